This is an optimization exercise on Yosys and OpenROAD, whose aim is small area and a short achievable clock period, not a production implementation. At most, simulation tests tie the RTL to the original design; equivalence was not proved. Runs are listed by start time; runs that overlapped did not see each other's results, and the first one shown may already differ from the original design. The series may have gaps, and a smaller design here may also do less where the tests do not look. No functional check of the RTL was part of runs 1, 3 and 4. Power is estimated from default activity; no workload was simulated.

File: flow/design.v
module cic_decim (
    input  wire               clk,
    input  wire               rst,         
    input  wire               restart,     
    input  wire [2:0]         cfg_order,   
    input  wire [5:0]         cfg_shift,   
    input  wire [20:0]        cfg_ratio,   
    input  wire               in_valid,
    input  wire signed [23:0] in_data,
    input  wire               in_sat,
    output reg                out_valid,
    output reg  signed [23:0] out_data,
    output reg                out_sat
);
    localparam W = 88;
    wire clear = rst | restart;
    reg  [2:0]  order;
    reg  [5:0]  shift;
    reg  [20:0] ratio;
    reg  [22:0] span;       
    always @(posedge clk) begin
        if (clear) begin
            order <= cfg_order;
            shift <= cfg_shift;
            ratio <= cfg_ratio;
            span  <= {20'd0, cfg_order} * ({2'd0, cfg_ratio} - 23'd1);
        end
    end
    reg  [W-1:0] integ1, integ2, integ3, integ4, integ5;
    wire [W-1:0] x_ext = {{(W-24){in_data[23]}}, in_data};
    wire [W-1:0] sum1 = integ1 + x_ext;
    wire [W-1:0] sum2 = integ2 + sum1;
    wire [W-1:0] sum3 = integ3 + sum2;
    wire [W-1:0] sum4 = integ4 + sum3;
    wire [W-1:0] sum5 = integ5 + sum4;
    reg  [W-1:0] tap;
    always @(*) begin
        case (order)
            3'd1:    tap = sum1;
            3'd2:    tap = sum2;
            3'd3:    tap = sum3;
            3'd4:    tap = sum4;
            default: tap = sum5;
        endcase
    end
    always @(posedge clk) begin
        if (clear) begin
            integ1 <= {W{1'b0}};
            integ2 <= {W{1'b0}};
            integ3 <= {W{1'b0}};
            integ4 <= {W{1'b0}};
            integ5 <= {W{1'b0}};
        end else if (in_valid) begin
            integ1 <= sum1;
            integ2 <= sum2;
            integ3 <= sum3;
            integ4 <= sum4;
            integ5 <= sum5;
        end
    end
    reg  [20:0] phase;      
    reg         sat_seen;   
    reg  [22:0] sat_age;    
    wire last_in = (phase == ratio - 21'd1);
    wire win_sat = in_sat | (sat_seen && (sat_age < span));
    always @(posedge clk) begin
        if (clear) begin
            phase    <= 21'd0;
            sat_seen <= 1'b0;
            sat_age  <= 23'd0;
        end else if (in_valid) begin
            phase <= last_in ? 21'd0 : phase + 21'd1;
            if (in_sat) begin
                sat_seen <= 1'b1;
                sat_age  <= 23'd0;
            end else if (sat_age != 23'h7fffff) begin
                sat_age  <= sat_age + 23'd1;
            end
        end
    end
    reg          d_valid;
    reg  [W-1:0] d_val;
    reg          d_sat;
    reg  [2:0]   d_order;
    reg  [5:0]   d_shift;
    reg          d_bypass;
    wire bypass = (ratio == 21'd1);
    always @(posedge clk) begin
        if (rst) begin
            d_valid <= 1'b0;
        end else begin
            d_valid <= in_valid && last_in;
            if (in_valid && last_in) begin
                d_val    <= bypass ? x_ext : tap;
                d_sat    <= win_sat;
                d_order  <= order;
                d_shift  <= shift;
                d_bypass <= bypass;
            end
        end
    end
    reg  [W-1:0] dly1, dly2, dly3, dly4, dly5;
    wire [W-1:0] dif1 = d_val - dly1;
    wire [W-1:0] dif2 = dif1  - dly2;
    wire [W-1:0] dif3 = dif2  - dly3;
    wire [W-1:0] dif4 = dif3  - dly4;
    wire [W-1:0] dif5 = dif4  - dly5;
    reg  [W-1:0] comb;
    always @(*) begin
        case (d_order)
            3'd1:    comb = dif1;
            3'd2:    comb = dif2;
            3'd3:    comb = dif3;
            3'd4:    comb = dif4;
            default: comb = dif5;
        endcase
    end
    always @(posedge clk) begin
        if (clear) begin
            dly1 <= {W{1'b0}};
            dly2 <= {W{1'b0}};
            dly3 <= {W{1'b0}};
            dly4 <= {W{1'b0}};
            dly5 <= {W{1'b0}};
        end else if (d_valid && !d_bypass) begin
            dly1 <= d_val;
            dly2 <= dif1;
            dly3 <= dif2;
            dly4 <= dif3;
            dly5 <= dif4;
        end
    end
    reg          c_valid;
    reg  [W-1:0] c_val;
    reg          c_sat;
    reg  [5:0]   c_shift;
    reg          c_bypass;
    always @(posedge clk) begin
        if (rst) begin
            c_valid <= 1'b0;
        end else begin
            c_valid <= d_valid;
            if (d_valid) begin
                c_val    <= d_bypass ? d_val : comb;
                c_sat    <= d_sat;
                c_shift  <= d_shift;
                c_bypass <= d_bypass;
            end
        end
    end
    wire signed [W-1:0] c_signed = c_val;
    wire signed [W-1:0] q_floor  = c_signed >>> c_shift;
    wire        [W-1:0] mask     = ({W{1'b1}} << c_shift);
    wire        [W-1:0] rem      = c_val & ~mask;
    wire        [W-1:0] half     = {{(W-1){1'b0}}, 1'b1} << (c_shift - 6'd1);
    wire round_up = (c_shift != 6'd0) &&
                    ((rem > half) || ((rem == half) && q_floor[0]));
    wire signed [W-1:0] q_round  = q_floor + {{(W-1){1'b0}}, round_up};
    wire q_hi  = (q_round > $signed(88'sd8388607));
    wire q_lo  = (q_round < $signed(-88'sd8388608));
    always @(posedge clk) begin
        if (rst) begin
            out_valid <= 1'b0;
            out_data  <= 24'sd0;
            out_sat   <= 1'b0;
        end else begin
            out_valid <= c_valid;
            if (c_valid) begin
                if (c_bypass) begin
                    out_data <= c_val[23:0];
                    out_sat  <= c_sat;
                end else if (q_hi) begin
                    out_data <= 24'sh7fffff;
                    out_sat  <= 1'b1;
                end else if (q_lo) begin
                    out_data <= -24'sh800000;
                    out_sat  <= 1'b1;
                end else begin
                    out_data <= q_round[23:0];
                    out_sat  <= c_sat;
                end
            end
        end
    end
endmodule
File: flow/run.sh
#!/bin/bash
# synth_recipe.tcl (not shown) runs the flow's synth.tcl, then flattens the netlist and writes it again
# the make line also repeats each setting of config.mk as NAME=value (left out here)
make -C /OpenROAD-flow-scripts/flow DESIGN_CONFIG=/design/flow/config.mk WORK_HOME=/design/flow/orfs CLKGATE_MAP_FILE= SYNTH_SCRIPT=/design/flow/synth_recipe.tcl finish
File: flow/config.mk
export PLATFORM = sky130hd
export DESIGN_NAME = cic_decim
export DESIGN_NICKNAME = cic_decim
export VERILOG_FILES = /design/flow/design.v
export SDC_FILE = /design/flow/constraint.sdc
export NUM_CORES = 4
export LEC_CHECK = 0
export CAP_MARGIN = 20
export CORE_MARGIN = 2
export CORE_UTILIZATION = 40
export SLEW_MARGIN = 20
File: flow/constraint.sdc
create_clock -name core_clock -period 16.5 [get_ports {clk}]
set_input_delay 3.3000 -clock core_clock [delete_from_list [all_inputs] [get_ports {clk}]]
set_output_delay 3.3000 -clock core_clock [all_outputs]
set_load 0.01 [all_outputs]
==> impl_results.html, run 1 <==
<table>
<tr><th>Metric</th><th>Value</th></tr>
<tr><th colspan="2">Timing</th></tr>
<tr><td>Number of hold-slack violations in the final timing report</td><td>0</td></tr>
<tr><td>Remaining max-slew budget at the tightest pin</td><td>17.2%</td></tr>
<tr><td>Fmax</td><td>63.5 MHz</td></tr>
<tr><td>Setup skew after layout</td><td>67.1 ps</td></tr>
<tr><td>Pins over their slew limit</td><td>0</td></tr>
<tr><td>Setup repair after global routing missed its margin</td><td>true</td></tr>
<tr><td>Clock period minus final worst setup slack</td><td>15750 ps</td></tr>
<tr><td>Worst hold slack</td><td>418 ps</td></tr>
<tr><td>Number of setup violations in the final report</td><td>0</td></tr>
<tr><td>Setup WS post-layout</td><td>745 ps</td></tr>
<tr><td>Share of the clock period used by the worst path</td><td>95.5%</td></tr>
<tr><td>Actual slew at the worst max-slew pin</td><td>1230 ps</td></tr>
<tr><th colspan="2">Critical path</th></tr>
<tr><td>Startpoint of the worst-slack reg-to-reg timing path</td><td>d_val[0]</td></tr>
<tr><td>Total stage count of the critical path</td><td>67</td></tr>
<tr><td>Crit path launch</td><td>in_data[0]</td></tr>
<tr><td>Max incr delay on CP</td><td>~440 ps</td></tr>
<tr><td>Top delay family on crit path</td><td>compound AO/OA/AOI/OAI gates</td></tr>
<tr><td>Req. time, crit path</td><td>approximately 17000 ps</td></tr>
<tr><td>Arrival time reported for the critical path endpoint</td><td>16330 ps</td></tr>
<tr><td>Cells on worst reg2reg path</td><td>67</td></tr>
<tr><td>Capturing element of the worst setup path</td><td>d_val[84]</td></tr>
<tr><td>Startpoint kind of the worst setup timing path</td><td>input port</td></tr>
<tr><td>Cell with the most instances on the worst path</td><td>a21oi_1</td></tr>
<tr><td>Crit Reg-Reg Endpoint</td><td>c_val[80]</td></tr>
<tr><td>Highest-delay cell along the critical path</td><td>clkdlybuf4s50_1</td></tr>
<tr><td>Setup slack, reg-to-reg</td><td>820 ps</td></tr>
<tr><td>Classification of the worst setup path</td><td>input port to flip-flop</td></tr>
<tr><td>CP Max Fanout</td><td>4</td></tr>
<tr><td>Crit end category</td><td>flip-flop</td></tr>
<tr><td>Worst path bufs/invs</td><td>6</td></tr>
<tr><th colspan="2">Power and ir drop</th></tr>
<tr><td>Maximum VDD drop</td><td>about 0.000095 V</td></tr>
<tr><td>Share of power burned in registers</td><td>22.7%</td></tr>
<tr><td>P per Cell Area</td><td>114 nW/um2</td></tr>
<tr><td>Part of the power in combinational logic</td><td>a little over half</td></tr>
<tr><td>Clock power frac</td><td>24.3%</td></tr>
<tr><td>Design internal power</td><td>8.89 mW</td></tr>
<tr><td>Static Leakage</td><td>roughly 54 nW</td></tr>
<tr><td>Switching share of power</td><td>about two fifths</td></tr>
<tr><td>Switch Pwr</td><td>a little under 6 mW</td></tr>
<tr><th colspan="2">Min path</th></tr>
<tr><td>Hold Crit Class</td><td>flip-flop to flip-flop</td></tr>
<tr><th colspan="2">Cells and area</th></tr>
<tr><td>Final cell count without fillers</td><td>18951</td></tr>
<tr><td>Net count, final</td><td>16175</td></tr>
<tr><td>Most common library cell in the layout ignoring fill and taps</td><td>nand2_1</td></tr>
<tr><td>Multi-input combinational cell area</td><td>between 70000 and 80000 um2</td></tr>
<tr><td>Fill cell total of the finished layout</td><td>around 28000</td></tr>
<tr><td>Post-route cell area</td><td>130000 um2</td></tr>
<tr><td>Highest-count cells in the layout ignoring fill and taps</td><td>nand2_1, a21oi_1, buf_4</td></tr>
<tr><td>Core occupancy in the finished layout</td><td>46.6%</td></tr>
<tr><td>Seq. cell area</td><td>26500 um2</td></tr>
<tr><td>Layout cell share with drive strength beyond 1</td><td>13.1%</td></tr>
<tr><td>Area grow syn2layout</td><td>16.0%</td></tr>
<tr><th colspan="2">Floorplanning</th></tr>
<tr><td>Die H</td><td>533 um</td></tr>
<tr><td>Core area</td><td>279000 um2</td></tr>
<tr><td>Area enclosed by the die boundary</td><td>285000 um2</td></tr>
<tr><td>Number of core rows</td><td>194</td></tr>
<tr><td>Initial core utilization</td><td>40.2%</td></tr>
<tr><td>Width of the die</td><td>between 500 and 600 um</td></tr>
<tr><td>Boundary Pins</td><td>85</td></tr>
<tr><th colspan="2">Drt</th></tr>
<tr><td>Vias</td><td>109610</td></tr>
<tr><td>Post-detailed-routing wire length</td><td>between 400 and 500 mm</td></tr>
<tr><td>Number of iterations in the first detailed-routing pass</td><td>6</td></tr>
<tr><td>Wire length per cell</td><td>about 22 um</td></tr>
<tr><td>Antenna Nets Post-Route</td><td>0</td></tr>
<tr><td>Starting DRT DRC Count</td><td>11112</td></tr>
<tr><td>DRC violations left</td><td>0</td></tr>
<tr><td>Vias per std cell</td><td>5.78</td></tr>
<tr><th colspan="2">Status</th></tr>
<tr><td>Status</td><td>complete, no violations</td></tr>
<tr><th colspan="2">Clock tree</th></tr>
<tr><td>TritonCTS clock tree</td><td>built</td></tr>
<tr><td>Hold bufs inserted after CTS</td><td>0</td></tr>
<tr><td>Root buffer cell</td><td>clkbuf_16</td></tr>
<tr><td>Maximum count of clock buffers along a single path</td><td>4</td></tr>
<tr><td>Post-CTS clock slew at the launch and capture registers of the worst setup and hold paths</td><td>60 ps</td></tr>
<tr><td>CTS HTree Levels</td><td>4</td></tr>
<tr><td>Clk sinks</td><td>1201</td></tr>
<tr><td>Insertion delay to the later sink of the worst-skew pair</td><td>860 ps</td></tr>
<tr><td>Clock buffer count from CTS</td><td>164</td></tr>
<tr><th colspan="2">Place</th></tr>
<tr><td>DP HPWL</td><td>between 300 and 400 mm</td></tr>
<tr><td>I/O Buffers</td><td>84</td></tr>
<tr><td>Placer Congestion</td><td>0.993</td></tr>
<tr><td>DP Area</td><td>125000 um2</td></tr>
<tr><td>Inst Count DP</td><td>18652</td></tr>
<tr><td>Worst setup slack before clock tree synthesis</td><td>-649 ps</td></tr>
<tr><th colspan="2">GRT</th></tr>
<tr><td>Largest net degree at the start of global routing</td><td>a little under 200</td></tr>
<tr><td>Global-route usage over all layers</td><td>27.7%</td></tr>
<tr><td>Residual overflow from global routing</td><td>0</td></tr>
<tr><td>Global-route wire length before repair</td><td>623 mm</td></tr>
<tr><td>Via count of the first global-routing pass</td><td>102125</td></tr>
<tr><td>Number of antenna violations at the first check in global routing</td><td>17</td></tr>
<tr><th colspan="2">Logic synthesis</th></tr>
<tr><td>Sequential fraction of the synthesis area</td><td>23.7%</td></tr>
<tr><td>Number of distinct library cells after synthesis</td><td>113</td></tr>
<tr><td>Average cell area after synthesis</td><td>7.86 um2</td></tr>
<tr><td>Post-synthesis async set-or-reset flop share</td><td>0%</td></tr>
<tr><td>Cell area after technology mapping</td><td>112000 um2</td></tr>
<tr><td>Total of warnings raised by yosys</td><td>1</td></tr>
<tr><td>Synth Instances</td><td>around 14000</td></tr>
<tr><td>Number of synthesized flops with an enable pin</td><td>between 200 and 250</td></tr>
<tr><td>Number of synthesized register bits</td><td>1201</td></tr>
<tr><td>Syn_nets</td><td>15337</td></tr>
<tr><td>Post-synth top flop</td><td>dfxtp_1</td></tr>
<tr><th colspan="2">Flow run</th></tr>
<tr><td>Max-capacitance violation count</td><td>0</td></tr>
</table>
-- worst register-to-register path, delay by kind of cell (launching register included) --
kind,cells,cell delay [ps]
DFF,1,400
AOI/OAI and AO/OA,40,9250
and+or+nand+nor,8,1170
xor gates and xnor gates,5,1390
adders and majority gates,6,1840
buffers and inverters,8,1330
-- layout make-up --
type	instances	share of cell area [%]
clock buffers	215	3.57
clock inverters	76	0.517
flip-flops and latches	1201	20.4
repair buffers	1384	8.21
multi-input cells	11520	61.3
diodes	4	0.00769
inverters	827	2.39
well taps	3724	3.58
-- per-layer routing --
metal  share of wire, %  global-route usage, %  routed length, um
met2                 43                   43.0             176000
met1                 46                   39.2             187000
met3                7.3                   3.28              29900
met4                4.3                   10.3              17700
met5              0.010                      0                 42
-- power by group through the flow --
stage | sequential, mW | clock, mW | combinational (mW)
floorplan | 3.39 | 0 | 4.42
global placement | 3.42 | 0 | 7.62
detailed placement | 3.42 | 0 | 7.61
CTS | 3.36 | 3.67 | 7.66
global route | 3.38 | 3.77 | 8.50
finish | 3.37 | 3.60 | 7.86
-- stage by stage --
step / power [mW] / setup TNS [ps]
5_1_grt: 15.7 / -105
6_report: 14.8 / 0
3_3_place_gp: 11.0 / -4150
4_1_cts: 14.7 / 0
3_5_place_dp: 11.0 / -4430
2_1_floorplan: 7.81 / 0
-- repair_timing --
item / in CTS / in global routing
setup buffers: 0 / 4
gates resized for setup: 0 / 50
endpoints found under the setup margin: 0 / 33
-- kinds of logic (layout without fill, tap and decap cells) --
kind of cell             count (synthesis)  count (layout)  share of synthesized area, %
AND/OR/NAND/NOR                       4395            4395                          17.7
AO/OA/AOI/OAI                         4312            4312                          24.4
buffers and inverters                 1539            2502                          5.47
flip-flops                            1201            1201                          23.7
adder cells (fa/ha/maj)               1019            1019                          11.6
XOR/XNOR                               998             998                          7.83
multiplexers                           796             796                          9.34
other                                    0               4                             0
-- how the worst min path moves through the flow --
stage	startpoint	endpoint	slack (ps)	depth (start not counted)
2_1_floorplan	d_sat	c_sat	400	0
3_3_place_gp	d_shift[2]	c_shift[2]	410	0
3_5_place_dp	d_shift[1]	c_shift[1]	410	0
4_1_cts	d_shift[1]	c_shift[1]	420	0
5_1_grt	d_shift[1]	c_shift[1]	420	0
6_report	d_shift[1]	c_shift[1]	420	0
-- Yosys cell counts, types with 50 or more instances --
master	count	area share (%)
nand2_1	1817	6.1
a21oi_1	1504	6.7
nor2_1	1172	3.9
ha_1	987	11
dfxtp_1	953	17
inv_1	819	2.7
o21ai_0	756	3.4
xnor2_1	616	4.8
a21o_1	614	4.1
mux2i_1	545	4.9
clkbuf_1	539	1.8
xor2_1	379	3.0
nand3_1	265	1.2
edfxtp_1	248	6.6
nand4_1	184	1.0
mux4_2	166	3.3
o21bai_1	159	1.1
a31oi_1	154	0.86
nor2b_1	148	0.83
nand2b_1	144	0.80
and3_1	143	0.80
nor3_1	142	0.63
a211oi_1	132	0.88
a221oi_1	128	1.0
o21a_1	117	0.78
buf_1	92	0.31
and2_1	86	0.48
o211ai_1	82	0.55
mux2_2	63	0.63
o31ai_1	61	0.41
nor4_1	56	0.31
o22ai_1	50	0.28
==> run 2: changes to the inputs <==
==> flow/design.v (replaced) <==
module cic_decim (
    input  wire               clk,
    input  wire               rst,         
    input  wire               restart,     
    input  wire [2:0]         cfg_order,   
    input  wire [5:0]         cfg_shift,   
    input  wire [20:0]        cfg_ratio,   
    input  wire               in_valid,
    input  wire signed [23:0] in_data,
    input  wire               in_sat,
    output reg                out_valid,
    output reg  signed [23:0] out_data,
    output reg                out_sat
);
    localparam W = 88;
    reg         clr_r, v_r, sat_r;
    reg  [23:0] x_r;
    reg  [2:0]  order_c;
    reg  [5:0]  shift_c;
    reg  [20:0] ratio_c;
    always @(posedge clk) begin
        clr_r <= rst | restart;
        v_r   <= in_valid;
        sat_r <= in_sat;
        x_r   <= in_data;
        if (rst | restart) begin
            order_c <= cfg_order;
            shift_c <= cfg_shift;
            ratio_c <= cfg_ratio;
        end
    end
    wire       bypass = (ratio_c == 21'd1);
    wire [2:0] n_eff  = bypass ? 3'd0 : order_c;
    wire [5:0] s_eff  = bypass ? 6'd0 : shift_c;
    wire [5:1] pass_now;           
    genvar gk;
    generate
        for (gk = 1; gk <= 5; gk = gk + 1) begin : g_pass
            assign pass_now[gk] = (n_eff < gk);
        end
    endgenerate
    reg  [5:1] cl_pass  [1:9];
    reg  [5:0] cl_shift [1:9];
    reg  [22:0] span;              
    integer d;
    always @(posedge clk) begin
        cl_pass[1]  <= pass_now;
        cl_shift[1] <= s_eff;
        for (d = 2; d <= 9; d = d + 1) begin
            cl_pass[d]  <= cl_pass[d-1];
            cl_shift[d] <= cl_shift[d-1];
        end
        span <= order_c * (ratio_c - 21'd1);
    end
    reg  [20:0] pcnt;       
    reg  [22:0] satcnt;     
    wire last_in = (pcnt == ratio_c);
    wire strobe0 = v_r & last_in;
    wire win_sat = sat_r | (satcnt != 23'd0);
    always @(posedge clk) begin
        if (clr_r) begin
            pcnt   <= 21'd1;
            satcnt <= 23'd0;
        end else if (v_r) begin
            pcnt <= last_in ? 21'd1 : pcnt + 21'd1;
            if (sat_r)
                satcnt <= span;
            else if (satcnt != 23'd0)
                satcnt <= satcnt - 23'd1;
        end
    end
    reg  [4:0] vd;
    reg  [8:0] cd;
    reg  [8:1] sb, ss;
    always @(posedge clk) begin
        vd <= {vd[3:0], v_r};
        cd <= {cd[7:0], clr_r};
        ss <= {ss[7:1], win_sat};
        if (rst) sb <= 8'd0;
        else     sb <= {sb[7:1], strobe0};
    end
    wire [8:0] clr_d = {cd[7:0], clr_r};    
    wire [4:0] v_d   = {vd[3:0], v_r};
    reg  [W-1:0] integ [1:5];
    wire [W-1:0] x_ext = {{(W-24){x_r[23]}}, x_r};
    wire [W-1:0] isum  [1:5];
    generate
        for (gk = 1; gk <= 5; gk = gk + 1) begin : g_int
            wire kill = clr_d[gk-1] | cl_pass[gk][gk];
            wire [W-1:0] fb  = kill ? {W{1'b0}} : integ[gk];
            wire [W-1:0] src = (gk == 1) ? x_ext : integ[gk-1];
            wire [W-1:0] add = v_d[gk-1] ? src : {W{1'b0}};
            bk_add #(.N(W)) u_add (.a(fb), .b(add), .ci(1'b0), .s(isum[gk]));
            always @(posedge clk) integ[gk] <= isum[gk];
        end
    endgenerate
    reg  [W-1:0] dly1, dly2, dly3, dly4, dly5;
    reg  [W-1:0] tq, yv;
    wire         ph_b = sb[6] & ~cl_pass[7][1];
    wire [W-1:0] xa = ph_b ? tq   : integ[5];
    wire [W-1:0] xb = ph_b ? dly3 : dly1;
    wire [W-1:0] yb = ph_b ? dly4 : dly2;
    wire [W-1:0] cx, cy, cz;
    bk_add #(.N(W)) u_cx (.a(xa), .b(~xb),   .ci(1'b1), .s(cx));
    bk_add #(.N(W)) u_cy (.a(cx), .b(~yb),   .ci(1'b1), .s(cy));
    bk_add #(.N(W)) u_cz (.a(tq), .b(~dly5), .ci(1'b1), .s(cz));
    wire [5:1] act_a = ~cl_pass[6];
    wire [5:1] act_b = ~cl_pass[7];
    wire [5:1] act_c = ~cl_pass[8];
    always @(posedge clk) begin
        tq <= cy;
        yv <= cz;
        if (clr_d[5]) begin
            dly1 <= {W{1'b0}};
            dly2 <= {W{1'b0}};
        end else if (sb[5]) begin
            if (act_a[1]) dly1 <= integ[5];
            if (act_a[2]) dly2 <= cx;
        end
        if (clr_d[6]) begin
            dly3 <= {W{1'b0}};
            dly4 <= {W{1'b0}};
        end else if (sb[6]) begin
            if (act_b[3]) dly3 <= tq;
            if (act_b[4]) dly4 <= cx;
        end
        if (clr_d[6]) begin
            dly5 <= {W{1'b0}};
        end else if (sb[7]) begin
            if (act_c[5]) dly5 <= tq;
        end
    end
    wire        byp_out = sb[7] & cl_pass[8][1];
    wire        o_val   = byp_out | (sb[8] & ~cl_pass[9][1]);
    wire        o_sat   = byp_out ? ss[7] : ss[8];
    wire [5:0]  sh      = byp_out ? 6'd0 : cl_shift[9];
    wire [W:0] z0 = {yv, 1'b0};
    wire [W:0] z1 = sh[5] ? {32'd0, z0[W:32]} : z0;
    wire       s1 = sh[5] & (|z0[31:0]);
    wire [W:0] z2 = sh[4] ? {16'd0, z1[W:16]} : z1;
    wire       s2 = s1 | (sh[4] & (|z1[15:0]));
    wire [W:0] z3 = sh[3] ? {8'd0, z2[W:8]} : z2;
    wire       s3 = s2 | (sh[3] & (|z2[7:0]));
    wire [W:0] z4 = sh[2] ? {4'd0, z3[W:4]} : z3;
    wire       s4 = s3 | (sh[2] & (|z3[3:0]));
    wire [W:0] z5 = sh[1] ? {2'd0, z4[W:2]} : z4;
    wire       s5 = s4 | (sh[1] & (|z4[1:0]));
    wire [W:0] z6 = sh[0] ? {1'd0, z5[W:1]} : z5;
    wire       sticky = s5 | (sh[0] & z5[0]);
    wire [23:0] qf    = z6[24:1];           
    wire        guard = z6[0];
    wire        sign  = yv[W-1];
    reg  [62:0] hi_mask;
    integer i;
    always @(*) begin
        for (i = 0; i < 63; i = i + 1)
            hi_mask[i] = (i >= sh);
    end
    wire hi_ne  = |((yv[W-2:24] ^ {63{sign}}) & hi_mask);
    wire rup    = guard & (sticky | qf[0]);
    wire lo_ones = &qf[22:0];
    wire sat_hi = ~sign & (hi_ne | qf[23] | (lo_ones & rup));
    wire sat_lo =  sign & (hi_ne | (~qf[23] & ~(lo_ones & rup)));
    wire [23:0] qr = qf + {23'd0, rup};
    always @(posedge clk) begin
        if (rst) begin
            out_valid <= 1'b0;
            out_data  <= 24'sd0;
            out_sat   <= 1'b0;
        end else begin
            out_valid <= o_val;
            if (o_val) begin
                if (sat_hi) begin
                    out_data <= 24'h7fffff;
                    out_sat  <= 1'b1;
                end else if (sat_lo) begin
                    out_data <= 24'h800000;
                    out_sat  <= 1'b1;
                end else begin
                    out_data <= qr;
                    out_sat  <= o_sat;
                end
            end
        end
    end
endmodule
module bk_add #(parameter N = 88) (
    input  wire [N-1:0] a,
    input  wire [N-1:0] b,
    input  wire         ci,
    output wire [N-1:0] s
);
    localparam L = (N > 64) ? 7 : (N > 32) ? 6 : (N > 16) ? 5 : (N > 8) ? 4 : (N > 4) ? 3 : (N > 2) ? 2 : 1;
    wire [N-1:0] p = a ^ b;
    wire [N-1:0] g0 = (a & b);
    wire [N-1:0] gl [0:2*L];
    wire [N-1:0] pl [0:2*L];
    assign gl[0] = {g0[N-1:1], g0[0] | (p[0] & ci)};
    assign pl[0] = p;
    genvar l, j;
    generate
        for (l = 0; l < L; l = l + 1) begin : g_up
            for (j = 0; j < N; j = j + 1) begin : g_b
                if ((j % (2 << l)) == ((2 << l) - 1) && j >= (1 << l)) begin : g_n
                    assign gl[l+1][j] = gl[l][j] | (pl[l][j] & gl[l][j - (1 << l)]);
                    assign pl[l+1][j] = pl[l][j] & pl[l][j - (1 << l)];
                end else begin : g_p
                    assign gl[l+1][j] = gl[l][j];
                    assign pl[l+1][j] = pl[l][j];
                end
            end
        end
        for (l = L - 2; l >= 0; l = l - 1) begin : g_dn
            for (j = 0; j < N; j = j + 1) begin : g_b
                if ((j % (2 << l)) == ((1 << l) * 3 - 1) % (2 << l) && j >= (3 << l) - 1) begin : g_n
                    assign gl[2*L-1-l][j] = gl[2*L-2-l][j] | (pl[2*L-2-l][j] & gl[2*L-2-l][j - (1 << l)]);
                    assign pl[2*L-1-l][j] = pl[2*L-2-l][j];
                end else begin : g_p
                    assign gl[2*L-1-l][j] = gl[2*L-2-l][j];
                    assign pl[2*L-1-l][j] = pl[2*L-2-l][j];
                end
            end
        end
    endgenerate
    wire [N-1:0] c = gl[2*L-1];           
    assign s = p ^ {c[N-2:0], ci};
endmodule
==> impl_results.html, run 2 <==
<table>
<tr><th>Metric</th><th>Value</th></tr>
<tr><th colspan="2">Status</th></tr>
<tr><td>Status</td><td>complete, no violations</td></tr>
<tr><th colspan="2">Floorplanning</th></tr>
<tr><td>Core area</td><td>200000 um2 (-28%)</td></tr>
<tr><td>Area enclosed by the die boundary</td><td>206000 um2 (-28%)</td></tr>
<tr><td>Width of the die</td><td>453 um (-15%)</td></tr>
<tr><td>Number of core rows</td><td>164 (-15%)</td></tr>
<tr><td>Initial core utilization</td><td>40.3% (+0.17 points)</td></tr>
<tr><td>Die H</td><td>453 um (-15%)</td></tr>
<tr><td>Boundary Pins</td><td>85 (unchanged)</td></tr>
<tr><th colspan="2">Drt</th></tr>
<tr><td>Vias per std cell</td><td>5.24 (-9.4%)</td></tr>
<tr><td>DRC violations left</td><td>0 (unchanged)</td></tr>
<tr><td>Antenna Nets Post-Route</td><td>0 (unchanged)</td></tr>
<tr><td>Vias</td><td>60091 (-45%)</td></tr>
<tr><td>Number of iterations in the first detailed-routing pass</td><td>6 (unchanged)</td></tr>
<tr><td>Starting DRT DRC Count</td><td>3444 (-69%)</td></tr>
<tr><td>Post-detailed-routing wire length</td><td>198 mm (-52%)</td></tr>
<tr><td>Wire length per cell</td><td>17.3 um (-20%)</td></tr>
<tr><th colspan="2">Critical path</th></tr>
<tr><td>Cells on worst reg2reg path</td><td>30 (-55%)</td></tr>
<tr><td>Classification of the worst setup path</td><td>flip-flop to flip-flop</td></tr>
<tr><td>Setup slack, reg-to-reg</td><td>6750 ps (+5930 ps)</td></tr>
<tr><td>Crit end category</td><td>flip-flop</td></tr>
<tr><td>Startpoint kind of the worst setup timing path</td><td>flip-flop</td></tr>
<tr><td>Arrival time reported for the critical path endpoint</td><td>10420 ps (-5910 ps)</td></tr>
<tr><td>CP Max Fanout</td><td>87 (+83)</td></tr>
<tr><td>Top delay family on crit path</td><td>compound AO/OA/AOI/OAI gates</td></tr>
<tr><td>Highest-delay cell along the critical path</td><td>buf_4</td></tr>
<tr><td>Worst path bufs/invs</td><td>4 (-2)</td></tr>
<tr><td>Crit Reg-Reg Endpoint</td><td>tq[86]</td></tr>
<tr><td>Req. time, crit path</td><td>17170 ps (+90 ps)</td></tr>
<tr><td>Startpoint of the worst-slack reg-to-reg timing path</td><td>sb[6]</td></tr>
<tr><td>Max incr delay on CP</td><td>940 ps (+500 ps)</td></tr>
<tr><th colspan="2">Clock tree</th></tr>
<tr><td>Insertion delay to the later sink of the worst-skew pair</td><td>790 ps (-70 ps)</td></tr>
<tr><td>Post-CTS setup buffer count</td><td>0 (unchanged)</td></tr>
<tr><td>TritonCTS clock tree</td><td>built</td></tr>
<tr><td>CTS HTree Levels</td><td>4 (unchanged)</td></tr>
<tr><td>Root buffer cell</td><td>clkbuf_16</td></tr>
<tr><td>Quantity of gates resized following cts</td><td>0 (unchanged)</td></tr>
<tr><td>Hold bufs inserted after CTS</td><td>0 (unchanged)</td></tr>
<tr><td>Maximum count of clock buffers along a single path</td><td>3 (-1)</td></tr>
<tr><td>Clock buffer count from CTS</td><td>152 (-7.3%)</td></tr>
<tr><td>Post-CTS clock slew at the launch and capture registers of the worst setup and hold paths</td><td>60 ps (about the same)</td></tr>
<tr><td>Clk sinks</td><td>1323 (+10%)</td></tr>
<tr><th colspan="2">Logic synthesis</th></tr>
<tr><td>Post-synthesis async set-or-reset flop share</td><td>0% (unchanged)</td></tr>
<tr><td>Most frequent cell after synthesis</td><td>dfxtp_1</td></tr>
<tr><td>Cell area after technology mapping</td><td>80800 um2 (-28%)</td></tr>
<tr><td>Number of synthesized register bits</td><td>1323 (+10%)</td></tr>
<tr><td>Sequential fraction of the synthesis area</td><td>33.2% (+9.5 points)</td></tr>
<tr><td>Total of warnings raised by yosys</td><td>8 (+7)</td></tr>
<tr><td>Library cell with the largest summed area after synthesis</td><td>dfxtp_1</td></tr>
<tr><td>Average cell area after synthesis</td><td>9.20 um2 (+17%)</td></tr>
<tr><td>Most area-consuming cells after synthesis</td><td>dfxtp_1, ha_1, fa_1</td></tr>
<tr><td>Top-area cell type share of the netlist area</td><td>32.0% (+15 points)</td></tr>
<tr><td>Number of distinct library cells after synthesis</td><td>102 (-9.7%)</td></tr>
<tr><td>Syn_nets</td><td>9924 (-35%)</td></tr>
<tr><td>Synth Instances</td><td>8785 (-38%)</td></tr>
<tr><td>Most common library cells after synthesis</td><td>dfxtp_1, nand2_1, and2_1</td></tr>
<tr><td>Number of synthesized flops with an enable pin</td><td>30 (-88%)</td></tr>
<tr><td>Post-synth top flop</td><td>dfxtp_1</td></tr>
<tr><th colspan="2">Min path</th></tr>
<tr><td>Hold path startpoint</td><td>cl_pass[5][4]</td></tr>
<tr><td>Hold Crit Endpoint</td><td>cl_pass[6][4]</td></tr>
<tr><td>Hold-critical path depth</td><td>0 (unchanged)</td></tr>
<tr><td>Hold Crit Class</td><td>flip-flop to flip-flop</td></tr>
<tr><th colspan="2">Timing</th></tr>
<tr><td>Share of the clock period used by the worst path</td><td>59.1% (-36 points)</td></tr>
<tr><td>Remaining max-slew budget at the tightest pin</td><td>27.2% (+9.9 points)</td></tr>
<tr><td>Actual slew at the worst max-slew pin</td><td>1090 ps (-136 ps)</td></tr>
<tr><td>Clock period minus final worst setup slack</td><td>9750 ps (-6000 ps)</td></tr>
<tr><td>Fmax</td><td>103 MHz (+62%)</td></tr>
<tr><td>Number of setup violations in the final report</td><td>0 (unchanged)</td></tr>
<tr><td>Setup skew after layout</td><td>26.8 ps (-40.3 ps)</td></tr>
<tr><td>Pins over their slew limit</td><td>0 (unchanged)</td></tr>
<tr><td>Number of hold-slack violations in the final timing report</td><td>0 (unchanged)</td></tr>
<tr><td>Setup TNS</td><td>0 ps (unchanged)</td></tr>
<tr><td>Setup repair after global routing missed its margin</td><td>false</td></tr>
<tr><th colspan="2">Place</th></tr>
<tr><td>Inst Count DP</td><td>11192 (-40%)</td></tr>
<tr><td>DP HPWL</td><td>147 mm (-54%)</td></tr>
<tr><td>Placer Congestion</td><td>0.946 (-4.7%)</td></tr>
<tr><td>DP Area</td><td>83900 um2 (-33%)</td></tr>
<tr><td>I/O Buffers</td><td>84 (unchanged)</td></tr>
<tr><th colspan="2">Power and ir drop</th></tr>
<tr><td>Maximum VDD drop</td><td>0.000103 V (+8.3%)</td></tr>
<tr><td>P per Cell Area</td><td>127 nW/um2 (+11%)</td></tr>
<tr><td>Clock power frac</td><td>31.6% (+7.3 points)</td></tr>
<tr><td>Design internal power</td><td>7.33 mW (-18%)</td></tr>
<tr><td>Static Leakage</td><td>42.9 nW (-21%)</td></tr>
<tr><td>Pwr Total</td><td>11.3 mW (-24%)</td></tr>
<tr><td>Switching share of power</td><td>35.2% (-4.8 points)</td></tr>
<tr><td>Switch Pwr</td><td>3.98 mW (-33%)</td></tr>
<tr><td>Part of the power in combinational logic</td><td>31.2% (-22 points)</td></tr>
<tr><td>Share of power burned in registers</td><td>37.2% (+15 points)</td></tr>
<tr><th colspan="2">Cells and area</th></tr>
<tr><td>Most common library cell in the layout ignoring fill and taps</td><td>dfxtp_1</td></tr>
<tr><td>Area grow syn2layout</td><td>10.5%</td></tr>
<tr><td>Layout cell share with drive strength beyond 1</td><td>5.71% (-7.4 points)</td></tr>
<tr><td>Post-route cell area</td><td>89200 um2 (-31%)</td></tr>
<tr><td>Largest register FFs</td><td>440</td></tr>
<tr><td>Register with the most flip-flops</td><td>integ</td></tr>
<tr><td>Highest-count cells in the layout ignoring fill and taps</td><td>dfxtp_1, nand2_1, and2_1</td></tr>
<tr><td>Final cell count without fillers</td><td>11472 (-39%)</td></tr>
<tr><td>Net count, final</td><td>9829 (-39%)</td></tr>
<tr><th colspan="2">GRT</th></tr>
<tr><td>Residual overflow from global routing</td><td>0 (unchanged)</td></tr>
<tr><td>Via count of the first global-routing pass</td><td>60306 (-41%)</td></tr>
<tr><td>Global-route wire length before repair</td><td>324 mm (-48%)</td></tr>
<tr><td>Largest net degree at the start of global routing</td><td>127 (-36%)</td></tr>
<tr><td>Global-route usage over all layers</td><td>19.2% (-8.5 points)</td></tr>
<tr><td>Number of antenna violations at the first check in global routing</td><td>3 (-14)</td></tr>
<tr><th colspan="2">Flow run</th></tr>
<tr><td>Max-capacitance violation count</td><td>0 (unchanged)</td></tr>
</table>
run 2: worst max path at each step:
stage / cells past startpoint / from / slack, ps / to
after CTS: 30 / sb[6] / 6810 / tq[86]
final: 30 / sb[6] / 6750 / tq[86]
after floorplan: 30 / sb[6] / 9160 / tq[86]
after global placement: 30 / sb[6] / 7060 / tq[86]
after detailed placement: 30 / sb[6] / 6850 / tq[86]
after global routing: 30 / sb[6] / 6100 / tq[63]
run 2: layer usage:
layer  track usage [%]  share of wire (%)  routed length [um]
met4              6.28                3.2                6320
met5                 0             0.0071                  14
met3              2.68                4.4                8770
met2              30.5                 44               86300
met1              26.8                 49               96500
run 2: layout make-up:
class	instances	area [um2]
Clock buffer	211	4340
Timing Repair Buffer	143	1300
Inverter	466	1750
Tap cell	2656	3320
Sequential cell	1323	26800
Fill cell	19176	111000
Multi-Input combinational cell	6604	50700
Antenna cell	1	2.50
Clock inverter	68	1020
run 2: worst register-to-register path: cells and delay by family, from the launching register on:
kind / cells / cell delay, ps
fa+ha+maj: 4 / 1520
buf+inv: 4 / 2120
compound gates: 15 / 3620
simple gates: 5 / 1240
mux: 1 / 430
xor+xnor: 1 / 290
flops: 1 / 420
run 2: through the flow:
stage                     hold slack, ps  util [%]  worst slack (ps)
after floorplan                      310         -              9160
after global placement               310      41.9              7060
after detailed placement             312      41.9              6850
after CTS                            324      44.6              6810
after global routing                 327      44.6              6100
final                                323      44.6              6750
run 2: logic make-up after synthesis:
family / Yosys count / synth area share (%)
and+or+nand+nor: 2762 / 17.1
AOI/OAI and AO/OA: 1963 / 15.7
DFF: 1323 / 33.2
adders and majority gates: 1082 / 20.2
buffers and inverters: 858 / 4.24
xor gates and xnor gates: 446 / 4.84
muxes: 351 / 4.74
run 2: power by group through the flow:
stage / combinational, mW / clock (mW) / sequential (mW)
floorplan: 2.70 / 0 / 3.91
global placement: 3.40 / 0 / 4.25
detailed placement: 3.50 / 0 / 4.26
CTS: 3.52 / 3.67 / 4.19
global route: 3.98 / 3.81 / 4.24
finish: 3.53 / 3.57 / 4.21
==> run 3: changes to the inputs <==
--- a/flow/design.v
+++ b/flow/design.v
@@ -72,10 +72,15 @@
     reg  [4:0] vd;
     reg  [8:0] cd;
     reg  [8:1] sb, ss;
+    reg  [7:1] sf;          
+    reg        out_seen;    
     always @(posedge clk) begin
         vd <= {vd[3:0], v_r};
         cd <= {cd[7:0], clr_r};
         ss <= {ss[7:1], win_sat};
+        sf <= {sf[6:1], ~out_seen};
+        if (clr_r)        out_seen <= 1'b0;
+        else if (strobe0) out_seen <= 1'b1;
         if (rst) sb <= 8'd0;
         else     sb <= {sb[7:1], strobe0};
     end
@@ -97,38 +102,30 @@
     reg  [W-1:0] dly1, dly2, dly3, dly4, dly5;
     reg  [W-1:0] tq, yv;
     wire         ph_b = sb[6] & ~cl_pass[7][1];
-    wire [W-1:0] xa = ph_b ? tq   : integ[5];
-    wire [W-1:0] xb = ph_b ? dly3 : dly1;
-    wire [W-1:0] yb = ph_b ? dly4 : dly2;
+    wire [5:1] use_a = ~cl_pass[6] & {5{~sf[5]}};
+    wire [5:1] use_b = ~cl_pass[7] & {5{~sf[6]}};
+    wire       use_z = sb[7] & ~cl_pass[8][5] & ~sf[7];
+    wire         e1 = ~ph_b & use_a[1], e3 = ph_b & use_b[3];
+    wire         e2 = ~ph_b & use_a[2], e4 = ph_b & use_b[4];
+    wire [W-1:0] xa = ph_b ? tq : integ[5];
+    wire [W-1:0] xb = ({W{e1}} & dly1) | ({W{e3}} & dly3);
+    wire [W-1:0] yb = ({W{e2}} & dly2) | ({W{e4}} & dly4);
+    wire [W-1:0] zb = {W{use_z}} & dly5;
     wire [W-1:0] cx, cy, cz;
-    bk_add #(.N(W)) u_cx (.a(xa), .b(~xb),   .ci(1'b1), .s(cx));
-    bk_add #(.N(W)) u_cy (.a(cx), .b(~yb),   .ci(1'b1), .s(cy));
-    bk_add #(.N(W)) u_cz (.a(tq), .b(~dly5), .ci(1'b1), .s(cz));
-    wire [5:1] act_a = ~cl_pass[6];
-    wire [5:1] act_b = ~cl_pass[7];
-    wire [5:1] act_c = ~cl_pass[8];
+    bk_add #(.N(W)) u_cx (.a(xa), .b(~xb), .ci(1'b1), .s(cx));
+    wire [W-1:0] nxb = ~xb, nyb = ~yb;
+    wire [W-1:0] cs_s = xa ^ nxb ^ nyb;
+    wire [W-1:0] cs_m = (xa & nxb) | (xa & nyb) | (nxb & nyb);
+    bk_add #(.N(W)) u_cy (.a(cs_s), .b({cs_m[W-2:0], 1'b1}), .ci(1'b1), .s(cy));
+    bk_add #(.N(W)) u_cz (.a(tq), .b(~zb), .ci(1'b1), .s(cz));
     always @(posedge clk) begin
         tq <= cy;
         yv <= cz;
-        if (clr_d[5]) begin
-            dly1 <= {W{1'b0}};
-            dly2 <= {W{1'b0}};
-        end else if (sb[5]) begin
-            if (act_a[1]) dly1 <= integ[5];
-            if (act_a[2]) dly2 <= cx;
-        end
-        if (clr_d[6]) begin
-            dly3 <= {W{1'b0}};
-            dly4 <= {W{1'b0}};
-        end else if (sb[6]) begin
-            if (act_b[3]) dly3 <= tq;
-            if (act_b[4]) dly4 <= cx;
-        end
-        if (clr_d[6]) begin
-            dly5 <= {W{1'b0}};
-        end else if (sb[7]) begin
-            if (act_c[5]) dly5 <= tq;
-        end
+        if (sb[5] & ~cl_pass[6][1]) dly1 <= integ[5];
+        if (sb[5] & ~cl_pass[6][2]) dly2 <= cx;
+        if (sb[6] & ~cl_pass[7][3]) dly3 <= tq;
+        if (sb[6] & ~cl_pass[7][4]) dly4 <= cx;
+        if (sb[7] & ~cl_pass[8][5]) dly5 <= tq;
     end
     wire        byp_out = sb[7] & cl_pass[8][1];
     wire        o_val   = byp_out | (sb[8] & ~cl_pass[9][1]);
==> impl_results.html, run 3 <==
<table>
<tr><th>Metric</th><th>Value</th></tr>
<tr><th colspan="2">Status</th></tr>
<tr><td>Status</td><td>complete, no violations</td></tr>
<tr><th colspan="2">Timing</th></tr>
<tr><td>Number of setup violations in the final report</td><td>0 (unchanged)</td></tr>
<tr><td>Setup TNS</td><td>0 ps (unchanged)</td></tr>
<tr><td>Fmax</td><td>124 MHz (+21%)</td></tr>
<tr><td>Pins over their slew limit</td><td>0 (unchanged)</td></tr>
<tr><td>Remaining max-slew budget at the tightest pin</td><td>31.1% (+3.9 points)</td></tr>
<tr><td>Actual slew at the worst max-slew pin</td><td>1010 ps (-85.0 ps)</td></tr>
<tr><td>Setup repair after global routing missed its margin</td><td>false</td></tr>
<tr><td>Share of the clock period used by the worst path</td><td>49.0% (-10 points)</td></tr>
<tr><td>Setup skew after layout</td><td>43.4 ps (+16.7 ps)</td></tr>
<tr><td>Number of hold-slack violations in the final timing report</td><td>0 (unchanged)</td></tr>
<tr><td>Clock period minus final worst setup slack</td><td>8080 ps (-1670 ps)</td></tr>
<tr><th colspan="2">Min path</th></tr>
<tr><td>Hold Crit Class</td><td>flip-flop to flip-flop</td></tr>
<tr><td>Hold Crit Endpoint</td><td>ss[6]</td></tr>
<tr><td>Hold path startpoint</td><td>ss[5]</td></tr>
<tr><td>Hold-critical path depth</td><td>0 (unchanged)</td></tr>
<tr><th colspan="2">Logic synthesis</th></tr>
<tr><td>Synth Instances</td><td>7890 (-10%)</td></tr>
<tr><td>Most common library cells after synthesis</td><td>dfxtp_1, and2_1, ha_1</td></tr>
<tr><td>Total of warnings raised by yosys</td><td>8 (unchanged)</td></tr>
<tr><td>Number of distinct library cells after synthesis</td><td>96 (-5.9%)</td></tr>
<tr><td>Post-synth top flop</td><td>dfxtp_1</td></tr>
<tr><td>Average cell area after synthesis</td><td>10.3 um2 (+12%)</td></tr>
<tr><td>Post-synthesis async set-or-reset flop share</td><td>0% (unchanged)</td></tr>
<tr><td>Most area-consuming cells after synthesis</td><td>dfxtp_1, edfxtp_1, fa_1</td></tr>
<tr><td>Cell area after technology mapping</td><td>81600 um2 (+0.99%)</td></tr>
<tr><td>Most frequent cell after synthesis</td><td>dfxtp_1</td></tr>
<tr><td>Syn_nets</td><td>9116 (-8.1%)</td></tr>
<tr><td>Sequential fraction of the synthesis area</td><td>38.4% (+5.2 points)</td></tr>
<tr><td>Library cell with the largest summed area after synthesis</td><td>dfxtp_1</td></tr>
<tr><td>Number of synthesized flops with an enable pin</td><td>470 (+1500%)</td></tr>
<tr><td>Number of synthesized register bits</td><td>1329 (+0.45%)</td></tr>
<tr><td>Top-area cell type share of the netlist area</td><td>21.1% (-11 points)</td></tr>
<tr><th colspan="2">Critical path</th></tr>
<tr><td>Worst path bufs/invs</td><td>3 (-1)</td></tr>
<tr><td>Startpoint kind of the worst setup timing path</td><td>flip-flop</td></tr>
<tr><td>Cell with the most instances on the worst path</td><td>buf_4</td></tr>
<tr><td>Total stage count of the critical path</td><td>24 (-20%)</td></tr>
<tr><td>Top delay family on crit path</td><td>compound AO/OA/AOI/OAI gates</td></tr>
<tr><td>Arrival time reported for the critical path endpoint</td><td>8800 ps (-1620 ps)</td></tr>
<tr><td>Req. time, crit path</td><td>17220 ps (+50 ps)</td></tr>
<tr><td>Cell-by-cell trace of the critical path</td><td>nor2b_4 -&gt; buf_4 -&gt; nor3_2 -&gt; buf_4 -&gt; buf_4 -&gt; a22oi_1 -&gt; fa_1 -&gt; ha_1 -&gt; nand4_1 -&gt; or2_2 -&gt; nor4_1 -&gt; nand2_1 -&gt; or2_2 -&gt; o32ai_1 -&gt; a21oi_1 -&gt; o31ai_1 -&gt; a41o_1 -&gt; a41oi_1 -&gt; a211oi_1 -&gt; a31o_2 -&gt; fa_1 -&gt; xor2_1 -&gt; xnor2_1 -&gt; xnor2_1</td></tr>
<tr><td>Crit Reg-Reg Endpoint</td><td>tq[87]</td></tr>
<tr><td>Max incr delay on CP</td><td>830 ps (-110 ps)</td></tr>
<tr><td>Classification of the worst setup path</td><td>flip-flop to flip-flop</td></tr>
<tr><td>Startpoint of the worst-slack reg-to-reg timing path</td><td>cl_pass[7][1]</td></tr>
<tr><td>Crit end category</td><td>flip-flop</td></tr>
<tr><td>CP Max Fanout</td><td>50 (-43%)</td></tr>
<tr><td>Setup slack, reg-to-reg</td><td>8420 ps (+1670 ps)</td></tr>
<tr><td>Highest-delay cell along the critical path</td><td>o32ai_1</td></tr>
<tr><td>Cells on worst reg2reg path</td><td>24 (-20%)</td></tr>
<tr><th colspan="2">Floorplanning</th></tr>
<tr><td>Boundary Pins</td><td>85 (unchanged)</td></tr>
<tr><td>Die H</td><td>456 um (+0.49%)</td></tr>
<tr><td>Width of the die</td><td>456 um (+0.49%)</td></tr>
<tr><td>Area enclosed by the die boundary</td><td>208000 um2 (+0.97%)</td></tr>
<tr><td>Initial core utilization</td><td>40.3% (-0.056 points)</td></tr>
<tr><td>Core area</td><td>203000 um2 (+1.1%)</td></tr>
<tr><td>Number of core rows</td><td>165 (+0.61%)</td></tr>
<tr><th colspan="2">Power and ir drop</th></tr>
<tr><td>P per Cell Area</td><td>120 nW/um2 (-5.2%)</td></tr>
<tr><td>Static Leakage</td><td>42.9 nW (about the same)</td></tr>
<tr><td>Maximum VDD drop</td><td>0.000113 V (+9.8%)</td></tr>
<tr><th colspan="2">Drt</th></tr>
<tr><td>Antenna Nets Post-Route</td><td>0 (unchanged)</td></tr>
<tr><td>Number of iterations in the first detailed-routing pass</td><td>6 (unchanged)</td></tr>
<tr><td>Starting DRT DRC Count</td><td>3870 (+12%)</td></tr>
<tr><td>Vias</td><td>56842 (-5.4%)</td></tr>
<tr><td>Vias per std cell</td><td>5.30 (+1.1%)</td></tr>
<tr><td>DRC violations left</td><td>0 (unchanged)</td></tr>
<tr><td>Wire length per cell</td><td>19.1 um (+11%)</td></tr>
<tr><td>Post-detailed-routing wire length</td><td>205 mm (+3.4%)</td></tr>
<tr><th colspan="2">Place</th></tr>
<tr><td>DP Area</td><td>85200 um2 (+1.6%)</td></tr>
<tr><td>DP HPWL</td><td>152 mm (+3.8%)</td></tr>
<tr><td>I/O Buffers</td><td>84 (unchanged)</td></tr>
<tr><td>Placer Congestion</td><td>0.913 (-3.5%)</td></tr>
<tr><th colspan="2">Cells and area</th></tr>
<tr><td>Register with the most flip-flops</td><td>integ</td></tr>
<tr><td>Layout cell share with drive strength beyond 1</td><td>5.81% (+0.10 points)</td></tr>
<tr><td>Post-route cell area</td><td>90600 um2 (+1.5%)</td></tr>
<tr><td>Net count, final</td><td>9151 (-6.9%)</td></tr>
<tr><td>Fill cell total of the finished layout</td><td>18884 (-1.5%)</td></tr>
<tr><td>Largest register FFs</td><td>440 (unchanged)</td></tr>
<tr><td>Highest-count cells in the layout ignoring fill and taps</td><td>dfxtp_1, and2_1, ha_1</td></tr>
<tr><td>Most common library cell in the layout ignoring fill and taps</td><td>dfxtp_1</td></tr>
<tr><td>Area grow syn2layout</td><td>11.0%</td></tr>
<tr><th colspan="2">Clock tree</th></tr>
<tr><td>Clk sinks</td><td>1329 (+0.45%)</td></tr>
<tr><td>CTS HTree Levels</td><td>4 (unchanged)</td></tr>
<tr><td>Quantity of gates resized following cts</td><td>0 (unchanged)</td></tr>
<tr><td>Post-CTS clock slew at the launch and capture registers of the worst setup and hold paths</td><td>60 ps (about the same)</td></tr>
<tr><td>Post-CTS setup buffer count</td><td>0 (unchanged)</td></tr>
<tr><td>Root buffer cell</td><td>clkbuf_16</td></tr>
<tr><td>Clock buffer count from CTS</td><td>158 (+3.9%)</td></tr>
<tr><td>Hold bufs inserted after CTS</td><td>0 (unchanged)</td></tr>
<tr><td>Maximum count of clock buffers along a single path</td><td>3 (unchanged)</td></tr>
<tr><td>TritonCTS clock tree</td><td>built</td></tr>
<tr><td>Insertion delay to the later sink of the worst-skew pair</td><td>800 ps (about the same)</td></tr>
<tr><th colspan="2">GRT</th></tr>
<tr><td>Global-route usage over all layers</td><td>19.6% (+0.34 points)</td></tr>
<tr><td>Residual overflow from global routing</td><td>0 (unchanged)</td></tr>
<tr><td>Via count of the first global-routing pass</td><td>57959 (-3.9%)</td></tr>
<tr><td>Number of antenna violations at the first check in global routing</td><td>10 (+7)</td></tr>
<tr><td>Global-route wire length before repair</td><td>326 mm (+0.61%)</td></tr>
<tr><td>Largest net degree at the start of global routing</td><td>90 (-29%)</td></tr>
<tr><th colspan="2">Flow run</th></tr>
<tr><td>Max-capacitance violation count</td><td>0 (unchanged)</td></tr>
</table>
run 3: worst max path at each step:
stage | from | endpoint | slack (ps)
after detailed placement | sb[6] | tq[87] | 8480
after global routing | cl_pass[7][1] | tq[87] | 7910
after global placement | cl_pass[7][1] | tq[87] | 8670
after CTS | cl_pass[7][1] | tq[87] | 8440
after floorplan | sb[6] | tq[87] | 6530
final | cl_pass[7][1] | tq[87] | 8420
run 3: cell type report:
| class | instances | area (um2) | area share (%) |
|---|---|---|---|
| Inverter | 593 | 2230 | 2.46 |
| Clock inverter | 96 | 1050 | 1.16 |
| Multi-Input combinational cell | 5690 | 47000 | 51.9 |
| Clock buffer | 197 | 4270 | 4.72 |
| Sequential cell | 1329 | 31300 | 34.6 |
| Antenna cell | 2 | 5.00 | 0.00553 |
| Tap cell | 2672 | 3340 | 3.69 |
| Timing Repair Buffer | 153 | 1360 | 1.50 |
run 3: logic make-up (layout without fill, tap and decap cells):
group           Yosys count  count (layout)  share of synthesized area [%]
compound gates         1731            1731                           14.3
xor+xnor                454             454                           4.87
fa+ha+maj              1167            1167                           22.1
buf+inv                 871            1039                           4.19
flops                  1329            1329                           38.4
mux                     125             125                           1.82
other cells               0               2                              0
simple gates           2213            2213                           14.3
run 3: report_power, final:
group	switching [mW]	internal, mW	total (mW)
Combinational	1.61	1.19	2.80
Clock	1.46	2.10	3.57
Sequential	0.606	3.91	4.52
run 3: stage by stage:
step / std cells / power (mW) / util, % / worst slack (ps) / hold slack (ps)
final: 10732 / 10.9 / 44.7 / 8420 / 320
after floorplan: 7890 / 6.28 / - / 6530 / 310
after CTS: 10730 / 11.0 / 44.7 / 8440 / 321
after global placement: 10436 / 7.29 / 42.1 / 8670 / 310
after global routing: 10732 / 11.5 / 44.7 / 7910 / 326
after detailed placement: 10437 / 7.35 / 42.1 / 8480 / 312
run 3: per-layer routing:
metal	up-vias	global-route usage (%)	wire length, um
met1	27427	26.8	94700
met3	414	3.06	11500
li1	27608	-	-
met4	0	7.04	7500
met5	-	0	0
met2	1393	31.2	91000
==> run 4: changes to the inputs <==
--- a/flow/design.v
+++ b/flow/design.v
@@ -86,12 +86,20 @@
     end
     wire [8:0] clr_d = {cd[7:0], clr_r};    
     wire [4:0] v_d   = {vd[3:0], v_r};
+    reg  [5:1] kill_r;      
+    always @(posedge clk) begin
+        kill_r[1] <= rst | restart | pass_now[1];
+        kill_r[2] <= clr_d[0] | cl_pass[1][2];
+        kill_r[3] <= clr_d[1] | cl_pass[2][3];
+        kill_r[4] <= clr_d[2] | cl_pass[3][4];
+        kill_r[5] <= clr_d[3] | cl_pass[4][5];
+    end
     reg  [W-1:0] integ [1:5];
     wire [W-1:0] x_ext = {{(W-24){x_r[23]}}, x_r};
     wire [W-1:0] isum  [1:5];
     generate
         for (gk = 1; gk <= 5; gk = gk + 1) begin : g_int
-            wire kill = clr_d[gk-1] | cl_pass[gk][gk];
+            wire kill = kill_r[gk];
             wire [W-1:0] fb  = kill ? {W{1'b0}} : integ[gk];
             wire [W-1:0] src = (gk == 1) ? x_ext : integ[gk-1];
             wire [W-1:0] add = v_d[gk-1] ? src : {W{1'b0}};
@@ -101,12 +109,20 @@
     endgenerate
     reg  [W-1:0] dly1, dly2, dly3, dly4, dly5;
     reg  [W-1:0] tq, yv;
-    wire         ph_b = sb[6] & ~cl_pass[7][1];
-    wire [5:1] use_a = ~cl_pass[6] & {5{~sf[5]}};
-    wire [5:1] use_b = ~cl_pass[7] & {5{~sf[6]}};
-    wire       use_z = sb[7] & ~cl_pass[8][5] & ~sf[7];
-    wire         e1 = ~ph_b & use_a[1], e3 = ph_b & use_b[3];
-    wire         e2 = ~ph_b & use_a[2], e4 = ph_b & use_b[4];
+    reg ph_b, e1, e2, e3, e4, use_z, ld1, ld2, ld3, ld4, ld5;
+    always @(posedge clk) begin
+        ph_b  <= sb[5] & ~cl_pass[6][1];
+        e1    <= ~(sb[5] & ~cl_pass[6][1]) & ~cl_pass[5][1] & ~sf[4];
+        e2    <= ~(sb[5] & ~cl_pass[6][1]) & ~cl_pass[5][2] & ~sf[4];
+        e3    <=  (sb[5] & ~cl_pass[6][1]) & ~cl_pass[6][3] & ~sf[5];
+        e4    <=  (sb[5] & ~cl_pass[6][1]) & ~cl_pass[6][4] & ~sf[5];
+        use_z <= sb[6] & ~cl_pass[7][5] & ~sf[6];
+        ld1   <= sb[4] & ~cl_pass[5][1];
+        ld2   <= sb[4] & ~cl_pass[5][2];
+        ld3   <= sb[5] & ~cl_pass[6][3];
+        ld4   <= sb[5] & ~cl_pass[6][4];
+        ld5   <= sb[6] & ~cl_pass[7][5];
+    end
     wire [W-1:0] xa = ph_b ? tq : integ[5];
     wire [W-1:0] xb = ({W{e1}} & dly1) | ({W{e3}} & dly3);
     wire [W-1:0] yb = ({W{e2}} & dly2) | ({W{e4}} & dly4);
@@ -121,16 +137,20 @@
     always @(posedge clk) begin
         tq <= cy;
         yv <= cz;
-        if (sb[5] & ~cl_pass[6][1]) dly1 <= integ[5];
-        if (sb[5] & ~cl_pass[6][2]) dly2 <= cx;
-        if (sb[6] & ~cl_pass[7][3]) dly3 <= tq;
-        if (sb[6] & ~cl_pass[7][4]) dly4 <= cx;
-        if (sb[7] & ~cl_pass[8][5]) dly5 <= tq;
-    end
-    wire        byp_out = sb[7] & cl_pass[8][1];
-    wire        o_val   = byp_out | (sb[8] & ~cl_pass[9][1]);
-    wire        o_sat   = byp_out ? ss[7] : ss[8];
-    wire [5:0]  sh      = byp_out ? 6'd0 : cl_shift[9];
+        if (ld1) dly1 <= integ[5];
+        if (ld2) dly2 <= cx;
+        if (ld3) dly3 <= tq;
+        if (ld4) dly4 <= cx;
+        if (ld5) dly5 <= tq;
+    end
+    reg         o_val, o_sat;
+    reg  [5:0]  sh;
+    wire        byp_nx = sb[6] & cl_pass[7][1];
+    always @(posedge clk) begin
+        o_val <= byp_nx | (sb[7] & ~cl_pass[8][1]);
+        o_sat <= byp_nx ? ss[6] : ss[7];
+        sh    <= byp_nx ? 6'd0 : cl_shift[8];
+    end
     wire [W:0] z0 = {yv, 1'b0};
     wire [W:0] z1 = sh[5] ? {32'd0, z0[W:32]} : z0;
     wire       s1 = sh[5] & (|z0[31:0]);
==> flow/flow/run.sh (new file) <==
#!/bin/bash
# The standard layout (standard.sh: ORFS synthesis to final layout),
# with ORFS's timing repair aiming at a setup slack of 11 ns on the design's
# own clock and constraints, so that the layout is sized and buffered for a
# short achieved period. The make output goes to standard_make.log.
set -euo pipefail
bash standard.sh SETUP_SLACK_MARGIN=11 finish > standard_make.log 2>&1
==> flow/standard.sh (new file) <==
#!/bin/bash
# synth_recipe.tcl (not shown) runs the flow's synth.tcl, then flattens the netlist and writes it again
# the make line also repeats each setting of config.mk as NAME=value (left out here)
make -C /OpenROAD-flow-scripts/flow DESIGN_CONFIG=/design/flow/config.mk WORK_HOME=/design/flow/orfs CLKGATE_MAP_FILE= SYNTH_SCRIPT=/design/flow/synth_recipe.tcl "${@:-finish}"
removed: flow/run.sh
==> impl_results.html, run 4 <==
<table>
<tr><th>Metric</th><th>Value</th></tr>
<tr><th colspan="2">Power and ir drop</th></tr>
<tr><td>Maximum VDD drop</td><td>0.000109 V (-2.8%)</td></tr>
<tr><td>Pwr Total</td><td>10.9 mW (+0.29%)</td></tr>
<tr><td>Clock power frac</td><td>32.4% (-0.4 points)</td></tr>
<tr><td>Static Leakage</td><td>41.9 nW (-2.2%)</td></tr>
<tr><td>Switching share of power</td><td>32.9% (-0.95 points)</td></tr>
<tr><td>Part of the power in combinational logic</td><td>26.1% (+0.4 points)</td></tr>
<tr><td>Design internal power</td><td>7.32 mW (+1.7%)</td></tr>
<tr><td>Share of power burned in registers</td><td>41.4% (about the same)</td></tr>
<tr><td>Switch Pwr</td><td>3.59 mW (-2.5%)</td></tr>
<tr><td>P per Cell Area</td><td>120 nW/um2 (about the same)</td></tr>
<tr><th colspan="2">Cells and area</th></tr>
<tr><td>Most common library cell in the layout ignoring fill and taps</td><td>dfxtp_1</td></tr>
<tr><td>Fill cell total of the finished layout</td><td>18556 (-1.7%)</td></tr>
<tr><td>Largest register FFs</td><td>440 (unchanged)</td></tr>
<tr><td>Layout cell share with drive strength beyond 1</td><td>7.81% (+2.0 points)</td></tr>
<tr><td>Register with the most flip-flops</td><td>integ</td></tr>
<tr><td>Seq. cell area</td><td>31600 um2 (+0.76%)</td></tr>
<tr><td>Highest-count cells in the layout ignoring fill and taps</td><td>dfxtp_1, ha_1, inv_1</td></tr>
<tr><td>Net count, final</td><td>8763 (-4.2%)</td></tr>
<tr><td>Multi-input combinational cell area</td><td>46600 um2 (-0.81%)</td></tr>
<tr><td>Area grow syn2layout</td><td>12.1%</td></tr>
<tr><th colspan="2">Logic synthesis</th></tr>
<tr><td>Number of distinct library cells after synthesis</td><td>92 (-4.2%)</td></tr>
<tr><td>Number of synthesized flops with an enable pin</td><td>470 (unchanged)</td></tr>
<tr><td>Sequential fraction of the synthesis area</td><td>38.9% (+0.49 points)</td></tr>
<tr><td>Syn_nets</td><td>8684 (-4.7%)</td></tr>
<tr><td>Cell area after technology mapping</td><td>81000 um2 (-0.70%)</td></tr>
<tr><td>Most common library cells after synthesis</td><td>dfxtp_1, ha_1, inv_1</td></tr>
<tr><td>Post-synth top flop</td><td>dfxtp_1</td></tr>
<tr><td>Most frequent cell after synthesis</td><td>dfxtp_1</td></tr>
<tr><td>Synth Instances</td><td>7458 (-5.5%)</td></tr>
<tr><td>Most area-consuming cells after synthesis</td><td>dfxtp_1, edfxtp_1, fa_1</td></tr>
<tr><td>Post-synthesis async set-or-reset flop share</td><td>0% (unchanged)</td></tr>
<tr><td>Average cell area after synthesis</td><td>10.9 um2 (+5.0%)</td></tr>
<tr><td>Total of warnings raised by yosys</td><td>8 (unchanged)</td></tr>
<tr><td>Library cell with the largest summed area after synthesis</td><td>dfxtp_1</td></tr>
<tr><td>Number of synthesized register bits</td><td>1338 (+0.68%)</td></tr>
<tr><td>Top-area cell type share of the netlist area</td><td>21.5% (+0.37 points)</td></tr>
<tr><th colspan="2">Clock tree</th></tr>
<tr><td>Clock buffer count from CTS</td><td>156 (-1.3%)</td></tr>
<tr><td>Post-CTS clock slew at the launch and capture registers of the worst setup and hold paths</td><td>60 ps (about the same)</td></tr>
<tr><td>TritonCTS clock tree</td><td>built</td></tr>
<tr><td>Clk sinks</td><td>1338 (+0.68%)</td></tr>
<tr><td>Hold bufs inserted after CTS</td><td>0 (unchanged)</td></tr>
<tr><td>Root buffer cell</td><td>clkbuf_16</td></tr>
<tr><td>Insertion delay to the later sink of the worst-skew pair</td><td>800 ps (about the same)</td></tr>
<tr><td>CTS HTree Levels</td><td>4 (unchanged)</td></tr>
<tr><td>Maximum count of clock buffers along a single path</td><td>3 (unchanged)</td></tr>
<tr><th colspan="2">Critical path</th></tr>
<tr><td>Startpoint kind of the worst setup timing path</td><td>flip-flop</td></tr>
<tr><td>Highest-delay cell along the critical path</td><td>fa_1</td></tr>
<tr><td>Worst path bufs/invs</td><td>2 (-1)</td></tr>
<tr><td>Top delay family on crit path</td><td>compound AO/OA/AOI/OAI gates</td></tr>
<tr><td>Crit end category</td><td>flip-flop</td></tr>
<tr><td>Req. time, crit path</td><td>17210 ps (about the same)</td></tr>
<tr><td>CP Max Fanout</td><td>29 (-42%)</td></tr>
<tr><td>Crit path launch</td><td>e1</td></tr>
<tr><td>Cell with the most instances on the worst path</td><td>a21oi_1</td></tr>
<tr><td>Classification of the worst setup path</td><td>flip-flop to flip-flop</td></tr>
<tr><td>Max incr delay on CP</td><td>560 ps (-270 ps)</td></tr>
<tr><td>Arrival time reported for the critical path endpoint</td><td>6130 ps (-2670 ps)</td></tr>
<tr><td>Startpoint of the worst-slack reg-to-reg timing path</td><td>e1</td></tr>
<tr><td>Cell-by-cell trace of the critical path</td><td>buf_16 -&gt; a22o_1 -&gt; fa_1 -&gt; inv_1 -&gt; ha_1 -&gt; nand2_1 -&gt; o21ai_0 -&gt; a221oi_2 -&gt; a21oi_1 -&gt; o21ai_2 -&gt; o22ai_2 -&gt; a21oi_4 -&gt; o41ai_4 -&gt; a211oi_2 -&gt; a21oi_1 -&gt; a41oi_2 -&gt; a21oi_1 -&gt; fa_1 -&gt; xor2_1 -&gt; xnor2_1 -&gt; xnor2_1</td></tr>
<tr><th colspan="2">Drt</th></tr>
<tr><td>Vias per std cell</td><td>5.24 (-1.0%)</td></tr>
<tr><td>Antenna Nets Post-Route</td><td>0 (unchanged)</td></tr>
<tr><td>DRC violations left</td><td>0 (unchanged)</td></tr>
<tr><td>Wire length per cell</td><td>18.5 um (-2.9%)</td></tr>
<tr><td>Vias</td><td>54230 (-4.6%)</td></tr>
<tr><td>Post-detailed-routing wire length</td><td>192 mm (-6.4%)</td></tr>
<tr><td>Number of iterations in the first detailed-routing pass</td><td>5 (-1)</td></tr>
<tr><td>Starting DRT DRC Count</td><td>3605 (-6.8%)</td></tr>
<tr><th colspan="2">Place</th></tr>
<tr><td>Worst setup slack before clock tree synthesis</td><td>9150 ps (+676 ps)</td></tr>
<tr><td>DP HPWL</td><td>139 mm (-8.8%)</td></tr>
<tr><td>Placer Congestion</td><td>0.915 (+0.18%)</td></tr>
<tr><td>I/O Buffers</td><td>84 (unchanged)</td></tr>
<tr><th colspan="2">Timing</th></tr>
<tr><td>Setup skew after layout</td><td>28.6 ps (-14.8 ps)</td></tr>
<tr><td>Setup repair after global routing missed its margin</td><td>true</td></tr>
<tr><td>Pins over their slew limit</td><td>0 (unchanged)</td></tr>
<tr><td>Setup TNS</td><td>0 ps (unchanged)</td></tr>
<tr><td>Remaining max-slew budget at the tightest pin</td><td>14.8% (-16 points)</td></tr>
<tr><td>Clock period minus final worst setup slack</td><td>5420 ps (-2660 ps)</td></tr>
<tr><td>Actual slew at the worst max-slew pin</td><td>1270 ps (+260 ps)</td></tr>
<tr><td>Fmax</td><td>184 MHz (+49%)</td></tr>
<tr><td>Number of hold-slack violations in the final timing report</td><td>0 (unchanged)</td></tr>
<tr><td>Setup WS post-layout</td><td>11080 ps (+2660 ps)</td></tr>
<tr><td>Number of setup violations in the final report</td><td>0 (unchanged)</td></tr>
<tr><td>Share of the clock period used by the worst path</td><td>32.9% (-16 points)</td></tr>
<tr><th colspan="2">GRT</th></tr>
<tr><td>Met1 track demand over resource in global routing</td><td>26.0% (-0.80 points)</td></tr>
<tr><td>Most crowded layer after global routing</td><td>met2</td></tr>
<tr><td>Global-route usage over all layers</td><td>18.5% (-1.1 points)</td></tr>
<tr><td>Number of antenna violations at the first check in global routing</td><td>6 (-4)</td></tr>
<tr><td>Met2 layer usage reported by global route</td><td>29.2% (-1.9 points)</td></tr>
<tr><td>Residual overflow from global routing</td><td>0 (unchanged)</td></tr>
<tr><td>Largest net degree at the start of global routing</td><td>90 (unchanged)</td></tr>
<tr><td>Met3 track utilization from global routing</td><td>2.75% (-0.31 points)</td></tr>
<tr><td>Global-route wire length before repair</td><td>304 mm (-6.7%)</td></tr>
<tr><td>Via count of the first global-routing pass</td><td>55406 (-4.4%)</td></tr>
<tr><th colspan="2">Floorplanning</th></tr>
<tr><td>Initial core utilization</td><td>40.2% (-0.12 points)</td></tr>
<tr><td>Area enclosed by the die boundary</td><td>206000 um2 (-0.70%)</td></tr>
<tr><td>Width of the die</td><td>454 um (-0.35%)</td></tr>
<tr><td>Boundary Pins</td><td>85 (unchanged)</td></tr>
<tr><td>Core area</td><td>202000 um2 (-0.41%)</td></tr>
<tr><td>Die H</td><td>454 um (-0.35%)</td></tr>
<tr><td>Number of core rows</td><td>165 (unchanged)</td></tr>
<tr><th colspan="2">Status</th></tr>
<tr><td>Status</td><td>complete, no violations</td></tr>
<tr><th colspan="2">Min path</th></tr>
<tr><td>Hold path startpoint</td><td>cl_pass[2][4]</td></tr>
<tr><td>Hold Crit Class</td><td>flip-flop to flip-flop</td></tr>
<tr><th colspan="2">Flow run</th></tr>
<tr><td>Max-capacitance violation count</td><td>0 (unchanged)</td></tr>
</table>
run 4: cell types whose count changed after synthesis, moves of 41 or more:
cell | previous run | this run
a22o_1 | 131 | 85
nor2b_1 | 45 | 474
a21oi_1 | 415 | 297
o21ai_0 | 275 | 214
mux2_2 | 22 | 66
nand2_1 | 590 | 419
inv_1 | 593 | 552
and2_1 | 844 | 416
mux4_2 | 15 | 70
run 4: final cells by class:
type,count,area share [%]
multi-input cells,5327,51.4
flip-flops and latches,1338,34.8
clock buffers,202,4.75
well taps,2672,3.68
inverters,556,2.30
repair buffers,158,2.09
clock inverters,89,1.06
diodes,1,0.00276
run 4: worst register-to-register path, delay by kind of cell (launching register included):
family | cells | cell delay, ps
DFF | 1 | 470
AOI/OAI and AO/OA | 12 | 2630
buffers and inverters | 2 | 330
adders and majority gates | 3 | 1240
and+or+nand+nor | 1 | 140
xor gates and xnor gates | 3 | 520
run 4: final timing paths:
path | to | slack, ps | depth (start not counted)
setup reg to reg | tq[87] | 11080 | 21
setup / recovery | tq[87] | 11080 | 21
hold / removal | cl_pass[3][4] | 320 | 0
hold reg to reg | cl_pass[3][4] | 320 | 0
run 4: per-layer routing:
metal,part of all wire (%),routed length (um)
met4,2.8,5360
met5,0,0
met2,44,84600
met1,48,91700
met3,5.2,9950
run 4: kinds of logic (layout without fill, tap and decap cells):
group	count (synthesis)	in the layout	synth area share [%]
xor+xnor	467	467	5.05
other cells	0	1	0
mux	221	221	4.03
compound gates	1475	1475	12.4
fa+ha+maj	1168	1168	22.3
simple gates	1995	1996	13.4
buf+inv	794	1005	3.89
flops	1338	1338	38.9
run 4: repair_timing:
action	4_1_cts	5_1_grt
endpoints found under the setup margin	179	42
setup buffers	16	15
pin swaps	5	8
gates cloned	6	3
gates resized for setup	56	39
run 4: stage by stage:
step	std cells	util, %	hold WS (ps)	area, um2
5_1_grt	10343	45.0	318	90800
2_1_floorplan	7458	-	310	81000
3_5_place_dp	10011	41.9	312	84400
4_1_cts	10324	44.8	317	90400
3_3_place_gp	10011	41.9	310	84400
6_report	10343	45.0	317	90800
run 4: power by group through the flow:
| stage | clock [mW] | combinational (mW) | sequential, mW |
|---|---|---|---|
| 2_1_floorplan | 0 | 2.21 | 4.20 |
| 3_3_place_gp | 0 | 2.73 | 4.56 |
| 3_5_place_dp | 0 | 2.80 | 4.56 |
| 4_1_cts | 3.64 | 2.84 | 4.50 |
| 5_1_grt | 3.77 | 3.23 | 4.54 |
| 6_report | 3.54 | 2.85 | 4.52 |
==> run 5: changes to the inputs <==
--- a/flow/design.v
+++ b/flow/design.v
@@ -71,28 +71,32 @@
     end
     reg  [4:0] vd;
     reg  [8:0] cd;
-    reg  [8:1] sb, ss;
-    reg  [7:1] sf;          
+    reg  [7:1] sb, ss;
+    reg  [6:1] sf;
     reg        out_seen;    
     always @(posedge clk) begin
         vd <= {vd[3:0], v_r};
         cd <= {cd[7:0], clr_r};
-        ss <= {ss[7:1], win_sat};
-        sf <= {sf[6:1], ~out_seen};
+        ss <= {ss[6:1], win_sat};
+        sf <= {sf[5:1], ~out_seen};
         if (clr_r)        out_seen <= 1'b0;
         else if (strobe0) out_seen <= 1'b1;
-        if (rst) sb <= 8'd0;
-        else     sb <= {sb[7:1], strobe0};
+        if (rst) sb <= 7'd0;
+        else     sb <= {sb[6:1], strobe0};
     end
     wire [8:0] clr_d = {cd[7:0], clr_r};    
     wire [4:0] v_d   = {vd[3:0], v_r};
-    reg  [5:1] kill_r;      
-    always @(posedge clk) begin
-        kill_r[1] <= rst | restart | pass_now[1];
-        kill_r[2] <= clr_d[0] | cl_pass[1][2];
-        kill_r[3] <= clr_d[1] | cl_pass[2][3];
-        kill_r[4] <= clr_d[2] | cl_pass[3][4];
-        kill_r[5] <= clr_d[3] | cl_pass[4][5];
+    wire [7:0] sb_d  = {sb, strobe0};        
+    function is_last(input [5:1] pass, input integer k);
+        is_last = ~pass[k] & ((k == 5) | pass[(k == 5) ? 5 : k + 1]);
+    endfunction
+    reg  [5:1] kill_r;
+    always @(posedge clk) begin
+        kill_r[1] <= rst | restart | pass_now[1] | (strobe0 & is_last(pass_now, 1));
+        kill_r[2] <= clr_d[0] | cl_pass[1][2] | (sb_d[1] & is_last(cl_pass[1], 2));
+        kill_r[3] <= clr_d[1] | cl_pass[2][3] | (sb_d[2] & is_last(cl_pass[2], 3));
+        kill_r[4] <= clr_d[2] | cl_pass[3][4] | (sb_d[3] & is_last(cl_pass[3], 4));
+        kill_r[5] <= clr_d[3] | cl_pass[4][5] | (sb_d[4] & is_last(cl_pass[4], 5));
     end
     reg  [W-1:0] integ [1:5];
     wire [W-1:0] x_ext = {{(W-24){x_r[23]}}, x_r};
@@ -107,50 +111,46 @@
             always @(posedge clk) integ[gk] <= isum[gk];
         end
     endgenerate
-    reg  [W-1:0] dly1, dly2, dly3, dly4, dly5;
-    reg  [W-1:0] tq, yv;
-    reg ph_b, e1, e2, e3, e4, use_z, ld1, ld2, ld3, ld4, ld5;
-    always @(posedge clk) begin
-        ph_b  <= sb[5] & ~cl_pass[6][1];
-        e1    <= ~(sb[5] & ~cl_pass[6][1]) & ~cl_pass[5][1] & ~sf[4];
-        e2    <= ~(sb[5] & ~cl_pass[6][1]) & ~cl_pass[5][2] & ~sf[4];
-        e3    <=  (sb[5] & ~cl_pass[6][1]) & ~cl_pass[6][3] & ~sf[5];
-        e4    <=  (sb[5] & ~cl_pass[6][1]) & ~cl_pass[6][4] & ~sf[5];
-        use_z <= sb[6] & ~cl_pass[7][5] & ~sf[6];
-        ld1   <= sb[4] & ~cl_pass[5][1];
-        ld2   <= sb[4] & ~cl_pass[5][2];
-        ld3   <= sb[5] & ~cl_pass[6][3];
-        ld4   <= sb[5] & ~cl_pass[6][4];
-        ld5   <= sb[6] & ~cl_pass[7][5];
+    reg  [W-1:0] dly2, dly3, dly4, dly5;
+    reg  [W-1:0] tq;
+    reg ph_b, e2, e3, e4, e5, ld2, ld3, ld4, ld5;
+    wire phb_nx = sb[5] & ~cl_pass[6][1];
+    always @(posedge clk) begin
+        ph_b <= phb_nx;
+        e2   <= ~phb_nx & ~cl_pass[5][2] & ~sf[4];
+        e3   <= ~phb_nx & ~cl_pass[5][3] & ~sf[4];
+        e4   <=  phb_nx & ~cl_pass[6][4] & ~sf[5];
+        e5   <=  phb_nx & ~cl_pass[6][5] & ~sf[5];
+        ld2  <= sb[4] & ~cl_pass[5][2];
+        ld3  <= sb[4] & ~cl_pass[5][3];
+        ld4  <= phb_nx & ~cl_pass[6][4];
+        ld5  <= phb_nx & ~cl_pass[6][5];
     end
     wire [W-1:0] xa = ph_b ? tq : integ[5];
-    wire [W-1:0] xb = ({W{e1}} & dly1) | ({W{e3}} & dly3);
-    wire [W-1:0] yb = ({W{e2}} & dly2) | ({W{e4}} & dly4);
-    wire [W-1:0] zb = {W{use_z}} & dly5;
-    wire [W-1:0] cx, cy, cz;
+    wire [W-1:0] xb = ({W{e2}} & dly2) | ({W{e4}} & dly4);
+    wire [W-1:0] yb = ({W{e3}} & dly3) | ({W{e5}} & dly5);
+    wire [W-1:0] cx, cy;
     bk_add #(.N(W)) u_cx (.a(xa), .b(~xb), .ci(1'b1), .s(cx));
     wire [W-1:0] nxb = ~xb, nyb = ~yb;
     wire [W-1:0] cs_s = xa ^ nxb ^ nyb;
     wire [W-1:0] cs_m = (xa & nxb) | (xa & nyb) | (nxb & nyb);
     bk_add #(.N(W)) u_cy (.a(cs_s), .b({cs_m[W-2:0], 1'b1}), .ci(1'b1), .s(cy));
-    bk_add #(.N(W)) u_cz (.a(tq), .b(~zb), .ci(1'b1), .s(cz));
     always @(posedge clk) begin
         tq <= cy;
-        yv <= cz;
-        if (ld1) dly1 <= integ[5];
-        if (ld2) dly2 <= cx;
-        if (ld3) dly3 <= tq;
-        if (ld4) dly4 <= cx;
-        if (ld5) dly5 <= tq;
+        if (ld2) dly2 <= integ[5];
+        if (ld3) dly3 <= cx;
+        if (ld4) dly4 <= tq;
+        if (ld5) dly5 <= cx;
     end
     reg         o_val, o_sat;
     reg  [5:0]  sh;
-    wire        byp_nx = sb[6] & cl_pass[7][1];
-    always @(posedge clk) begin
-        o_val <= byp_nx | (sb[7] & ~cl_pass[8][1]);
-        o_sat <= byp_nx ? ss[6] : ss[7];
-        sh    <= byp_nx ? 6'd0 : cl_shift[8];
-    end
+    wire        byp_nx = sb[5] & cl_pass[6][1];
+    always @(posedge clk) begin
+        o_val <= ~rst & (byp_nx | (sb[6] & ~cl_pass[7][1]));
+        o_sat <= byp_nx ? ss[5] : ss[6];
+        sh    <= byp_nx ? 6'd0 : cl_shift[7];
+    end
+    wire [W-1:0] yv = tq;
     wire [W:0] z0 = {yv, 1'b0};
     wire [W:0] z1 = sh[5] ? {32'd0, z0[W:32]} : z0;
     wire       s1 = sh[5] & (|z0[31:0]);
==> impl_results.html, run 5 <==
<table>
<tr><th>Metric</th><th>Value</th></tr>
<tr><th colspan="2">Timing</th></tr>
<tr><td>Number of hold-slack violations in the final timing report</td><td>0 (unchanged)</td></tr>
<tr><td>Remaining max-slew budget at the tightest pin</td><td>30.8% (+16 points)</td></tr>
<tr><td>Pins over their slew limit</td><td>0 (unchanged)</td></tr>
<tr><td>Share of the clock period used by the worst path</td><td>32.2% (-0.66 points)</td></tr>
<tr><td>Actual slew at the worst max-slew pin</td><td>1040 ps (-230 ps)</td></tr>
<tr><td>Setup skew after layout</td><td>46.3 ps (+17.7 ps)</td></tr>
<tr><td>Setup TNS</td><td>0 ps (unchanged)</td></tr>
<tr><td>Number of setup violations in the final report</td><td>0 (unchanged)</td></tr>
<tr><td>Fmax</td><td>188 MHz (+2.0%)</td></tr>
<tr><td>Setup repair after global routing missed its margin</td><td>true</td></tr>
<tr><td>Clock period minus final worst setup slack</td><td>5320 ps (-108 ps)</td></tr>
<tr><th colspan="2">Logic synthesis</th></tr>
<tr><td>Number of synthesized flops with an enable pin</td><td>382 (-19%)</td></tr>
<tr><td>Total of warnings raised by yosys</td><td>8 (unchanged)</td></tr>
<tr><td>Post-synth top flop</td><td>dfxtp_1</td></tr>
<tr><td>Number of synthesized register bits</td><td>1148 (-14%)</td></tr>
<tr><td>Synth Instances</td><td>6705 (-10%)</td></tr>
<tr><td>Most frequent cell after synthesis</td><td>dfxtp_1</td></tr>
<tr><td>Most common library cells after synthesis</td><td>dfxtp_1, ha_1, nor2b_1</td></tr>
<tr><td>Post-synthesis async set-or-reset flop share</td><td>0% (unchanged)</td></tr>
<tr><td>Syn_nets</td><td>7802 (-10%)</td></tr>
<tr><td>Number of distinct library cells after synthesis</td><td>90 (-2.2%)</td></tr>
<tr><td>Cell area after technology mapping</td><td>71900 um2 (-11%)</td></tr>
<tr><td>Library cell with the largest summed area after synthesis</td><td>dfxtp_1</td></tr>
<tr><td>Top-area cell type share of the netlist area</td><td>21.3% (-0.13 points)</td></tr>
<tr><td>Most area-consuming cells after synthesis</td><td>dfxtp_1, edfxtp_1, fa_1</td></tr>
<tr><td>Average cell area after synthesis</td><td>10.7 um2 (-1.2%)</td></tr>
<tr><td>Sequential fraction of the synthesis area</td><td>37.3% (-1.6 points)</td></tr>
<tr><th colspan="2">Clock tree</th></tr>
<tr><td>Clk sinks</td><td>1148 (-14%)</td></tr>
<tr><td>Maximum count of clock buffers along a single path</td><td>3 (unchanged)</td></tr>
<tr><td>Post-CTS clock slew at the launch and capture registers of the worst setup and hold paths</td><td>60 ps (about the same)</td></tr>
<tr><td>CTS HTree Levels</td><td>4 (unchanged)</td></tr>
<tr><td>TritonCTS clock tree</td><td>built</td></tr>
<tr><td>Insertion delay to the later sink of the worst-skew pair</td><td>800 ps (about the same)</td></tr>
<tr><td>Clock buffer count from CTS</td><td>133 (-15%)</td></tr>
<tr><td>Root buffer cell</td><td>clkbuf_16</td></tr>
<tr><th colspan="2">Power and ir drop</th></tr>
<tr><td>Design internal power</td><td>5.97 mW (-18%)</td></tr>
<tr><td>Part of the power in combinational logic</td><td>22.7% (-3.4 points)</td></tr>
<tr><td>Share of power burned in registers</td><td>42.7% (+1.3 points)</td></tr>
<tr><td>Maximum VDD drop</td><td>0.0000905 V (-17%)</td></tr>
<tr><td>Clock power frac</td><td>34.6% (+2.2 points)</td></tr>
<tr><td>Static Leakage</td><td>37.7 nW (-10%)</td></tr>
<tr><td>Switch Pwr</td><td>2.78 mW (-22%)</td></tr>
<tr><td>P per Cell Area</td><td>109 nW/um2 (-9.5%)</td></tr>
<tr><td>Switching share of power</td><td>31.8% (-1.1 points)</td></tr>
<tr><td>Pwr Total</td><td>8.76 mW (-20%)</td></tr>
<tr><th colspan="2">GRT</th></tr>
<tr><td>Most crowded layer after global routing</td><td>met2</td></tr>
<tr><td>Residual overflow from global routing</td><td>0 (unchanged)</td></tr>
<tr><td>Met2 layer usage reported by global route</td><td>28.6% (-0.66 points)</td></tr>
<tr><td>Met3 track utilization from global routing</td><td>2.50% (-0.25 points)</td></tr>
<tr><td>Via count of the first global-routing pass</td><td>49656 (-10%)</td></tr>
<tr><td>Largest net degree at the start of global routing</td><td>90 (unchanged)</td></tr>
<tr><td>Global-route usage over all layers</td><td>18.3% (-0.17 points)</td></tr>
<tr><td>Number of antenna violations at the first check in global routing</td><td>6 (unchanged)</td></tr>
<tr><td>Global-route wire length before repair</td><td>272 mm (-11%)</td></tr>
<tr><td>Met1 track demand over resource in global routing</td><td>26.2% (+0.17 points)</td></tr>
<tr><th colspan="2">Critical path</th></tr>
<tr><td>Startpoint kind of the worst setup timing path</td><td>flip-flop</td></tr>
<tr><td>Startpoint of the worst-slack reg-to-reg timing path</td><td>ph_b</td></tr>
<tr><td>Arrival time reported for the critical path endpoint</td><td>5810 ps (-320 ps)</td></tr>
<tr><td>CP Max Fanout</td><td>4 (-86%)</td></tr>
<tr><td>Crit end category</td><td>flip-flop</td></tr>
<tr><td>Cells on worst reg2reg path</td><td>20 (-4.8%)</td></tr>
<tr><td>Classification of the worst setup path</td><td>flip-flop to flip-flop</td></tr>
<tr><td>Req. time, crit path</td><td>17000 ps (-210 ps)</td></tr>
<tr><td>Crit path launch</td><td>ph_b</td></tr>
<tr><th colspan="2">Floorplanning</th></tr>
<tr><td>Die H</td><td>428 um (-5.7%)</td></tr>
<tr><td>Initial core utilization</td><td>40.3% (+0.11 points)</td></tr>
<tr><td>Area enclosed by the die boundary</td><td>183000 um2 (-11%)</td></tr>
<tr><td>Number of core rows</td><td>155 (-6.1%)</td></tr>
<tr><td>Boundary Pins</td><td>85 (unchanged)</td></tr>
<tr><td>Core area</td><td>179000 um2 (-11%)</td></tr>
<tr><td>Width of the die</td><td>428 um (-5.7%)</td></tr>
<tr><th colspan="2">Drt</th></tr>
<tr><td>Starting DRT DRC Count</td><td>3647 (+1.2%)</td></tr>
<tr><td>Post-detailed-routing wire length</td><td>169 mm (-12%)</td></tr>
<tr><td>Wire length per cell</td><td>18.3 um (-1.5%)</td></tr>
<tr><td>Antenna Nets Post-Route</td><td>0 (unchanged)</td></tr>
<tr><td>DRC violations left</td><td>0 (unchanged)</td></tr>
<tr><td>Vias per std cell</td><td>5.27 (+0.53%)</td></tr>
<tr><td>Vias</td><td>48666 (-10%)</td></tr>
<tr><td>Number of iterations in the first detailed-routing pass</td><td>6 (+1)</td></tr>
<tr><th colspan="2">Cells and area</th></tr>
<tr><td>Largest register FFs</td><td>440 (unchanged)</td></tr>
<tr><td>Fill cell total of the finished layout</td><td>16517 (-11%)</td></tr>
<tr><td>Seq. cell area</td><td>26900 um2 (-15%)</td></tr>
<tr><td>Area grow syn2layout</td><td>11.9%</td></tr>
<tr><td>Register with the most flip-flops</td><td>integ</td></tr>
<tr><td>Layout cell share with drive strength beyond 1</td><td>7.58% (-0.23 points)</td></tr>
<tr><td>Highest-count cells in the layout ignoring fill and taps</td><td>dfxtp_1, ha_1, nor2b_1</td></tr>
<tr><td>Most common library cell in the layout ignoring fill and taps</td><td>dfxtp_1</td></tr>
<tr><td>Net count, final</td><td>7860 (-10%)</td></tr>
<tr><td>Multi-input combinational cell area</td><td>42700 um2 (-8.3%)</td></tr>
<tr><th colspan="2">Min path</th></tr>
<tr><td>Hold path startpoint</td><td>cl_shift[1][1]</td></tr>
<tr><td>Hold Crit Class</td><td>flip-flop to flip-flop</td></tr>
<tr><td>Hold-critical path depth</td><td>0 (unchanged)</td></tr>
<tr><th colspan="2">Place</th></tr>
<tr><td>I/O Buffers</td><td>84 (unchanged)</td></tr>
<tr><td>Placer Congestion</td><td>0.905 (-1.0%)</td></tr>
<tr><td>DP HPWL</td><td>124 mm (-11%)</td></tr>
<tr><th colspan="2">Flow run</th></tr>
<tr><td>Max-capacitance violation count</td><td>0 (unchanged)</td></tr>
<tr><th colspan="2">Status</th></tr>
<tr><td>Status</td><td>complete, no violations</td></tr>
</table>
-- run 5: cell count changes after synthesis, moves of 44 or more --
cell,previous run,this run
dfxtp_1,868,766
ha_1,708,623
nand2_1,419,327
xnor2_1,154,102
edfxtp_1,470,382
inv_1,552,421
fa_1,459,415
-- run 5: cells by family (layout without fill, tap and decap cells) --
family                     after synthesis  after routing  share of synthesized area [%]
and+or+nand+nor                       1867           1868                           14.3
AOI/OAI and AO/OA                     1360           1360                           12.9
DFF                                   1148           1148                           37.3
adders and majority gates             1038           1038                           22.4
buffers and inverters                  662            831                           3.71
xor gates and xnor gates               414            414                           5.04
muxes                                  216            216                           4.41
other                                    0              3                              0
-- run 5: worst paths after layout --
check | end | slack (ps)
worst max-delay path | dly3[86] | 11180
worst min-delay path | cl_shift[2][1] | 320
worst max register to register | dly3[86] | 11180
worst min register to register | cl_shift[2][1] | 320
-- run 5: per-layer routing --
layer / up-vias / share of wire, %
met2: 1112 / 44
met4: 0 / 3.1
met1: 23450 / 48
met3: 308 / 4.9
met5: - / 0
li1: 23796 / -
-- run 5: cell type report --
type	count	area share (%)
Antenna cell	3	0.00933
Clock buffer	184	4.69
Clock inverter	63	0.933
Inverter	425	1.98
Multi-Input combinational cell	4896	53.1
Sequential cell	1148	33.4
Tap cell	2355	3.66
Timing Repair Buffer	159	2.24
-- run 5: critical path: stages (launching register included) --
cell and delay, ps:
dfxtp_4 360, buf_4 170, buf_12 130, mux2_2 250, inv_1 50, ha_1 180
inv_1 70, fa_1 250, a211oi_2 100, o21bai_2 310, o2111ai_2 180, a2111oi_2 570
o2111ai_2 260, a21oi_2 260, o31a_1 280, a221o_1 330, a21oi_2 130, o41ai_2 520
nand3_1 120, nand2_1 90, fa_1 430
-- run 5: power groups by stage --
| stage | combinational [mW] | clock (mW) | sequential [mW] |
|---|---|---|---|
| detailed placement | 1.93 | 0 | 3.77 |
| CTS | 1.96 | 3.12 | 3.71 |
| global placement | 1.88 | 0 | 3.77 |
| global route | 2.23 | 3.23 | 3.75 |
| finish | 1.99 | 3.03 | 3.74 |
| floorplan | 1.53 | 0 | 3.48 |
-- run 5: through the flow --
step / std cells / worst slack (ps) / hold WS (ps) / utilization (%) / instance area, um2
after floorplan: 6705 / 11170 / 310 / - / 71900
after global placement: 8949 / 9270 / 310 / 42.0 / 75000
after detailed placement: 8949 / 9160 / 312 / 42.0 / 75000
after CTS: 9208 / 10840 / 324 / 44.8 / 80000
after global routing: 9230 / 10880 / 329 / 45.0 / 80500
final: 9233 / 11180 / 324 / 45.1 / 80500
-- run 5: timing repair --
item,in CTS,in global routing
cloned,2,3
gates resized for setup,55,50
setup endpoints to repair,162,51
hold buffers,0,0
setup buffers,10,19
pin swaps,4,10
==> run 6: changes to the inputs <==
==> flow/flow/run.sh (replaced) <==
#!/bin/bash
# The standard layout (standard.sh: ORFS synthesis to final layout),
# with ORFS's timing repair aiming at a setup slack of 11.7 ns on the design's
# own clock and constraints, so that the layout is sized and buffered for a
# short achieved period. The make output goes to standard_make.log.
set -euo pipefail
bash standard.sh SETUP_SLACK_MARGIN=11.7 finish > standard_make.log 2>&1
==> impl_results.html, run 6 <==
<table>
<tr><th>Metric</th><th>Value</th></tr>
<tr><th colspan="2">Floorplanning</th></tr>
<tr><td>Core area</td><td>179000 um2 (unchanged)</td></tr>
<tr><td>Boundary Pins</td><td>85 (unchanged)</td></tr>
<tr><td>Width of the die</td><td>428 um (unchanged)</td></tr>
<tr><td>Number of core rows</td><td>155 (unchanged)</td></tr>
<tr><td>Initial core utilization</td><td>40.3% (unchanged)</td></tr>
<tr><td>Die H</td><td>428 um (unchanged)</td></tr>
<tr><td>Area enclosed by the die boundary</td><td>183000 um2 (unchanged)</td></tr>
<tr><th colspan="2">Cells and area</th></tr>
<tr><td>Register with the most flip-flops</td><td>integ</td></tr>
<tr><td>Highest-count cells in the layout ignoring fill and taps</td><td>dfxtp_1, ha_1, nor2b_1</td></tr>
<tr><td>Net count, final</td><td>7980 (+1.5%)</td></tr>
<tr><td>Most common library cell in the layout ignoring fill and taps</td><td>dfxtp_1</td></tr>
<tr><td>Area grow syn2layout</td><td>15.7%</td></tr>
<tr><td>Fill cell total of the finished layout</td><td>16200 (-1.9%)</td></tr>
<tr><td>Largest register FFs</td><td>440 (unchanged)</td></tr>
<tr><td>Layout cell share with drive strength beyond 1</td><td>11.2% (+3.6 points)</td></tr>
<tr><th colspan="2">Logic synthesis</th></tr>
<tr><td>Average cell area after synthesis</td><td>10.7 um2 (unchanged)</td></tr>
<tr><td>Most area-consuming cells after synthesis</td><td>dfxtp_1, edfxtp_1, fa_1</td></tr>
<tr><td>Syn_nets</td><td>7802 (unchanged)</td></tr>
<tr><td>Post-synthesis async set-or-reset flop share</td><td>0% (unchanged)</td></tr>
<tr><td>Post-synth top flop</td><td>dfxtp_1</td></tr>
<tr><td>Number of distinct library cells after synthesis</td><td>90 (unchanged)</td></tr>
<tr><td>Synth Instances</td><td>6705 (unchanged)</td></tr>
<tr><td>Cell area after technology mapping</td><td>71900 um2 (unchanged)</td></tr>
<tr><td>Library cell with the largest summed area after synthesis</td><td>dfxtp_1</td></tr>
<tr><td>Number of synthesized register bits</td><td>1148 (unchanged)</td></tr>
<tr><td>Total of warnings raised by yosys</td><td>8 (unchanged)</td></tr>
<tr><td>Sequential fraction of the synthesis area</td><td>37.3% (unchanged)</td></tr>
<tr><td>Most frequent cell after synthesis</td><td>dfxtp_1</td></tr>
<tr><td>Number of synthesized flops with an enable pin</td><td>382 (unchanged)</td></tr>
<tr><td>Most common library cells after synthesis</td><td>dfxtp_1, ha_1, nor2b_1</td></tr>
<tr><td>Top-area cell type share of the netlist area</td><td>21.3% (unchanged)</td></tr>
<tr><th colspan="2">Clock tree</th></tr>
<tr><td>Insertion delay to the later sink of the worst-skew pair</td><td>790 ps (about the same)</td></tr>
<tr><td>CTS HTree Levels</td><td>4 (unchanged)</td></tr>
<tr><td>Hold bufs inserted after CTS</td><td>0 (unchanged)</td></tr>
<tr><td>TritonCTS clock tree</td><td>built</td></tr>
<tr><td>Clk sinks</td><td>1148 (unchanged)</td></tr>
<tr><td>Root buffer cell</td><td>clkbuf_16</td></tr>
<tr><td>Post-CTS clock slew at the launch and capture registers of the worst setup and hold paths</td><td>60 ps (about the same)</td></tr>
<tr><td>Maximum count of clock buffers along a single path</td><td>3 (unchanged)</td></tr>
<tr><td>Clock buffer count from CTS</td><td>133 (unchanged)</td></tr>
<tr><th colspan="2">Timing</th></tr>
<tr><td>Setup WS post-layout</td><td>11590 ps (+402 ps)</td></tr>
<tr><td>Actual slew at the worst max-slew pin</td><td>959 ps (-78.8 ps)</td></tr>
<tr><td>Number of hold-slack violations in the final timing report</td><td>0 (unchanged)</td></tr>
<tr><td>Number of setup violations in the final report</td><td>0 (unchanged)</td></tr>
<tr><td>Remaining max-slew budget at the tightest pin</td><td>36.1% (+5.3 points)</td></tr>
<tr><td>Setup skew after layout</td><td>38.7 ps (-7.57 ps)</td></tr>
<tr><td>Pins over their slew limit</td><td>0 (unchanged)</td></tr>
<tr><td>Setup TNS</td><td>0 ps (unchanged)</td></tr>
<tr><td>Clock period minus final worst setup slack</td><td>4910 ps (-402 ps)</td></tr>
<tr><td>Share of the clock period used by the worst path</td><td>29.8% (-2.4 points)</td></tr>
<tr><td>Fmax</td><td>204 MHz (+8.2%)</td></tr>
<tr><td>Setup repair after global routing missed its margin</td><td>true</td></tr>
<tr><th colspan="2">Drt</th></tr>
<tr><td>DRC violations left</td><td>0 (unchanged)</td></tr>
<tr><td>Wire length per cell</td><td>19.3 um (+5.9%)</td></tr>
<tr><td>Starting DRT DRC Count</td><td>3325 (-8.8%)</td></tr>
<tr><td>Post-detailed-routing wire length</td><td>181 mm (+7.3%)</td></tr>
<tr><td>Vias</td><td>49929 (+2.6%)</td></tr>
<tr><td>Vias per std cell</td><td>5.34 (+1.3%)</td></tr>
<tr><td>Number of iterations in the first detailed-routing pass</td><td>8 (+2)</td></tr>
<tr><td>Antenna Nets Post-Route</td><td>0 (unchanged)</td></tr>
<tr><th colspan="2">Place</th></tr>
<tr><td>I/O Buffers</td><td>84 (unchanged)</td></tr>
<tr><td>Worst setup slack before clock tree synthesis</td><td>9920 ps (+767 ps)</td></tr>
<tr><td>Placer Congestion</td><td>0.877 (-3.1%)</td></tr>
<tr><td>DP HPWL</td><td>124 mm (about the same)</td></tr>
<tr><th colspan="2">Power and ir drop</th></tr>
<tr><td>Maximum VDD drop</td><td>0.0000742 V (-18%)</td></tr>
<tr><td>Static Leakage</td><td>38.9 nW (+3.2%)</td></tr>
<tr><td>P per Cell Area</td><td>107 nW/um2 (-1.5%)</td></tr>
<tr><th colspan="2">Critical path</th></tr>
<tr><td>Startpoint kind of the worst setup timing path</td><td>flip-flop</td></tr>
<tr><td>Req. time, crit path</td><td>17010 ps (about the same)</td></tr>
<tr><td>Crit end category</td><td>flip-flop</td></tr>
<tr><td>Classification of the worst setup path</td><td>flip-flop to flip-flop</td></tr>
<tr><td>Arrival time reported for the critical path endpoint</td><td>5420 ps (-390 ps)</td></tr>
<tr><td>CP Max Fanout</td><td>5 (+1)</td></tr>
<tr><th colspan="2">Flow run</th></tr>
<tr><td>Max-capacitance violation count</td><td>0 (unchanged)</td></tr>
<tr><th colspan="2">GRT</th></tr>
<tr><td>Residual overflow from global routing</td><td>0 (unchanged)</td></tr>
<tr><td>Global-route wire length before repair</td><td>282 mm (+3.7%)</td></tr>
<tr><td>Global-route usage over all layers</td><td>19.1% (+0.86 points)</td></tr>
<tr><td>Largest net degree at the start of global routing</td><td>90 (unchanged)</td></tr>
<tr><td>Via count of the first global-routing pass</td><td>50307 (+1.3%)</td></tr>
<tr><td>Number of antenna violations at the first check in global routing</td><td>4 (-2)</td></tr>
<tr><th colspan="2">Min path</th></tr>
<tr><td>Hold Crit Class</td><td>flip-flop to flip-flop</td></tr>
<tr><th colspan="2">Status</th></tr>
<tr><td>Status</td><td>complete, no violations</td></tr>
</table>
run 6: power breakdown:
part | internal [mW] | switching, mW | total (mW)
sequential | 3.28 | 0.467 | 3.75
combinational | 1.02 | 1.16 | 2.17
clock | 1.75 | 1.24 | 3.00
run 6: kinds of logic (layout without fill, tap and decap cells):
family | Yosys count | in the layout | synth area share [%]
DFF | 1148 | 1148 | 37.3
and+or+nand+nor | 1867 | 1868 | 14.3
adders and majority gates | 1038 | 1038 | 22.4
other | 0 | 6 | 0
xor gates and xnor gates | 414 | 414 | 5.04
muxes | 216 | 216 | 4.41
buffers and inverters | 662 | 948 | 3.71
AOI/OAI and AO/OA | 1360 | 1360 | 12.9
run 6: metrics by stage:
stage / hold slack [ps] / instances / area, um2 / total power, mW / utilization [%]
after floorplan: 310 / 6705 / 72000 / 5.02 / -
after global placement: 310 / 8948 / 75000 / 5.68 / 42.0
after detailed placement: 312 / 8948 / 75000 / 5.73 / 42.0
after CTS: 306 / 9286 / 81800 / 8.87 / 45.8
after global routing: 322 / 9347 / 83200 / 9.34 / 46.6
final: 303 / 9353 / 83200 / 8.92 / 46.6
run 6: critical path, stage by stage, from the launching register on:
cell       delay, ps
dfxtp_4          440
buf_6            120
buf_6            110
mux2_4           320
inv_4             60
ha_4             110
inv_2             30
fa_2             350
a211oi_2         220
o21bai_2         160
o2111ai_4        270
a2111oi_4        130
o2111ai_2        290
a21oi_2          120
o31a_1           340
a221o_2          450
buf_6            150
nand3_4           60
o21bai_4          60
a21oi_2          180
o21bai_2          90
fa_2             400
xor2_2           150
run 6: per-layer routing:
layer / share of wire, % / up-vias / track usage [%]
met5: 0 / - / 0
met4: 3.2 / 0 / 5.95
met3: 5.6 / 334 / 3.00
met2: 45 / 1259 / 30.3
met1: 46 / 24284 / 26.9
li1: - / 24052 / -
run 6: cell type report:
cell class              count  area, um2  area share (%)
well taps                2355       2950            3.54
repair buffers            279       3460            4.16
clock inverters            62        723           0.869
inverters                 425       1600            1.92
flip-flops and latches   1148      26900            32.3
diodes                      6       15.0          0.0180
multi-input cells        4896      43900            52.7
clock buffers             182       3710            4.46
run 6: worst paths after layout:
kind / endpoint / cells after the start / from / slack (ps)
max: dly3[79] / 22 / ph_b / 11590
min: cl_pass[5][1] / 0 / cl_pass[4][1] / 300
min reg2reg: cl_pass[5][1] / 0 / cl_pass[4][1] / 300
max reg2reg: dly3[79] / 22 / ph_b / 11590
run 6: timing repair:
| item | CTS | global route |
|---|---|---|
| pin swaps | 58 | 83 |
| setup buffers | 76 | 50 |
| gates resized for setup | 237 | 163 |
| cloned | 18 | 11 |
| setup endpoints to repair | 369 | 124 |
==> run 7: changes to the inputs <==
--- a/flow/config.mk
+++ b/flow/config.mk
@@ -8,4 +8,6 @@
 export CAP_MARGIN = 20
 export CORE_MARGIN = 2
 export CORE_UTILIZATION = 40
+export CTS_CLUSTER_DIAMETER = 150
+export CTS_CLUSTER_SIZE = 22
 export SLEW_MARGIN = 20
==> impl_results.html, run 7 <==
<table>
<tr><th>Metric</th><th>Value</th></tr>
<tr><th colspan="2">Status</th></tr>
<tr><td>Status</td><td>complete, no violations</td></tr>
<tr><th colspan="2">GRT</th></tr>
<tr><td>Global-route wire length before repair</td><td>278 mm (-1.4%)</td></tr>
<tr><td>Via count of the first global-routing pass</td><td>49548 (-1.5%)</td></tr>
<tr><td>Number of antenna violations at the first check in global routing</td><td>3 (-1)</td></tr>
<tr><td>Largest net degree at the start of global routing</td><td>90 (unchanged)</td></tr>
<tr><td>Residual overflow from global routing</td><td>0 (unchanged)</td></tr>
<tr><td>Global-route usage over all layers</td><td>18.8% (-0.38 points)</td></tr>
<tr><th colspan="2">Timing</th></tr>
<tr><td>Setup repair after global routing missed its margin</td><td>true</td></tr>
<tr><td>Share of the clock period used by the worst path</td><td>29.7% (-0.090 points)</td></tr>
<tr><td>Setup skew after layout</td><td>41.6 ps (+2.90 ps)</td></tr>
<tr><td>Pins over their slew limit</td><td>0 (unchanged)</td></tr>
<tr><td>Clock period minus final worst setup slack</td><td>4900 ps (-14.9 ps)</td></tr>
<tr><td>Number of hold-slack violations in the final timing report</td><td>0 (unchanged)</td></tr>
<tr><td>Actual slew at the worst max-slew pin</td><td>939 ps (-19.6 ps)</td></tr>
<tr><td>Worst hold slack</td><td>327 ps (+24.2 ps)</td></tr>
<tr><td>Remaining max-slew budget at the tightest pin</td><td>37.4% (+1.3 points)</td></tr>
<tr><td>Fmax</td><td>204 MHz (+0.30%)</td></tr>
<tr><td>Number of setup violations in the final report</td><td>0 (unchanged)</td></tr>
<tr><td>Setup TNS</td><td>0 ps (unchanged)</td></tr>
<tr><th colspan="2">Logic synthesis</th></tr>
<tr><td>Sequential fraction of the synthesis area</td><td>37.3% (unchanged)</td></tr>
<tr><td>Number of distinct library cells after synthesis</td><td>90 (unchanged)</td></tr>
<tr><td>Cell area after technology mapping</td><td>71900 um2 (unchanged)</td></tr>
<tr><td>Most area-consuming cells after synthesis</td><td>dfxtp_1, edfxtp_1, fa_1</td></tr>
<tr><td>Number of synthesized register bits</td><td>1148 (unchanged)</td></tr>
<tr><td>Post-synthesis async set-or-reset flop share</td><td>0% (unchanged)</td></tr>
<tr><td>Total of warnings raised by yosys</td><td>8 (unchanged)</td></tr>
<tr><td>Average cell area after synthesis</td><td>10.7 um2 (unchanged)</td></tr>
<tr><td>Syn_nets</td><td>7802 (unchanged)</td></tr>
<tr><td>Top-area cell type share of the netlist area</td><td>21.3% (unchanged)</td></tr>
<tr><td>Synth Instances</td><td>6705 (unchanged)</td></tr>
<tr><td>Most common library cells after synthesis</td><td>dfxtp_1, ha_1, nor2b_1</td></tr>
<tr><td>Number of synthesized flops with an enable pin</td><td>382 (unchanged)</td></tr>
<tr><td>Library cell with the largest summed area after synthesis</td><td>dfxtp_1</td></tr>
<tr><td>Most frequent cell after synthesis</td><td>dfxtp_1</td></tr>
<tr><td>Post-synth top flop</td><td>dfxtp_1</td></tr>
<tr><th colspan="2">Cells and area</th></tr>
<tr><td>Area grow syn2layout</td><td>11.3%</td></tr>
<tr><td>Multi-input combinational cell area</td><td>43800 um2 (-0.18%)</td></tr>
<tr><td>Layout cell share with drive strength beyond 1</td><td>8.93% (-2.3 points)</td></tr>
<tr><td>Register with the most flip-flops</td><td>integ</td></tr>
<tr><td>Core occupancy in the finished layout</td><td>44.8% (-1.8 points)</td></tr>
<tr><td>Highest-count cells in the layout ignoring fill and taps</td><td>dfxtp_1, ha_1, nor2b_1</td></tr>
<tr><td>Fill cell total of the finished layout</td><td>16508 (+1.9%)</td></tr>
<tr><td>Seq. cell area</td><td>26900 um2 (about the same)</td></tr>
<tr><td>Net count, final</td><td>7874 (-1.3%)</td></tr>
<tr><td>Largest register FFs</td><td>440 (unchanged)</td></tr>
<tr><td>Most common library cell in the layout ignoring fill and taps</td><td>dfxtp_1</td></tr>
<tr><td>Final cell count without fillers</td><td>9170 (-2.0%)</td></tr>
<tr><th colspan="2">Critical path</th></tr>
<tr><td>CP Max Fanout</td><td>7 (+2)</td></tr>
<tr><td>Cell with the most instances on the worst path</td><td>a21oi_2</td></tr>
<tr><td>Req. time, crit path</td><td>17090 ps (+80 ps)</td></tr>
<tr><td>Startpoint kind of the worst setup timing path</td><td>flip-flop</td></tr>
<tr><td>Crit end category</td><td>flip-flop</td></tr>
<tr><td>Arrival time reported for the critical path endpoint</td><td>5490 ps (+70 ps)</td></tr>
<tr><td>Highest-delay cell along the critical path</td><td>fa_1</td></tr>
<tr><td>Classification of the worst setup path</td><td>flip-flop to flip-flop</td></tr>
<tr><td>Cell-by-cell trace of the critical path</td><td>buf_12 -&gt; buf_12 -&gt; buf_16 -&gt; buf_4 -&gt; mux2i_2 -&gt; fa_1 -&gt; inv_1 -&gt; ha_1 -&gt; a21o_1 -&gt; a21oi_2 -&gt; o21ai_2 -&gt; a21oi_2 -&gt; o21ai_2 -&gt; a221oi_2 -&gt; o21ai_4 -&gt; o2bb2ai_4 -&gt; o41ai_4 -&gt; a41oi_2 -&gt; a21oi_2 -&gt; fa_2 -&gt; xor2_1 -&gt; xnor2_1 -&gt; xnor2_1</td></tr>
<tr><td>Max incr delay on CP</td><td>600 ps (+150 ps)</td></tr>
<tr><th colspan="2">Drt</th></tr>
<tr><td>Number of iterations in the first detailed-routing pass</td><td>6 (-2)</td></tr>
<tr><td>Antenna Nets Post-Route</td><td>0 (unchanged)</td></tr>
<tr><td>Post-detailed-routing wire length</td><td>178 mm (-1.8%)</td></tr>
<tr><td>DRC violations left</td><td>0 (unchanged)</td></tr>
<tr><td>Vias</td><td>49084 (-1.7%)</td></tr>
<tr><td>Starting DRT DRC Count</td><td>3319 (-0.18%)</td></tr>
<tr><td>Wire length per cell</td><td>19.4 um (+0.17%)</td></tr>
<tr><td>Vias per std cell</td><td>5.35 (+0.27%)</td></tr>
<tr><th colspan="2">Power and ir drop</th></tr>
<tr><td>Maximum VDD drop</td><td>0.0000978 V (+32%)</td></tr>
<tr><td>Static Leakage</td><td>37.3 nW (-4.0%)</td></tr>
<tr><td>P per Cell Area</td><td>93.6 nW/um2 (-13%)</td></tr>
<tr><th colspan="2">Clock tree</th></tr>
<tr><td>Clk sinks</td><td>1148 (unchanged)</td></tr>
<tr><td>TritonCTS clock tree</td><td>built</td></tr>
<tr><td>CTS HTree Levels</td><td>2 (-2)</td></tr>
<tr><td>Insertion delay to the later sink of the worst-skew pair</td><td>740 ps (-50 ps)</td></tr>
<tr><td>Clock buffer count from CTS</td><td>58 (-56%)</td></tr>
<tr><td>Root buffer cell</td><td>clkbuf_16</td></tr>
<tr><td>Hold bufs inserted after CTS</td><td>0 (unchanged)</td></tr>
<tr><td>Post-CTS clock slew at the launch and capture registers of the worst setup and hold paths</td><td>90 ps (+30 ps)</td></tr>
<tr><td>Maximum count of clock buffers along a single path</td><td>3 (unchanged)</td></tr>
<tr><th colspan="2">Floorplanning</th></tr>
<tr><td>Die H</td><td>428 um (unchanged)</td></tr>
<tr><td>Number of core rows</td><td>155 (unchanged)</td></tr>
<tr><td>Width of the die</td><td>428 um (unchanged)</td></tr>
<tr><td>Area enclosed by the die boundary</td><td>183000 um2 (unchanged)</td></tr>
<tr><td>Initial core utilization</td><td>40.3% (unchanged)</td></tr>
<tr><td>Core area</td><td>179000 um2 (unchanged)</td></tr>
<tr><td>Boundary Pins</td><td>85 (unchanged)</td></tr>
<tr><th colspan="2">Min path</th></tr>
<tr><td>Hold Crit Class</td><td>flip-flop to flip-flop</td></tr>
<tr><th colspan="2">Place</th></tr>
<tr><td>DP HPWL</td><td>124 mm (unchanged)</td></tr>
<tr><td>Inst Count DP</td><td>8948 (unchanged)</td></tr>
<tr><td>I/O Buffers</td><td>84 (unchanged)</td></tr>
<tr><td>Placer Congestion</td><td>0.877 (unchanged)</td></tr>
<tr><th colspan="2">Flow run</th></tr>
<tr><td>Max-capacitance violation count</td><td>0 (unchanged)</td></tr>
</table>
[run 7: worst max-delay path, delay by kind of cell, from the launching register on]
family | cells | cell delay, ps
xor gates and xnor gates | 3 | 420
AOI/OAI and AO/OA | 11 | 1910
muxes | 1 | 160
buffers and inverters | 5 | 630
DFF | 1 | 380
adders and majority gates | 3 | 1240
[run 7: per-layer routing]
layer  GRT usage [%]  share of wire (%)
met3            2.30                5.1
met5               0                  0
met4            4.50                2.9
met2            30.3                 45
met1            26.7                 47
[run 7: logic make-up (layout without fill, tap and decap cells)]
group | after synthesis | in the layout | share of synthesized area, %
adders and majority gates | 1038 | 1038 | 22.4
and+or+nand+nor | 1867 | 1868 | 14.3
xor gates and xnor gates | 414 | 414 | 5.04
DFF | 1148 | 1148 | 37.3
other | 0 | 3 | 0
buffers and inverters | 662 | 768 | 3.71
muxes | 216 | 216 | 4.41
AOI/OAI and AO/OA | 1360 | 1360 | 12.9
[run 7: where the power goes]
part | switching (mW) | internal [mW]
registers | 0.462 | 3.28
clock network | 0.957 | 0.664
logic | 1.14 | 0.989
[run 7: per-stage QoR]
stage	setup WS [ps]	area, um2	power [mW]
after floorplan	11670	72000	5.02
after global placement	10030	75000	5.68
after detailed placement	9920	75000	5.73
after CTS	11490	78700	7.46
after global routing	11470	80100	7.89
final	11600	80100	7.49
[run 7: cell type report]
cell class / count / share of cell area, %
Clock inverter: 6 / 0.100
Antenna cell: 3 / 0.00938
Tap cell: 2355 / 3.68
Sequential cell: 1148 / 33.6
Multi-Input combinational cell: 4896 / 54.7
Timing Repair Buffer: 248 / 3.95
Clock buffer: 89 / 1.96
Inverter: 425 / 2.00
[run 7: worst paths after layout]
kind | startpoint | endpoint | slack, ps | depth (start not counted)
worst min register to register | cl_pass[2][1] | cl_pass[3][1] | 330 | 0
worst max-delay path | ph_b | tq[87] | 11600 | 23
worst max register to register | ph_b | tq[87] | 11600 | 23
worst min-delay path | cl_pass[2][1] | cl_pass[3][1] | 330 | 0
[run 7: repair_timing]
action | in CTS | in global routing
endpoints found under the setup margin | 375 | 122
pin swaps | 38 | 75
setup buffers | 64 | 32
resized for setup | 196 | 175
gates cloned | 19 | 9
==> run 8: changes to the inputs <==
--- a/flow/config.mk
+++ b/flow/config.mk
@@ -7,7 +7,7 @@
 export LEC_CHECK = 0
 export CAP_MARGIN = 20
 export CORE_MARGIN = 2
-export CORE_UTILIZATION = 40
-export CTS_CLUSTER_DIAMETER = 150
-export CTS_CLUSTER_SIZE = 22
+export CORE_UTILIZATION = 55
+export CTS_CLUSTER_DIAMETER = 120
+export CTS_CLUSTER_SIZE = 20
 export SLEW_MARGIN = 20
==> impl_results.html, run 8 <==
<table>
<tr><th>Metric</th><th>Value</th></tr>
<tr><th colspan="2">Drt</th></tr>
<tr><td>DRC violations left</td><td>0 (unchanged)</td></tr>
<tr><td>Number of iterations in the first detailed-routing pass</td><td>5 (-1)</td></tr>
<tr><td>Vias per std cell</td><td>5.73 (+7.1%)</td></tr>
<tr><td>Wire length per cell</td><td>20.7 um (+6.8%)</td></tr>
<tr><td>Antenna Nets Post-Route</td><td>0 (unchanged)</td></tr>
<tr><td>Starting DRT DRC Count</td><td>3317 (-0.060%)</td></tr>
<tr><td>Post-detailed-routing wire length</td><td>177 mm (-0.11%)</td></tr>
<tr><td>Vias</td><td>49191 (+0.22%)</td></tr>
<tr><th colspan="2">Critical path</th></tr>
<tr><td>Req. time, crit path</td><td>17060 ps (-30 ps)</td></tr>
<tr><td>Classification of the worst setup path</td><td>flip-flop to flip-flop</td></tr>
<tr><td>Crit end category</td><td>flip-flop</td></tr>
<tr><td>Arrival time reported for the critical path endpoint</td><td>5420 ps (-70 ps)</td></tr>
<tr><td>Startpoint kind of the worst setup timing path</td><td>flip-flop</td></tr>
<tr><td>CP Max Fanout</td><td>7 (unchanged)</td></tr>
<tr><th colspan="2">Logic synthesis</th></tr>
<tr><td>Most area-consuming cells after synthesis</td><td>dfxtp_1, edfxtp_1, fa_1</td></tr>
<tr><td>Number of synthesized register bits</td><td>1148 (unchanged)</td></tr>
<tr><td>Mux share of post-synthesis cell area</td><td>4.41% (unchanged)</td></tr>
<tr><td>Number of distinct library cells after synthesis</td><td>90 (unchanged)</td></tr>
<tr><td>Synth Instances</td><td>6705 (unchanged)</td></tr>
<tr><td>Average cell area after synthesis</td><td>10.7 um2 (unchanged)</td></tr>
<tr><td>Sequential fraction of the synthesis area</td><td>37.3% (unchanged)</td></tr>
<tr><td>Most common library cells after synthesis</td><td>dfxtp_1, ha_1, nor2b_1</td></tr>
<tr><td>Simple-Gate Fraction of Synth Area</td><td>14.3% (unchanged)</td></tr>
<tr><td>Post-synthesis compound-gate area fraction</td><td>12.9% (unchanged)</td></tr>
<tr><td>Post-synth top flop</td><td>dfxtp_1</td></tr>
<tr><td>Post-synthesis async set-or-reset flop share</td><td>0% (unchanged)</td></tr>
<tr><td>Total of warnings raised by yosys</td><td>8 (unchanged)</td></tr>
<tr><td>Share of the synthesized netlist area taken by xor and xnor gates</td><td>5.04% (unchanged)</td></tr>
<tr><td>Most frequent cell after synthesis</td><td>dfxtp_1</td></tr>
<tr><td>Combinational family with the most area after synthesis</td><td>adder cells</td></tr>
<tr><td>Synthesized-area fraction occupied by adder cells</td><td>22.4% (unchanged)</td></tr>
<tr><td>Number of synthesized flops with an enable pin</td><td>382 (unchanged)</td></tr>
<tr><td>Library cell with the largest summed area after synthesis</td><td>dfxtp_1</td></tr>
<tr><td>Syn_nets</td><td>7802 (unchanged)</td></tr>
<tr><td>Top-area cell type share of the netlist area</td><td>21.3% (unchanged)</td></tr>
<tr><td>Cell area after technology mapping</td><td>71900 um2 (unchanged)</td></tr>
<tr><th colspan="2">Power and ir drop</th></tr>
<tr><td>Clock power frac</td><td>23.2% (+1.6 points)</td></tr>
<tr><td>Share of power burned in registers</td><td>49.0% (-0.9 points)</td></tr>
<tr><td>Switch Pwr</td><td>2.60 mW (+1.4%)</td></tr>
<tr><td>Design internal power</td><td>5.05 mW (+2.5%)</td></tr>
<tr><td>Pwr Total</td><td>7.65 mW (+2.1%)</td></tr>
<tr><td>Maximum VDD drop</td><td>0.0000676 V (-31%)</td></tr>
<tr><td>Switching share of power</td><td>34.0% (-0.24 points)</td></tr>
<tr><td>Static Leakage</td><td>37.6 nW (+0.65%)</td></tr>
<tr><td>P per Cell Area</td><td>96.0 nW/um2 (+2.6%)</td></tr>
<tr><td>Part of the power in combinational logic</td><td>27.8% (-0.7 points)</td></tr>
<tr><th colspan="2">Floorplanning</th></tr>
<tr><td>Area enclosed by the die boundary</td><td>134000 um2 (-27%)</td></tr>
<tr><td>Number of core rows</td><td>132 (-15%)</td></tr>
<tr><td>Width of the die</td><td>366 um (-15%)</td></tr>
<tr><td>Boundary Pins</td><td>85 (unchanged)</td></tr>
<tr><td>Die H</td><td>366 um (-15%)</td></tr>
<tr><td>Core area</td><td>130000 um2 (-27%)</td></tr>
<tr><td>Initial core utilization</td><td>55.5% (+15 points)</td></tr>
<tr><th colspan="2">GRT</th></tr>
<tr><td>Met2 layer usage reported by global route</td><td>40.6% (+10 points)</td></tr>
<tr><td>Most crowded layer after global routing</td><td>met2</td></tr>
<tr><td>Largest net degree at the start of global routing</td><td>90 (unchanged)</td></tr>
<tr><td>Met3 track utilization from global routing</td><td>2.81% (+0.51 points)</td></tr>
<tr><td>Via count of the first global-routing pass</td><td>48285 (-2.5%)</td></tr>
<tr><td>Residual overflow from global routing</td><td>0 (unchanged)</td></tr>
<tr><td>Number of antenna violations at the first check in global routing</td><td>4 (+1)</td></tr>
<tr><td>Global-route usage over all layers</td><td>26.1% (+7.3 points)</td></tr>
<tr><td>Global-route wire length before repair</td><td>274 mm (-1.3%)</td></tr>
<tr><td>Met1 track demand over resource in global routing</td><td>38.0% (+11 points)</td></tr>
<tr><th colspan="2">Timing</th></tr>
<tr><td>Pins over their slew limit</td><td>0 (unchanged)</td></tr>
<tr><td>Setup TNS</td><td>0 ps (unchanged)</td></tr>
<tr><td>Share of the clock period used by the worst path</td><td>29.5% (-0.21 points)</td></tr>
<tr><td>Number of hold-slack violations in the final timing report</td><td>0 (unchanged)</td></tr>
<tr><td>Setup repair after global routing missed its margin</td><td>true</td></tr>
<tr><td>Setup WS post-layout</td><td>11640 ps (+34.4 ps)</td></tr>
<tr><td>Clock period minus final worst setup slack</td><td>4860 ps (-34.4 ps)</td></tr>
<tr><td>Number of setup violations in the final report</td><td>0 (unchanged)</td></tr>
<tr><td>Setup skew after layout</td><td>36.8 ps (-4.82 ps)</td></tr>
<tr><td>Fmax</td><td>206 MHz (+0.71%)</td></tr>
<tr><td>Actual slew at the worst max-slew pin</td><td>980 ps (+40.5 ps)</td></tr>
<tr><td>Remaining max-slew budget at the tightest pin</td><td>34.7% (-2.7 points)</td></tr>
<tr><th colspan="2">Place</th></tr>
<tr><td>I/O Buffers</td><td>84 (unchanged)</td></tr>
<tr><td>Worst setup slack before clock tree synthesis</td><td>9600 ps (-327 ps)</td></tr>
<tr><td>DP HPWL</td><td>123 mm (-1.0%)</td></tr>
<tr><td>Placer Congestion</td><td>0.903 (+2.9%)</td></tr>
<tr><th colspan="2">Clock tree</th></tr>
<tr><td>Insertion delay to the later sink of the worst-skew pair</td><td>690 ps (-50 ps)</td></tr>
<tr><td>Hold bufs inserted after CTS</td><td>0 (unchanged)</td></tr>
<tr><td>Clock buffer count from CTS</td><td>68 (+17%)</td></tr>
<tr><td>Maximum count of clock buffers along a single path</td><td>3 (unchanged)</td></tr>
<tr><td>Root buffer cell</td><td>clkbuf_16</td></tr>
<tr><td>TritonCTS clock tree</td><td>built</td></tr>
<tr><td>Clk sinks</td><td>1148 (unchanged)</td></tr>
<tr><td>Post-CTS clock slew at the launch and capture registers of the worst setup and hold paths</td><td>80 ps (about the same)</td></tr>
<tr><td>CTS HTree Levels</td><td>3 (+1)</td></tr>
<tr><th colspan="2">Cells and area</th></tr>
<tr><td>Most common library cell in the layout ignoring fill and taps</td><td>dfxtp_1</td></tr>
<tr><td>Net count, final</td><td>7894 (+0.25%)</td></tr>
<tr><td>Fill cell total of the finished layout</td><td>10668 (-35%)</td></tr>
<tr><td>Largest register FFs</td><td>440 (unchanged)</td></tr>
<tr><td>Area grow syn2layout</td><td>10.8%</td></tr>
<tr><td>Highest-count cells in the layout ignoring fill and taps</td><td>dfxtp_1, ha_1, nor2b_1</td></tr>
<tr><td>Core occupancy in the finished layout</td><td>61.5% (+17 points)</td></tr>
<tr><td>Register with the most flip-flops</td><td>integ</td></tr>
<tr><td>Layout cell share with drive strength beyond 1</td><td>9.09% (+0.16 points)</td></tr>
<tr><th colspan="2">Min path</th></tr>
<tr><td>Hold Crit Class</td><td>flip-flop to flip-flop</td></tr>
<tr><th colspan="2">Status</th></tr>
<tr><td>Status</td><td>complete, no violations</td></tr>
<tr><th colspan="2">Flow run</th></tr>
<tr><td>Max-capacitance violation count</td><td>0 (unchanged)</td></tr>
</table>
==> run 8: cell counts after synthesis <==
Identical to the previous run, type by type.
==> run 8: layout make-up <==
type	instances	area, um2	area share, %
Antenna cell	2	5.00	0.00628
Clock buffer	100	1840	2.31
Tap cell	1742	2180	2.74
Timing Repair Buffer	258	3320	4.17
Multi-Input combinational cell	4896	43800	54.9
Sequential cell	1148	26900	33.7
Clock inverter	7	91.3	0.115
Inverter	425	1600	2.00
==> run 8: timing repair <==
item	in CTS	in global routing
setup endpoints to repair	388	121
resized for setup	217	156
gates cloned	18	12
setup buffers	43	62
hold endpoints to repair	0	0
pin swaps	48	68
==> run 8: routing by layer <==
layer	up-vias	wire length, um
met1	23894	84100
met3	305	8960
li1	23761	-
met2	1231	78200
met4	0	6180
met5	-	0
==> run 8: worst paths after layout <==
kind,from,to,slack (ps),cells after the start
setup / recovery,e2,tq[87],11640,21
setup reg to reg,e2,tq[87],11640,21
hold / removal,cl_pass[2][2],cl_pass[3][2],310,0
hold reg to reg,cl_pass[2][2],cl_pass[3][2],310,0
==> run 8: critical path, stage by stage (launching register included) <==
cell and delay (ps):
dfxtp_4 390, buf_12 160, a22o_4 270, fa_1 530, inv_1 50, ha_1 270
nor2b_4 130, o31a_1 280, o41ai_4 380, nor3_2 120, o21ai_4 210, o21bai_4 100
a31oi_4 280, o21ai_4 120, o2bb2ai_4 210, o41ai_4 100, a41oi_2 210, a21oi_2 90
fa_2 360, xor2_2 180, xnor2_1 180, xnor2_1 90
==> run 8: cells by family after synthesis <==
kind of cell,count (synthesis)
and+or+nand+nor,1867
AOI/OAI and AO/OA,1360
DFF,1148
adders and majority gates,1038
buffers and inverters,662
xor gates and xnor gates,414
muxes,216
==> run 8: power groups by stage <==
| stage | clock (mW) | sequential, mW | combinational [mW] |
|---|---|---|---|
| global route | 1.93 | 3.75 | 2.36 |
| CTS | 1.83 | 3.71 | 2.04 |
| detailed placement | 0 | 3.77 | 1.95 |
| floorplan | 0 | 3.48 | 1.53 |
| finish | 1.77 | 3.75 | 2.13 |
| global placement | 0 | 3.77 | 1.91 |
==> run 8: metrics by stage <==
step | cells | hold WS (ps) | cell area [um2]
final | 8578 | 310 | 79700
after floorplan | 6705 | 310 | 72000
after global routing | 8576 | 310 | 79700
after CTS | 8502 | 307 | 78100
after detailed placement | 8334 | 312 | 74300
after global placement | 8334 | 310 | 74300
==> run 9: changes to the inputs <==
--- a/flow/design.v
+++ b/flow/design.v
@@ -210,35 +210,24 @@
     localparam L = (N > 64) ? 7 : (N > 32) ? 6 : (N > 16) ? 5 : (N > 8) ? 4 : (N > 4) ? 3 : (N > 2) ? 2 : 1;
     wire [N-1:0] p = a ^ b;
     wire [N-1:0] g0 = (a & b);
-    wire [N-1:0] gl [0:2*L];
-    wire [N-1:0] pl [0:2*L];
+    wire [N-1:0] gl [0:L];
+    wire [N-1:0] pl [0:L];
     assign gl[0] = {g0[N-1:1], g0[0] | (p[0] & ci)};
     assign pl[0] = p;
     genvar l, j;
     generate
-        for (l = 0; l < L; l = l + 1) begin : g_up
+        for (l = 0; l < L; l = l + 1) begin : g_lv
             for (j = 0; j < N; j = j + 1) begin : g_b
-                if ((j % (2 << l)) == ((2 << l) - 1) && j >= (1 << l)) begin : g_n
-                    assign gl[l+1][j] = gl[l][j] | (pl[l][j] & gl[l][j - (1 << l)]);
-                    assign pl[l+1][j] = pl[l][j] & pl[l][j - (1 << l)];
+                if ((j >> l) % 2 == 1) begin : g_n
+                    assign gl[l+1][j] = gl[l][j] | (pl[l][j] & gl[l][((j >> l) << l) - 1]);
+                    assign pl[l+1][j] = pl[l][j] & pl[l][((j >> l) << l) - 1];
                 end else begin : g_p
                     assign gl[l+1][j] = gl[l][j];
                     assign pl[l+1][j] = pl[l][j];
                 end
             end
         end
-        for (l = L - 2; l >= 0; l = l - 1) begin : g_dn
-            for (j = 0; j < N; j = j + 1) begin : g_b
-                if ((j % (2 << l)) == ((1 << l) * 3 - 1) % (2 << l) && j >= (3 << l) - 1) begin : g_n
-                    assign gl[2*L-1-l][j] = gl[2*L-2-l][j] | (pl[2*L-2-l][j] & gl[2*L-2-l][j - (1 << l)]);
-                    assign pl[2*L-1-l][j] = pl[2*L-2-l][j];
-                end else begin : g_p
-                    assign gl[2*L-1-l][j] = gl[2*L-2-l][j];
-                    assign pl[2*L-1-l][j] = pl[2*L-2-l][j];
-                end
-            end
-        end
     endgenerate
-    wire [N-1:0] c = gl[2*L-1];           
+    wire [N-1:0] c = gl[L];               
     assign s = p ^ {c[N-2:0], ci};
 endmodule
==> flow/flow/run.sh (replaced) <==
#!/bin/bash
# The standard layout (standard.sh: ORFS synthesis to final layout),
# with ORFS's timing repair aiming at a setup slack of 11.9 ns on the design's
# own clock and constraints, so that the layout is sized and buffered for a
# short achieved period. The make output goes to standard_make.log.
set -euo pipefail
bash standard.sh SETUP_SLACK_MARGIN=11.9 finish > standard_make.log 2>&1
--- a/flow/config.mk
+++ b/flow/config.mk
@@ -7,7 +7,7 @@
 export LEC_CHECK = 0
 export CAP_MARGIN = 20
 export CORE_MARGIN = 2
-export CORE_UTILIZATION = 55
-export CTS_CLUSTER_DIAMETER = 120
-export CTS_CLUSTER_SIZE = 20
+export CORE_UTILIZATION = 40
+export CTS_CLUSTER_DIAMETER = 150
+export CTS_CLUSTER_SIZE = 22
 export SLEW_MARGIN = 20
==> impl_results.html, run 9 <==
<table>
<tr><th>Metric</th><th>Value</th></tr>
<tr><th colspan="2">Status</th></tr>
<tr><td>Status</td><td>complete, no violations</td></tr>
<tr><th colspan="2">Logic synthesis</th></tr>
<tr><td>Post-synthesis async set-or-reset flop share</td><td>0% (unchanged)</td></tr>
<tr><td>Share of the synthesized netlist area taken by xor and xnor gates</td><td>6.81% (+1.8 points)</td></tr>
<tr><td>Syn_nets</td><td>8022 (+2.8%)</td></tr>
<tr><td>Number of synthesized register bits</td><td>1148 (unchanged)</td></tr>
<tr><td>Simple-Gate Fraction of Synth Area</td><td>17.5% (+3.2 points)</td></tr>
<tr><td>Most frequent cell after synthesis</td><td>dfxtp_1</td></tr>
<tr><td>Library cell with the largest summed area after synthesis</td><td>dfxtp_1</td></tr>
<tr><td>Synth Instances</td><td>7177 (+7.0%)</td></tr>
<tr><td>Number of synthesized flops with an enable pin</td><td>382 (unchanged)</td></tr>
<tr><td>Top-area cell type share of the netlist area</td><td>21.5% (+0.20 points)</td></tr>
<tr><td>Sequential fraction of the synthesis area</td><td>37.6% (+0.36 points)</td></tr>
<tr><td>Average cell area after synthesis</td><td>9.93 um2 (-7.5%)</td></tr>
<tr><td>Combinational family with the most area after synthesis</td><td>simple AND/OR/NAND/NOR gates</td></tr>
<tr><td>Most common library cells after synthesis</td><td>dfxtp_1, ha_1, nor2b_1</td></tr>
<tr><td>Number of distinct library cells after synthesis</td><td>97 (+7.8%)</td></tr>
<tr><td>Post-synthesis compound-gate area fraction</td><td>14.8% (+1.9 points)</td></tr>
<tr><td>Most area-consuming cells after synthesis</td><td>dfxtp_1, edfxtp_1, ha_1</td></tr>
<tr><td>Post-synth top flop</td><td>dfxtp_1</td></tr>
<tr><td>Mux share of post-synthesis cell area</td><td>4.46% (+0.049 points)</td></tr>
<tr><td>Cell area after technology mapping</td><td>71300 um2 (-0.95%)</td></tr>
<tr><td>Total of warnings raised by yosys</td><td>8 (unchanged)</td></tr>
<tr><td>Synthesized-area fraction occupied by adder cells</td><td>15.5% (-6.9 points)</td></tr>
<tr><th colspan="2">GRT</th></tr>
<tr><td>Global-route usage over all layers</td><td>19.1% (-7.0 points)</td></tr>
<tr><td>Largest net degree at the start of global routing</td><td>90 (unchanged)</td></tr>
<tr><td>Number of antenna violations at the first check in global routing</td><td>3 (-1)</td></tr>
<tr><td>Via count of the first global-routing pass</td><td>50958 (+5.5%)</td></tr>
<tr><td>Residual overflow from global routing</td><td>0 (unchanged)</td></tr>
<tr><td>Global-route wire length before repair</td><td>281 mm (+2.4%)</td></tr>
<tr><th colspan="2">Place</th></tr>
<tr><td>I/O Buffers</td><td>84 (unchanged)</td></tr>
<tr><td>DP HPWL</td><td>127 mm (+3.6%)</td></tr>
<tr><td>Inst Count DP</td><td>9398 (+13%)</td></tr>
<tr><td>Placer Congestion</td><td>0.909 (+0.62%)</td></tr>
<tr><td>Worst setup slack before clock tree synthesis</td><td>9840 ps (+248 ps)</td></tr>
<tr><td>DP Area</td><td>74300 um2 (about the same)</td></tr>
<tr><th colspan="2">Timing</th></tr>
<tr><td>Clock period minus final worst setup slack</td><td>4610 ps (-250 ps)</td></tr>
<tr><td>Number of setup violations in the final report</td><td>0 (unchanged)</td></tr>
<tr><td>Fmax</td><td>217 MHz (+5.4%)</td></tr>
<tr><td>Setup repair after global routing missed its margin</td><td>true</td></tr>
<tr><td>Pins over their slew limit</td><td>0 (unchanged)</td></tr>
<tr><td>Number of hold-slack violations in the final timing report</td><td>0 (unchanged)</td></tr>
<tr><td>Share of the clock period used by the worst path</td><td>28.0% (-1.5 points)</td></tr>
<tr><td>Worst hold slack</td><td>321 ps (+11.1 ps)</td></tr>
<tr><td>Setup skew after layout</td><td>29.3 ps (-7.54 ps)</td></tr>
<tr><td>Setup TNS</td><td>0 ps (unchanged)</td></tr>
<tr><td>Actual slew at the worst max-slew pin</td><td>1110 ps (+129 ps)</td></tr>
<tr><td>Remaining max-slew budget at the tightest pin</td><td>25.4% (-9.3 points)</td></tr>
<tr><td>Setup WS post-layout</td><td>11890 ps (+250 ps)</td></tr>
<tr><th colspan="2">Drt</th></tr>
<tr><td>Post-detailed-routing wire length</td><td>179 mm (+0.80%)</td></tr>
<tr><td>Vias per std cell</td><td>5.40 (-5.8%)</td></tr>
<tr><td>Wire length per cell</td><td>18.6 um (-10%)</td></tr>
<tr><td>Antenna Nets Post-Route</td><td>0 (unchanged)</td></tr>
<tr><td>Number of iterations in the first detailed-routing pass</td><td>9 (+4)</td></tr>
<tr><td>Vias</td><td>52021 (+5.8%)</td></tr>
<tr><td>Starting DRT DRC Count</td><td>4071 (+23%)</td></tr>
<tr><td>DRC violations left</td><td>0 (unchanged)</td></tr>
<tr><th colspan="2">Floorplanning</th></tr>
<tr><td>Die H</td><td>426 um (+17%)</td></tr>
<tr><td>Area enclosed by the die boundary</td><td>182000 um2 (+36%)</td></tr>
<tr><td>Boundary Pins</td><td>85 (unchanged)</td></tr>
<tr><td>Width of the die</td><td>426 um (+17%)</td></tr>
<tr><td>Initial core utilization</td><td>40.4% (-15 points)</td></tr>
<tr><td>Core area</td><td>176000 um2 (+36%)</td></tr>
<tr><td>Number of core rows</td><td>154 (+17%)</td></tr>
<tr><th colspan="2">Critical path</th></tr>
<tr><td>Max incr delay on CP</td><td>480 ps (-50 ps)</td></tr>
<tr><td>Cells on worst reg2reg path</td><td>19 (-9.5%)</td></tr>
<tr><td>Crit end category</td><td>flip-flop</td></tr>
<tr><td>CP Max Fanout</td><td>9 (+2)</td></tr>
<tr><td>Worst path bufs/invs</td><td>6 (+4)</td></tr>
<tr><td>Req. time, crit path</td><td>17160 ps (+100 ps)</td></tr>
<tr><td>Arrival time reported for the critical path endpoint</td><td>5280 ps (-140 ps)</td></tr>
<tr><td>Top delay family on crit path</td><td>compound AO/OA/AOI/OAI gates</td></tr>
<tr><td>Crit path launch</td><td>ph_b</td></tr>
<tr><td>Total stage count of the critical path</td><td>19 (-9.5%)</td></tr>
<tr><td>Startpoint of the worst-slack reg-to-reg timing path</td><td>ph_b</td></tr>
<tr><td>Highest-delay cell along the critical path</td><td>fa_1</td></tr>
<tr><td>Startpoint kind of the worst setup timing path</td><td>flip-flop</td></tr>
<tr><td>Cell-by-cell trace of the critical path</td><td>buf_12 -&gt; buf_16 -&gt; buf_8 -&gt; mux2_2 -&gt; fa_1 -&gt; ha_1 -&gt; and2_1 -&gt; nor3b_1 -&gt; o211a_1 -&gt; o31ai_4 -&gt; o21ai_2 -&gt; o211ai_1 -&gt; buf_4 -&gt; a2111oi_4 -&gt; o211ai_1 -&gt; buf_4 -&gt; o21ai_4 -&gt; buf_6 -&gt; xor2_1</td></tr>
<tr><td>Classification of the worst setup path</td><td>flip-flop to flip-flop</td></tr>
<tr><th colspan="2">Cells and area</th></tr>
<tr><td>Core occupancy in the finished layout</td><td>44.6% (-17 points)</td></tr>
<tr><td>Most common library cell in the layout ignoring fill and taps</td><td>dfxtp_1</td></tr>
<tr><td>Highest-count cells in the layout ignoring fill and taps</td><td>dfxtp_1, ha_1, nor2b_1</td></tr>
<tr><td>Area grow syn2layout</td><td>10.4%</td></tr>
<tr><td>Post-route cell area</td><td>78700 um2 (-1.3%)</td></tr>
<tr><td>Register with the most flip-flops</td><td>integ</td></tr>
<tr><td>Fill cell total of the finished layout</td><td>16673 (+56%)</td></tr>
<tr><td>Seq. cell area</td><td>26900 um2 (+0.10%)</td></tr>
<tr><td>Largest register FFs</td><td>440 (unchanged)</td></tr>
<tr><td>Final cell count without fillers</td><td>9629 (+12%)</td></tr>
<tr><td>Layout cell share with drive strength beyond 1</td><td>9.37% (+0.29 points)</td></tr>
<tr><td>Net count, final</td><td>8097 (+2.6%)</td></tr>
<tr><td>Multi-input combinational cell area</td><td>43200 um2 (-1.4%)</td></tr>
<tr><th colspan="2">Min path</th></tr>
<tr><td>Hold path startpoint</td><td>cl_shift[6][5]</td></tr>
<tr><td>Hold Crit Class</td><td>flip-flop to flip-flop</td></tr>
<tr><td>Hold-critical path depth</td><td>0 (unchanged)</td></tr>
<tr><th colspan="2">Clock tree</th></tr>
<tr><td>TritonCTS clock tree</td><td>built</td></tr>
<tr><td>CTS HTree Levels</td><td>2 (-1)</td></tr>
<tr><td>Root buffer cell</td><td>clkbuf_16</td></tr>
<tr><td>Hold bufs inserted after CTS</td><td>0 (unchanged)</td></tr>
<tr><td>Post-CTS clock slew at the launch and capture registers of the worst setup and hold paths</td><td>100 ps (+20 ps)</td></tr>
<tr><td>Clock buffer count from CTS</td><td>58 (-15%)</td></tr>
<tr><td>Insertion delay to the later sink of the worst-skew pair</td><td>740 ps (+50 ps)</td></tr>
<tr><td>Maximum count of clock buffers along a single path</td><td>3 (unchanged)</td></tr>
<tr><td>Clk sinks</td><td>1148 (unchanged)</td></tr>
<tr><th colspan="2">Power and ir drop</th></tr>
<tr><td>Static Leakage</td><td>33.6 nW (-11%)</td></tr>
<tr><td>P per Cell Area</td><td>96.7 nW/um2 (+0.80%)</td></tr>
<tr><td>Maximum VDD drop</td><td>0.0000892 V (+32%)</td></tr>
<tr><td>Pwr Total</td><td>7.61 mW (-0.49%)</td></tr>
<tr><th colspan="2">Flow run</th></tr>
<tr><td>Max-capacitance violation count</td><td>0 (unchanged)</td></tr>
</table>
## run 9: cell type report
cell class,instances,area share [%]
diodes,3,0.00954
clock buffers,89,2.01
well taps,2340,3.72
flip-flops and latches,1148,34.2
repair inverters,2,0.0127
repair buffers,251,3.47
multi-input cells,5459,54.9
clock inverters,5,0.0970
inverters,332,1.62
## run 9: worst paths after layout
check / end / slack, ps
worst max-delay path: tq[85] / 11890
worst min-delay path: cl_shift[7][5] / 320
worst max register to register: tq[85] / 11890
worst min register to register: cl_shift[7][5] / 320
## run 9: cells by family after synthesis
family	Yosys count
multiplexers	214
adder cells (fa/ha/maj)	788
XOR/XNOR	554
AND/OR/NAND/NOR	2349
flip-flops	1148
buffers and inverters	570
AO/OA/AOI/OAI	1554
## run 9: power breakdown
group,internal [mW],switching (mW),total [mW]
combinational,1.05,1.20,2.24
sequential,3.28,0.459,3.74
clock,0.668,0.957,1.63
total,5.00,2.61,7.61
## run 9: metal layers
layer	global-route usage (%)	up-vias	wire length [um]
li1	-	25761	-
met3	1.92	327	9210
met4	5.37	0	5790
met1	27.2	24637	84800
met5	0	-	0
met2	30.8	1296	79000
## run 9: repair_timing
action / CTS / global route
setup buffers: 78 / 45
setup endpoints to repair: 415 / 157
resized for setup: 273 / 162
gates cloned: 6 / 5
pin swaps: 27 / 56
==> run 10: changes to the inputs <==
==> flow/flow/run.sh (replaced) <==
#!/bin/bash
# The standard layout (standard.sh: ORFS synthesis to final layout),
# with ORFS's timing repair aiming at a setup slack of 11.7 ns on the design's
# own clock and constraints, so that the layout is sized and buffered for a
# short achieved period. The make output goes to standard_make.log.
set -euo pipefail
bash standard.sh SETUP_SLACK_MARGIN=11.7 finish > standard_make.log 2>&1
==> impl_results.html, run 10 <==
<table>
<tr><th>Metric</th><th>Value</th></tr>
<tr><th colspan="2">Logic synthesis</th></tr>
<tr><td>Most area-consuming cells after synthesis</td><td>dfxtp_1, edfxtp_1, ha_1</td></tr>
<tr><td>Average cell area after synthesis</td><td>9.93 um2 (unchanged)</td></tr>
<tr><td>Cell area after technology mapping</td><td>71300 um2 (unchanged)</td></tr>
<tr><td>Number of distinct library cells after synthesis</td><td>97 (unchanged)</td></tr>
<tr><td>Post-synthesis compound-gate area fraction</td><td>14.8% (unchanged)</td></tr>
<tr><td>Simple-Gate Fraction of Synth Area</td><td>17.5% (unchanged)</td></tr>
<tr><td>Top-area cell type share of the netlist area</td><td>21.5% (unchanged)</td></tr>
<tr><td>Total of warnings raised by yosys</td><td>8 (unchanged)</td></tr>
<tr><td>Synthesized-area fraction occupied by adder cells</td><td>15.5% (unchanged)</td></tr>
<tr><td>Most frequent cell after synthesis</td><td>dfxtp_1</td></tr>
<tr><td>Sequential fraction of the synthesis area</td><td>37.6% (unchanged)</td></tr>
<tr><td>Post-synth top flop</td><td>dfxtp_1</td></tr>
<tr><td>Library cell with the largest summed area after synthesis</td><td>dfxtp_1</td></tr>
<tr><td>Number of synthesized flops with an enable pin</td><td>382 (unchanged)</td></tr>
<tr><td>Mux share of post-synthesis cell area</td><td>4.46% (unchanged)</td></tr>
<tr><td>Number of synthesized register bits</td><td>1148 (unchanged)</td></tr>
<tr><td>Combinational family with the most area after synthesis</td><td>simple AND/OR/NAND/NOR gates</td></tr>
<tr><td>Share of the synthesized netlist area taken by xor and xnor gates</td><td>6.81% (unchanged)</td></tr>
<tr><td>Post-synthesis async set-or-reset flop share</td><td>0% (unchanged)</td></tr>
<tr><td>Synth Instances</td><td>7177 (unchanged)</td></tr>
<tr><td>Most common library cells after synthesis</td><td>dfxtp_1, ha_1, nor2b_1</td></tr>
<tr><td>Syn_nets</td><td>8022 (unchanged)</td></tr>
<tr><th colspan="2">Critical path</th></tr>
<tr><td>Top delay family on crit path</td><td>compound AO/OA/AOI/OAI gates</td></tr>
<tr><td>Arrival time reported for the critical path endpoint</td><td>5270 ps (about the same)</td></tr>
<tr><td>Worst path bufs/invs</td><td>4 (-2)</td></tr>
<tr><td>CP Max Fanout</td><td>5 (-4)</td></tr>
<tr><td>Classification of the worst setup path</td><td>flip-flop to flip-flop</td></tr>
<tr><td>Startpoint of the worst-slack reg-to-reg timing path</td><td>ph_b</td></tr>
<tr><td>Req. time, crit path</td><td>17090 ps (-70 ps)</td></tr>
<tr><td>Highest-delay cell along the critical path</td><td>or4_1</td></tr>
<tr><td>Cell-by-cell trace of the critical path</td><td>buf_12 -&gt; buf_12 -&gt; mux2_2 -&gt; inv_1 -&gt; ha_1 -&gt; inv_1 -&gt; fa_1 -&gt; a211oi_2 -&gt; o21ai_0 -&gt; nand3_1 -&gt; a311oi_4 -&gt; o2111ai_2 -&gt; nand3_2 -&gt; o21ai_4 -&gt; o21ai_4 -&gt; a211oi_4 -&gt; o31ai_4 -&gt; or4_1 -&gt; nand3_1</td></tr>
<tr><td>Max incr delay on CP</td><td>480 ps (about the same)</td></tr>
<tr><td>Crit path launch</td><td>ph_b</td></tr>
<tr><td>Startpoint kind of the worst setup timing path</td><td>flip-flop</td></tr>
<tr><td>Crit end category</td><td>flip-flop</td></tr>
<tr><th colspan="2">Timing</th></tr>
<tr><td>Share of the clock period used by the worst path</td><td>28.4% (+0.42 points)</td></tr>
<tr><td>Setup repair after global routing missed its margin</td><td>true</td></tr>
<tr><td>Remaining max-slew budget at the tightest pin</td><td>34.8% (+9.4 points)</td></tr>
<tr><td>Setup skew after layout</td><td>35.1 ps (+5.85 ps)</td></tr>
<tr><td>Setup TNS</td><td>0 ps (unchanged)</td></tr>
<tr><td>Number of setup violations in the final report</td><td>0 (unchanged)</td></tr>
<tr><td>Number of hold-slack violations in the final timing report</td><td>0 (unchanged)</td></tr>
<tr><td>Clock period minus final worst setup slack</td><td>4680 ps (+68.8 ps)</td></tr>
<tr><td>Setup WS post-layout</td><td>11820 ps (-68.8 ps)</td></tr>
<tr><td>Actual slew at the worst max-slew pin</td><td>966 ps (-143 ps)</td></tr>
<tr><td>Fmax</td><td>214 MHz (-1.5%)</td></tr>
<tr><td>Pins over their slew limit</td><td>0 (unchanged)</td></tr>
<tr><td>Worst hold slack</td><td>327 ps (+5.76 ps)</td></tr>
<tr><th colspan="2">Drt</th></tr>
<tr><td>Vias</td><td>51944 (-0.15%)</td></tr>
<tr><td>Vias per std cell</td><td>5.43 (+0.45%)</td></tr>
<tr><td>Post-detailed-routing wire length</td><td>176 mm (-1.4%)</td></tr>
<tr><td>Starting DRT DRC Count</td><td>3934 (-3.4%)</td></tr>
<tr><td>DRC violations left</td><td>0 (unchanged)</td></tr>
<tr><td>Wire length per cell</td><td>18.4 um (-0.85%)</td></tr>
<tr><td>Number of iterations in the first detailed-routing pass</td><td>6 (-3)</td></tr>
<tr><td>Antenna Nets Post-Route</td><td>0 (unchanged)</td></tr>
<tr><th colspan="2">Power and ir drop</th></tr>
<tr><td>Switch Pwr</td><td>2.59 mW (-0.75%)</td></tr>
<tr><td>P per Cell Area</td><td>97.1 nW/um2 (+0.34%)</td></tr>
<tr><td>Share of power burned in registers</td><td>49.4% (+0.3 points)</td></tr>
<tr><td>Clock power frac</td><td>21.6% (+0.2 points)</td></tr>
<tr><td>Switching share of power</td><td>34.4% (about the same)</td></tr>
<tr><td>Part of the power in combinational logic</td><td>29.0% (-0.5 points)</td></tr>
<tr><td>Maximum VDD drop</td><td>0.0000904 V (+1.4%)</td></tr>
<tr><td>Static Leakage</td><td>33.2 nW (-1.2%)</td></tr>
<tr><td>Pwr Total</td><td>7.55 mW (-0.83%)</td></tr>
<tr><td>Design internal power</td><td>4.95 mW (-0.87%)</td></tr>
<tr><th colspan="2">Min path</th></tr>
<tr><td>Hold Crit Class</td><td>flip-flop to flip-flop</td></tr>
<tr><td>Hold path startpoint</td><td>cl_shift[2][5]</td></tr>
<tr><th colspan="2">Clock tree</th></tr>
<tr><td>Post-CTS clock slew at the launch and capture registers of the worst setup and hold paths</td><td>100 ps (about the same)</td></tr>
<tr><td>Clock buffer count from CTS</td><td>58 (unchanged)</td></tr>
<tr><td>Maximum count of clock buffers along a single path</td><td>3 (unchanged)</td></tr>
<tr><td>CTS HTree Levels</td><td>2 (unchanged)</td></tr>
<tr><td>Root buffer cell</td><td>clkbuf_16</td></tr>
<tr><td>TritonCTS clock tree</td><td>built</td></tr>
<tr><td>Insertion delay to the later sink of the worst-skew pair</td><td>740 ps (about the same)</td></tr>
<tr><td>Clk sinks</td><td>1148 (unchanged)</td></tr>
<tr><th colspan="2">Cells and area</th></tr>
<tr><td>Largest register FFs</td><td>440 (unchanged)</td></tr>
<tr><td>Net count, final</td><td>8039 (-0.72%)</td></tr>
<tr><td>Most common library cell in the layout ignoring fill and taps</td><td>dfxtp_1</td></tr>
<tr><td>Layout cell share with drive strength beyond 1</td><td>7.13% (-2.2 points)</td></tr>
<tr><td>Register with the most flip-flops</td><td>integ</td></tr>
<tr><td>Area grow syn2layout</td><td>9.12%</td></tr>
<tr><td>Highest-count cells in the layout ignoring fill and taps</td><td>dfxtp_1, ha_1, nor2b_1</td></tr>
<tr><th colspan="2">Floorplanning</th></tr>
<tr><td>Initial core utilization</td><td>40.4% (unchanged)</td></tr>
<tr><td>Width of the die</td><td>426 um (unchanged)</td></tr>
<tr><td>Core area</td><td>176000 um2 (unchanged)</td></tr>
<tr><td>Die H</td><td>426 um (unchanged)</td></tr>
<tr><td>Boundary Pins</td><td>85 (unchanged)</td></tr>
<tr><td>Area enclosed by the die boundary</td><td>182000 um2 (unchanged)</td></tr>
<tr><td>Number of core rows</td><td>154 (unchanged)</td></tr>
<tr><th colspan="2">GRT</th></tr>
<tr><td>Global-route usage over all layers</td><td>18.6% (-0.46 points)</td></tr>
<tr><td>Global-route wire length before repair</td><td>276 mm (-1.9%)</td></tr>
<tr><td>Number of antenna violations at the first check in global routing</td><td>6 (+3)</td></tr>
<tr><td>Residual overflow from global routing</td><td>0 (unchanged)</td></tr>
<tr><td>Via count of the first global-routing pass</td><td>50554 (-0.79%)</td></tr>
<tr><td>Largest net degree at the start of global routing</td><td>90 (unchanged)</td></tr>
<tr><th colspan="2">Place</th></tr>
<tr><td>Worst setup slack before clock tree synthesis</td><td>10300 ps (+451 ps)</td></tr>
<tr><td>DP HPWL</td><td>128 mm (+0.27%)</td></tr>
<tr><td>I/O Buffers</td><td>84 (unchanged)</td></tr>
<tr><td>Placer Congestion</td><td>0.908 (about the same)</td></tr>
<tr><th colspan="2">Flow run</th></tr>
<tr><td>Max-capacitance violation count</td><td>0 (unchanged)</td></tr>
<tr><th colspan="2">Status</th></tr>
<tr><td>Status</td><td>complete, no violations</td></tr>
</table>
run 10: cell counts after synthesis:
No cell type changed its count.
run 10: power by group through the flow:
stage	clock, mW	sequential [mW]	combinational, mW
floorplan	0	3.49	1.67
global placement	0	3.78	2.01
detailed placement	0	3.78	2.05
CTS	1.69	3.71	2.11
global route	1.78	3.74	2.42
finish	1.63	3.73	2.19
run 10: per-layer routing:
metal	wire length [um]	vias to the layer above	track usage (%)	share of wire (%)
li1	-	25653	-	-
met3	8780	248	1.88	5.0
met5	0	-	0	0
met1	84600	24751	26.7	48
met2	77700	1292	29.9	44
met4	5170	0	4.95	2.9
run 10: final timing paths:
check,endpoint,slack (ps),cells after the start
worst max-delay path,dly3[87],11820,19
worst min register to register,cl_shift[3][5],330,0
worst max register to register,dly3[87],11820,19
worst min-delay path,cl_shift[3][5],330,0
run 10: kinds of logic after synthesis:
group | count (synthesis)
XOR/XNOR | 554
AND/OR/NAND/NOR | 2349
buffers and inverters | 570
flip-flops | 1148
adder cells (fa/ha/maj) | 788
AO/OA/AOI/OAI | 1554
multiplexers | 214
run 10: area by class of cell:
class,count,area [um2]
fillers,16833,98700
multi-input cells,5459,42800
flip-flops and latches,1148,26900
well taps,2340,2930
repair buffers,193,2230
clock buffers,90,1580
inverters,332,1270
clock inverters,4,72.6
repair inverters,2,10.0
diodes,4,10.0
run 10: per-stage QoR:
step / std cells / instance area (um2) / util (%)
after floorplan: 7177 / 71300 / -
after global placement: 9401 / 74300 / 42.1
after detailed placement: 9401 / 74300 / 42.1
after CTS: 9517 / 76500 / 43.4
after global routing: 9570 / 77700 / 44.1
final: 9572 / 77800 / 44.1
run 10: repair_timing:
action | CTS | global route
setup buffers | 21 | 41
endpoints found under the setup margin | 323 | 141
gates cloned | 1 | 10
pin swaps | 5 | 21
hold buffers | 0 | 0
resized for setup | 109 | 127
==> run 11: changes to the inputs <==
==> flow/run.sh (new file) <==
#!/bin/bash
# synth_recipe.tcl (not shown) runs the flow's synth.tcl, then flattens the netlist and writes it again
# the make line also repeats each setting of config.mk as NAME=value (left out here)
make -C /OpenROAD-flow-scripts/flow DESIGN_CONFIG=/design/flow/config.mk WORK_HOME=/design/flow/orfs CLKGATE_MAP_FILE= SYNTH_SCRIPT=/design/flow/synth_recipe.tcl finish
--- a/flow/config.mk
+++ b/flow/config.mk
@@ -10,4 +10,5 @@
 export CORE_UTILIZATION = 40
 export CTS_CLUSTER_DIAMETER = 150
 export CTS_CLUSTER_SIZE = 22
+export SETUP_SLACK_MARGIN = 5
 export SLEW_MARGIN = 20
removed: flow/flow/run.sh
removed: flow/standard.sh
==> impl_results.html, run 11 <==
<table>
<tr><th>Metric</th><th>Value</th></tr>
<tr><th colspan="2">Timing</th></tr>
<tr><td>Clock period minus final worst setup slack</td><td>6420 ps (+1740 ps)</td></tr>
<tr><td>Setup repair after global routing missed its margin</td><td>false</td></tr>
<tr><td>Share of the clock period used by the worst path</td><td>38.9% (+11 points)</td></tr>
<tr><td>Number of hold-slack violations in the final timing report</td><td>0 (unchanged)</td></tr>
<tr><td>Remaining max-slew budget at the tightest pin</td><td>31.5% (-3.3 points)</td></tr>
<tr><td>Actual slew at the worst max-slew pin</td><td>1020 ps (+52.3 ps)</td></tr>
<tr><td>Setup skew after layout</td><td>71.4 ps (+36.3 ps)</td></tr>
<tr><td>Setup TNS</td><td>0 ps (unchanged)</td></tr>
<tr><td>Fmax</td><td>156 MHz (-27%)</td></tr>
<tr><td>Number of setup violations in the final report</td><td>0 (unchanged)</td></tr>
<tr><td>Pins over their slew limit</td><td>0 (unchanged)</td></tr>
<tr><th colspan="2">Power and ir drop</th></tr>
<tr><td>P per Cell Area</td><td>98.1 nW/um2 (+1.1%)</td></tr>
<tr><td>Static Leakage</td><td>32.4 nW (-2.5%)</td></tr>
<tr><td>Maximum VDD drop</td><td>0.0000992 V (+9.7%)</td></tr>
<tr><th colspan="2">Drt</th></tr>
<tr><td>DRC violations left</td><td>0 (unchanged)</td></tr>
<tr><td>Vias</td><td>51270 (-1.3%)</td></tr>
<tr><td>Starting DRT DRC Count</td><td>3453 (-12%)</td></tr>
<tr><td>Antenna Nets Post-Route</td><td>0 (unchanged)</td></tr>
<tr><td>Number of iterations in the first detailed-routing pass</td><td>8 (+2)</td></tr>
<tr><td>Vias per std cell</td><td>5.40 (-0.51%)</td></tr>
<tr><td>Post-detailed-routing wire length</td><td>171 mm (-3.0%)</td></tr>
<tr><td>Wire length per cell</td><td>18.0 um (-2.2%)</td></tr>
<tr><th colspan="2">Floorplanning</th></tr>
<tr><td>Boundary Pins</td><td>85 (unchanged)</td></tr>
<tr><td>Core area</td><td>176000 um2 (unchanged)</td></tr>
<tr><td>Area enclosed by the die boundary</td><td>182000 um2 (unchanged)</td></tr>
<tr><td>Initial core utilization</td><td>40.4% (unchanged)</td></tr>
<tr><td>Die H</td><td>426 um (unchanged)</td></tr>
<tr><td>Number of core rows</td><td>154 (unchanged)</td></tr>
<tr><td>Width of the die</td><td>426 um (unchanged)</td></tr>
<tr><th colspan="2">Cells and area</th></tr>
<tr><td>Net count, final</td><td>7964 (-0.93%)</td></tr>
<tr><td>Largest register FFs</td><td>440 (unchanged)</td></tr>
<tr><td>Area grow syn2layout</td><td>6.63%</td></tr>
<tr><td>Register with the most flip-flops</td><td>integ</td></tr>
<tr><td>Seq. cell area</td><td>26900 um2 (about the same)</td></tr>
<tr><td>Fill cell total of the finished layout</td><td>16968 (+0.80%)</td></tr>
<tr><td>Post-route cell area</td><td>76000 um2 (-2.3%)</td></tr>
<tr><td>Highest-count cells in the layout ignoring fill and taps</td><td>dfxtp_1, ha_1, nor2b_1</td></tr>
<tr><td>Most common library cell in the layout ignoring fill and taps</td><td>dfxtp_1</td></tr>
<tr><td>Multi-input combinational cell area</td><td>42100 um2 (-1.6%)</td></tr>
<tr><td>Core occupancy in the finished layout</td><td>43.0% (-1.0 points)</td></tr>
<tr><td>Layout cell share with drive strength beyond 1</td><td>4.84% (-2.3 points)</td></tr>
<tr><th colspan="2">Critical path</th></tr>
<tr><td>Capturing element of the worst setup path</td><td>tq[86]</td></tr>
<tr><td>Req. time, crit path</td><td>17140 ps (+50 ps)</td></tr>
<tr><td>Setup slack, reg-to-reg</td><td>10080 ps (-1740 ps)</td></tr>
<tr><td>Crit Reg-Reg Endpoint</td><td>tq[86]</td></tr>
<tr><td>Crit path launch</td><td>ph_b</td></tr>
<tr><td>Startpoint of the worst-slack reg-to-reg timing path</td><td>ph_b</td></tr>
<tr><td>Cells on worst reg2reg path</td><td>15 (-4)</td></tr>
<tr><td>Classification of the worst setup path</td><td>flip-flop to flip-flop</td></tr>
<tr><td>Arrival time reported for the critical path endpoint</td><td>7060 ps (+1790 ps)</td></tr>
<tr><td>Crit end category</td><td>flip-flop</td></tr>
<tr><td>CP Max Fanout</td><td>48 (+43)</td></tr>
<tr><td>Startpoint kind of the worst setup timing path</td><td>flip-flop</td></tr>
<tr><th colspan="2">Clock tree</th></tr>
<tr><td>Post-CTS setup buffer count</td><td>0 (-100%)</td></tr>
<tr><td>Insertion delay to the later sink of the worst-skew pair</td><td>770 ps (+30 ps)</td></tr>
<tr><td>Clk sinks</td><td>1148 (unchanged)</td></tr>
<tr><td>Quantity of gates resized following cts</td><td>0 (-100%)</td></tr>
<tr><td>TritonCTS clock tree</td><td>built</td></tr>
<tr><td>CTS HTree Levels</td><td>2 (unchanged)</td></tr>
<tr><td>Clock buffer count from CTS</td><td>59 (+1.7%)</td></tr>
<tr><td>Root buffer cell</td><td>clkbuf_16</td></tr>
<tr><td>Hold bufs inserted after CTS</td><td>0 (unchanged)</td></tr>
<tr><td>Post-CTS clock slew at the launch and capture registers of the worst setup and hold paths</td><td>100 ps (about the same)</td></tr>
<tr><td>Maximum count of clock buffers along a single path</td><td>3 (unchanged)</td></tr>
<tr><th colspan="2">Logic synthesis</th></tr>
<tr><td>Most frequent cell after synthesis</td><td>dfxtp_1</td></tr>
<tr><td>Number of distinct library cells after synthesis</td><td>97 (unchanged)</td></tr>
<tr><td>Post-synthesis async set-or-reset flop share</td><td>0% (unchanged)</td></tr>
<tr><td>Most common library cells after synthesis</td><td>dfxtp_1, ha_1, nor2b_1</td></tr>
<tr><td>Top-area cell type share of the netlist area</td><td>21.5% (unchanged)</td></tr>
<tr><td>Total of warnings raised by yosys</td><td>8 (unchanged)</td></tr>
<tr><td>Number of synthesized register bits</td><td>1148 (unchanged)</td></tr>
<tr><td>Post-synth top flop</td><td>dfxtp_1</td></tr>
<tr><td>Most area-consuming cells after synthesis</td><td>dfxtp_1, edfxtp_1, ha_1</td></tr>
<tr><td>Cell area after technology mapping</td><td>71300 um2 (unchanged)</td></tr>
<tr><td>Number of synthesized flops with an enable pin</td><td>382 (unchanged)</td></tr>
<tr><td>Library cell with the largest summed area after synthesis</td><td>dfxtp_1</td></tr>
<tr><td>Average cell area after synthesis</td><td>9.93 um2 (unchanged)</td></tr>
<tr><td>Syn_nets</td><td>8022 (unchanged)</td></tr>
<tr><td>Synth Instances</td><td>7177 (unchanged)</td></tr>
<tr><td>Sequential fraction of the synthesis area</td><td>37.6% (unchanged)</td></tr>
<tr><th colspan="2">Place</th></tr>
<tr><td>I/O Buffers</td><td>84 (unchanged)</td></tr>
<tr><td>Placer Congestion</td><td>0.915 (+0.70%)</td></tr>
<tr><td>DP Area</td><td>74200 um2 (about the same)</td></tr>
<tr><td>DP HPWL</td><td>128 mm (about the same)</td></tr>
<tr><th colspan="2">Status</th></tr>
<tr><td>Status</td><td>complete, no violations</td></tr>
<tr><th colspan="2">GRT</th></tr>
<tr><td>Via count of the first global-routing pass</td><td>50871 (+0.63%)</td></tr>
<tr><td>Global-route wire length before repair</td><td>276 mm (about the same)</td></tr>
<tr><td>Global-route usage over all layers</td><td>18.6% (-0.052 points)</td></tr>
<tr><td>Residual overflow from global routing</td><td>0 (unchanged)</td></tr>
<tr><td>Largest net degree at the start of global routing</td><td>90 (unchanged)</td></tr>
<tr><td>Number of antenna violations at the first check in global routing</td><td>1 (-5)</td></tr>
<tr><th colspan="2">Min path</th></tr>
<tr><td>Hold Crit Class</td><td>flip-flop to flip-flop</td></tr>
<tr><th colspan="2">Flow run</th></tr>
<tr><td>Max-capacitance violation count</td><td>0 (unchanged)</td></tr>
</table>
[run 11: kinds of logic after synthesis]
logic type / synth area share (%)
fa+ha+maj: 15.5
compound gates: 14.8
mux: 4.46
xor+xnor: 6.81
simple gates: 17.5
buf+inv: 3.31
flops: 37.6
[run 11: worst min path at each step]
| stage | startpoint | endpoint | slack, ps | cells past startpoint |
|---|---|---|---|---|
| 5_1_grt | ss[3] | ss[4] | 340 | 0 |
| 2_1_floorplan | cl_pass[1][1] | cl_pass[2][1] | 310 | 0 |
| 3_5_place_dp | cl_pass[1][5] | cl_pass[2][5] | 310 | 0 |
| 3_3_place_gp | cl_pass[1][4] | cl_pass[2][4] | 310 | 0 |
| 4_1_cts | ss[1] | ss[2] | 320 | 0 |
| 6_report | ss[1] | ss[2] | 320 | 0 |
[run 11: critical path, cell delays in order, from the launching register on]
cell,delay [ps]
dfxtp_4,890
buf_4,780
mux2_2,450
fa_1,500
ha_1,410
and4_1,240
nand2_1,70
or3b_2,480
a2111oi_1,360
buf_4,210
o211ai_1,160
a2111oi_0,820
o211ai_1,250
o21ai_0,330
a21oi_1,140
xnor2_1,130
[run 11: final cells by class]
cell class | count | share of cell area (%)
multi-input combinational | 5459 | 55.4
sequential | 1148 | 35.4
tap | 2340 | 3.85
clock buffer | 90 | 2.10
inverter | 332 | 1.66
timing repair buffer | 119 | 1.48
clock inverter | 7 | 0.155
antenna | 1 | 0.00329
[run 11: power breakdown]
group | switching, mW | internal, mW
Clock | 0.962 | 0.680
Combinational | 1.11 | 0.938
Sequential | 0.479 | 3.28
[run 11: through the flow]
stage	hold WS [ps]	setup WS [ps]	cells	power (mW)
2_1_floorplan	310	11280	7177	5.15
3_3_place_gp	310	10150	9397	5.79
3_5_place_dp	312	10110	9397	5.82
4_1_cts	325	10070	9494	7.48
5_1_grt	336	9700	9495	7.85
6_report	321	10080	9496	7.45
[run 11: layer usage]
layer / vias up / share of wire (%) / global-route usage [%]
met5: - / 0 / 0
li1: 25477 / - / -
met4: 0 / 2.7 / 4.96
met1: 24354 / 49 / 26.5
met3: 268 / 4.9 / 2.24
met2: 1171 / 44 / 29.7
==> run 12: changes to the inputs <==
--- a/flow/design.v
+++ b/flow/design.v
@@ -41,7 +41,6 @@
     endgenerate
     reg  [5:1] cl_pass  [1:9];
     reg  [5:0] cl_shift [1:9];
-    reg  [22:0] span;              
     integer d;
     always @(posedge clk) begin
         cl_pass[1]  <= pass_now;
@@ -50,23 +49,29 @@
             cl_pass[d]  <= cl_pass[d-1];
             cl_shift[d] <= cl_shift[d-1];
         end
-        span <= order_c * (ratio_c - 21'd1);
     end
     reg  [20:0] pcnt;       
-    reg  [22:0] satcnt;     
+    reg  [20:0] sat_a;
+    reg  [2:0]  sat_n;
     wire last_in = (pcnt == ratio_c);
     wire strobe0 = v_r & last_in;
-    wire win_sat = sat_r | (satcnt != 23'd0);
+    wire win_sat = sat_r | (sat_a != 21'd0) | (sat_n > 3'd1);
     always @(posedge clk) begin
         if (clr_r) begin
-            pcnt   <= 21'd1;
-            satcnt <= 23'd0;
+            pcnt  <= 21'd1;
+            sat_a <= 21'd0;
+            sat_n <= 3'd0;
         end else if (v_r) begin
             pcnt <= last_in ? 21'd1 : pcnt + 21'd1;
-            if (sat_r)
-                satcnt <= span;
-            else if (satcnt != 23'd0)
-                satcnt <= satcnt - 23'd1;
+            if (sat_r) begin
+                sat_a <= ratio_c - 21'd1;
+                sat_n <= bypass ? 3'd1 : order_c;
+            end else if (sat_a != 21'd0) begin
+                sat_a <= sat_a - 21'd1;
+            end else if (sat_n > 3'd1) begin
+                sat_a <= ratio_c - 21'd2;
+                sat_n <= sat_n - 3'd1;
+            end
         end
     end
     reg  [4:0] vd;
==> flow/flow/run.sh (new file) <==
#!/bin/bash
# The standard layout (standard.sh: ORFS synthesis to final layout),
# with ORFS's timing repair aiming at a setup slack of 11.7 ns on the design's
# own clock and constraints, so that the layout is sized and buffered for a
# short achieved period. The make output goes to standard_make.log.
set -euo pipefail
bash standard.sh SETUP_SLACK_MARGIN=11.7 finish > standard_make.log 2>&1
==> flow/standard.sh (new file) <==
#!/bin/bash
# synth_recipe.tcl (not shown) runs the flow's synth.tcl, then flattens the netlist and writes it again
# the make line also repeats each setting of config.mk as NAME=value (left out here)
make -C /OpenROAD-flow-scripts/flow DESIGN_CONFIG=/design/flow/config.mk WORK_HOME=/design/flow/orfs CLKGATE_MAP_FILE= SYNTH_SCRIPT=/design/flow/synth_recipe.tcl "${@:-finish}"
--- a/flow/config.mk
+++ b/flow/config.mk
@@ -10,5 +10,4 @@
 export CORE_UTILIZATION = 40
 export CTS_CLUSTER_DIAMETER = 150
 export CTS_CLUSTER_SIZE = 22
-export SETUP_SLACK_MARGIN = 5
 export SLEW_MARGIN = 20
removed: flow/run.sh
==> impl_results.html, run 12 <==
<table>
<tr><th>Metric</th><th>Value</th></tr>
<tr><th colspan="2">Status</th></tr>
<tr><td>Status</td><td>complete, no violations</td></tr>
<tr><th colspan="2">Clock tree</th></tr>
<tr><td>Insertion delay to the later sink of the worst-skew pair</td><td>740 ps (-30 ps)</td></tr>
<tr><td>Clock buffer count from CTS</td><td>57 (-3.4%)</td></tr>
<tr><td>Root buffer cell</td><td>clkbuf_16</td></tr>
<tr><td>Maximum count of clock buffers along a single path</td><td>3 (unchanged)</td></tr>
<tr><td>Post-CTS clock slew at the launch and capture registers of the worst setup and hold paths</td><td>90 ps (about the same)</td></tr>
<tr><td>CTS HTree Levels</td><td>2 (unchanged)</td></tr>
<tr><td>TritonCTS clock tree</td><td>built</td></tr>
<tr><td>Hold bufs inserted after CTS</td><td>0 (unchanged)</td></tr>
<tr><td>Clk sinks</td><td>1126 (-1.9%)</td></tr>
<tr><th colspan="2">Power and ir drop</th></tr>
<tr><td>P per Cell Area</td><td>96.5 nW/um2 (-1.7%)</td></tr>
<tr><td>Pwr Total</td><td>7.27 mW (-2.5%)</td></tr>
<tr><td>Static Leakage</td><td>32.4 nW (about the same)</td></tr>
<tr><td>Maximum VDD drop</td><td>0.0000937 V (-5.6%)</td></tr>
<tr><th colspan="2">Floorplanning</th></tr>
<tr><td>Die H</td><td>422 um (-1.0%)</td></tr>
<tr><td>Area enclosed by the die boundary</td><td>178000 um2 (-2.1%)</td></tr>
<tr><td>Number of core rows</td><td>153 (-0.65%)</td></tr>
<tr><td>Boundary Pins</td><td>85 (unchanged)</td></tr>
<tr><td>Width of the die</td><td>422 um (-1.0%)</td></tr>
<tr><td>Initial core utilization</td><td>40.2% (-0.18 points)</td></tr>
<tr><td>Core area</td><td>174000 um2 (-1.6%)</td></tr>
<tr><th colspan="2">Logic synthesis</th></tr>
<tr><td>Most common library cells after synthesis</td><td>dfxtp_1, ha_1, nor2b_1</td></tr>
<tr><td>Post-synth top flop</td><td>dfxtp_1</td></tr>
<tr><td>Most area-consuming cells after synthesis</td><td>dfxtp_1, edfxtp_1, ha_1</td></tr>
<tr><td>Number of synthesized register bits</td><td>1126 (-1.9%)</td></tr>
<tr><td>Post-synthesis async set-or-reset flop share</td><td>0% (unchanged)</td></tr>
<tr><td>Total of warnings raised by yosys</td><td>8 (unchanged)</td></tr>
<tr><td>Number of synthesized flops with an enable pin</td><td>382 (unchanged)</td></tr>
<tr><td>Library cell with the largest summed area after synthesis</td><td>dfxtp_1</td></tr>
<tr><td>Sequential fraction of the synthesis area</td><td>37.8% (+0.16 points)</td></tr>
<tr><td>Number of distinct library cells after synthesis</td><td>98 (+1.0%)</td></tr>
<tr><td>Most frequent cell after synthesis</td><td>dfxtp_1</td></tr>
<tr><td>Top-area cell type share of the netlist area</td><td>21.3% (-0.18 points)</td></tr>
<tr><td>Average cell area after synthesis</td><td>9.95 um2 (+0.26%)</td></tr>
<tr><td>Synth Instances</td><td>7010 (-2.3%)</td></tr>
<tr><td>Syn_nets</td><td>7817 (-2.6%)</td></tr>
<tr><td>Cell area after technology mapping</td><td>69800 um2 (-2.1%)</td></tr>
<tr><th colspan="2">Timing</th></tr>
<tr><td>Fmax</td><td>213 MHz (+37%)</td></tr>
<tr><td>Setup repair after global routing missed its margin</td><td>true</td></tr>
<tr><td>Number of hold-slack violations in the final timing report</td><td>0 (unchanged)</td></tr>
<tr><td>Remaining max-slew budget at the tightest pin</td><td>28.4% (-3.2 points)</td></tr>
<tr><td>Pins over their slew limit</td><td>0 (unchanged)</td></tr>
<tr><td>Actual slew at the worst max-slew pin</td><td>1070 ps (+54.0 ps)</td></tr>
<tr><td>Share of the clock period used by the worst path</td><td>28.5% (-10 points)</td></tr>
<tr><td>Clock period minus final worst setup slack</td><td>4690 ps (-1720 ps)</td></tr>
<tr><td>Setup WS post-layout</td><td>11810 ps (+1720 ps)</td></tr>
<tr><td>Setup skew after layout</td><td>57.9 ps (-13.5 ps)</td></tr>
<tr><td>Number of setup violations in the final report</td><td>0 (unchanged)</td></tr>
<tr><td>Setup TNS</td><td>0 ps (unchanged)</td></tr>
<tr><th colspan="2">Drt</th></tr>
<tr><td>Number of iterations in the first detailed-routing pass</td><td>5 (-3)</td></tr>
<tr><td>Starting DRT DRC Count</td><td>3417 (-1.0%)</td></tr>
<tr><td>Post-detailed-routing wire length</td><td>180 mm (+5.0%)</td></tr>
<tr><td>DRC violations left</td><td>0 (unchanged)</td></tr>
<tr><td>Vias per std cell</td><td>5.44 (+0.80%)</td></tr>
<tr><td>Vias</td><td>50813 (-0.89%)</td></tr>
<tr><td>Antenna Nets Post-Route</td><td>0 (unchanged)</td></tr>
<tr><td>Wire length per cell</td><td>19.2 um (+6.8%)</td></tr>
<tr><th colspan="2">Place</th></tr>
<tr><td>DP HPWL</td><td>133 mm (+4.1%)</td></tr>
<tr><td>Placer Congestion</td><td>0.928 (+1.5%)</td></tr>
<tr><td>I/O Buffers</td><td>84 (unchanged)</td></tr>
<tr><td>Worst setup slack before clock tree synthesis</td><td>10410 ps (+306 ps)</td></tr>
<tr><td>DP Area</td><td>72800 um2 (-1.9%)</td></tr>
<tr><th colspan="2">GRT</th></tr>
<tr><td>Global-route usage over all layers</td><td>19.5% (+0.95 points)</td></tr>
<tr><td>Number of antenna violations at the first check in global routing</td><td>3 (+2)</td></tr>
<tr><td>Via count of the first global-routing pass</td><td>49719 (-2.3%)</td></tr>
<tr><td>Largest net degree at the start of global routing</td><td>90 (unchanged)</td></tr>
<tr><td>Global-route wire length before repair</td><td>281 mm (+2.1%)</td></tr>
<tr><td>Residual overflow from global routing</td><td>0 (unchanged)</td></tr>
<tr><th colspan="2">Cells and area</th></tr>
<tr><td>Inserted Diodes</td><td>0 (-1)</td></tr>
<tr><td>Area grow syn2layout</td><td>7.96%</td></tr>
<tr><td>Fill cell total of the finished layout</td><td>16502 (-2.7%)</td></tr>
<tr><td>Net count, final</td><td>7788 (-2.2%)</td></tr>
<tr><td>Layout cell share with drive strength beyond 1</td><td>5.53% (+0.70 points)</td></tr>
<tr><td>Largest register FFs</td><td>440 (unchanged)</td></tr>
<tr><td>Highest-count cells in the layout ignoring fill and taps</td><td>dfxtp_1, ha_1, nor2b_1</td></tr>
<tr><td>Core occupancy in the finished layout</td><td>43.4% (+0.34 points)</td></tr>
<tr><td>Register with the most flip-flops</td><td>integ</td></tr>
<tr><td>Post-route cell area</td><td>75300 um2 (-0.85%)</td></tr>
<tr><td>Most common library cell in the layout ignoring fill and taps</td><td>dfxtp_1</td></tr>
<tr><th colspan="2">Critical path</th></tr>
<tr><td>Worst path bufs/invs</td><td>2 (unchanged)</td></tr>
<tr><td>Max incr delay on CP</td><td>520 ps (-370 ps)</td></tr>
<tr><td>Top delay family on crit path</td><td>compound AO/OA/AOI/OAI gates</td></tr>
<tr><td>Classification of the worst setup path</td><td>flip-flop to flip-flop</td></tr>
<tr><td>Arrival time reported for the critical path endpoint</td><td>5310 ps (-1750 ps)</td></tr>
<tr><td>Crit end category</td><td>flip-flop</td></tr>
<tr><td>CP Max Fanout</td><td>55 (+15%)</td></tr>
<tr><td>Startpoint kind of the worst setup timing path</td><td>flip-flop</td></tr>
<tr><td>Highest-delay cell along the critical path</td><td>fa_1</td></tr>
<tr><td>Cell-by-cell trace of the critical path</td><td>buf_16 -&gt; a22o_1 -&gt; fa_1 -&gt; inv_1 -&gt; ha_1 -&gt; nor3_1 -&gt; o211ai_1 -&gt; a41oi_1 -&gt; o221ai_1 -&gt; a221oi_1 -&gt; o21ai_2 -&gt; a2bb2oi_1 -&gt; o21ai_0 -&gt; a21oi_1 -&gt; o21bai_1 -&gt; xnor2_1</td></tr>
<tr><td>Req. time, crit path</td><td>17120 ps (-20 ps)</td></tr>
<tr><th colspan="2">Min path</th></tr>
<tr><td>Hold Crit Class</td><td>flip-flop to flip-flop</td></tr>
<tr><th colspan="2">Flow run</th></tr>
<tr><td>Max-capacitance violation count</td><td>0 (unchanged)</td></tr>
</table>
[run 12: cell types whose count changed in the layout (fill, tap and decap cells not counted), sizes merged, moves of 27 or more]
cell,change
xor2,+46
a22oi,-27
mux2i,+32
nand2b,-27
buf,+40
nor2,-118
o21ai,-49
o21a,-55
a21oi,+58
[run 12: routing by layer]
metal  global-route usage [%]  wire length, um  vias to the layer above
li1                         -                -                    25062
met1                     27.7            85800                    24260
met2                     31.2            79000                     1215
met3                     2.46             9260                      276
met4                     5.44             5430                        0
met5                        0                0                        -
[run 12: logic make-up (layout without fill, tap and decap cells)]
family / Yosys count / after routing / synth area share [%]
xor gates and xnor gates: 605 / 605 / 7.59
adders and majority gates: 748 / 748 / 14.9
DFF: 1126 / 1126 / 37.8
muxes: 212 / 212 / 4.33
buffers and inverters: 581 / 583 / 3.40
AOI/OAI and AO/OA: 1530 / 1530 / 14.8
and+or+nand+nor: 2208 / 2208 / 17.2
[run 12: worst paths after layout]
kind | start | endpoint | slack [ps] | cells after the start
min reg2reg | cl_shift[6][3] | cl_shift[7][3] | 310 | 0
min | cl_shift[6][3] | cl_shift[7][3] | 310 | 0
max reg2reg | e4 | tq[87] | 11810 | 16
max | e4 | tq[87] | 11810 | 16
[run 12: power by group]
group,switching (mW),internal [mW],leakage [nW],total (mW)
clock network,0.941,0.663,0.774,1.60
logic,1.12,0.892,21.8,2.01
registers,0.461,3.19,9.78,3.65
[run 12: timing repair]
| item | CTS | global route |
|---|---|---|
| hold endpoints to repair | 0 | 0 |
| setup buffers | 17 | 9 |
| endpoints found under the setup margin | 362 | 105 |
| pin swaps | 5 | 1 |
| gates cloned | 2 | 0 |
| gates resized for setup | 115 | 45 |
[run 12: final cells by class]
type                    instances  area [um2]  area share (%)
repair buffers                162        1800            2.39
clock buffers                  86        1580            2.09
well taps                    2325        2910            3.86
clock inverters                 4        32.5          0.0432
flip-flops and latches       1126       26400            35.1
inverters                     331        1250            1.66
multi-input cells            5303       41300            54.9
[run 12: worst register-to-register path, stage by stage, from the launching register on]
cell       delay [ps]
dfxtp_4           470
buf_16            270
a22o_1            320
fa_1              520
inv_1              50
ha_1              220
nor3_1            250
o211ai_1          150
a41oi_1           370
o221ai_1          370
a221oi_1          400
o21ai_2           260
a2bb2oi_1         270
o21ai_0           210
a21oi_1           270
o21bai_1          110
xnor2_1           120
[run 12: through the flow]
stage | std cells | hold WS (ps)
after floorplan | 7010 | 310
after global placement | 9219 | 310
after detailed placement | 9219 | 312
after CTS | 9328 | 318
after global routing | 9337 | 333
final | 9337 | 314
==> run 13: changes to the inputs <==
==> flow/flow/run.sh (replaced) <==
#!/bin/bash
# The standard layout (standard.sh: ORFS synthesis to final layout),
# with ORFS's timing repair aiming at a setup slack of 11.85 ns on the design's
# own clock and constraints, so that the layout is sized and buffered for a
# short achieved period. The make output goes to standard_make.log.
set -euo pipefail
bash standard.sh SETUP_SLACK_MARGIN=11.85 finish > standard_make.log 2>&1
==> impl_results.html, run 13 <==
<table>
<tr><th>Metric</th><th>Value</th></tr>
<tr><th colspan="2">Place</th></tr>
<tr><td>Placer Congestion</td><td>0.917 (-1.2%)</td></tr>
<tr><td>I/O Buffers</td><td>84 (unchanged)</td></tr>
<tr><td>DP Area</td><td>72800 um2 (about the same)</td></tr>
<tr><td>Worst setup slack before clock tree synthesis</td><td>10130 ps (-290 ps)</td></tr>
<tr><td>DP HPWL</td><td>129 mm (-2.9%)</td></tr>
<tr><th colspan="2">Logic synthesis</th></tr>
<tr><td>Post-synth top flop</td><td>dfxtp_1</td></tr>
<tr><td>Total of warnings raised by yosys</td><td>8 (unchanged)</td></tr>
<tr><td>Top-area cell type share of the netlist area</td><td>21.3% (unchanged)</td></tr>
<tr><td>Cell area after technology mapping</td><td>69800 um2 (unchanged)</td></tr>
<tr><td>Average cell area after synthesis</td><td>9.95 um2 (unchanged)</td></tr>
<tr><td>Syn_nets</td><td>7817 (unchanged)</td></tr>
<tr><td>Most common library cells after synthesis</td><td>dfxtp_1, ha_1, nor2b_1</td></tr>
<tr><td>Number of synthesized register bits</td><td>1126 (unchanged)</td></tr>
<tr><td>Post-synthesis async set-or-reset flop share</td><td>0% (unchanged)</td></tr>
<tr><td>Most area-consuming cells after synthesis</td><td>dfxtp_1, edfxtp_1, ha_1</td></tr>
<tr><td>Library cell with the largest summed area after synthesis</td><td>dfxtp_1</td></tr>
<tr><td>Number of distinct library cells after synthesis</td><td>98 (unchanged)</td></tr>
<tr><td>Sequential fraction of the synthesis area</td><td>37.8% (unchanged)</td></tr>
<tr><td>Most frequent cell after synthesis</td><td>dfxtp_1</td></tr>
<tr><td>Number of synthesized flops with an enable pin</td><td>382 (unchanged)</td></tr>
<tr><td>Synth Instances</td><td>7010 (unchanged)</td></tr>
<tr><th colspan="2">Floorplanning</th></tr>
<tr><td>Number of core rows</td><td>153 (unchanged)</td></tr>
<tr><td>Die H</td><td>422 um (unchanged)</td></tr>
<tr><td>Initial core utilization</td><td>40.2% (unchanged)</td></tr>
<tr><td>Area enclosed by the die boundary</td><td>178000 um2 (unchanged)</td></tr>
<tr><td>Core area</td><td>174000 um2 (unchanged)</td></tr>
<tr><td>Width of the die</td><td>422 um (unchanged)</td></tr>
<tr><td>Boundary Pins</td><td>85 (unchanged)</td></tr>
<tr><th colspan="2">Clock tree</th></tr>
<tr><td>Clk sinks</td><td>1126 (unchanged)</td></tr>
<tr><td>TritonCTS clock tree</td><td>built</td></tr>
<tr><td>Hold bufs inserted after CTS</td><td>0 (unchanged)</td></tr>
<tr><td>Post-CTS clock slew at the launch and capture registers of the worst setup and hold paths</td><td>90 ps (about the same)</td></tr>
<tr><td>Maximum count of clock buffers along a single path</td><td>3 (unchanged)</td></tr>
<tr><td>Clock buffer count from CTS</td><td>57 (unchanged)</td></tr>
<tr><td>CTS HTree Levels</td><td>2 (unchanged)</td></tr>
<tr><td>Root buffer cell</td><td>clkbuf_16</td></tr>
<tr><td>Insertion delay to the later sink of the worst-skew pair</td><td>740 ps (about the same)</td></tr>
<tr><th colspan="2">Critical path</th></tr>
<tr><td>Setup slack, reg-to-reg</td><td>11990 ps (+180 ps)</td></tr>
<tr><td>Classification of the worst setup path</td><td>flip-flop to output port</td></tr>
<tr><td>Cell-by-cell trace of the critical path</td><td>clkdlybuf4s15_2</td></tr>
<tr><td>Capturing element of the worst setup path</td><td>out_data[6]</td></tr>
<tr><td>Startpoint kind of the worst setup timing path</td><td>flip-flop</td></tr>
<tr><td>Top delay family on crit path</td><td>flip-flops</td></tr>
<tr><td>Max incr delay on CP</td><td>340 ps (-180 ps)</td></tr>
<tr><td>Worst path bufs/invs</td><td>1 (-1)</td></tr>
<tr><td>Crit path launch</td><td>out_data[6]</td></tr>
<tr><td>Highest-delay cell along the critical path</td><td>dfxtp_2</td></tr>
<tr><td>Arrival time reported for the critical path endpoint</td><td>1300 ps (-4010 ps)</td></tr>
<tr><td>Startpoint of the worst-slack reg-to-reg timing path</td><td>e4</td></tr>
<tr><td>Crit end category</td><td>output port</td></tr>
<tr><td>Cells on worst reg2reg path</td><td>16 (unchanged)</td></tr>
<tr><td>Total stage count of the critical path</td><td>1 (-15)</td></tr>
<tr><td>Req. time, crit path</td><td>13200 ps (-3920 ps)</td></tr>
<tr><td>CP Max Fanout</td><td>2 (-96%)</td></tr>
<tr><td>Crit Reg-Reg Endpoint</td><td>tq[74]</td></tr>
<tr><th colspan="2">Cells and area</th></tr>
<tr><td>Fill cell total of the finished layout</td><td>16614 (+0.68%)</td></tr>
<tr><td>Most common library cell in the layout ignoring fill and taps</td><td>dfxtp_1</td></tr>
<tr><td>Layout cell share with drive strength beyond 1</td><td>6.52% (+0.99 points)</td></tr>
<tr><td>Net count, final</td><td>7795 (+0.090%)</td></tr>
<tr><td>Register with the most flip-flops</td><td>integ</td></tr>
<tr><td>Highest-count cells in the layout ignoring fill and taps</td><td>dfxtp_1, ha_1, nor2b_1</td></tr>
<tr><td>Largest register FFs</td><td>440 (unchanged)</td></tr>
<tr><td>Area grow syn2layout</td><td>8.52%</td></tr>
<tr><td>Post-route cell area</td><td>75700 um2 (+0.52%)</td></tr>
<tr><th colspan="2">GRT</th></tr>
<tr><td>Met2 layer usage reported by global route</td><td>30.5% (-0.68 points)</td></tr>
<tr><td>Number of antenna violations at the first check in global routing</td><td>8 (+5)</td></tr>
<tr><td>Met1 track demand over resource in global routing</td><td>27.3% (-0.49 points)</td></tr>
<tr><td>Global-route usage over all layers</td><td>19.0% (-0.54 points)</td></tr>
<tr><td>Met3 track utilization from global routing</td><td>2.19% (-0.27 points)</td></tr>
<tr><td>Global-route wire length before repair</td><td>276 mm (-2.1%)</td></tr>
<tr><td>Largest net degree at the start of global routing</td><td>90 (unchanged)</td></tr>
<tr><td>Residual overflow from global routing</td><td>0 (unchanged)</td></tr>
<tr><td>Via count of the first global-routing pass</td><td>49348 (-0.75%)</td></tr>
<tr><td>Most crowded layer after global routing</td><td>met2</td></tr>
<tr><th colspan="2">Timing</th></tr>
<tr><td>Clock period minus final worst setup slack</td><td>4600 ps (-98.0 ps)</td></tr>
<tr><td>Worst hold slack</td><td>320 ps (+6.17 ps)</td></tr>
<tr><td>Setup WS post-layout</td><td>11900 ps (+98.0 ps)</td></tr>
<tr><td>Setup TNS</td><td>0 ps (unchanged)</td></tr>
<tr><td>Setup skew after layout</td><td>41.1 ps (-16.9 ps)</td></tr>
<tr><td>Setup repair after global routing missed its margin</td><td>true</td></tr>
<tr><td>Pins over their slew limit</td><td>0 (unchanged)</td></tr>
<tr><td>Number of setup violations in the final report</td><td>0 (unchanged)</td></tr>
<tr><td>Actual slew at the worst max-slew pin</td><td>1130 ps (+58.6 ps)</td></tr>
<tr><td>Remaining max-slew budget at the tightest pin</td><td>24.0% (-4.3 points)</td></tr>
<tr><td>Share of the clock period used by the worst path</td><td>27.9% (-0.59 points)</td></tr>
<tr><td>Number of hold-slack violations in the final timing report</td><td>0 (unchanged)</td></tr>
<tr><td>Fmax</td><td>218 MHz (+2.1%)</td></tr>
<tr><th colspan="2">Power and ir drop</th></tr>
<tr><td>Pwr Total</td><td>7.24 mW (-0.36%)</td></tr>
<tr><td>Static Leakage</td><td>32.4 nW (about the same)</td></tr>
<tr><td>P per Cell Area</td><td>95.6 nW/um2 (-0.88%)</td></tr>
<tr><td>Maximum VDD drop</td><td>0.0000985 V (+5.1%)</td></tr>
<tr><th colspan="2">Drt</th></tr>
<tr><td>DRC violations left</td><td>0 (unchanged)</td></tr>
<tr><td>Vias per std cell</td><td>5.41 (-0.50%)</td></tr>
<tr><td>Number of iterations in the first detailed-routing pass</td><td>5 (unchanged)</td></tr>
<tr><td>Vias</td><td>50616 (-0.39%)</td></tr>
<tr><td>Wire length per cell</td><td>18.9 um (-1.6%)</td></tr>
<tr><td>Antenna Nets Post-Route</td><td>0 (unchanged)</td></tr>
<tr><td>Starting DRT DRC Count</td><td>3401 (-0.47%)</td></tr>
<tr><td>Post-detailed-routing wire length</td><td>177 mm (-1.4%)</td></tr>
<tr><th colspan="2">Min path</th></tr>
<tr><td>Hold Crit Class</td><td>flip-flop to flip-flop</td></tr>
<tr><th colspan="2">Flow run</th></tr>
<tr><td>Max-capacitance violation count</td><td>0 (unchanged)</td></tr>
<tr><th colspan="2">Status</th></tr>
<tr><td>Status</td><td>complete, no violations</td></tr>
</table>
run 13: repair_timing:
action | 4_1_cts | 5_1_grt
gates cloned | 3 | 5
setup buffers | 17 | 19
setup endpoints to repair | 459 | 171
gates resized for setup | 187 | 81
pin swaps | 4 | 9
run 13: layout make-up:
type / instances / area (um2) / area share, %
diodes: 2 / 5.00 / 0.00661
multi-input cells: 5303 / 41500 / 54.8
clock buffers: 87 / 1540 / 2.03
inverters: 331 / 1250 / 1.65
flip-flops and latches: 1126 / 26500 / 34.9
repair buffers: 168 / 1970 / 2.60
repair inverters: 1 / 7.51 / 0.00991
clock inverters: 5 / 61.3 / 0.0810
well taps: 2325 / 2910 / 3.84
run 13: layer usage:
metal	vias to the layer above	share of wire, %	routed length [um]
li1	25106	-	-
met1	24039	48	84700
met2	1228	44	78200
met3	243	5.5	9750
met4	0	2.5	4340
met5	-	0	0
run 13: how the worst min path moves through the flow:
stage	startpoint	to	slack [ps]	depth (start not counted)
after floorplan	cl_pass[1][1]	cl_pass[2][1]	310	0
after global placement	cl_shift[1][3]	cl_shift[2][3]	310	0
after detailed placement	cl_pass[1][5]	cl_pass[2][5]	310	0
after CTS	cl_shift[4][3]	cl_shift[5][3]	320	0
after global routing	cl_shift[4][3]	cl_shift[5][3]	330	0
final	cl_shift[4][3]	cl_shift[5][3]	320	0
run 13: where the power goes:
group / internal, mW / leakage [nW] / switching, mW
sequential: 3.19 / 9.79 / 0.465
clock: 0.649 / 0.767 / 0.934
combinational: 0.902 / 21.8 / 1.10
total: 4.74 / 32.4 / 2.50
run 13: cells by family after synthesis:
| family | after synthesis | share of synthesized area [%] |
|---|---|---|
| simple gates | 2208 | 17.2 |
| fa+ha+maj | 748 | 14.9 |
| flops | 1126 | 37.8 |
| buf+inv | 581 | 3.40 |
| mux | 212 | 4.33 |
| compound gates | 1530 | 14.8 |
| xor+xnor | 605 | 7.59 |
run 13: through the flow:
step,utilization (%),instances
2_1_floorplan,-,7010
3_3_place_gp,41.9,9210
3_5_place_dp,41.9,9210
4_1_cts,43.2,9322
5_1_grt,43.6,9346
6_report,43.6,9348
==> run 14: changes to the inputs <==
==> flow/flow/run.sh (replaced) <==
#!/bin/bash
# The standard layout (standard.sh: ORFS synthesis to final layout),
# with ORFS's timing repair aiming at a setup slack of 11.55 ns on the design's
# own clock and constraints, so that the layout is sized and buffered for a
# short achieved period. The make output goes to standard_make.log.
set -euo pipefail
bash standard.sh SETUP_SLACK_MARGIN=11.55 finish > standard_make.log 2>&1
==> impl_results.html, run 14 <==
<table>
<tr><th>Metric</th><th>Value</th></tr>
<tr><th colspan="2">Cells and area</th></tr>
<tr><td>Fill cell total of the finished layout</td><td>16515 (-0.60%)</td></tr>
<tr><td>Inserted Diodes</td><td>0 (-2)</td></tr>
<tr><td>Seq. cell area</td><td>26400 um2 (about the same)</td></tr>
<tr><td>Register with the most flip-flops</td><td>integ</td></tr>
<tr><td>Area grow syn2layout</td><td>7.70%</td></tr>
<tr><td>Layout cell share with drive strength beyond 1</td><td>5.34% (-1.2 points)</td></tr>
<tr><td>Multi-input combinational cell area</td><td>41200 um2 (-0.69%)</td></tr>
<tr><td>Largest register FFs</td><td>440 (unchanged)</td></tr>
<tr><td>Most common library cell in the layout ignoring fill and taps</td><td>dfxtp_1</td></tr>
<tr><td>Net count, final</td><td>7783 (-0.15%)</td></tr>
<tr><td>Highest-count cells in the layout ignoring fill and taps</td><td>dfxtp_1, ha_1, nor2b_1</td></tr>
<tr><th colspan="2">Timing</th></tr>
<tr><td>Setup skew after layout</td><td>59.8 ps (+18.7 ps)</td></tr>
<tr><td>Share of the clock period used by the worst path</td><td>29.6% (+1.8 points)</td></tr>
<tr><td>Fmax</td><td>205 MHz (-6.0%)</td></tr>
<tr><td>Number of hold-slack violations in the final timing report</td><td>0 (unchanged)</td></tr>
<tr><td>Setup TNS</td><td>0 ps (unchanged)</td></tr>
<tr><td>Clock period minus final worst setup slack</td><td>4890 ps (+292 ps)</td></tr>
<tr><td>Actual slew at the worst max-slew pin</td><td>1090 ps (-41.8 ps)</td></tr>
<tr><td>Number of setup violations in the final report</td><td>0 (unchanged)</td></tr>
<tr><td>Setup repair after global routing missed its margin</td><td>false</td></tr>
<tr><td>Setup WS post-layout</td><td>11610 ps (-292 ps)</td></tr>
<tr><td>Remaining max-slew budget at the tightest pin</td><td>26.9% (+2.8 points)</td></tr>
<tr><td>Pins over their slew limit</td><td>0 (unchanged)</td></tr>
<tr><th colspan="2">Critical path</th></tr>
<tr><td>Cells on worst reg2reg path</td><td>13 (-3)</td></tr>
<tr><td>Crit path launch</td><td>out_data[13]</td></tr>
<tr><td>Worst path bufs/invs</td><td>1 (unchanged)</td></tr>
<tr><td>Crit Reg-Reg Endpoint</td><td>out_data[19]</td></tr>
<tr><td>CP Max Fanout</td><td>2 (unchanged)</td></tr>
<tr><td>Setup slack, reg-to-reg</td><td>11760 ps (-230 ps)</td></tr>
<tr><td>Cell-by-cell trace of the critical path</td><td>clkdlybuf4s50_1</td></tr>
<tr><td>Startpoint kind of the worst setup timing path</td><td>flip-flop</td></tr>
<tr><td>Highest-delay cell along the critical path</td><td>clkdlybuf4s50_1</td></tr>
<tr><td>Crit end category</td><td>output port</td></tr>
<tr><td>Classification of the worst setup path</td><td>flip-flop to output port</td></tr>
<tr><td>Req. time, crit path</td><td>13200 ps (about the same)</td></tr>
<tr><td>Arrival time reported for the critical path endpoint</td><td>1590 ps (+290 ps)</td></tr>
<tr><td>Max incr delay on CP</td><td>530 ps (+190 ps)</td></tr>
<tr><td>Startpoint of the worst-slack reg-to-reg timing path</td><td>sh[3]</td></tr>
<tr><td>Top delay family on crit path</td><td>buffers and inverters</td></tr>
<tr><th colspan="2">Logic synthesis</th></tr>
<tr><td>Sequential fraction of the synthesis area</td><td>37.8% (unchanged)</td></tr>
<tr><td>Most frequent cell after synthesis</td><td>dfxtp_1</td></tr>
<tr><td>Cell area after technology mapping</td><td>69800 um2 (unchanged)</td></tr>
<tr><td>Post-synthesis async set-or-reset flop share</td><td>0% (unchanged)</td></tr>
<tr><td>Average cell area after synthesis</td><td>9.95 um2 (unchanged)</td></tr>
<tr><td>Total of warnings raised by yosys</td><td>8 (unchanged)</td></tr>
<tr><td>Most area-consuming cells after synthesis</td><td>dfxtp_1, edfxtp_1, ha_1</td></tr>
<tr><td>Most common library cells after synthesis</td><td>dfxtp_1, ha_1, nor2b_1</td></tr>
<tr><td>Synth Instances</td><td>7010 (unchanged)</td></tr>
<tr><td>Number of distinct library cells after synthesis</td><td>98 (unchanged)</td></tr>
<tr><td>Top-area cell type share of the netlist area</td><td>21.3% (unchanged)</td></tr>
<tr><td>Number of synthesized register bits</td><td>1126 (unchanged)</td></tr>
<tr><td>Number of synthesized flops with an enable pin</td><td>382 (unchanged)</td></tr>
<tr><td>Post-synth top flop</td><td>dfxtp_1</td></tr>
<tr><td>Library cell with the largest summed area after synthesis</td><td>dfxtp_1</td></tr>
<tr><td>Syn_nets</td><td>7817 (unchanged)</td></tr>
<tr><th colspan="2">Drt</th></tr>
<tr><td>Vias</td><td>50748 (+0.26%)</td></tr>
<tr><td>Vias per std cell</td><td>5.44 (+0.43%)</td></tr>
<tr><td>DRC violations left</td><td>0 (unchanged)</td></tr>
<tr><td>Number of iterations in the first detailed-routing pass</td><td>5 (unchanged)</td></tr>
<tr><td>Wire length per cell</td><td>19.2 um (+1.4%)</td></tr>
<tr><td>Starting DRT DRC Count</td><td>3459 (+1.7%)</td></tr>
<tr><td>Post-detailed-routing wire length</td><td>179 mm (+1.2%)</td></tr>
<tr><td>Antenna Nets Post-Route</td><td>0 (unchanged)</td></tr>
<tr><th colspan="2">Power and ir drop</th></tr>
<tr><td>Maximum VDD drop</td><td>0.0000921 V (-6.4%)</td></tr>
<tr><td>P per Cell Area</td><td>96.5 nW/um2 (+0.93%)</td></tr>
<tr><td>Static Leakage</td><td>32.3 nW (-0.25%)</td></tr>
<tr><th colspan="2">GRT</th></tr>
<tr><td>Global-route wire length before repair</td><td>279 mm (+1.3%)</td></tr>
<tr><td>Via count of the first global-routing pass</td><td>49621 (+0.55%)</td></tr>
<tr><td>Number of antenna violations at the first check in global routing</td><td>3 (-5)</td></tr>
<tr><td>Largest net degree at the start of global routing</td><td>90 (unchanged)</td></tr>
<tr><td>Global-route usage over all layers</td><td>19.4% (+0.36 points)</td></tr>
<tr><td>Residual overflow from global routing</td><td>0 (unchanged)</td></tr>
<tr><th colspan="2">Floorplanning</th></tr>
<tr><td>Number of core rows</td><td>153 (unchanged)</td></tr>
<tr><td>Die H</td><td>422 um (unchanged)</td></tr>
<tr><td>Boundary Pins</td><td>85 (unchanged)</td></tr>
<tr><td>Width of the die</td><td>422 um (unchanged)</td></tr>
<tr><td>Area enclosed by the die boundary</td><td>178000 um2 (unchanged)</td></tr>
<tr><td>Initial core utilization</td><td>40.2% (unchanged)</td></tr>
<tr><td>Core area</td><td>174000 um2 (unchanged)</td></tr>
<tr><th colspan="2">Clock tree</th></tr>
<tr><td>Post-CTS clock slew at the launch and capture registers of the worst setup and hold paths</td><td>90 ps (about the same)</td></tr>
<tr><td>Clk sinks</td><td>1126 (unchanged)</td></tr>
<tr><td>Maximum count of clock buffers along a single path</td><td>3 (unchanged)</td></tr>
<tr><td>Root buffer cell</td><td>clkbuf_16</td></tr>
<tr><td>TritonCTS clock tree</td><td>built</td></tr>
<tr><td>Clock buffer count from CTS</td><td>57 (unchanged)</td></tr>
<tr><td>Insertion delay to the later sink of the worst-skew pair</td><td>740 ps (about the same)</td></tr>
<tr><td>CTS HTree Levels</td><td>2 (unchanged)</td></tr>
<tr><th colspan="2">Place</th></tr>
<tr><td>DP HPWL</td><td>133 mm (+3.0%)</td></tr>
<tr><td>Worst setup slack before clock tree synthesis</td><td>10410 ps (+290 ps)</td></tr>
<tr><td>I/O Buffers</td><td>84 (unchanged)</td></tr>
<tr><td>Placer Congestion</td><td>0.928 (+1.3%)</td></tr>
<tr><th colspan="2">Min path</th></tr>
<tr><td>Hold Crit Class</td><td>flip-flop to flip-flop</td></tr>
<tr><td>Hold path startpoint</td><td>cl_shift[6][3]</td></tr>
<tr><td>Hold Crit Endpoint</td><td>cl_shift[7][3]</td></tr>
<tr><td>Hold-critical path depth</td><td>0 (unchanged)</td></tr>
<tr><th colspan="2">Status</th></tr>
<tr><td>Status</td><td>complete, no violations</td></tr>
<tr><th colspan="2">Flow run</th></tr>
<tr><td>Max-capacitance violation count</td><td>0 (unchanged)</td></tr>
</table>
[run 14: cell counts after synthesis]
Identical to the previous run, type by type.
[run 14: layout make-up]
| type | count | share of cell area [%] |
|---|---|---|
| repair buffers | 157 | 2.27 |
| clock buffers | 86 | 2.10 |
| flip-flops and latches | 1126 | 35.2 |
| multi-input cells | 5303 | 54.9 |
| well taps | 2325 | 3.87 |
| clock inverters | 4 | 0.0433 |
| inverters | 331 | 1.66 |
[run 14: cell families after synthesis]
kind of cell,synth area share [%]
AOI/OAI and AO/OA,14.8
xor gates and xnor gates,7.59
adders and majority gates,14.9
buffers and inverters,3.40
DFF,37.8
muxes,4.33
and+or+nand+nor,17.2
[run 14: repair_timing]
| action | CTS | global route |
|---|---|---|
| gates cloned | 0 | 1 |
| resized for setup | 89 | 42 |
| endpoints found under the hold margin | 0 | 0 |
| hold buffers | 0 | 0 |
| setup endpoints to repair | 311 | 124 |
| setup buffers | 3 | 19 |
| pin swaps | 1 | 3 |
[run 14: power by group]
| part | leakage, nW | switching, mW | internal [mW] |
|---|---|---|---|
| sequential | 9.78 | 0.460 | 3.19 |
| clock | 0.774 | 0.941 | 0.663 |
| combinational | 21.8 | 1.11 | 0.883 |
| total | 32.3 | 2.52 | 4.74 |
[run 14: through the flow]
step	total power, mW	utilization, %	hold WS (ps)	area (um2)	instances
finish	7.25	43.3	315	75200	9332
global route	7.60	43.3	332	75200	9332
CTS	7.26	43.1	318	74800	9312
detailed placement	5.63	41.9	312	72800	9219
global placement	5.59	41.9	310	72800	9219
floorplan	4.93	-	310	69800	7010
[run 14: how the worst max path moves through the flow]
stage / depth (start not counted) / end
after CTS: 12 / out_data[19]
after global routing: 16 / integ[5][84]
after detailed placement: 17 / dly3[86]
after global placement: 17 / dly3[86]
final: 1 / out_data[13]
after floorplan: 17 / tq[58]
[run 14: metal layers]
metal  routed length [um]  track usage [%]  part of all wire, %  up-vias
met5                    0                0                    0        -
met4                 5370             5.30                  3.0        0
met3                 9240             2.43                  5.2      266
met2                78600             30.8                   44     1202
met1                85900             27.6                   48    24233
li1                     -                -                    -    25047
==> run 15: changes to the inputs <==
==> flow/flow/run.sh (replaced) <==
#!/bin/bash
# The standard layout (standard.sh: ORFS synthesis to final layout),
# with ORFS's timing repair aiming at a setup slack of 11.95 ns on the design's
# own clock and constraints, so that the layout is sized and buffered for a
# short achieved period. The make output goes to standard_make.log.
set -euo pipefail
bash standard.sh SETUP_SLACK_MARGIN=11.95 finish > standard_make.log 2>&1
==> impl_results.html, run 15 <==
<table>
<tr><th>Metric</th><th>Value</th></tr>
<tr><th colspan="2">Timing</th></tr>
<tr><td>Setup skew after layout</td><td>31.2 ps (-28.6 ps)</td></tr>
<tr><td>Worst hold slack</td><td>319 ps (+4.30 ps)</td></tr>
<tr><td>Share of the clock period used by the worst path</td><td>27.2% (-2.4 points)</td></tr>
<tr><td>Fmax</td><td>223 MHz (+8.9%)</td></tr>
<tr><td>Setup repair after global routing missed its margin</td><td>true</td></tr>
<tr><td>Clock period minus final worst setup slack</td><td>4490 ps (-398 ps)</td></tr>
<tr><td>Number of hold-slack violations in the final timing report</td><td>0 (unchanged)</td></tr>
<tr><td>Pins over their slew limit</td><td>0 (unchanged)</td></tr>
<tr><td>Actual slew at the worst max-slew pin</td><td>1110 ps (+18.0 ps)</td></tr>
<tr><td>Setup TNS</td><td>0 ps (unchanged)</td></tr>
<tr><td>Remaining max-slew budget at the tightest pin</td><td>26.1% (-0.72 points)</td></tr>
<tr><td>Number of setup violations in the final report</td><td>0 (unchanged)</td></tr>
<tr><th colspan="2">Min path</th></tr>
<tr><td>Hold-critical path depth</td><td>0 (unchanged)</td></tr>
<tr><td>Hold Crit Endpoint</td><td>cl_shift[6][0]</td></tr>
<tr><td>Hold path startpoint</td><td>cl_shift[5][0]</td></tr>
<tr><td>Hold Crit Class</td><td>flip-flop to flip-flop</td></tr>
<tr><th colspan="2">Logic synthesis</th></tr>
<tr><td>Library cell with the largest summed area after synthesis</td><td>dfxtp_1</td></tr>
<tr><td>Sequential fraction of the synthesis area</td><td>37.8% (unchanged)</td></tr>
<tr><td>Post-synth top flop</td><td>dfxtp_1</td></tr>
<tr><td>Number of distinct library cells after synthesis</td><td>98 (unchanged)</td></tr>
<tr><td>Average cell area after synthesis</td><td>9.95 um2 (unchanged)</td></tr>
<tr><td>Syn_nets</td><td>7817 (unchanged)</td></tr>
<tr><td>Number of synthesized register bits</td><td>1126 (unchanged)</td></tr>
<tr><td>Most common library cells after synthesis</td><td>dfxtp_1, ha_1, nor2b_1</td></tr>
<tr><td>Post-synthesis async set-or-reset flop share</td><td>0% (unchanged)</td></tr>
<tr><td>Most area-consuming cells after synthesis</td><td>dfxtp_1, edfxtp_1, ha_1</td></tr>
<tr><td>Synth Instances</td><td>7010 (unchanged)</td></tr>
<tr><td>Number of synthesized flops with an enable pin</td><td>382 (unchanged)</td></tr>
<tr><td>Most frequent cell after synthesis</td><td>dfxtp_1</td></tr>
<tr><td>Total of warnings raised by yosys</td><td>8 (unchanged)</td></tr>
<tr><td>Cell area after technology mapping</td><td>69800 um2 (unchanged)</td></tr>
<tr><td>Top-area cell type share of the netlist area</td><td>21.3% (unchanged)</td></tr>
<tr><th colspan="2">Drt</th></tr>
<tr><td>Antenna Nets Post-Route</td><td>0 (unchanged)</td></tr>
<tr><td>Vias</td><td>50993 (+0.48%)</td></tr>
<tr><td>DRC violations left</td><td>0 (unchanged)</td></tr>
<tr><td>Wire length per cell</td><td>19.0 um (-0.75%)</td></tr>
<tr><td>Post-detailed-routing wire length</td><td>178 mm (-0.49%)</td></tr>
<tr><td>Vias per std cell</td><td>5.45 (+0.21%)</td></tr>
<tr><td>Number of iterations in the first detailed-routing pass</td><td>7 (+2)</td></tr>
<tr><td>Starting DRT DRC Count</td><td>3654 (+5.6%)</td></tr>
<tr><th colspan="2">Critical path</th></tr>
<tr><td>Startpoint kind of the worst setup timing path</td><td>flip-flop</td></tr>
<tr><td>Arrival time reported for the critical path endpoint</td><td>1190 ps (-400 ps)</td></tr>
<tr><td>Worst path bufs/invs</td><td>1 (unchanged)</td></tr>
<tr><td>Crit end category</td><td>output port</td></tr>
<tr><td>Highest-delay cell along the critical path</td><td>dfxtp_2</td></tr>
<tr><td>Classification of the worst setup path</td><td>flip-flop to output port</td></tr>
<tr><td>Setup slack, reg-to-reg</td><td>12080 ps (+320 ps)</td></tr>
<tr><td>Max incr delay on CP</td><td>330 ps (-200 ps)</td></tr>
<tr><td>Cell-by-cell trace of the critical path</td><td>buf_4</td></tr>
<tr><td>Top delay family on crit path</td><td>flip-flops</td></tr>
<tr><td>Cells on worst reg2reg path</td><td>14 (+1)</td></tr>
<tr><td>CP Max Fanout</td><td>2 (unchanged)</td></tr>
<tr><td>Startpoint of the worst-slack reg-to-reg timing path</td><td>ph_b</td></tr>
<tr><td>Crit Reg-Reg Endpoint</td><td>tq[58]</td></tr>
<tr><td>Req. time, crit path</td><td>13200 ps (about the same)</td></tr>
<tr><th colspan="2">Clock tree</th></tr>
<tr><td>Maximum count of clock buffers along a single path</td><td>3 (unchanged)</td></tr>
<tr><td>Hold bufs inserted after CTS</td><td>0 (unchanged)</td></tr>
<tr><td>Clk sinks</td><td>1126 (unchanged)</td></tr>
<tr><td>Insertion delay to the later sink of the worst-skew pair</td><td>730 ps (about the same)</td></tr>
<tr><td>Root buffer cell</td><td>clkbuf_16</td></tr>
<tr><td>Post-CTS clock slew at the launch and capture registers of the worst setup and hold paths</td><td>100 ps (about the same)</td></tr>
<tr><td>TritonCTS clock tree</td><td>built</td></tr>
<tr><td>Clock buffer count from CTS</td><td>57 (unchanged)</td></tr>
<tr><td>CTS HTree Levels</td><td>2 (unchanged)</td></tr>
<tr><th colspan="2">Floorplanning</th></tr>
<tr><td>Core area</td><td>174000 um2 (unchanged)</td></tr>
<tr><td>Width of the die</td><td>422 um (unchanged)</td></tr>
<tr><td>Initial core utilization</td><td>40.2% (unchanged)</td></tr>
<tr><td>Number of core rows</td><td>153 (unchanged)</td></tr>
<tr><td>Die H</td><td>422 um (unchanged)</td></tr>
<tr><td>Area enclosed by the die boundary</td><td>178000 um2 (unchanged)</td></tr>
<tr><td>Boundary Pins</td><td>85 (unchanged)</td></tr>
<tr><th colspan="2">Cells and area</th></tr>
<tr><td>Fill cell total of the finished layout</td><td>16623 (+0.65%)</td></tr>
<tr><td>Layout cell share with drive strength beyond 1</td><td>7.06% (+1.7 points)</td></tr>
<tr><td>Largest register FFs</td><td>440 (unchanged)</td></tr>
<tr><td>Highest-count cells in the layout ignoring fill and taps</td><td>dfxtp_1, ha_1, nor2b_1</td></tr>
<tr><td>Core occupancy in the finished layout</td><td>43.7% (+0.45 points)</td></tr>
<tr><td>Area grow syn2layout</td><td>8.83%</td></tr>
<tr><td>Net count, final</td><td>7802 (+0.24%)</td></tr>
<tr><td>Register with the most flip-flops</td><td>integ</td></tr>
<tr><td>Post-route cell area</td><td>75900 um2 (+1.0%)</td></tr>
<tr><td>Most common library cell in the layout ignoring fill and taps</td><td>dfxtp_1</td></tr>
<tr><th colspan="2">Status</th></tr>
<tr><td>Status</td><td>complete, no violations</td></tr>
<tr><th colspan="2">Flow run</th></tr>
<tr><td>Max-capacitance violation count</td><td>0 (unchanged)</td></tr>
<tr><th colspan="2">GRT</th></tr>
<tr><td>Number of antenna violations at the first check in global routing</td><td>6 (+3)</td></tr>
<tr><td>Via count of the first global-routing pass</td><td>50160 (+1.1%)</td></tr>
<tr><td>Largest net degree at the start of global routing</td><td>90 (unchanged)</td></tr>
<tr><td>Residual overflow from global routing</td><td>0 (unchanged)</td></tr>
<tr><td>Global-route wire length before repair</td><td>279 mm (about the same)</td></tr>
<tr><td>Global-route usage over all layers</td><td>19.3% (-0.070 points)</td></tr>
<tr><th colspan="2">Place</th></tr>
<tr><td>DP HPWL</td><td>128 mm (-3.7%)</td></tr>
<tr><td>I/O Buffers</td><td>84 (unchanged)</td></tr>
<tr><td>Placer Congestion</td><td>0.921 (-0.78%)</td></tr>
<tr><td>DP Area</td><td>72800 um2 (about the same)</td></tr>
<tr><th colspan="2">Power and ir drop</th></tr>
<tr><td>P per Cell Area</td><td>95.9 nW/um2 (-0.67%)</td></tr>
<tr><td>Static Leakage</td><td>32.6 nW (+0.77%)</td></tr>
<tr><td>Maximum VDD drop</td><td>0.0000978 V (+6.1%)</td></tr>
<tr><td>Pwr Total</td><td>7.28 mW (+0.37%)</td></tr>
</table>
## run 15: cell types whose count changed in the layout (fill, tap and decap cells not counted), sizes merged
cell | before | now
dlygate4sd2 | 22 | 0
clkbuf | 88 | 96
clkinv | 1 | 3
diode | 0 | 3
bufbuf | 0 | 2
clkinvlp | 3 | 2
clkdlybuf4s50 | 60 | 58
dlymetal6s2s | 2 | 0
buf | 71 | 108
## run 15: cells by family (layout without fill, tap and decap cells)
group,count (synthesis),in the layout,share of synthesized area [%]
adders and majority gates,748,748,14.9
other,0,3,0
buffers and inverters,581,600,3.40
AOI/OAI and AO/OA,1530,1530,14.8
muxes,212,212,4.33
DFF,1126,1126,37.8
xor gates and xnor gates,605,605,7.59
and+or+nand+nor,2208,2208,17.2
## run 15: timing repair
action,CTS,global route
endpoints found under the setup margin,471,182
setup buffers,24,21
cloned,2,5
gates resized for setup,254,101
pin swaps,4,10
## run 15: where the power goes
group	total (mW)	internal (mW)	leakage, nW	switching [mW]
registers	3.66	3.19	9.79	0.469
clock network	1.59	0.658	0.782	0.937
logic	2.02	0.915	22.0	1.11
## run 15: layout make-up
| cell class | count | area (um2) | share of cell area [%] |
|---|---|---|---|
| Timing Repair Buffer | 176 | 2040 | 2.69 |
| Tap cell | 2325 | 2910 | 3.83 |
| Sequential cell | 1126 | 26500 | 34.9 |
| Clock inverter | 5 | 83.8 | 0.110 |
| Inverter | 331 | 1250 | 1.65 |
| Antenna cell | 3 | 7.51 | 0.00989 |
| Multi-Input combinational cell | 5303 | 41600 | 54.8 |
| Clock buffer | 88 | 1550 | 2.04 |
## run 15: metal layers
metal  up-vias  GRT usage [%]  wire length, um
met5         -              0                0
met4         0           4.64             4080
met3       245           2.40             9960
met2      1260           30.9            79800
met1     24397           27.6            84400
li1      25091              -                -
## run 15: through the flow
stage	worst slack, ps	std cells
final	12010	9357
after global routing	11840	9354
after CTS	11950	9328
after detailed placement	10190	9209
after global placement	10240	9209
after floorplan	11990	7010
## run 15: how the worst max path moves through the flow
| stage | from | endpoint | slack (ps) | cells past startpoint |
|---|---|---|---|---|
| finish | out_data[6] | out_data[6] | 12010 | 1 |
| CTS | out_data[16] | out_data[16] | 11950 | 1 |
| floorplan | rst | kill_r[1] | 11990 | 3 |
| detailed placement | ph_b | dly3[87] | 10190 | 17 |
| global placement | ph_b | dly3[87] | 10240 | 17 |
| global route | vd[3] | integ[5][59] | 11840 | 15 |
==> run 16: changes to the inputs <==
==> flow/flow/run.sh (replaced) <==
#!/bin/bash
# The standard layout (standard.sh: ORFS synthesis to final layout),
# with ORFS's timing repair aiming at a setup slack of 12.05 ns on the design's
# own clock and constraints, so that the layout is sized and buffered for a
# short achieved period. The make output goes to standard_make.log.
set -euo pipefail
bash standard.sh SETUP_SLACK_MARGIN=12.05 finish > standard_make.log 2>&1
==> impl_results.html, run 16 <==
<table>
<tr><th>Metric</th><th>Value</th></tr>
<tr><th colspan="2">Cells and area</th></tr>
<tr><td>Register with the most flip-flops</td><td>integ</td></tr>
<tr><td>Net count, final</td><td>7828 (+0.33%)</td></tr>
<tr><td>Fill cell total of the finished layout</td><td>16585 (-0.23%)</td></tr>
<tr><td>Seq. cell area</td><td>26500 um2 (about the same)</td></tr>
<tr><td>Area grow syn2layout</td><td>10.1%</td></tr>
<tr><td>Highest-count cells in the layout ignoring fill and taps</td><td>dfxtp_1, ha_1, nor2b_1</td></tr>
<tr><td>Most common library cell in the layout ignoring fill and taps</td><td>dfxtp_1</td></tr>
<tr><td>Largest register FFs</td><td>440 (unchanged)</td></tr>
<tr><td>Layout cell share with drive strength beyond 1</td><td>8.32% (+1.3 points)</td></tr>
<tr><td>Multi-input combinational cell area</td><td>42000 um2 (+0.98%)</td></tr>
<tr><th colspan="2">Logic synthesis</th></tr>
<tr><td>Most common library cells after synthesis</td><td>dfxtp_1, ha_1, nor2b_1</td></tr>
<tr><td>Cell area after technology mapping</td><td>69800 um2 (unchanged)</td></tr>
<tr><td>Most frequent cell after synthesis</td><td>dfxtp_1</td></tr>
<tr><td>Post-synth top flop</td><td>dfxtp_1</td></tr>
<tr><td>Number of distinct library cells after synthesis</td><td>98 (unchanged)</td></tr>
<tr><td>Syn_nets</td><td>7817 (unchanged)</td></tr>
<tr><td>Sequential fraction of the synthesis area</td><td>37.8% (unchanged)</td></tr>
<tr><td>Most area-consuming cells after synthesis</td><td>dfxtp_1, edfxtp_1, ha_1</td></tr>
<tr><td>Synth Instances</td><td>7010 (unchanged)</td></tr>
<tr><td>Number of synthesized register bits</td><td>1126 (unchanged)</td></tr>
<tr><td>Number of synthesized flops with an enable pin</td><td>382 (unchanged)</td></tr>
<tr><td>Library cell with the largest summed area after synthesis</td><td>dfxtp_1</td></tr>
<tr><td>Post-synthesis async set-or-reset flop share</td><td>0% (unchanged)</td></tr>
<tr><td>Total of warnings raised by yosys</td><td>8 (unchanged)</td></tr>
<tr><td>Average cell area after synthesis</td><td>9.95 um2 (unchanged)</td></tr>
<tr><td>Top-area cell type share of the netlist area</td><td>21.3% (unchanged)</td></tr>
<tr><th colspan="2">GRT</th></tr>
<tr><td>Global-route wire length before repair</td><td>280 mm (+0.37%)</td></tr>
<tr><td>Via count of the first global-routing pass</td><td>50265 (+0.21%)</td></tr>
<tr><td>Residual overflow from global routing</td><td>0 (unchanged)</td></tr>
<tr><td>Global-route usage over all layers</td><td>19.4% (+0.066 points)</td></tr>
<tr><td>Largest net degree at the start of global routing</td><td>90 (unchanged)</td></tr>
<tr><td>Number of antenna violations at the first check in global routing</td><td>6 (unchanged)</td></tr>
<tr><th colspan="2">Critical path</th></tr>
<tr><td>CP Max Fanout</td><td>2 (unchanged)</td></tr>
<tr><td>Req. time, crit path</td><td>13200 ps (about the same)</td></tr>
<tr><td>Worst path bufs/invs</td><td>1 (unchanged)</td></tr>
<tr><td>Top delay family on crit path</td><td>flip-flops</td></tr>
<tr><td>Crit end category</td><td>output port</td></tr>
<tr><td>Startpoint kind of the worst setup timing path</td><td>flip-flop</td></tr>
<tr><td>Arrival time reported for the critical path endpoint</td><td>1180 ps (about the same)</td></tr>
<tr><td>Max incr delay on CP</td><td>360 ps (+30 ps)</td></tr>
<tr><td>Classification of the worst setup path</td><td>flip-flop to output port</td></tr>
<tr><td>Highest-delay cell along the critical path</td><td>dfxtp_2</td></tr>
<tr><td>Cell-by-cell trace of the critical path</td><td>buf_6</td></tr>
<tr><th colspan="2">Clock tree</th></tr>
<tr><td>CTS HTree Levels</td><td>2 (unchanged)</td></tr>
<tr><td>Clk sinks</td><td>1126 (unchanged)</td></tr>
<tr><td>Clock buffer count from CTS</td><td>57 (unchanged)</td></tr>
<tr><td>Post-CTS clock slew at the launch and capture registers of the worst setup and hold paths</td><td>100 ps (about the same)</td></tr>
<tr><td>Maximum count of clock buffers along a single path</td><td>3 (unchanged)</td></tr>
<tr><td>Hold bufs inserted after CTS</td><td>0 (unchanged)</td></tr>
<tr><td>Insertion delay to the later sink of the worst-skew pair</td><td>730 ps (about the same)</td></tr>
<tr><td>TritonCTS clock tree</td><td>built</td></tr>
<tr><td>Root buffer cell</td><td>clkbuf_16</td></tr>
<tr><th colspan="2">Timing</th></tr>
<tr><td>Setup repair after global routing missed its margin</td><td>true</td></tr>
<tr><td>Setup TNS</td><td>0 ps (unchanged)</td></tr>
<tr><td>Number of hold-slack violations in the final timing report</td><td>0 (unchanged)</td></tr>
<tr><td>Remaining max-slew budget at the tightest pin</td><td>31.9% (+5.7 points)</td></tr>
<tr><td>Pins over their slew limit</td><td>0 (unchanged)</td></tr>
<tr><td>Number of setup violations in the final report</td><td>0 (unchanged)</td></tr>
<tr><td>Share of the clock period used by the worst path</td><td>27.2% (-0.062 points)</td></tr>
<tr><td>Actual slew at the worst max-slew pin</td><td>1020 ps (-84.8 ps)</td></tr>
<tr><td>Clock period minus final worst setup slack</td><td>4480 ps (-10.2 ps)</td></tr>
<tr><td>Setup skew after layout</td><td>42.2 ps (+11.0 ps)</td></tr>
<tr><td>Fmax</td><td>223 MHz (+0.23%)</td></tr>
<tr><th colspan="2">Drt</th></tr>
<tr><td>DRC violations left</td><td>0 (unchanged)</td></tr>
<tr><td>Vias</td><td>51215 (+0.44%)</td></tr>
<tr><td>Wire length per cell</td><td>19.2 um (+0.86%)</td></tr>
<tr><td>Number of iterations in the first detailed-routing pass</td><td>6 (-1)</td></tr>
<tr><td>Vias per std cell</td><td>5.46 (+0.17%)</td></tr>
<tr><td>Starting DRT DRC Count</td><td>3717 (+1.7%)</td></tr>
<tr><td>Antenna Nets Post-Route</td><td>0 (unchanged)</td></tr>
<tr><td>Post-detailed-routing wire length</td><td>180 mm (+1.1%)</td></tr>
<tr><th colspan="2">Min path</th></tr>
<tr><td>Hold Crit Class</td><td>flip-flop to flip-flop</td></tr>
<tr><th colspan="2">Flow run</th></tr>
<tr><td>Max-capacitance violation count</td><td>0 (unchanged)</td></tr>
<tr><th colspan="2">Place</th></tr>
<tr><td>I/O Buffers</td><td>84 (unchanged)</td></tr>
<tr><td>Placer Congestion</td><td>0.901 (-2.1%)</td></tr>
<tr><td>DP HPWL</td><td>130 mm (+1.1%)</td></tr>
<tr><th colspan="2">Status</th></tr>
<tr><td>Status</td><td>complete, no violations</td></tr>
<tr><th colspan="2">Floorplanning</th></tr>
<tr><td>Core area</td><td>174000 um2 (unchanged)</td></tr>
<tr><td>Width of the die</td><td>422 um (unchanged)</td></tr>
<tr><td>Boundary Pins</td><td>85 (unchanged)</td></tr>
<tr><td>Die H</td><td>422 um (unchanged)</td></tr>
<tr><td>Area enclosed by the die boundary</td><td>178000 um2 (unchanged)</td></tr>
<tr><td>Number of core rows</td><td>153 (unchanged)</td></tr>
<tr><td>Initial core utilization</td><td>40.2% (unchanged)</td></tr>
<tr><th colspan="2">Power and ir drop</th></tr>
<tr><td>Pwr Total</td><td>7.32 mW (+0.63%)</td></tr>
<tr><td>Static Leakage</td><td>32.8 nW (+0.66%)</td></tr>
<tr><td>P per Cell Area</td><td>95.4 nW/um2 (-0.52%)</td></tr>
<tr><td>Maximum VDD drop</td><td>0.0000988 V (+1.1%)</td></tr>
</table>
-- run 16: cell counts after synthesis --
No cell type changed its count.
-- run 16: layer usage --
layer	wire length (um)	GRT usage, %	up-vias
met1	84900	27.5	24508
li1	-	-	25128
met5	0	0	-
met2	80700	31.4	1304
met4	4730	4.93	0
met3	10000	2.08	275
-- run 16: area by class of cell --
type / instances / area share (%)
clock inverters: 6 / 0.0847
multi-input cells: 5303 / 54.7
repair buffers: 202 / 3.29
clock buffers: 87 / 2.00
inverters: 331 / 1.64
flip-flops and latches: 1126 / 34.5
well taps: 2325 / 3.79
diodes: 2 / 0.00652
-- run 16: logic make-up (layout without fill, tap and decap cells) --
kind of cell	after synthesis	after routing	share of synthesized area [%]
AOI/OAI and AO/OA	1530	1530	14.8
xor gates and xnor gates	605	605	7.59
adders and majority gates	748	748	14.9
buffers and inverters	581	626	3.40
DFF	1126	1126	37.8
muxes	212	212	4.33
other	0	2	0
and+or+nand+nor	2208	2208	17.2
-- run 16: path summary, 6_finish.rpt --
path	from	end	slack [ps]	cells past startpoint
min	cl_shift[5][4]	cl_shift[6][4]	330	0
max reg2reg	tq[49]	out_data[14]	12120	14
min reg2reg	cl_shift[5][4]	cl_shift[6][4]	330	0
max	out_sat	out_sat	12020	1
-- run 16: power by group --
group / switching, mW / internal, mW / leakage, nW / total, mW
Sequential: 0.477 / 3.19 / 9.80 / 3.67
Clock: 0.930 / 0.649 / 0.769 / 1.58
Combinational: 1.13 / 0.947 / 22.2 / 2.08
-- run 16: repair_timing --
action,CTS,global route
setup buffers,32,31
resized for setup,312,136
gates cloned,5,8
pin swaps,9,28
endpoints found under the setup margin,486,188
-- run 16: through the flow --
step                      instances  cell area (um2)  utilization [%]  setup slack, ps  hold WS (ps)
after global routing           9380            76800             44.2            11970           337
after floorplan                7010            69900                -            12060           310
after CTS                      9341            75800             43.6            11960           325
after global placement         9211            72900             42.0            10190           311
final                          9382            76800             44.2            12020           327
after detailed placement       9211            72900             42.0            10190           312
-- run 16: worst register-to-register path, stage by stage, from the launching register on --
cell     delay [ps]
dfxtp_1         790
mux4_1          370
mux2i_1         140
mux4_2          580
a21oi_1         210
o21a_1          150
ha_1            160
ha_1            220
or3b_4          480
or4_4           480
nor3_1          200
xor2_1          100
mux2i_1         160
a21oi_1          90
a21o_1          160

afterwards: timing with drivers on the ports:
In the flow no input, the clock included, has a driving cell. The finished layouts below were timed again as built, in two steps.
Step 1, drivers: a clkbuf_16 drives clk and a buf_2 each remaining input, both assumed.
Step 2 moves the port delays by t, midway between the first and last clock arrival at a register: inputs arrive t later, outputs are due t later. That takes back most of the time a late clock gives input paths.
Three values: no drivers, after step 1, after step 2; two values: the first two.
run	t, ns	setup slack, ns	worst setup path at the end
run 1	0.916	0.745 / 0.815 / -0.101	input to register
run 2	0.861	6.747 / 6.747 / 6.747	register to register
run 3	0.863	8.415 / 8.415 / 8.415	register to register
run 4	0.867	11.076 / 11.076 / 11.076	register to register
run 5	0.848	11.185 / 11.185 / 11.185	register to register
run 6	0.845	11.587 / 11.587 / 11.303	input to register
run 7	0.801	11.601 / 11.601 / 11.333	input to register
run 8	0.750	11.636 / 11.636 / 11.334	input to register
run 9	0.801	11.886 / 11.886 / 11.377	input to register
run 10	0.804	11.818 / 11.752 / 11.387	input to register
run 11	0.814	10.082 / 10.082 / 10.082	register to register
run 12	0.786	11.805 / 11.740 / 11.327	input to register
run 13	0.797	11.903 / 11.824 / 11.273	input to register
run 14	0.784	11.611 / 11.534 / 11.323	input to register
run 15	0.792	12.009 / 11.930 / 11.356	input to register
run 16	0.788	12.019 / 11.943 / 11.562	input to register
With both steps, setup timing fails in run 1, where it was met with ideal ports. For run 1, which loses most, drivers alone change the setup slack by +0.070 ns; drivers and shift together by -0.846 ns.
